This design comes from an exercise in tuning for small area, a short achievable clock period and few clock cycles per item on the open sky130 flow, not from production work. RTL that was checked went through simulation tests only; none was proved equivalent to the original. Runs are listed by start time; runs that overlapped did not see each other's results, and the first one shown may already differ from the original design. The series may have gaps, and a smaller design here may also do less where the tests do not look. Function not checked in runs 4 to 6, 11 to 13 and 18: the RTL went through the layout flow alone.

===== flow/run.sh =====
#!/bin/bash
# synth_recipe.tcl (not shown) runs the flow's synth.tcl, then flattens the netlist and writes it again
# the make line also repeats each setting of config.mk as NAME=value (left out here)
make -C /OpenROAD-flow-scripts/flow DESIGN_CONFIG=/design/flow/config.mk WORK_HOME=/design/flow/orfs CLKGATE_MAP_FILE= SYNTH_SCRIPT=/design/flow/synth_recipe.tcl finish

===== flow/config.mk =====
export PLATFORM = sky130hd
export DESIGN_NAME = sha256_core
export DESIGN_NICKNAME = sha256_core
export VERILOG_FILES = /design/flow/design.v
export SDC_FILE = /design/flow/constraint.sdc
export NUM_CORES = 4
export LEC_CHECK = 0
export CAP_MARGIN = 20
export CORE_MARGIN = 2
export CORE_UTILIZATION = 40
export SLEW_MARGIN = 20

===== flow/constraint.sdc =====
create_clock -name core_clock -period 34.0 [get_ports {clk}]
set_input_delay 6.8000 -clock core_clock [delete_from_list [all_inputs] [get_ports {clk}]]
set_output_delay 6.8000 -clock core_clock [all_outputs]
set_load 0.01 [all_outputs]

===== flow/design.v =====
module sha256_core (
    input  wire         clk,
    input  wire         rst,
    input  wire         start,
    input  wire [255:0] state_in,
    input  wire [511:0] block_in,
    output wire         ready,
    output reg          done,
    output reg  [255:0] state_out
);
    localparam [2047:0] K = {
        32'h428a2f98, 32'h71374491, 32'hb5c0fbcf, 32'he9b5dba5,
        32'h3956c25b, 32'h59f111f1, 32'h923f82a4, 32'hab1c5ed5,
        32'hd807aa98, 32'h12835b01, 32'h243185be, 32'h550c7dc3,
        32'h72be5d74, 32'h80deb1fe, 32'h9bdc06a7, 32'hc19bf174,
        32'he49b69c1, 32'hefbe4786, 32'h0fc19dc6, 32'h240ca1cc,
        32'h2de92c6f, 32'h4a7484aa, 32'h5cb0a9dc, 32'h76f988da,
        32'h983e5152, 32'ha831c66d, 32'hb00327c8, 32'hbf597fc7,
        32'hc6e00bf3, 32'hd5a79147, 32'h06ca6351, 32'h14292967,
        32'h27b70a85, 32'h2e1b2138, 32'h4d2c6dfc, 32'h53380d13,
        32'h650a7354, 32'h766a0abb, 32'h81c2c92e, 32'h92722c85,
        32'ha2bfe8a1, 32'ha81a664b, 32'hc24b8b70, 32'hc76c51a3,
        32'hd192e819, 32'hd6990624, 32'hf40e3585, 32'h106aa070,
        32'h19a4c116, 32'h1e376c08, 32'h2748774c, 32'h34b0bcb5,
        32'h391c0cb3, 32'h4ed8aa4a, 32'h5b9cca4f, 32'h682e6ff3,
        32'h748f82ee, 32'h78a5636f, 32'h84c87814, 32'h8cc70208,
        32'h90befffa, 32'ha4506ceb, 32'hbef9a3f7, 32'hc67178f2
    };
    reg        busy;      
    reg        fin;       
    reg  [3:0] grp;       
    reg  [255:0] wst;     
    reg  [255:0] hsave;   
    reg  [511:0] wwin;    
    assign ready = ~busy;
    wire [1279:0] rs;             
    assign rs[1279:1024] = wst;
    genvar i;
    generate
        for (i = 0; i < 4; i = i + 1) begin : g_round
            wire [255:0] s_in = rs[1279 - 256*i -: 256];
            wire [31:0] ra = s_in[255:224];
            wire [31:0] rb = s_in[223:192];
            wire [31:0] rc = s_in[191:160];
            wire [31:0] rd = s_in[159:128];
            wire [31:0] re = s_in[127:96];
            wire [31:0] rf = s_in[95:64];
            wire [31:0] rg = s_in[63:32];
            wire [31:0] rh = s_in[31:0];
            wire [5:0]  t  = {grp, 2'b00} + i;
            wire [31:0] kt = K[2047 - 32*t -: 32];
            wire [31:0] wt = wwin[511 - 32*i -: 32];
            wire [31:0] bs1 = {re[5:0], re[31:6]} ^ {re[10:0], re[31:11]} ^ {re[24:0], re[31:25]};
            wire [31:0] ch  = (re & rf) ^ (~re & rg);
            wire [31:0] bs0 = {ra[1:0], ra[31:2]} ^ {ra[12:0], ra[31:13]} ^ {ra[21:0], ra[31:22]};
            wire [31:0] maj = (ra & rb) ^ (ra & rc) ^ (rb & rc);
            wire [31:0] t1  = rh + bs1 + ch + kt + wt;
            wire [31:0] t2  = bs0 + maj;
            assign rs[1279 - 256*(i+1) -: 256] = {t1 + t2, ra, rb, rc, rd + t1, re, rf, rg};
        end
    endgenerate
    wire [127:0] wnew;            
    wire [639:0] wall = {wwin, wnew};
    generate
        for (i = 0; i < 4; i = i + 1) begin : g_sched
            wire [31:0] w_m16 = wall[639 - 32*i        -: 32];
            wire [31:0] w_m15 = wall[639 - 32*(i + 1)  -: 32];
            wire [31:0] w_m7  = wall[639 - 32*(i + 9)  -: 32];
            wire [31:0] w_m2  = wall[639 - 32*(i + 14) -: 32];
            wire [31:0] ss0 = {w_m15[6:0], w_m15[31:7]} ^ {w_m15[17:0], w_m15[31:18]} ^ {3'b000, w_m15[31:3]};
            wire [31:0] ss1 = {w_m2[16:0], w_m2[31:17]} ^ {w_m2[18:0], w_m2[31:19]} ^ {10'b0, w_m2[31:10]};
            assign wnew[127 - 32*i -: 32] = ss1 + w_m7 + ss0 + w_m16;
        end
    endgenerate
    always @(posedge clk) begin
        if (rst) begin
            busy <= 1'b0;
            fin  <= 1'b0;
            grp  <= 4'd0;
            done <= 1'b0;
        end else begin
            done <= 1'b0;
            if (!busy) begin
                if (start) begin
                    busy <= 1'b1;
                    fin  <= 1'b0;
                    grp  <= 4'd0;
                end
            end else if (!fin) begin
                grp <= grp + 4'd1;
                if (grp == 4'd15)
                    fin <= 1'b1;
            end else begin
                busy <= 1'b0;
                fin  <= 1'b0;
                done <= 1'b1;
            end
        end
    end
    always @(posedge clk) begin
        if (!busy) begin
            if (start) begin
                wst   <= state_in;
                hsave <= state_in;
                wwin  <= block_in;
            end
        end else if (!fin) begin
            wst  <= rs[255:0];
            wwin <= {wwin[383:0], wnew};
        end else begin
            state_out <= {hsave[255:224] + wst[255:224],
                          hsave[223:192] + wst[223:192],
                          hsave[191:160] + wst[191:160],
                          hsave[159:128] + wst[159:128],
                          hsave[127:96]  + wst[127:96],
                          hsave[95:64]   + wst[95:64],
                          hsave[63:32]   + wst[63:32],
                          hsave[31:0]    + wst[31:0]};
        end
    end
endmodule

==> results.sh, run 1 <==
export IMPL_status="finished clean"
export IMPL_htreeDepth=4
export IMPL_drc=0
export IMPL_start_util=0.402
export IMPL_async_flop_share=0
export IMPL_cp_arrival_ns=32.91
export IMPL_whs_ns=0.512
export IMPL_synth_warnings=1
export IMPL_final_nets=14226
export IMPL_cts_sinks=1287
export IMPL_period_needed_ns=32.22
export IMPL_setup_viol=0
export IMPL_cp_max_fo=28
export IMPL_antenna_found_initial=65
export IMPL_clock_latency_ns=0.90
export IMPL_core_um2=282000
export IMPL_yosysSeqAreaShare=0.341
export IMPL_cts_buffer_depth=4
export IMPL_synth_top_area_share=0.340
export IMPL_cts_hold_buffers=0
export IMPL_syn_num_nets=12838
export IMPL_crit_top_cell="a21oi_1"
export IMPL_yosysUniqueCellTypes=89
export IMPL_gr_total_overflow=0
export IMPL_required_ns=34.69
export IMPL_fillers=26101
export IMPL_vias=92319
export IMPL_areaGrowthSynthToFinish_pct=20.8
export IMPL_place_gp_congestion=1.06
export IMPL_worstMarginPinSlew_ns=1.34
export IMPL_synth_area_um2=113000
export IMPL_finalCoreUtilization=0.485
export IMPL_path_buf_inv=8
export IMPL_cts_root_buf="clkbuf_16"
export IMPL_num_rows=195
export IMPL_io_buffers=1028
export IMPL_synthTopCellsByArea="edfxtp_1 (34%), fa_1 (13%), xnor2_1 (9.7%)"
export IMPL_fin_crit_sh=0.948
export IMPL_critPathKind="reg -> reg"
export IMPL_yosys_most_used_dff="edfxtp_1"
export IMPL_track_usage=0.413
export IMPL_drive_above_1_share=0.131
export IMPL_cts_buffers=158
export IMPL_startpoint_type="register"
export IMPL_first_iter_violations=11144
export IMPL_place_hpwl_um=514000
export IMPL_grt_pass1_vias=89148
export IMPL_hold_violations=0
export IMPL_placed_area_um2=132000
export IMPL_clkTransAtPathRegs_ns=0.06
export IMPL_slowest_stage="dfxtp_2"
export IMPL_synth_area_leader_cell="edfxtp_1"
export IMPL_hp_class="reg -> reg"
export IMPL_antenna_left=0
export IMPL_grt_max_degree=151
export IMPL_cts_tree="built"
export IMPL_synth_top_cells_by_count="inv_1 (1558), edfxtp_1 (1280), xnor2_1 (1260)"
export IMPL_dieArea_um2=287000
export IMPL_fin_ws_ns=1.78
export IMPL_ios=1029
export IMPL_avgSynthCellArea_um2=10.7
export IMPL_pre_cts_ws_ns=1.23
export IMPL_die_y_um=536
export IMPL_critical_path_max_stage_delay_ns=0.60
export IMPL_synth_most_common_cell="inv_1"
export IMPL_synth_edf_count=1280
export IMPL_drv_slew=0
export IMPL_fin_skew_ns=0.0863
export IMPL_via_per_inst=5.83
export IMPL_routed_wl_um=607000
export IMPL_dr_pass1_iters=8
export IMPL_design_area_um2=137000
export IMPL_synthCells=10532
export IMPL_wire_per_inst_um=38.3
export IMPL_critPathTopFamily="compound AO/OA/AOI/OAI gates"
export IMPL_die_x_um=536
export IMPL_grt_pass1_wl_um=790000
export IMPL_fmax_mhz=31.0
export IMPL_relSlewSlack=0.0987
export IMPL_cap_violations=0
export IMPL_ys_ff_latch=1287
export IMPL_cp_end_kind="register"
what timing repair did:
action	4_1_cts	5_1_grt
resized for setup	0	8
endpoints found under the setup margin	0	3
setup buffers	0	0
hold endpoints to repair	0	0
stage by stage:
step                      setup TNS [ns]  instances
after floorplan                        0      10532
after global placement                 0      15500
after detailed placement               0      15503
after CTS                              0      15784
after global routing             -0.0369      15785
final                                  0      15829
worst paths after layout:
path,slack (ns),from,cells past startpoint,to
max,1.78,grp[0]$_SDFFE_PP0P_,137,wst[255]$_DFFE_PP_
min,0.51,hsave[0]$_DFFE_PP_,1,state_out[0]$_DFFE_PP_
max reg2reg,1.78,grp[0]$_SDFFE_PP0P_,137,wst[255]$_DFFE_PP_
min reg2reg,0.51,hsave[0]$_DFFE_PP_,1,state_out[0]$_DFFE_PP_
per-layer routing:
layer / share of wire / vias to the layer above / track usage
li1: - / 38812 / -
met1: 0.39 / 46764 / 0.531
met2: 0.44 / 5520 / 0.633
met3: 0.089 / 1207 / 0.0882
met4: 0.075 / 16 / 0.259
met5: 0.00019 / - / 0
flip-flops by register name (all words and copies together) (netlist names):
name	cells
busy	1
wst	256
state_out	256
wwin	512
fin	1
grp	4
done	1
hsave	256
cell usage in the layout (no fill, tap or decap), types with 20 or more instances in the layout:
cell type,Yosys,layout
xor2_1,413,386
buf_4,1,420
o21bai_1,128,128
a31oi_1,57,56
xor2_2,0,26
nor2b_1,76,76
nand3_1,110,110
or2_2,24,24
inv_1,1558,1556
o211ai_1,29,29
nor3_1,132,131
nand2b_1,81,81
fa_1,756,755
clkdlybuf4s50_1,0,1028
diode_2,0,45
a21oi_1,591,586
nor2_1,526,522
maj3_1,71,71
mux2i_1,59,59
a21boi_0,43,43
and3_1,43,43
clkinv_2,0,32
a21o_1,222,222
a211oi_1,45,43
and2_1,20,20
ha_1,779,778
xnor2_1,1260,1170
nand2_1,356,356
o21a_1,86,86
mux2_2,738,738
clkinv_1,3,27
o31ai_1,47,46
clkbuf_16,0,160
or3_1,33,33
nand4_1,26,26
o21ai_0,440,437
edfxtp_1,1280,1280
xnor2_2,2,91
clkbuf_1,207,25
final cells by class:
cell class | instances | area [µm²] | area share
multi-input cells | 7456 | 68900 | 0.504
flip-flops and latches | 1287 | 38600 | 0.282
repair buffers | 1454 | 13500 | 0.0991
inverters | 1563 | 5880 | 0.0430
well taps | 3743 | 4680 | 0.0342
clock buffers | 187 | 4130 | 0.0302
clock inverters | 94 | 910 | 0.00665
diodes | 45 | 113 | 0.000823
worst reg2reg max path: cells and delay by family (launching register included):
kind,cells,cell delay [ns]
flip-flops,1,0.60
XOR/XNOR,11,2.09
AO/OA/AOI/OAI,73,14.89
adder cells (fa/ha/maj),20,8.28
buffers and inverters,8,1.40
AND/OR/NAND/NOR,25,4.80
cells by family after synthesis:
logic type,after synthesis,share of synthesized area
XOR/XNOR,1677,0.130
flip-flops,1287,0.341
AO/OA/AOI/OAI,1895,0.104
adder cells (fa/ha/maj),1606,0.226
multiplexers,797,0.0786
AND/OR/NAND/NOR,1481,0.0605
buffers and inverters,1789,0.0594
Testbench counts, summed over its fixed seeds: cycles 43,208, items 2,400.
Power of run 1 is left out: the tool's default activity adds up to more than one toggle a clock period on the data nets, which glitch-free logic cannot reach.
==> inputs of run 2 (changes only) <==
==> flow/design.v (replaced) <==
module sha256_core (
    input  wire         clk,
    input  wire         rst,
    input  wire         start,
    input  wire [255:0] state_in,
    input  wire [511:0] block_in,
    output wire         ready,
    output reg          done,
    output wire [255:0] state_out
);
    localparam integer NR = 2;             
    localparam integer NC = 64 / NR;       
    localparam integer CW = NC > 32 ? 6 : NC > 16 ? 5 : NC > 8 ? 4 : NC > 4 ? 3 : 2;
    localparam [2047:0] K = {
        32'h428a2f98, 32'h71374491, 32'hb5c0fbcf, 32'he9b5dba5,
        32'h3956c25b, 32'h59f111f1, 32'h923f82a4, 32'hab1c5ed5,
        32'hd807aa98, 32'h12835b01, 32'h243185be, 32'h550c7dc3,
        32'h72be5d74, 32'h80deb1fe, 32'h9bdc06a7, 32'hc19bf174,
        32'he49b69c1, 32'hefbe4786, 32'h0fc19dc6, 32'h240ca1cc,
        32'h2de92c6f, 32'h4a7484aa, 32'h5cb0a9dc, 32'h76f988da,
        32'h983e5152, 32'ha831c66d, 32'hb00327c8, 32'hbf597fc7,
        32'hc6e00bf3, 32'hd5a79147, 32'h06ca6351, 32'h14292967,
        32'h27b70a85, 32'h2e1b2138, 32'h4d2c6dfc, 32'h53380d13,
        32'h650a7354, 32'h766a0abb, 32'h81c2c92e, 32'h92722c85,
        32'ha2bfe8a1, 32'ha81a664b, 32'hc24b8b70, 32'hc76c51a3,
        32'hd192e819, 32'hd6990624, 32'hf40e3585, 32'h106aa070,
        32'h19a4c116, 32'h1e376c08, 32'h2748774c, 32'h34b0bcb5,
        32'h391c0cb3, 32'h4ed8aa4a, 32'h5b9cca4f, 32'h682e6ff3,
        32'h748f82ee, 32'h78a5636f, 32'h84c87814, 32'h8cc70208,
        32'h90befffa, 32'ha4506ceb, 32'hbef9a3f7, 32'hc67178f2
    };
    function [31:0] bsig0(input [31:0] x);
        bsig0 = {x[1:0], x[31:2]} ^ {x[12:0], x[31:13]} ^ {x[21:0], x[31:22]};
    endfunction
    function [31:0] bsig1(input [31:0] x);
        bsig1 = {x[5:0], x[31:6]} ^ {x[10:0], x[31:11]} ^ {x[24:0], x[31:25]};
    endfunction
    function [31:0] ssig0(input [31:0] x);
        ssig0 = {x[6:0], x[31:7]} ^ {x[17:0], x[31:18]} ^ {3'b000, x[31:3]};
    endfunction
    function [31:0] ssig1(input [31:0] x);
        ssig1 = {x[16:0], x[31:17]} ^ {x[18:0], x[31:19]} ^ {10'b0, x[31:10]};
    endfunction
    function [63:0] csa(input [31:0] x, input [31:0] y, input [31:0] z);
        csa = {x ^ y ^ z, ((x & y) | (x & z) | (y & z)) << 1};
    endfunction
    reg          busy;      
    reg [CW-1:0] cnt;       
    wire         last = (cnt == NC - 1);
    wire         acc  = start & ~busy;
    reg  [63:0]  kr;        
    reg  [255:0] wst;       
    reg  [255:0] hs;        
    reg  [511:0] wwin;      
    assign ready     = ~busy;
    assign state_out = hs;
    wire [32*(NR+4)-1:0] av;      
    wire [32*(NR+4)-1:0] ev;      
    assign av[127:0] = wst[255:128];
    assign ev[127:0] = wst[127:0];
    genvar i;
    generate
        for (i = 0; i < NR; i = i + 1) begin : g_round
            wire [31:0] ra = av[32*(i+4) - 1 -: 32];
            wire [31:0] rb = av[32*(i+3) - 1 -: 32];
            wire [31:0] rc = av[32*(i+2) - 1 -: 32];
            wire [31:0] rd = av[32*(i+1) - 1 -: 32];
            wire [31:0] re = ev[32*(i+4) - 1 -: 32];
            wire [31:0] rf = ev[32*(i+3) - 1 -: 32];
            wire [31:0] rg = ev[32*(i+2) - 1 -: 32];
            wire [31:0] rh = ev[32*(i+1) - 1 -: 32];
            wire [31:0] kt = kr[63 - 32*i -: 32];
            wire [31:0] wt = wwin[511 - 32*i -: 32];
            wire [31:0] ha = (i == NR - 1 && last) ? hs[255:224] : 32'd0;
            wire [31:0] he = (i == NR - 1 && last) ? hs[127:96]  : 32'd0;
            wire [31:0] s1 = bsig1(re);
            wire [31:0] ch = (re & rf) ^ (~re & rg);
            wire [31:0] s0 = bsig0(ra);
            wire [31:0] mj = (ra & rb) ^ (ra & rc) ^ (rb & rc);
            wire [63:0] p0 = csa(rh, kt, wt);
            wire [63:0] pe = csa(p0[63:32], p0[31:0], rd);
            wire [63:0] pa, pe2;
            if (i == 0) begin : g_first
                wire [63:0] x1 = csa(s1, ch, s0);
                wire [63:0] x2 = csa(p0[63:32], p0[31:0], mj);
                wire [63:0] x3 = csa(x1[63:32], x1[31:0], x2[63:32]);
                wire [63:0] x4 = csa(x3[63:32], x3[31:0], x2[31:0]);
                wire [63:0] y1 = csa(s1, ch, rd);
                wire [63:0] y2 = csa(p0[63:32], p0[31:0], y1[63:32]);
                wire [63:0] y3 = csa(y2[63:32], y2[31:0], y1[31:0]);
                if (NR == 1) begin : g_ff
                    wire [63:0] x5 = csa(x4[63:32], x4[31:0], ha);
                    wire [63:0] y4 = csa(y3[63:32], y3[31:0], he);
                    assign pa = x5;
                    assign pe2 = y4;
                end else begin : g_noff
                    assign pa = x4;
                    assign pe2 = y3;
                end
            end else begin : g_next
                wire [63:0] ea = csa(p0[63:32], p0[31:0], ha);
                wire [63:0] ee = csa(pe[63:32], pe[31:0], he);
                wire [63:0] x1 = csa(s1, ch, s0);
                wire [63:0] x2 = csa(ea[63:32], ea[31:0], mj);
                wire [63:0] x3 = csa(x1[63:32], x1[31:0], x2[63:32]);
                wire [63:0] x4 = csa(x3[63:32], x3[31:0], x2[31:0]);
                wire [63:0] y1 = csa(ee[63:32], ee[31:0], s1);
                wire [63:0] y2 = csa(y1[63:32], y1[31:0], ch);
                assign pa = x4;
                assign pe2 = y2;
            end
            assign av[32*(i+5) - 1 -: 32] = pa[63:32] + pa[31:0];
            assign ev[32*(i+5) - 1 -: 32] = pe2[63:32] + pe2[31:0];
        end
    endgenerate
    wire [255:0] nxt = {av[32*(NR+4)-1 -: 128], ev[32*(NR+4)-1 -: 128]};
    wire [32*NR-1:0] wnew;        
    wire [512+32*NR-1:0] wall = {wwin, wnew};
    generate
        for (i = 0; i < NR; i = i + 1) begin : g_sched
            localparam integer TOP = 512 + 32*NR - 1;
            wire [31:0] w_m16 = wall[TOP - 32*i        -: 32];
            wire [31:0] w_m15 = wall[TOP - 32*(i + 1)  -: 32];
            wire [31:0] w_m7  = wall[TOP - 32*(i + 9)  -: 32];
            wire [31:0] w_m2  = wall[TOP - 32*(i + 14) -: 32];
            assign wnew[32*NR - 1 - 32*i -: 32] = ssig1(w_m2) + w_m7 + ssig0(w_m15) + w_m16;
        end
    endgenerate
    always @(posedge clk) begin
        if (rst) begin
            busy <= 1'b0;
            done <= 1'b0;
        end else begin
            done <= busy & last;
            if (acc)
                busy <= 1'b1;
            else if (last)
                busy <= 1'b0;
        end
    end
    wire [CW-1:0] cnt_n = busy ? cnt + 1'b1 : {CW{1'b0}};
    always @(posedge clk) begin
        cnt <= cnt_n;
        kr  <= K[2047 - 64*cnt_n -: 64];
    end
    always @(posedge clk) begin
        if (!busy) begin
            wst  <= state_in;
            wwin <= block_in;
        end else begin
            wst  <= nxt;
            wwin <= wall[512+32*NR-1 - 32*NR -: 512];
        end
    end
    wire [255:0] ffa = last ? nxt : 256'd0;
    always @(posedge clk) begin
        if (!busy)
            hs <= state_in;
        else begin
            hs[255:224] <= last ? nxt[255:224] : hs[255:224];
            hs[223:192] <= hs[223:192] + ffa[223:192];
            hs[191:160] <= hs[191:160] + ffa[191:160];
            hs[159:128] <= hs[159:128] + ffa[159:128];
            hs[127:96]  <= last ? nxt[127:96] : hs[127:96];
            hs[95:64]   <= hs[95:64] + ffa[95:64];
            hs[63:32]   <= hs[63:32] + ffa[63:32];
            hs[31:0]    <= hs[31:0]  + ffa[31:0];
        end
    end
endmodule
==> results.sh, run 2 <==
export IMPL_status="finished clean"
export IMPL_final_cell_mix="dfxtp_1 (1030), clkdlybuf4s50_1 (1028), inv_1 (989)"
export IMPL_die_y_um=446
export IMPL_fin_skew_ns=0.0296
export IMPL_slowest_stage="dfxtp_1"
export IMPL_antenna_found_initial=81
export IMPL_wire_per_inst_um=33.6
export IMPL_syn_num_nets=9853
export IMPL_cts_resized=0
export IMPL_ios=1029
export IMPL_startpoint_type="register"
export IMPL_synth_most_common_cell="dfxtp_1"
export IMPL_drive_above_1_share=0.128
export IMPL_synth_warnings=1
export IMPL_place_hpwl_um=334000
export IMPL_die_x_um=446
export IMPL_layout_commonest_cell="dfxtp_1"
export IMPL_grt_max_degree=185
export IMPL_cp_end_kind="register"
export IMPL_synth_top_cells_by_count="dfxtp_1 (1031), inv_1 (991), mux2_2 (724)"
export IMPL_relSlewSlack=0.148
export IMPL_synthTopCellsByArea="dfxtp_1 (26%), fa_1 (16%), mux2_2 (10%)"
export IMPL_antenna_left=0
export IMPL_async_flop_share=0
export IMPL_synth_edf_count=64
export IMPL_synth_top_area_share=0.264
export IMPL_cap_violations=0
export IMPL_dieArea_um2=199000
export IMPL_synthCells=8044
export IMPL_track_usage=0.388
export IMPL_required_ns=34.54
export IMPL_final_nets=10837
export IMPL_ys_ff_latch=1095
export IMPL_hold_violations=0
export IMPL_yosysSeqAreaShare=0.288
export IMPL_routed_wl_um=396000
export IMPL_cts_buffers=135
export IMPL_setup_viol=0
export IMPL_clock_latency_ns=0.82
export IMPL_cp_arrival_ns=12.42
export IMPL_cts_tree="built"
export IMPL_regMostFlops="wwin"
export IMPL_gr_total_overflow=0
export IMPL_critical_path_max_stage_delay_ns=0.85
export IMPL_cts_root_buf="clkbuf_16"
export IMPL_cts_buffer_depth=3
export IMPL_largest_reg_flops=512
export IMPL_vias=66076
export IMPL_worstMarginPinSlew_ns=1.27
export IMPL_grt_pass1_vias=65233
export IMPL_rsz0062_at_grt="no"
export IMPL_fin_tns_setup_ns=0
export IMPL_cp_max_fo=8
export IMPL_cts_sinks=1095
export IMPL_crit_top_cell="fa_1"
export IMPL_areaGrowthSynthToFinish_pct=23.3
export IMPL_avgSynthCellArea_um2=9.73
export IMPL_finalCoreUtilization=0.495
export IMPL_fin_crit_sh=0.349
export IMPL_period_needed_ns=11.88
export IMPL_via_per_inst=5.61
export IMPL_core_um2=195000
export IMPL_cts_hold_buffers=0
export IMPL_post_cts_buffers=0
export IMPL_synth_area_um2=78300
export IMPL_rrSetupSlack_ns=22.12
export IMPL_drv_slew=0
export IMPL_dr_pass1_iters=6
export IMPL_io_buffers=1028
export IMPL_htreeDepth=4
export IMPL_grt_pass1_wl_um=532000
export IMPL_start_util=0.402
export IMPL_top_regs="wwin (512), hs (256), wst (256)"
export IMPL_synth_area_leader_cell="dfxtp_1"
export IMPL_fmax_mhz=84.2
export IMPL_num_rows=162
export IMPL_hp_class="reg -> reg"
export IMPL_place_gp_congestion=1.07
export IMPL_drc=0
export IMPL_clkTransAtPathRegs_ns=0.06
export IMPL_yosysUniqueCellTypes=93
export IMPL_critPathKind="reg -> reg"
export IMPL_first_iter_violations=7324
export IMPL_yosys_most_used_dff="dfxtp_1"
==> run 2: cell types whose count changed in the layout (fill, tap and decap cells not counted), moves of 197 or more <==
| cell | previous run | this run |
|---|---|---|
| xnor2_1 | 1170 | 566 |
| dfxtp_1 | 3 | 1030 |
| ha_1 | 778 | 391 |
| buf_4 | 420 | 127 |
| edfxtp_1 | 1280 | 64 |
| and2_1 | 20 | 245 |
| nand2_1 | 356 | 553 |
| inv_1 | 1556 | 989 |
==> run 2: worst paths after layout <==
path	from	end	cells past startpoint
worst max register to register	wst[125]$_DFF_P_	hs[248]$_DFFE_PP_	39
worst min-delay path	wwin[139]$_DFF_P_	wwin[203]$_DFF_P_	1
worst max-delay path	wst[125]$_DFF_P_	hs[248]$_DFFE_PP_	39
worst min register to register	wwin[139]$_DFF_P_	wwin[203]$_DFF_P_	1
==> run 2: metrics by stage <==
| stage | setup WS (ns) | cells | hold slack (ns) | cell area [µm²] |
|---|---|---|---|---|
| after floorplan | 24.35 | 8044 | 0.433 | 78300 |
| after global placement | 22.53 | 11514 | 0.436 | 91900 |
| after detailed placement | 22.48 | 11515 | 0.439 | 91900 |
| after CTS | 22.41 | 11759 | 0.450 | 96400 |
| after global routing | 21.68 | 11768 | 0.459 | 96500 |
| final | 22.12 | 11788 | 0.449 | 96500 |
==> run 2: metal layers <==
layer	vias to the layer above	global-route usage	part of all wire	wire, µm
met2	3574	0.577	0.43	170000
met3	769	0.0993	0.096	38100
met5	-	0	0.00055	219
met1	33054	0.524	0.42	165000
li1	28649	-	-	-
met4	30	0.188	0.056	22300
==> run 2: final cells by class <==
type	count	area, µm²
Fill cell	18342	98300
Inverter	992	3730
Clock buffer	187	3840
Tap cell	2624	3280
Multi-Input combinational cell	5646	51100
Timing Repair Buffer	1158	11300
Clock inverter	57	621
Antenna cell	29	72.6
Sequential cell	1095	22600
==> run 2: critical path: cells and delay by family (launching register included) <==
family                   cells  cell delay [ns]
XOR/XNOR                     6             1.39
AND/OR/NAND/NOR              4             0.55
buffers and inverters        6             0.57
flip-flops                   1             0.85
AO/OA/AOI/OAI               14             4.49
adder cells (fa/ha/maj)      8             3.42
multiplexers                 1             0.29
==> run 2: cell families after synthesis <==
kind of cell,Yosys count,synth area share
AO/OA/AOI/OAI,1394,0.113
buffers and inverters,1303,0.0626
AND/OR/NAND/NOR,1503,0.0904
XOR/XNOR,878,0.0997
flip-flops,1095,0.288
adder cells (fa/ha/maj),1103,0.236
multiplexers,768,0.110
Testbench counts for the RTL of run 2, summed over its fixed seeds: cycles 79,208, items 2,400.
Power of run 2 is left out for the same reason.
==> inputs of run 3 (changes only) <==
==> flow/flow/run.sh (new file) <==
#!/bin/bash
# The standard ORFS layout, with two changes to how it is made:
#  - the port buffers are the smallest buffer instead of the resizer's pick
#    (every port still gets its own buffer);
#  - timing repair aims for a larger setup slack than zero, so that the
#    achieved period gets shorter.  The clock and the SDC are the standard flow's.
set -euo pipefail
MARGIN=$(cat flow/margin.txt)
bash standard.sh "BUFFER_PORTS_ARGS=-buffer_cell sky130_fd_sc_hd__buf_1" \
    "SETUP_SLACK_MARGIN=$MARGIN" finish > standard.log 2>&1
==> flow/flow/margin.txt (new file) <==
25
==> flow/standard.sh (new file) <==
#!/bin/bash
# synth_recipe.tcl (not shown) runs the flow's synth.tcl, then flattens the netlist and writes it again
# the make line also repeats each setting of config.mk as NAME=value (left out here)
make -C /OpenROAD-flow-scripts/flow DESIGN_CONFIG=/design/flow/config.mk WORK_HOME=/design/flow/orfs CLKGATE_MAP_FILE= SYNTH_SCRIPT=/design/flow/synth_recipe.tcl "${@:-finish}"
removed: flow/run.sh
==> results.sh, run 3 <==
export IMPL_synthCells=8044
export IMPL_synth_warnings=1
export IMPL_cp_end_kind="register"
export IMPL_dr_pass1_iters=6
export IMPL_fin_crit_sh=0.290
export IMPL_track_usage=0.374
export IMPL_cp_arrival_ns=10.37
export IMPL_first_iter_violations=7685
export IMPL_grt_pass1_wl_um=514000
export IMPL_rsz0062_at_grt="yes"
export IMPL_cts_buffers=135
export IMPL_synth_most_common_cell="dfxtp_1"
export IMPL_clkTransAtPathRegs_ns=0.06
export IMPL_finalCoreUtilization=0.480
export IMPL_synth_top_area_share=0.264
export IMPL_regMostFlops="wwin"
export IMPL_critical_path_max_stage_delay_ns=0.56
export IMPL_ios=1029
export IMPL_vias=66429
export IMPL_cts_root_buf="clkbuf_16"
export IMPL_top_regs="wwin (512), hs (256), wst (256)"
export IMPL_synth_top_cells_by_count="dfxtp_1 (1031), inv_1 (991), mux2_2 (724)"
export IMPL_gr_total_overflow=0
export IMPL_syn_num_nets=9853
export IMPL_fmax_mhz=101
export IMPL_worstMarginPinSlew_ns=1.36
export IMPL_grt_max_degree=167
export IMPL_fin_tns_setup_ns=0
export IMPL_critPathKind="reg -> reg"
export IMPL_wire_per_inst_um=32.3
export IMPL_yosysUniqueCellTypes=93
export IMPL_htreeDepth=4
export IMPL_drv_slew=0
export IMPL_io_buffers=1028
export IMPL_die_y_um=446
export IMPL_period_needed_ns=9.86
export IMPL_cp_max_fo=6
export IMPL_cap_violations=0
export IMPL_start_util=0.402
export IMPL_place_hpwl_um=319000
export IMPL_ys_ff_latch=1095
export IMPL_cts_hold_buffers=0
export IMPL_clock_latency_ns=0.86
export IMPL_via_per_inst=5.59
export IMPL_antenna_found_initial=80
export IMPL_place_gp_congestion=1.04
export IMPL_die_x_um=446
export IMPL_drc=0
export IMPL_synth_edf_count=64
export IMPL_fin_skew_ns=0.0586
export IMPL_slowest_stage="xnor2_1"
export IMPL_avgSynthCellArea_um2=9.73
export IMPL_relSlewSlack=0.0931
export IMPL_hp_class="reg -> reg"
export IMPL_drive_above_1_share=0.173
export IMPL_startpoint_type="register"
export IMPL_final_nets=10952
export IMPL_largest_reg_flops=512
export IMPL_grt_pass1_vias=65284
export IMPL_dieArea_um2=199000
export IMPL_cts_sinks=1095
export IMPL_synthTopCellsByArea="dfxtp_1 (26%), fa_1 (16%), mux2_2 (10%)"
export IMPL_hold_violations=0
export IMPL_num_rows=162
export IMPL_antenna_left=0
export IMPL_synth_area_leader_cell="dfxtp_1"
export IMPL_yosys_most_used_dff="dfxtp_1"
export IMPL_yosysSeqAreaShare=0.288
export IMPL_core_um2=195000
export IMPL_layout_commonest_cell="buf_1"
export IMPL_setup_viol=0
export IMPL_required_ns=34.51
export IMPL_status="finished clean"
export IMPL_async_flop_share=0
export IMPL_cts_buffer_depth=3
export IMPL_areaGrowthSynthToFinish_pct=19.5
export IMPL_routed_wl_um=384000
export IMPL_cts_tree="built"
export IMPL_final_cell_mix="buf_1 (1028), dfxtp_1 (985), inv_1 (973)"
export IMPL_synth_area_um2=78300
run 3: cell types whose count changed in the layout (fill, tap and decap cells not counted), sizes merged:
cell / delta
buf: +1143
clkbuf: -7
clkdlybuf4s50: -1028
clkinv: -1
clkinvlp: +5
diode: -4
inv: -3
run 3: final cells by class:
| class | count | area (µm²) |
|---|---|---|
| flip-flops and latches | 1095 | 22700 |
| well taps | 2624 | 3280 |
| inverters | 992 | 3730 |
| fillers | 18570 | 101000 |
| repair buffers | 1273 | 5960 |
| clock inverters | 58 | 662 |
| diodes | 25 | 62.6 |
| multi-input cells | 5646 | 53400 |
| clock buffers | 180 | 3800 |
run 3: what timing repair did:
action,4_1_cts,5_1_grt
setup buffers,66,67
resized for setup,313,187
endpoints found under the setup margin,106,88
pin swaps,79,81
gates cloned,0,0
run 3: path summary, 6_finish.rpt:
check	from	end	slack [ns]	cells after the start
worst max-delay path	wst[248]$_DFF_P_	hs[255]$_DFFE_PP_	24.14	36
worst min-delay path	wwin[304]$_DFF_P_	wwin[368]$_DFF_P_	0.44	1
worst max register to register	wst[248]$_DFF_P_	hs[255]$_DFFE_PP_	24.14	36
worst min register to register	wwin[304]$_DFF_P_	wwin[368]$_DFF_P_	0.44	1
run 3: stage by stage:
step                setup WS [ns]  hold slack, ns  area, µm²  std cells
CTS                         24.21           0.433      91900      11801
global placement            22.69           0.435      85400      11496
detailed placement          22.65           0.438      85400      11497
global route                23.92           0.456      93500      11879
floorplan                   24.93           0.433      78400       8044
finish                      24.14           0.435      93500      11893
run 3: cells by family after synthesis:
| kind of cell | count (synthesis) | synth area share |
|---|---|---|
| AOI/OAI and AO/OA | 1394 | 0.113 |
| xor gates and xnor gates | 878 | 0.0997 |
| adders and majority gates | 1103 | 0.236 |
| buffers and inverters | 1303 | 0.0626 |
| DFF | 1095 | 0.288 |
| muxes | 768 | 0.110 |
| and+or+nand+nor | 1503 | 0.0904 |
run 3: worst max-delay path: cells and delay by family, from the launching register on:
family | cells | cell delay [ns]
compound gates | 14 | 3.24
fa+ha+maj | 7 | 3.08
xor+xnor | 7 | 1.52
buf+inv | 5 | 0.62
flops | 1 | 0.53
simple gates | 3 | 0.51
run 3: layer usage:
metal,GRT usage,up-vias,share of wire
met5,0.00293,-,0.00062
met4,0.198,24,0.061
met3,0.0972,762,0.099
met2,0.560,3578,0.43
met1,0.493,33212,0.40
li1,-,28853,-
Power of run 3 is left out for the same reason.
==> inputs of run 4 (changes only) <==
--- a/flow/design.v
+++ b/flow/design.v
@@ -45,6 +45,7 @@
         csa = {x ^ y ^ z, ((x & y) | (x & z) | (y & z)) << 1};
     endfunction
     reg          busy;      
+    reg          rdy;       
     reg [CW-1:0] cnt;       
     wire         last = (cnt == NC - 1);
     wire         acc  = start & ~busy;
@@ -52,7 +53,7 @@
     reg  [255:0] wst;       
     reg  [255:0] hs;        
     reg  [511:0] wwin;      
-    assign ready     = ~busy;
+    assign ready     = rdy;
     assign state_out = hs;
     wire [32*(NR+4)-1:0] av;      
     wire [32*(NR+4)-1:0] ev;      
@@ -129,13 +130,17 @@
     always @(posedge clk) begin
         if (rst) begin
             busy <= 1'b0;
+            rdy  <= 1'b1;
             done <= 1'b0;
         end else begin
             done <= busy & last;
-            if (acc)
+            if (acc) begin
                 busy <= 1'b1;
-            else if (last)
+                rdy  <= 1'b0;
+            end else if (last) begin
                 busy <= 1'b0;
+                rdy  <= 1'b1;
+            end
         end
     end
     wire [CW-1:0] cnt_n = busy ? cnt + 1'b1 : {CW{1'b0}};
==> results.sh, run 4 <==
export IMPL_status="finished clean"
export IMPL_yosys_most_used_dff="dfxtp_1"
export IMPL_io_buffers=1028
export IMPL_grt_pass1_vias=64836
export IMPL_synth_area_um2=78300
export IMPL_via_per_inst=5.62
export IMPL_rrSetupSlack_ns=24.08
export IMPL_final_nets=10965
export IMPL_async_flop_share=0
export IMPL_cts_root_buf="clkbuf_16"
export IMPL_cts_buffers=138
export IMPL_setup_viol=0
export IMPL_rr_startpoint="wst[244]$_DFF_P_"
export IMPL_grt_max_degree=178
export IMPL_final_cell_mix="buf_1 (1028), dfxtp_1 (999), inv_1 (971)"
export IMPL_grt_pass1_wl_um=517000
export IMPL_hold_violations=0
export IMPL_drv_slew=0
export IMPL_die_x_um=446
export IMPL_instances_no_fill=11832
export IMPL_synth_warnings=1
export IMPL_gr_total_overflow=0
export IMPL_crit_start="wst[244]$_DFF_P_"
export IMPL_drive_above_1_share=0.176
export IMPL_place_hpwl_um=322000
export IMPL_fillers=18566
export IMPL_slowest_stage="xnor2_1"
export IMPL_layout_commonest_cell="buf_1"
export IMPL_crit_top_cell="fa_1"
export IMPL_clock_latency_ns=0.84
export IMPL_period_needed_ns=9.92
export IMPL_crit_end="hs[254]$_DFFE_PP_"
export IMPL_r2r_cells=34
export IMPL_hp_class="reg -> reg"
export IMPL_dieArea_um2=199000
export IMPL_fmax_mhz=101
export IMPL_dp_cells=11402
export IMPL_regMostFlops="wwin"
export IMPL_num_rows=162
export IMPL_die_y_um=446
export IMPL_startpoint_type="register"
export IMPL_rsz0062_at_grt="yes"
export IMPL_first_iter_violations=7377
export IMPL_areaGrowthSynthToFinish_pct=20.1
export IMPL_routed_wl_um=387000
export IMPL_syn_num_nets=9839
export IMPL_fin_crit_sh=0.292
export IMPL_antenna_left=0
export IMPL_cp_max_fo=7
export IMPL_htreeDepth=4
export IMPL_ys_ff_latch=1096
export IMPL_vias=66488
export IMPL_critical_path_max_stage_delay_ns=0.69
export IMPL_place_gp_congestion=1.02
export IMPL_synth_top_cells_by_count="dfxtp_1 (1032), inv_1 (988), mux2_2 (736)"
export IMPL_top_regs="wwin (512), hs (256), wst (256)"
export IMPL_cp_arrival_ns=10.50
export IMPL_drc=0
export IMPL_required_ns=34.58
export IMPL_cts_hold_buffers=0
export IMPL_synth_edf_count=64
export IMPL_fin_tns_setup_ns=0
export IMPL_synthCells=8030
export IMPL_synthTopCellsByArea="dfxtp_1 (26%), fa_1 (16%), mux2_2 (11%)"
export IMPL_synth_top_area_share=0.264
export IMPL_worstMarginPinSlew_ns=1.37
export IMPL_wire_per_inst_um=32.7
export IMPL_largest_reg_flops=512
export IMPL_yosysSeqAreaShare=0.289
export IMPL_avgSynthCellArea_um2=9.75
export IMPL_placed_area_um2=85300
export IMPL_cts_sinks=1096
export IMPL_critPathKind="reg -> reg"
export IMPL_cap_violations=0
export IMPL_cp_end_kind="register"
export IMPL_cts_tree="built"
export IMPL_fin_skew_ns=0.0563
export IMPL_yosysUniqueCellTypes=101
export IMPL_track_usage=0.378
export IMPL_dr_pass1_iters=6
export IMPL_cts_buffer_depth=3
export IMPL_antenna_found_initial=83
export IMPL_relSlewSlack=0.0845
export IMPL_clkTransAtPathRegs_ns=0.06
export IMPL_worst_r2r_endpoint="hs[254]$_DFFE_PP_"
export IMPL_synth_most_common_cell="dfxtp_1"
export IMPL_ios=1029
export IMPL_design_area_um2=94000
export IMPL_start_util=0.402
export IMPL_synth_area_leader_cell="dfxtp_1"
export IMPL_core_um2=195000
## run 4: changes by cell type after synthesis, sizes merged, moves of 12 or more
cell    before  now
nor2       336  310
nand2      554  534
nand3       59   75
o21a        53   69
a21oi      403  418
o21bai      55   40
nand2b      38   52
mux2       724  736
## run 4: cells by family after synthesis
kind of cell,Yosys count,share of synthesized area
AO/OA/AOI/OAI,1404,0.114
XOR/XNOR,866,0.0976
multiplexers,780,0.112
buffers and inverters,1306,0.0629
AND/OR/NAND/NOR,1476,0.0895
flip-flops,1096,0.289
adder cells (fa/ha/maj),1102,0.236
## run 4: critical path: cells and delay by family (launching register included)
| kind | cells | cell delay [ns] |
|---|---|---|
| AOI/OAI and AO/OA | 16 | 3.82 |
| DFF | 1 | 0.46 |
| buffers and inverters | 2 | 0.13 |
| and+or+nand+nor | 2 | 0.28 |
| muxes | 1 | 0.27 |
| xor gates and xnor gates | 6 | 1.71 |
| adders and majority gates | 7 | 2.96 |
## run 4: worst min path at each step
| stage | start | end | slack [ns] | cells after the start |
|---|---|---|---|---|
| after floorplan | wwin[64]$_DFF_P_ | wwin[128]$_DFF_P_ | 0.43 | 1 |
| after global placement | wwin[100]$_DFF_P_ | wwin[164]$_DFF_P_ | 0.44 | 1 |
| after detailed placement | wwin[145]$_DFF_P_ | wwin[209]$_DFF_P_ | 0.44 | 1 |
| after CTS | wwin[69]$_DFF_P_ | wwin[133]$_DFF_P_ | 0.43 | 1 |
| after global routing | wwin[69]$_DFF_P_ | wwin[133]$_DFF_P_ | 0.45 | 1 |
| final | wwin[69]$_DFF_P_ | wwin[133]$_DFF_P_ | 0.43 | 1 |
## run 4: metrics by stage
stage / hold WS [ns] / util / setup WS (ns)
6_report: 0.427 / 0.483 / 24.08
5_1_grt: 0.446 / 0.483 / 23.87
4_1_cts: 0.425 / 0.477 / 24.11
3_5_place_dp: 0.438 / 0.438 / 22.53
3_3_place_gp: 0.435 / 0.438 / 22.59
2_1_floorplan: 0.433 / - / 24.88
## run 4: final cells by class
cell class	count	area (µm²)	share of cell area
multi-input combinational	5628	53300	0.567
sequential	1096	22700	0.241
timing repair buffer	1302	6240	0.0665
clock buffer	182	3880	0.0413
inverter	990	3720	0.0396
tap	2542	3180	0.0338
clock inverter	69	942	0.0100
antenna	23	57.6	0.000612
## run 4: per-layer routing
| layer | up-vias | global-route usage | part of all wire |
|---|---|---|---|
| met5 | - | 0 | 0.00043 |
| met1 | 33302 | 0.508 | 0.41 |
| met3 | 766 | 0.0976 | 0.10 |
| li1 | 28886 | - | - |
| met4 | 26 | 0.192 | 0.059 |
| met2 | 3508 | 0.558 | 0.43 |
## run 4: timing repair
action / in CTS / in global routing
setup buffers: 103 / 53
endpoints found under the setup margin: 113 / 85
resized for setup: 366 / 128
pin swaps: 147 / 113
Power of run 4 is left out for the same reason.
==> inputs of run 5 (changes only) <==
==> flow/flow/margin.txt (replaced) <==
26
--- a/flow/config.mk
+++ b/flow/config.mk
@@ -7,5 +7,6 @@
 export LEC_CHECK = 0
 export CAP_MARGIN = 20
 export CORE_MARGIN = 2
-export CORE_UTILIZATION = 40
+export CORE_UTILIZATION = 65
+export CTS_BUF_LIST = sky130_fd_sc_hd__clkbuf_8
 export SLEW_MARGIN = 20
==> results.sh, run 5 <==
export IMPL_status="failed layout checks"
export IMPL_check_faults="max-capacitance violations, max-slew violations"
export IMPL_clkTransAtPathRegs_ns=0.08
export IMPL_place_hpwl_um=281000
export IMPL_syn_num_nets=9839
export IMPL_ys_ff_latch=1096
export IMPL_cts_buffers=184
export IMPL_required_ns=34.74
export IMPL_synth_top_area_share=0.264
export IMPL_relSlewSlack=-0.0505
export IMPL_drive_above_1_share=0.255
export IMPL_yosys_most_used_dff="dfxtp_1"
export IMPL_antenna_left=0
export IMPL_worstMarginPinSlew_ns=1.56
export IMPL_cp_max_fo=7
export IMPL_regMostFlops="wwin"
export IMPL_grt_max_degree=197
export IMPL_synth_edf_count=64
export IMPL_yosysSeqAreaShare=0.289
export IMPL_dr_pass1_iters=17
export IMPL_cp_end_kind="register"
export IMPL_period_needed_ns=10.16
export IMPL_hold_violations=0
export IMPL_startpoint_type="register"
export IMPL_critPathKind="reg -> reg"
export IMPL_htreeDepth=4
export IMPL_avgSynthCellArea_um2=9.75
export IMPL_via_per_inst=6.89
export IMPL_fin_skew_ns=0.0919
export IMPL_die_x_um=351
export IMPL_fillers=6886
export IMPL_crit_top_cell="fa_2"
export IMPL_io_buffers=1028
export IMPL_instances_no_fill=11268
export IMPL_gr_total_overflow=0
export IMPL_slowest_stage="dfxtp_1"
export IMPL_synth_area_leader_cell="dfxtp_1"
export IMPL_synthCells=8030
export IMPL_die_y_um=351
export IMPL_core_um2=120000
export IMPL_fmax_mhz=98.4
export IMPL_critPathTopFamily="adder cells"
export IMPL_wire_per_inst_um=35.2
export IMPL_rsz0062_at_grt="yes"
export IMPL_track_usage=0.597
export IMPL_dieArea_um2=123000
export IMPL_cap_violations=1
export IMPL_synthTopCellsByArea="dfxtp_1 (26%), fa_1 (16%), mux2_2 (11%)"
export IMPL_cts_buffer_depth=3
export IMPL_antenna_found_initial=99
export IMPL_place_gp_congestion=1.10
export IMPL_layout_commonest_cell="inv_1"
export IMPL_cp_arrival_ns=10.90
export IMPL_fin_crit_sh=0.299
export IMPL_final_cell_mix="inv_1 (1021), dfxtp_1 (796), buf_1 (773)"
export IMPL_fin_ws_ns=23.84
export IMPL_dp_cells=10440
export IMPL_yosysUniqueCellTypes=101
export IMPL_start_util=0.654
export IMPL_synth_area_um2=78300
export IMPL_vias=77633
export IMPL_critical_path_max_stage_delay_ns=0.81
export IMPL_drv_slew=2
export IMPL_path_buf_inv=7
export IMPL_grt_pass1_vias=73748
export IMPL_top_regs="wwin (512), hs (256), wst (256)"
export IMPL_cts_sinks=1096
export IMPL_cts_hold_buffers=0
export IMPL_synth_most_common_cell="dfxtp_1"
export IMPL_async_flop_share=0
export IMPL_largest_reg_flops=512
export IMPL_setup_viol=0
export IMPL_synth_warnings=1
export IMPL_final_nets=11223
export IMPL_cts_root_buf="clkbuf_8"
export IMPL_fin_tns_setup_ns=0
export IMPL_ios=1029
export IMPL_areaGrowthSynthToFinish_pct=23.4
export IMPL_clock_latency_ns=1.05
export IMPL_grt_pass1_wl_um=517000
export IMPL_cts_tree="built"
export IMPL_num_rows=127
export IMPL_hp_class="reg -> reg"
export IMPL_pre_cts_ws_ns=23.07
export IMPL_synth_top_cells_by_count="dfxtp_1 (1032), inv_1 (988), mux2_2 (736)"
export IMPL_first_iter_violations=13516
export IMPL_drc=0
export IMPL_routed_wl_um=396000
run 5: worst paths after layout:
kind | startpoint | endpoint | slack [ns] | cells after the start
setup reg to reg | wst[228]$_DFF_P_ | hs[252]$_DFFE_PP_ | 23.84 | 43
hold / removal | wwin[254]$_DFF_P_ | wwin[318]$_DFF_P_ | 0.45 | 1
setup / recovery | wst[228]$_DFF_P_ | hs[252]$_DFFE_PP_ | 23.84 | 43
hold reg to reg | wwin[254]$_DFF_P_ | wwin[318]$_DFF_P_ | 0.45 | 1
run 5: stage by stage:
stage                util  hold WS, ns  area (µm²)
floorplan               -        0.433       78600
CTS                 0.783        0.448       93700
global route        0.806        0.458       96500
finish              0.807        0.446       96600
detailed placement  0.704        0.440       84200
global placement    0.703        0.434       84100
run 5: area by class of cell:
class                           instances  area, µm²  area share
Timing Repair Buffer                 1514       9460      0.0980
Tap cell                             1612       2020      0.0209
Inverter                              990       3730      0.0386
Clock inverter                        112        942     0.00975
Antenna cell                           90        225     0.00233
Clock buffer                          226       3110      0.0322
Sequential cell                      1096      23000       0.238
Multi-Input combinational cell       5628      54100       0.560
run 5: repair_timing:
item                                    in CTS  in global routing
gates resized for setup                    943                356
setup buffers                              246                151
pin swaps                                  139                182
endpoints found under the setup margin     383                383
run 5: cells by family after synthesis:
logic type / share of synthesized area
buf+inv: 0.0629
compound gates: 0.114
simple gates: 0.0895
xor+xnor: 0.0976
fa+ha+maj: 0.236
flops: 0.289
mux: 0.112
run 5: per-layer routing:
layer | wire [µm] | track usage
met4 | 44300 | 0.465
met5 | 2510 | 0.0793
met1 | 124000 | 0.676
met3 | 76200 | 0.363
met2 | 149000 | 0.799
Power of run 5 is left out for the same reason.
==> inputs of run 6 (changes only) <==
--- a/flow/design.v
+++ b/flow/design.v
@@ -43,6 +43,42 @@
     endfunction
     function [63:0] csa(input [31:0] x, input [31:0] y, input [31:0] z);
         csa = {x ^ y ^ z, ((x & y) | (x & z) | (y & z)) << 1};
+    endfunction
+    function [31:0] add_sk(input [31:0] x, input [31:0] y);
+        reg [31:0] g, p;
+        integer l, j;
+        begin
+            g = x & y;
+            p = x ^ y;
+            for (l = 0; l < 5; l = l + 1)
+                for (j = 0; j < 32; j = j + 1)
+                    if ((j >> l) & 1) begin
+                        g[j] = g[j] | (p[j] & g[((j >> l) << l) - 1]);
+                        p[j] = p[j] & p[((j >> l) << l) - 1];
+                    end
+            add_sk = (x ^ y) ^ {g[30:0], 1'b0};
+        end
+    endfunction
+    function [31:0] add_bk(input [31:0] x, input [31:0] y);
+        reg [31:0] g, p;
+        integer l, j;
+        begin
+            g = x & y;
+            p = x ^ y;
+            for (l = 0; l < 5; l = l + 1)
+                for (j = 0; j < 32; j = j + 1)
+                    if (((j + 1) % (2 << l)) == 0) begin
+                        g[j] = g[j] | (p[j] & g[j - (1 << l)]);
+                        p[j] = p[j] & p[j - (1 << l)];
+                    end
+            for (l = 3; l >= 0; l = l - 1)
+                for (j = 0; j < 32; j = j + 1)
+                    if (((j + 1) % (2 << l)) == (1 << l) && j >= (2 << l)) begin
+                        g[j] = g[j] | (p[j] & g[j - (1 << l)]);
+                        p[j] = p[j] & p[j - (1 << l)];
+                    end
+            add_bk = (x ^ y) ^ {g[30:0], 1'b0};
+        end
     endfunction
     reg          busy;      
     reg          rdy;       
@@ -110,8 +146,8 @@
                 assign pa = x4;
                 assign pe2 = y2;
             end
-            assign av[32*(i+5) - 1 -: 32] = pa[63:32] + pa[31:0];
-            assign ev[32*(i+5) - 1 -: 32] = pe2[63:32] + pe2[31:0];
+            assign av[32*(i+5) - 1 -: 32] = add_sk(pa[63:32], pa[31:0]);
+            assign ev[32*(i+5) - 1 -: 32] = add_sk(pe2[63:32], pe2[31:0]);
         end
     endgenerate
     wire [255:0] nxt = {av[32*(NR+4)-1 -: 128], ev[32*(NR+4)-1 -: 128]};
@@ -124,7 +160,9 @@
             wire [31:0] w_m15 = wall[TOP - 32*(i + 1)  -: 32];
             wire [31:0] w_m7  = wall[TOP - 32*(i + 9)  -: 32];
             wire [31:0] w_m2  = wall[TOP - 32*(i + 14) -: 32];
-            assign wnew[32*NR - 1 - 32*i -: 32] = ssig1(w_m2) + w_m7 + ssig0(w_m15) + w_m16;
+            wire [63:0] q1 = csa(ssig1(w_m2), w_m7, ssig0(w_m15));
+            wire [63:0] q2 = csa(q1[63:32], q1[31:0], w_m16);
+            assign wnew[32*NR - 1 - 32*i -: 32] = add_bk(q2[63:32], q2[31:0]);
         end
     endgenerate
     always @(posedge clk) begin
@@ -163,13 +201,13 @@
             hs <= state_in;
         else begin
             hs[255:224] <= last ? nxt[255:224] : hs[255:224];
-            hs[223:192] <= hs[223:192] + ffa[223:192];
-            hs[191:160] <= hs[191:160] + ffa[191:160];
-            hs[159:128] <= hs[159:128] + ffa[159:128];
+            hs[223:192] <= add_bk(hs[223:192], ffa[223:192]);
+            hs[191:160] <= add_bk(hs[191:160], ffa[191:160]);
+            hs[159:128] <= add_bk(hs[159:128], ffa[159:128]);
             hs[127:96]  <= last ? nxt[127:96] : hs[127:96];
-            hs[95:64]   <= hs[95:64] + ffa[95:64];
-            hs[63:32]   <= hs[63:32] + ffa[63:32];
-            hs[31:0]    <= hs[31:0]  + ffa[31:0];
+            hs[95:64]   <= add_bk(hs[95:64], ffa[95:64]);
+            hs[63:32]   <= add_bk(hs[63:32], ffa[63:32]);
+            hs[31:0]    <= add_bk(hs[31:0], ffa[31:0]);
         end
     end
 endmodule
==> flow/flow/margin.txt (replaced) <==
25
--- a/flow/config.mk
+++ b/flow/config.mk
@@ -7,6 +7,5 @@
 export LEC_CHECK = 0
 export CAP_MARGIN = 20
 export CORE_MARGIN = 2
-export CORE_UTILIZATION = 65
-export CTS_BUF_LIST = sky130_fd_sc_hd__clkbuf_8
+export CORE_UTILIZATION = 40
 export SLEW_MARGIN = 20
==> results.sh, run 6 <==
export IMPL_antenna_left=0
export IMPL_largest_reg_flops=512
export IMPL_drive_above_1_share=0.162
export IMPL_setup_viol=0
export IMPL_cp_end_kind="register"
export IMPL_final_cell_mix="buf_1 (1028), dfxtp_1 (1003), fa_1 (763)"
export IMPL_cts_buffers=135
export IMPL_place_gp_congestion=1.02
export IMPL_fmax_mhz=94.2
export IMPL_clkTransAtPathRegs_ns=0.06
export IMPL_synth_area_um2=74700
export IMPL_via_per_inst=5.44
export IMPL_cap_violations=0
export IMPL_cp_arrival_ns=11.19
export IMPL_yosysSeqAreaShare=0.302
export IMPL_synthCells=7287
export IMPL_wire_per_inst_um=32.6
export IMPL_top_regs="wwin (512), hs (256), wst (256)"
export IMPL_synthMuxAreaShare=0.105
export IMPL_yosys_area_share_simple=0.0895
export IMPL_worstMarginPinSlew_ns=1.31
export IMPL_regMostFlops="wwin"
export IMPL_ios=1029
export IMPL_status="finished clean"
export IMPL_slowest_stage="xnor2_1"
export IMPL_critical_path_max_stage_delay_ns=1.01
export IMPL_synth_area_leader_cell="dfxtp_1"
export IMPL_cts_tree="built"
export IMPL_vias=59599
export IMPL_cts_hold_buffers=0
export IMPL_synth_comb_area_leader="adder cells"
export IMPL_required_ns=34.57
export IMPL_num_rows=158
export IMPL_gr_total_overflow=0
export IMPL_synthTopCellsByArea="dfxtp_1 (28%), fa_1 (21%), mux2_2 (10%)"
export IMPL_synth_compound_area_frac=0.0768
export IMPL_yosys_most_used_dff="dfxtp_1"
export IMPL_crit_top_cell="fa_1"
export IMPL_clock_latency_ns=0.87
export IMPL_drv_slew=0
export IMPL_fin_tns_setup_ns=0
export IMPL_cts_sinks=1096
export IMPL_grt_max_degree=104
export IMPL_critPathKind="reg -> reg"
export IMPL_first_iter_violations=6109
export IMPL_layout_commonest_cell="buf_1"
export IMPL_synth_fa_ha_area_frac=0.279
export IMPL_dieArea_um2=190000
export IMPL_place_hpwl_um=298000
export IMPL_ys_ff_latch=1096
export IMPL_io_buffers=1028
export IMPL_dr_pass1_iters=6
export IMPL_areaGrowthSynthToFinish_pct=18.8
export IMPL_grt_pass1_wl_um=481000
export IMPL_core_um2=185000
export IMPL_synth_most_common_cell="dfxtp_1"
export IMPL_antenna_found_initial=57
export IMPL_relSlewSlack=0.119
export IMPL_synth_edf_count=64
export IMPL_syn_num_nets=9209
export IMPL_start_util=0.403
export IMPL_cts_buffer_depth=3
export IMPL_track_usage=0.367
export IMPL_hp_class="reg -> reg"
export IMPL_rsz0062_at_grt="yes"
export IMPL_hold_violations=0
export IMPL_startpoint_type="register"
export IMPL_synth_top_area_share=0.276
export IMPL_cp_max_fo=7
export IMPL_htreeDepth=4
export IMPL_async_flop_share=0
export IMPL_yosysUniqueCellTypes=71
export IMPL_die_y_um=436
export IMPL_synth_warnings=1
export IMPL_period_needed_ns=10.61
export IMPL_final_nets=10266
export IMPL_avgSynthCellArea_um2=10.3
export IMPL_drc=0
export IMPL_fillers=17665
export IMPL_grt_pass1_vias=59917
export IMPL_synth_xor_xnor_area_share=0.0923
export IMPL_routed_wl_um=356000
export IMPL_rrSetupSlack_ns=23.39
export IMPL_cts_root_buf="clkbuf_16"
export IMPL_fin_skew_ns=0.0478
export IMPL_synth_top_cells_by_count="dfxtp_1 (1032), fa_1 (775), inv_1 (764)"
export IMPL_fin_crit_sh=0.312
export IMPL_die_x_um=436
run 6: path summary, 6_finish.rpt:
| check | from | endpoint | cells past startpoint |
|---|---|---|---|
| max | wst[232]$_DFF_P_ | hs[255]$_DFFE_PP_ | 39 |
| min | wwin[231]$_DFF_P_ | wwin[295]$_DFF_P_ | 1 |
| max reg2reg | wst[232]$_DFF_P_ | hs[255]$_DFFE_PP_ | 39 |
| min reg2reg | wwin[231]$_DFF_P_ | wwin[295]$_DFF_P_ | 1 |
run 6: cell type report:
type	count	area [µm²]	area share
Timing Repair Buffer	1246	5660	0.0638
Antenna cell	20	50.0	0.000564
Multi-Input combinational cell	5098	49700	0.560
Sequential cell	1096	22700	0.255
Tap cell	2480	3100	0.0350
Inverter	767	2880	0.0325
Clock inverter	66	937	0.0106
Clock buffer	176	3760	0.0424
run 6: worst max-delay path: cells and delay by family, from the launching register on:
| family | cells | cell delay [ns] |
|---|---|---|
| adder cells (fa/ha/maj) | 8 | 3.56 |
| AO/OA/AOI/OAI | 12 | 2.52 |
| XOR/XNOR | 9 | 2.51 |
| buffers and inverters | 6 | 0.67 |
| AND/OR/NAND/NOR | 3 | 0.49 |
| flip-flops | 1 | 0.30 |
| multiplexers | 1 | 0.26 |
run 6: per-stage QoR:
stage          setup slack [ns]  utilization  instance area (µm²)  hold WS (ns)  std cells
6_report                  23.39        0.479                88800         0.442      10949
5_1_grt                   23.37        0.479                88800         0.449      10941
4_1_cts                   23.50        0.472                87600         0.423      10887
3_5_place_dp              22.39        0.440                81600         0.439      10586
3_3_place_gp              22.43        0.440                81600         0.436      10585
2_1_floorplan             24.57            -                74900         0.433       7287
run 6: layer usage:
| layer | GRT usage | routed length (µm) | up-vias |
|---|---|---|---|
| li1 | - | - | 25848 |
| met1 | 0.493 | 147000 | 30349 |
| met2 | 0.565 | 161000 | 2869 |
| met3 | 0.0832 | 31400 | 529 |
| met4 | 0.157 | 16800 | 4 |
| met5 | 0 | 30 | - |
run 6: cell families (layout without fill, tap and decap cells):
group	after synthesis	in the layout
AO/OA/AOI/OAI	917	917
XOR/XNOR	783	783
adder cells (fa/ha/maj)	1214	1214
buffers and inverters	1093	2255
flip-flops	1096	1096
multiplexers	702	702
other	0	20
AND/OR/NAND/NOR	1482	1482
run 6: what timing repair did:
action,CTS,global route
resized for setup,171,149
setup buffers,59,41
pin swaps,64,71
endpoints found under the setup margin,119,102
gates cloned,0,0
Power of run 6 is left out for the same reason.
==> inputs of run 7 (changes only) <==
--- a/flow/design.v
+++ b/flow/design.v
@@ -43,21 +43,6 @@
     endfunction
     function [63:0] csa(input [31:0] x, input [31:0] y, input [31:0] z);
         csa = {x ^ y ^ z, ((x & y) | (x & z) | (y & z)) << 1};
-    endfunction
-    function [31:0] add_sk(input [31:0] x, input [31:0] y);
-        reg [31:0] g, p;
-        integer l, j;
-        begin
-            g = x & y;
-            p = x ^ y;
-            for (l = 0; l < 5; l = l + 1)
-                for (j = 0; j < 32; j = j + 1)
-                    if ((j >> l) & 1) begin
-                        g[j] = g[j] | (p[j] & g[((j >> l) << l) - 1]);
-                        p[j] = p[j] & p[((j >> l) << l) - 1];
-                    end
-            add_sk = (x ^ y) ^ {g[30:0], 1'b0};
-        end
     endfunction
     function [31:0] add_bk(input [31:0] x, input [31:0] y);
         reg [31:0] g, p;
@@ -146,8 +131,8 @@
                 assign pa = x4;
                 assign pe2 = y2;
             end
-            assign av[32*(i+5) - 1 -: 32] = add_sk(pa[63:32], pa[31:0]);
-            assign ev[32*(i+5) - 1 -: 32] = add_sk(pe2[63:32], pe2[31:0]);
+            assign av[32*(i+5) - 1 -: 32] = pa[63:32] + pa[31:0];
+            assign ev[32*(i+5) - 1 -: 32] = pe2[63:32] + pe2[31:0];
         end
     endgenerate
     wire [255:0] nxt = {av[32*(NR+4)-1 -: 128], ev[32*(NR+4)-1 -: 128]};
--- a/flow/config.mk
+++ b/flow/config.mk
@@ -8,4 +8,5 @@
 export CAP_MARGIN = 20
 export CORE_MARGIN = 2
 export CORE_UTILIZATION = 40
+export PLACE_DENSITY = 0.75
 export SLEW_MARGIN = 20
==> results.sh, run 7 <==
export IMPL_setup_viol=0
export IMPL_io_buffers=1028
export IMPL_avgSynthCellArea_um2=10.2
export IMPL_cts_buffer_depth=3
export IMPL_syn_num_nets=9286
export IMPL_instances_no_fill=11105
export IMPL_async_flop_share=0
export IMPL_clock_latency_ns=0.85
export IMPL_cts_sinks=1096
export IMPL_synthTopCellsByArea="dfxtp_1 (27%), fa_1 (20%), mux2_2 (10%)"
export IMPL_num_rows=159
export IMPL_synth_most_common_cell="dfxtp_1"
export IMPL_layout_commonest_cell="buf_1"
export IMPL_rsz0062_at_grt="yes"
export IMPL_grt_busiest_layer="met2"
export IMPL_fmax_mhz=98.7
export IMPL_cts_tree="built"
export IMPL_place_gp_congestion=1.07
export IMPL_status="finished clean"
export IMPL_gr_total_overflow=0
export IMPL_relSlewSlack=0.178
export IMPL_place_hpwl_um=296000
export IMPL_antenna_found_initial=76
export IMPL_final_nets=10393
export IMPL_fin_ws_ns=23.87
export IMPL_htreeDepth=4
export IMPL_yosys_most_used_dff="dfxtp_1"
export IMPL_hp_class="reg -> reg"
export IMPL_regMostFlops="wwin"
export IMPL_synthCells=7373
export IMPL_die_y_um=438
export IMPL_areaGrowthSynthToFinish_pct=19.9
export IMPL_antenna_left=0
export IMPL_synth_edf_count=64
export IMPL_ys_ff_latch=1096
export IMPL_critical_path_max_stage_delay_ns=0.57
export IMPL_wire_per_inst_um=32.1
export IMPL_start_util=0.401
export IMPL_grt_max_degree=166
export IMPL_fin_tns_setup_ns=0
export IMPL_dr_pass1_iters=9
export IMPL_fillers=17608
export IMPL_grt_use_met2=0.533
export IMPL_period_needed_ns=10.13
export IMPL_synth_top_area_share=0.275
export IMPL_synth_top_cells_by_count="dfxtp_1 (1032), fa_1 (763), inv_1 (749)"
export IMPL_grt_pass1_vias=61640
export IMPL_via_per_inst=5.55
export IMPL_cts_hold_buffers=0
export IMPL_path_buf_inv=5
export IMPL_yosysUniqueCellTypes=84
export IMPL_use_met1=0.475
export IMPL_drv_slew=0
export IMPL_cts_buffers=136
export IMPL_cts_root_buf="clkbuf_16"
export IMPL_drive_above_1_share=0.172
export IMPL_hold_violations=0
export IMPL_cp_max_fo=7
export IMPL_final_cell_mix="buf_1 (1028), dfxtp_1 (1008), fa_1 (739)"
export IMPL_core_um2=187000
export IMPL_finalCoreUtilization=0.482
export IMPL_dieArea_um2=192000
export IMPL_critPathTopFamily="adder cells"
export IMPL_dp_cells=10707
export IMPL_cp_end_kind="register"
export IMPL_fin_crit_sh=0.298
export IMPL_fin_skew_ns=0.0465
export IMPL_cp_arrival_ns=10.70
export IMPL_vias=61581
export IMPL_die_x_um=438
export IMPL_cap_violations=0
export IMPL_largest_reg_flops=512
export IMPL_routed_wl_um=357000
export IMPL_first_iter_violations=6983
export IMPL_required_ns=34.57
export IMPL_grtUsageMet3=0.107
export IMPL_drc=0
export IMPL_slowest_stage="fa_1"
export IMPL_pre_cts_ws_ns=22.61
export IMPL_synth_area_leader_cell="dfxtp_1"
export IMPL_track_usage=0.364
export IMPL_critPathKind="reg -> reg"
export IMPL_ios=1029
export IMPL_startpoint_type="register"
export IMPL_synth_area_um2=75200
export IMPL_synth_warnings=1
export IMPL_grt_pass1_wl_um=481000
export IMPL_clkTransAtPathRegs_ns=0.06
export IMPL_top_regs="wwin (512), hs (256), wst (256)"
export IMPL_worstMarginPinSlew_ns=1.23
export IMPL_yosysSeqAreaShare=0.300
run 7: changes by cell type in the layout (fill, tap and decap cells not counted), sizes merged, moves of 13 or more:
cell	change
clkbuf	+13
a21oi	+41
o21bai	+15
buf	+36
o21ai	+54
inv	-13
run 7: worst paths after layout:
| path | start | end | slack, ns | cells past startpoint |
|---|---|---|---|---|
| hold / removal | wwin[248]$_DFF_P_ | wwin[312]$_DFF_P_ | 0.45 | 1 |
| hold reg to reg | wwin[248]$_DFF_P_ | wwin[312]$_DFF_P_ | 0.45 | 1 |
| setup reg to reg | wst[226]$_DFF_P_ | hs[247]$_DFFE_PP_ | 23.87 | 39 |
| setup / recovery | wst[226]$_DFF_P_ | hs[247]$_DFFE_PP_ | 23.87 | 39 |
run 7: kinds of logic after synthesis:
kind of cell               share of synthesized area
AOI/OAI and AO/OA                             0.0842
adders and majority gates                      0.275
buffers and inverters                         0.0534
xor gates and xnor gates                      0.0938
and+or+nand+nor                               0.0876
DFF                                            0.300
muxes                                          0.106
run 7: final cells by class:
| type | count | area, µm² | area share |
|---|---|---|---|
| multi-input combinational | 5210 | 50800 | 0.563 |
| sequential | 1096 | 22600 | 0.251 |
| timing repair buffer | 1283 | 6030 | 0.0668 |
| clock buffer | 188 | 3920 | 0.0435 |
| tap | 2495 | 3120 | 0.0346 |
| inverter | 753 | 2830 | 0.0313 |
| clock inverter | 50 | 786 | 0.00871 |
| antenna | 30 | 75.1 | 0.000832 |
run 7: layer usage:
metal | up-vias | share of wire
met5 | - | 0.00073
li1 | 26335 | -
met2 | 3485 | 0.43
met3 | 868 | 0.10
met1 | 30851 | 0.40
met4 | 42 | 0.069
run 7: timing repair:
item                                    in CTS  in global routing
resized for setup                          268                149
endpoints found under the setup margin     116                 93
pin swaps                                   83                102
endpoints found under the hold margin        0                  0
gates cloned                                 0                  0
setup buffers                               78                 51
run 7: through the flow:
stage / cell area [µm²] / hold WS [ns]
global route: 90200 / 0.462
detailed placement: 82300 / 0.439
finish: 90200 / 0.453
CTS: 89100 / 0.452
floorplan: 75400 / 0.433
global placement: 82300 / 0.435
Testbench counts for the RTL of run 7, summed over its fixed seeds: cycles 79,208, items 2,400.
Power of run 7 is left out for the same reason.
==> inputs of run 8 (changes only) <==
--- a/flow/config.mk
+++ b/flow/config.mk
@@ -8,5 +8,4 @@
 export CAP_MARGIN = 20
 export CORE_MARGIN = 2
 export CORE_UTILIZATION = 40
-export PLACE_DENSITY = 0.75
 export SLEW_MARGIN = 20
==> results.sh, run 8 <==
export IMPL_hold_depth=1
export IMPL_instances_no_fill=11123
export IMPL_drc=0
export IMPL_synth_top_area_share=0.275
export IMPL_ios=1029
export IMPL_grt_pass1_wl_um=482000
export IMPL_cts_buffer_depth=3
export IMPL_cts_root_buf="clkbuf_16"
export IMPL_drv_slew=0
export IMPL_regMostFlops="wwin"
export IMPL_io_buffers=1028
export IMPL_yosysSeqAreaShare=0.300
export IMPL_core_um2=187000
export IMPL_cap_violations=0
export IMPL_fin_crit_sh=0.297
export IMPL_cts_hold_buffers=0
export IMPL_critPathTopFamily="adder cells"
export IMPL_via_per_inst=5.49
export IMPL_synthCells=7373
export IMPL_slowest_stage="fa_1"
export IMPL_setup_viol=0
export IMPL_synth_top_cells_by_count="dfxtp_1 (1032), fa_1 (763), inv_1 (749)"
export IMPL_min_from="wwin[293]$_DFF_P_"
export IMPL_dp_cells=10720
export IMPL_cts_tree="built"
export IMPL_worst_r2r_endpoint="hs[255]$_DFFE_PP_"
export IMPL_final_nets=10398
export IMPL_avgSynthCellArea_um2=10.2
export IMPL_track_usage=0.366
export IMPL_cp_max_fo=7
export IMPL_relSlewSlack=0.185
export IMPL_gr_total_overflow=0
export IMPL_fin_skew_ns=0.0512
export IMPL_syn_num_nets=9286
export IMPL_drive_above_1_share=0.171
export IMPL_antenna_found_initial=79
export IMPL_critical_path_max_stage_delay_ns=0.58
export IMPL_path_buf_inv=3
export IMPL_routed_wl_um=359000
export IMPL_largest_reg_flops=512
export IMPL_clock_latency_ns=0.85
export IMPL_synth_warnings=1
export IMPL_synth_most_common_cell="dfxtp_1"
export IMPL_fin_ws_ns=23.90
export IMPL_final_cell_mix="buf_1 (1028), dfxtp_1 (1001), fa_1 (745)"
export IMPL_wire_per_inst_um=32.3
export IMPL_htreeDepth=4
export IMPL_cts_sinks=1096
export IMPL_rr_startpoint="wst[226]$_DFF_P_"
export IMPL_place_gp_congestion=1.03
export IMPL_synth_area_leader_cell="dfxtp_1"
export IMPL_grt_max_degree=182
export IMPL_async_flop_share=0
export IMPL_top_regs="wwin (512), hs (256), wst (256)"
export IMPL_synth_area_um2=75200
export IMPL_fin_tns_setup_ns=0
export IMPL_status="finished clean"
export IMPL_worstMarginPinSlew_ns=1.22
export IMPL_hp_class="reg -> reg"
export IMPL_synthTopCellsByArea="dfxtp_1 (27%), fa_1 (20%), mux2_2 (10%)"
export IMPL_yosysUniqueCellTypes=84
export IMPL_rsz0062_at_grt="yes"
export IMPL_yosys_most_used_dff="dfxtp_1"
export IMPL_ys_ff_latch=1096
export IMPL_fmax_mhz=99.0
export IMPL_dr_pass1_iters=6
export IMPL_pre_cts_ws_ns=22.41
export IMPL_fillers=17825
export IMPL_place_hpwl_um=299000
export IMPL_critPathKind="reg -> reg"
export IMPL_required_ns=34.55
export IMPL_areaGrowthSynthToFinish_pct=19.7
export IMPL_dieArea_um2=192000
export IMPL_worst_hold_path_endpoint="wwin[357]$_DFF_P_"
export IMPL_first_iter_violations=6578
export IMPL_die_y_um=438
export IMPL_cp_end_kind="register"
export IMPL_hold_violations=0
export IMPL_cp_arrival_ns=10.65
export IMPL_grt_pass1_vias=60358
export IMPL_clkTransAtPathRegs_ns=0.06
export IMPL_layout_commonest_cell="buf_1"
export IMPL_period_needed_ns=10.10
export IMPL_startpoint_type="register"
export IMPL_num_rows=159
export IMPL_synth_edf_count=64
export IMPL_rrSetupSlack_ns=23.90
export IMPL_cts_buffers=136
export IMPL_antenna_left=0
export IMPL_die_x_um=438
export IMPL_start_util=0.401
export IMPL_vias=61029
export IMPL_r2r_cells=37
-- run 8: cell counts after synthesis --
No cell type changed its count.
-- run 8: kinds of logic (layout without fill, tap and decap cells) --
logic type	count (synthesis)	in the layout	share of synthesized area
simple gates	1464	1464	0.0876
fa+ha+maj	1206	1206	0.275
flops	1096	1096	0.300
buf+inv	1067	2288	0.0534
compound gates	1026	1026	0.0842
xor+xnor	799	799	0.0938
mux	715	715	0.106
other cells	0	34	0
-- run 8: worst max path at each step --
stage | startpoint | end | slack, ns | cells after the start
floorplan | wst[104]$_DFF_P_ | hs[255]$_DFFE_PP_ | 24.86 | 41
global placement | wst[123]$_DFF_P_ | hs[127]$_DFFE_PP_ | 22.53 | 40
detailed placement | wst[122]$_DFF_P_ | hs[127]$_DFFE_PP_ | 22.41 | 39
CTS | wst[2]$_DFF_P_ | hs[255]$_DFFE_PP_ | 23.93 | 39
global route | wst[2]$_DFF_P_ | hs[255]$_DFFE_PP_ | 23.65 | 39
finish | wst[226]$_DFF_P_ | hs[255]$_DFFE_PP_ | 23.90 | 37
-- run 8: stage by stage --
stage / cell area, µm² / hold slack [ns] / util
6_report: 90100 / 0.447 / 0.481
5_1_grt: 90000 / 0.461 / 0.480
4_1_cts: 88900 / 0.448 / 0.474
3_5_place_dp: 82300 / 0.438 / 0.439
3_3_place_gp: 82300 / 0.435 / 0.439
2_1_floorplan: 75400 / 0.433 / -
-- run 8: what timing repair did --
action / 4_1_cts / 5_1_grt
pin swaps: 96 / 70
setup buffers: 76 / 46
resized for setup: 241 / 153
endpoints found under the hold margin: 0 / 0
endpoints found under the setup margin: 116 / 92
-- run 8: per-layer routing --
layer / wire length, µm / track usage / vias up
met2: 158000 / 0.551 / 3276
met3: 36300 / 0.0988 / 652
met4: 20800 / 0.182 / 18
met1: 144000 / 0.482 / 30722
met5: 136 / 0 / -
li1: - / - / 26361
-- run 8: final cells by class --
| cell class | count | area (µm²) | area share |
|---|---|---|---|
| clock buffer | 196 | 3990 | 0.0443 |
| sequential | 1096 | 22600 | 0.251 |
| multi-input combinational | 5210 | 50600 | 0.562 |
| tap | 2495 | 3120 | 0.0347 |
| timing repair buffer | 1288 | 6060 | 0.0673 |
| inverter | 753 | 2830 | 0.0314 |
| clock inverter | 51 | 687 | 0.00763 |
| antenna | 34 | 85.1 | 0.000945 |
Power of run 8 is left out for the same reason.
==> inputs of run 9 (changes only) <==
==> flow/flow/run.sh (replaced) <==
#!/bin/bash
# The standard ORFS layout (standard.sh), with three changes to how
# it is made:
#  - synthesis skips the generic ABC pass that Yosys's synth runs before the
#    adder extraction (SYNTH_ARGS=-noabc); the registers are the same, and
#    the final ABC mapping still runs;
#  - the port buffers are the smallest buffer instead of the resizer's pick
#    (every port still gets its own buffer);
#  - timing repair aims for a larger setup slack than zero, so that the
#    achieved period gets shorter.  The clock and the SDC are the standard flow's.
# The tools' output goes to standard.log; ORFS's own logs are under orfs/logs.
set -euo pipefail
MARGIN=$(cat flow/margin.txt)
bash standard.sh "SYNTH_ARGS=-noabc" \
    "BUFFER_PORTS_ARGS=-buffer_cell sky130_fd_sc_hd__buf_1" \
    "SETUP_SLACK_MARGIN=$MARGIN" finish > standard.log 2>&1
==> results.sh, run 9 <==
export IMPL_status="finished clean"
export IMPL_htreeDepth=4
export IMPL_yosysSeqAreaShare=0.313
export IMPL_cp_end_kind="register"
export IMPL_drv_slew=0
export IMPL_clock_latency_ns=0.82
export IMPL_antenna_found_initial=57
export IMPL_crit_top_cell="fa_1"
export IMPL_synth_top_cells_by_count="dfxtp_1 (1032), fa_1 (797), mux2_2 (700)"
export IMPL_core_um2=179000
export IMPL_setup_viol=0
export IMPL_cts_sinks=1096
export IMPL_final_nets=9527
export IMPL_rrSetupSlack_ns=23.96
export IMPL_avgSynthCellArea_um2=11.1
export IMPL_cp_arrival_ns=10.59
export IMPL_dieArea_um2=184000
export IMPL_rr_startpoint="wst[231]$_DFF_P_"
export IMPL_hold_depth=1
export IMPL_top_regs="wwin (512), hs (256), wst (256)"
export IMPL_ios=1029
export IMPL_cp_max_fo=7
export IMPL_start_util=0.403
export IMPL_critPathKind="reg -> reg"
export IMPL_hp_class="reg -> reg"
export IMPL_clkTransAtPathRegs_ns=0.06
export IMPL_synth_edf_count=64
export IMPL_fin_skew_ns=0.0389
export IMPL_cts_buffer_depth=3
export IMPL_syn_num_nets=8451
export IMPL_worst_r2r_endpoint="hs[248]$_DFFE_PP_"
export IMPL_routed_wl_um=338000
export IMPL_track_usage=0.360
export IMPL_wire_per_inst_um=33.5
export IMPL_place_hpwl_um=282000
export IMPL_die_y_um=429
export IMPL_fin_ws_ns=23.96
export IMPL_place_gp_congestion=1.01
export IMPL_synthCells=6519
export IMPL_grt_pass1_wl_um=457000
export IMPL_startpoint_type="register"
export IMPL_synth_area_leader_cell="dfxtp_1"
export IMPL_vias=56796
export IMPL_yosys_most_used_dff="dfxtp_1"
export IMPL_fmax_mhz=99.6
export IMPL_synth_area_um2=72100
export IMPL_via_per_inst=5.64
export IMPL_synth_most_common_cell="dfxtp_1"
export IMPL_gr_total_overflow=0
export IMPL_worstMarginPinSlew_ns=1.28
export IMPL_fin_tns_setup_ns=0
export IMPL_pre_cts_ws_ns=22.45
export IMPL_layout_commonest_cell="buf_1"
export IMPL_regMostFlops="wwin"
export IMPL_synthTopCellsByArea="dfxtp_1 (29%), fa_1 (22%), mux2_2 (11%)"
export IMPL_yosysUniqueCellTypes=77
export IMPL_first_iter_violations=6002
export IMPL_slowest_stage="xnor2_1"
export IMPL_cts_root_buf="clkbuf_16"
export IMPL_period_needed_ns=10.04
export IMPL_cap_violations=0
export IMPL_hold_violations=0
export IMPL_largest_reg_flops=512
export IMPL_grt_max_degree=98
export IMPL_async_flop_share=0
export IMPL_r2r_cells=34
export IMPL_fin_crit_sh=0.295
export IMPL_areaGrowthSynthToFinish_pct=19.8
export IMPL_num_rows=155
export IMPL_cts_buffers=133
export IMPL_relSlewSlack=0.141
export IMPL_synth_warnings=1
export IMPL_die_x_um=429
export IMPL_io_buffers=1028
export IMPL_min_from="wwin[249]$_DFF_P_"
export IMPL_worst_hold_path_endpoint="wwin[313]$_DFF_P_"
export IMPL_rsz0062_at_grt="yes"
export IMPL_critical_path_max_stage_delay_ns=0.63
export IMPL_drc=0
export IMPL_synth_top_area_share=0.287
export IMPL_antenna_left=0
export IMPL_dr_pass1_iters=6
export IMPL_crit_start="wst[231]$_DFF_P_"
export IMPL_required_ns=34.55
export IMPL_ys_ff_latch=1096
export IMPL_final_cell_mix="buf_1 (1028), dfxtp_1 (986), fa_1 (786)"
export IMPL_drive_above_1_share=0.185
export IMPL_cts_tree="built"
export IMPL_grt_pass1_vias=56985
[run 9: cell count changes after synthesis, moves of 16 or more]
cell / before / now
o21ai_0: 231 / 183
a211oi_1: 42 / 18
o21bai_1: 26 / 43
mux2i_1: 43 / 4
xnor2_1: 629 / 687
a21boi_0: 18 / 1
inv_1: 749 / 67
mux2_2: 672 / 700
fa_1: 763 / 797
nor2_1: 306 / 281
xor2_1: 164 / 83
nand2_1: 687 / 650
nand3_1: 40 / 56
[run 9: kinds of logic (layout without fill, tap and decap cells)]
family,count (synthesis),after routing,share of synthesized area
buffers and inverters,369,1551,0.0192
muxes,705,705,0.110
adders and majority gates,1225,1225,0.293
xor gates and xnor gates,771,771,0.0938
other,0,19,0
and+or+nand+nor,1412,1412,0.0888
AOI/OAI and AO/OA,941,941,0.0815
DFF,1096,1096,0.313
[run 9: metal layers]
layer,vias up,part of all wire,track usage
met2,3007,0.44,0.546
met5,-,0.00033,0
li1,24275,-,-
met4,16,0.046,0.151
met1,28971,0.41,0.482
met3,527,0.10,0.101
[run 9: cell type report]
cell class / instances / area [µm²]
inverters: 67 / 254
multi-input cells: 5054 / 50100
well taps: 2355 / 2950
flip-flops and latches: 1096 / 22700
clock inverters: 64 / 841
diodes: 19 / 47.5
clock buffers: 177 / 3790
repair buffers: 1243 / 5730
fillers: 16748 / 92500
[run 9: worst max path at each step]
stage | end | slack, ns
after global routing | hs[248]$_DFFE_PP_ | 23.85
after detailed placement | hs[127]$_DFFE_PP_ | 22.45
after floorplan | hs[255]$_DFFE_PP_ | 25.01
final | hs[248]$_DFFE_PP_ | 23.96
after CTS | hs[255]$_DFFE_PP_ | 24.17
after global placement | hs[127]$_DFFE_PP_ | 22.51
[run 9: timing repair]
item / in CTS / in global routing
pin swaps: 85 / 93
setup buffers: 48 / 43
endpoints found under the setup margin: 104 / 95
resized for setup: 215 / 140
hold buffers: 0 / 0
[run 9: metrics by stage]
stage / utilization / instance area (µm²) / instances / hold WS, ns
2_1_floorplan: - / 72300 / 6519 / 0.433
3_3_place_gp: 0.442 / 79100 / 9723 / 0.435
3_5_place_dp: 0.442 / 79100 / 9723 / 0.438
4_1_cts: 0.477 / 85200 / 10012 / 0.451
5_1_grt: 0.483 / 86300 / 10064 / 0.460
6_report: 0.483 / 86400 / 10075 / 0.449
[run 9: worst max-delay path, delay by kind of cell (launching register included)]
family / cells / cell delay [ns]
mux: 1 / 0.27
xor+xnor: 5 / 1.53
flops: 1 / 0.30
buf+inv: 5 / 0.79
compound gates: 14 / 2.91
fa+ha+maj: 8 / 3.82
simple gates: 1 / 0.10
Power of run 9 is left out for the same reason.
==> inputs of run 10 (changes only) <==
--- a/flow/config.mk
+++ b/flow/config.mk
@@ -5,6 +5,7 @@
 export SDC_FILE = /design/flow/constraint.sdc
 export NUM_CORES = 4
 export LEC_CHECK = 0
+export ABC_AREA = 1
 export CAP_MARGIN = 20
 export CORE_MARGIN = 2
 export CORE_UTILIZATION = 40
==> results.sh, run 10 <==
export IMPL_setup_viol=0
export IMPL_crit_top_cell="fa_1"
export IMPL_start_util=0.402
export IMPL_synthTopCellsByArea="dfxtp_1 (29%), fa_1 (22%), nand2_1 (14%)"
export IMPL_min_from="wwin[145]$_DFF_P_"
export IMPL_status="finished clean"
export IMPL_gr_total_overflow=0
export IMPL_ys_ff_latch=1096
export IMPL_r2r_cells=32
export IMPL_worstMarginPinSlew_ns=1.28
export IMPL_synth_most_common_cell="nand2_1"
export IMPL_first_iter_violations=8120
export IMPL_wl_met1_um=167000
export IMPL_synth_warnings=1
export IMPL_antenna_left=0
export IMPL_cts_hold_buffers=0
export IMPL_period_needed_ns=9.01
export IMPL_track_usage=0.475
export IMPL_final_nets=11337
export IMPL_grt_max_degree=206
export IMPL_top_layer="met5"
export IMPL_clock_latency_ns=0.84
export IMPL_synth_top_cells_by_count="nand2_1 (2626), dfxtp_1 (1032), fa_1 (797)"
export IMPL_yosysUniqueCellTypes=66
export IMPL_worst_r2r_endpoint="hs[244]$_DFFE_PP_"
export IMPL_via_per_inst=5.77
export IMPL_fin_crit_sh=0.265
export IMPL_core_um2=178000
export IMPL_areaGrowthSynthToFinish_pct=24.0
export IMPL_io_buffers=1028
export IMPL_die_x_um=428
export IMPL_relSlewSlack=0.139
export IMPL_yosys_most_used_dff="dfxtp_1"
export IMPL_syn_num_nets=10156
export IMPL_rr_startpoint="wst[230]$_DFF_P_"
export IMPL_multi_input_area_um2=49800
export IMPL_critPathKind="reg -> reg"
export IMPL_largest_reg_flops=512
export IMPL_regMostFlops="wwin"
export IMPL_crit_start="wst[230]$_DFF_P_"
export IMPL_whs_ns=0.419
export IMPL_crit_end="hs[244]$_DFFE_PP_"
export IMPL_dr_wl_met2_um=187000
export IMPL_dieArea_um2=183000
export IMPL_cp_max_fo=6
export IMPL_top_regs="wwin (512), hs (256), wst (256)"
export IMPL_synth_area_leader_cell="dfxtp_1"
export IMPL_dr_pass1_iters=6
export IMPL_final_cell_mix="nand2_1 (2607), buf_1 (1028), dfxtp_1 (947)"
export IMPL_avgSynthCellArea_um2=8.72
export IMPL_fin_skew_ns=0.0486
export IMPL_place_hpwl_um=380000
export IMPL_num_rows=155
export IMPL_async_flop_share=0
export IMPL_yosysSeqAreaShare=0.315
export IMPL_drv_slew=0
export IMPL_required_ns=34.61
export IMPL_cp_arrival_ns=9.62
export IMPL_layout_commonest_cell="nand2_1"
export IMPL_synth_area_um2=71800
export IMPL_cts_tree="built"
export IMPL_hold_violations=0
export IMPL_vias=68819
export IMPL_die_y_um=428
export IMPL_synth_edf_count=64
export IMPL_clkTransAtPathRegs_ns=0.07
export IMPL_seq_area_um2=22800
export IMPL_fmax_mhz=111
export IMPL_fillers=17336
export IMPL_grt_pass1_vias=65904
export IMPL_wire_per_inst_um=37.2
export IMPL_finalCoreUtilization=0.499
export IMPL_routed_wl_um=443000
export IMPL_startpoint_type="register"
export IMPL_cts_buffer_depth=3
export IMPL_drc=0
export IMPL_cts_buffers=138
export IMPL_critical_path_max_stage_delay_ns=0.55
export IMPL_synth_top_area_share=0.288
export IMPL_cp_end_kind="register"
export IMPL_htreeDepth=4
export IMPL_slowest_stage="a21oi_1"
export IMPL_cap_violations=0
export IMPL_wl_met3_um=47900
export IMPL_fin_tns_setup_ns=0
export IMPL_hp_class="reg -> reg"
export IMPL_synthCells=8224
export IMPL_cts_sinks=1096
export IMPL_rrSetupSlack_ns=24.99
export IMPL_cts_root_buf="clkbuf_16"
export IMPL_drive_above_1_share=0.117
export IMPL_antenna_found_initial=67
export IMPL_rsz0062_at_grt="yes"
export IMPL_ios=1029
export IMPL_place_gp_congestion=1.11
export IMPL_grt_pass1_wl_um=576000
==> run 10: changes by cell type in the layout (fill, tap and decap cells not counted), sizes merged, moves of 111 or more <==
cell	before	now
nor2	281	473
and2	240	2
xnor2	687	449
nand2	650	2639
inv	76	482
nand3	56	167
mux2	701	0
o21ai	185	591
xor2	83	241
==> run 10: worst min-delay path by stage <==
| stage | depth (start not counted) | end | slack (ns) |
|---|---|---|---|
| final | 2 | wwin[209]$_DFF_P_ | 0.42 |
| after global routing | 2 | wwin[332]$_DFF_P_ | 0.43 |
| after CTS | 2 | wwin[393]$_DFF_P_ | 0.42 |
| after detailed placement | 2 | wwin[325]$_DFF_P_ | 0.41 |
| after global placement | 2 | wwin[384]$_DFF_P_ | 0.41 |
| after floorplan | 2 | wwin[128]$_DFF_P_ | 0.40 |
==> run 10: stage by stage <==
stage	setup slack (ns)	area, µm²	instances
3_3_place_gp	21.48	78500	11452
3_5_place_dp	22.07	78600	11457
2_1_floorplan	26.34	71800	8224
5_1_grt	24.90	88900	11894
6_report	24.99	89000	11930
4_1_cts	24.85	86800	11801
==> run 10: timing repair <==
action / CTS / global route
setup buffers: 92 / 71
pin swaps: 23 / 63
hold endpoints to repair: 0 / 0
endpoints found under the setup margin: 121 / 59
resized for setup: 446 / 277
==> run 10: cells by family after synthesis <==
| kind of cell | after synthesis | synth area share |
|---|---|---|
| AO/OA/AOI/OAI | 1107 | 0.0870 |
| AND/OR/NAND/NOR | 3387 | 0.185 |
| adder cells (fa/ha/maj) | 1161 | 0.286 |
| buffers and inverters | 783 | 0.0414 |
| XOR/XNOR | 690 | 0.0865 |
| flip-flops | 1096 | 0.315 |
==> run 10: area by class of cell <==
class / instances / share of cell area
Multi-Input combinational cell: 6345 / 0.559
Sequential cell: 1096 / 0.256
Timing Repair Buffer: 1301 / 0.0701
Clock buffer: 189 / 0.0434
Tap cell: 2355 / 0.0331
Inverter: 523 / 0.0240
Clock inverter: 63 / 0.0123
Antenna cell: 58 / 0.00163
==> run 10: worst max-delay path: cells and delay by family, from the launching register on <==
| kind | cells | cell delay, ns |
|---|---|---|
| xor+xnor | 3 | 0.89 |
| fa+ha+maj | 8 | 3.67 |
| compound gates | 7 | 1.66 |
| flops | 1 | 0.47 |
| buf+inv | 5 | 0.75 |
| simple gates | 9 | 1.32 |
==> run 10: per-layer routing <==
metal  global-route usage  vias to the layer above
li1                     -                    28561
met1                0.591                    34531
met2                0.690                     4467
met3                0.147                     1214
met4                0.356                       46
met5              0.00547                        -
Power of run 10 is left out for the same reason.
==> inputs of run 11 (changes only) <==
--- a/flow/design.v
+++ b/flow/design.v
@@ -43,6 +43,21 @@
     endfunction
     function [63:0] csa(input [31:0] x, input [31:0] y, input [31:0] z);
         csa = {x ^ y ^ z, ((x & y) | (x & z) | (y & z)) << 1};
+    endfunction
+    function [31:0] add_sk(input [31:0] x, input [31:0] y);
+        reg [31:0] g, p;
+        integer l, j;
+        begin
+            g = x & y;
+            p = x ^ y;
+            for (l = 0; l < 5; l = l + 1)
+                for (j = 0; j < 32; j = j + 1)
+                    if ((j >> l) & 1) begin
+                        g[j] = g[j] | (p[j] & g[((j >> l) << l) - 1]);
+                        p[j] = p[j] & p[((j >> l) << l) - 1];
+                    end
+            add_sk = (x ^ y) ^ {g[30:0], 1'b0};
+        end
     endfunction
     function [31:0] add_bk(input [31:0] x, input [31:0] y);
         reg [31:0] g, p;
@@ -131,8 +146,8 @@
                 assign pa = x4;
                 assign pe2 = y2;
             end
-            assign av[32*(i+5) - 1 -: 32] = pa[63:32] + pa[31:0];
-            assign ev[32*(i+5) - 1 -: 32] = pe2[63:32] + pe2[31:0];
+            assign av[32*(i+5) - 1 -: 32] = add_sk(pa[63:32], pa[31:0]);
+            assign ev[32*(i+5) - 1 -: 32] = add_sk(pe2[63:32], pe2[31:0]);
         end
     endgenerate
     wire [255:0] nxt = {av[32*(NR+4)-1 -: 128], ev[32*(NR+4)-1 -: 128]};
==> results.sh, run 11 <==
export IMPL_status="finished clean"
export IMPL_cp_max_fo=6
export IMPL_avgSynthCellArea_um2=8.81
export IMPL_hold_depth=2
export IMPL_cp_arrival_ns=9.37
export IMPL_fillers=17271
export IMPL_crit_top_cell="fa_1"
export IMPL_rrSetupSlack_ns=25.14
export IMPL_synth_area_leader_cell="dfxtp_1"
export IMPL_hp_class="reg -> reg"
export IMPL_synth_top_cells_by_count="nand2_1 (2684), dfxtp_1 (1032), fa_1 (809)"
export IMPL_wire_per_inst_um=30.6
export IMPL_fmax_mhz=113
export IMPL_yosysUniqueCellTypes=63
export IMPL_first_iter_violations=6953
export IMPL_startpoint_type="register"
export IMPL_antenna_left=0
export IMPL_ios=1029
export IMPL_place_gp_congestion=1.07
export IMPL_cts_tree="built"
export IMPL_place_hpwl_um=299000
export IMPL_rsz0062_at_grt="yes"
export IMPL_critical_path_max_stage_delay_ns=0.57
export IMPL_routed_wl_um=354000
export IMPL_layout_commonest_cell="nand2_1"
export IMPL_synthCells=8039
export IMPL_yosys_most_used_dff="dfxtp_1"
export IMPL_die_y_um=425
export IMPL_final_nets=11065
export IMPL_synth_top_area_share=0.292
export IMPL_grt_pass1_wl_um=473000
export IMPL_htreeDepth=4
export IMPL_drv_slew=0
export IMPL_synth_most_common_cell="nand2_1"
export IMPL_dieArea_um2=180000
export IMPL_cts_root_buf="clkbuf_16"
export IMPL_gr_total_overflow=0
export IMPL_core_um2=176000
export IMPL_syn_num_nets=9980
export IMPL_grt_pass1_vias=60199
export IMPL_track_usage=0.382
export IMPL_drive_above_1_share=0.0865
export IMPL_synth_edf_count=64
export IMPL_die_x_um=425
export IMPL_antenna_found_initial=31
export IMPL_num_rows=154
export IMPL_synth_warnings=1
export IMPL_final_cell_mix="nand2_1 (2669), buf_1 (1028), dfxtp_1 (980)"
export IMPL_worstMarginPinSlew_ns=1.20
export IMPL_fin_crit_sh=0.261
export IMPL_r2r_cells=29
export IMPL_relSlewSlack=0.189
export IMPL_yosysSeqAreaShare=0.319
export IMPL_grt_max_degree=230
export IMPL_top_regs="wwin (512), hs (256), wst (256)"
export IMPL_regMostFlops="wwin"
export IMPL_worst_r2r_endpoint="hs[250]$_DFFE_PP_"
export IMPL_required_ns=34.51
export IMPL_worst_hold_path_endpoint="wwin[406]$_DFF_P_"
export IMPL_cp_end_kind="register"
export IMPL_rr_startpoint="wst[248]$_DFF_P_"
export IMPL_via_per_inst=5.39
export IMPL_setup_viol=0
export IMPL_largest_reg_flops=512
export IMPL_vias=62481
export IMPL_cts_buffers=135
export IMPL_clkTransAtPathRegs_ns=0.07
export IMPL_critPathKind="reg -> reg"
export IMPL_fin_skew_ns=0.0295
export IMPL_synth_area_um2=70800
export IMPL_cts_buffer_depth=3
export IMPL_ys_ff_latch=1096
export IMPL_drc=0
export IMPL_cts_hold_buffers=0
export IMPL_areaGrowthSynthToFinish_pct=20.1
export IMPL_start_util=0.402
export IMPL_clock_latency_ns=0.81
export IMPL_hold_violations=0
export IMPL_io_buffers=1028
export IMPL_fin_tns_setup_ns=0
export IMPL_period_needed_ns=8.86
export IMPL_slowest_stage="fa_1"
export IMPL_cts_sinks=1096
export IMPL_dr_pass1_iters=8
export IMPL_async_flop_share=0
export IMPL_min_from="wwin[342]$_DFF_P_"
export IMPL_cap_violations=0
export IMPL_synthTopCellsByArea="dfxtp_1 (29%), fa_1 (23%), nand2_1 (14%)"
==> run 11: cell count changes in the layout (fill, tap and decap cells not counted), moves of 25 or more <==
cell / change
nand2_1: +62
o21ai_0: -27
inv_1: +51
nand3_1: -41
a21oi_1: -51
diode_2: -45
dfxtp_1: +33
nor2_1: -42
buf_4: -79
xnor2_1: +29
ha_1: +25
==> run 11: cells by family after synthesis <==
| logic type | Yosys count | share of synthesized area |
|---|---|---|
| AO/OA/AOI/OAI | 906 | 0.0717 |
| XOR/XNOR | 697 | 0.0880 |
| adder cells (fa/ha/maj) | 1170 | 0.292 |
| buffers and inverters | 818 | 0.0443 |
| flip-flops | 1096 | 0.319 |
| AND/OR/NAND/NOR | 3352 | 0.185 |
==> run 11: per-layer routing <==
metal	track usage	wire length, µm
met5	0	44
met4	0.170	18300
met3	0.104	35300
met2	0.563	153000
met1	0.523	148000
==> run 11: final cells by class <==
class | count | area [µm²] | area share
Antenna cell | 13 | 32.5 | 0.000383
Tap cell | 2340 | 2930 | 0.0344
Multi-Input combinational cell | 6125 | 47100 | 0.554
Clock inverter | 66 | 746 | 0.00877
Timing Repair Buffer | 1211 | 5470 | 0.0644
Clock buffer | 180 | 3840 | 0.0452
Sequential cell | 1096 | 22700 | 0.267
Inverter | 555 | 2200 | 0.0259
==> run 11: repair_timing <==
| item | in CTS | in global routing |
|---|---|---|
| pin swaps | 4 | 46 |
| endpoints found under the setup margin | 100 | 83 |
| gates resized for setup | 141 | 258 |
| setup buffers | 30 | 73 |
==> run 11: critical path, delay by kind of cell, from the launching register on <==
kind / cells / cell delay, ns
flops: 1 / 0.40
buf+inv: 2 / 0.36
compound gates: 10 / 1.81
xor+xnor: 6 / 1.98
fa+ha+maj: 8 / 3.63
simple gates: 3 / 0.34
==> run 11: how the worst max path moves through the flow <==
stage                                   end             start  slack, ns
after global routing      hs[250]$_DFFE_PP_   wst[99]$_DFF_P_      24.88
after global placement    hs[252]$_DFFE_PP_  wst[122]$_DFF_P_      23.16
after CTS                 hs[252]$_DFFE_PP_  wst[105]$_DFF_P_      24.87
after detailed placement  hs[252]$_DFFE_PP_  wst[122]$_DFF_P_      23.79
after floorplan           hs[252]$_DFFE_PP_    wst[2]$_DFF_P_      26.05
final                     hs[250]$_DFFE_PP_  wst[248]$_DFF_P_      25.14
==> run 11: metrics by stage <==
stage / hold slack, ns / setup WS [ns] / util / std cells / area, µm²
CTS: 0.414 / 24.87 / 0.471 / 11500 / 83000
global route: 0.437 / 24.88 / 0.483 / 11581 / 85000
detailed placement: 0.408 / 23.79 / 0.439 / 11224 / 77300
floorplan: 0.403 / 26.05 / - / 8039 / 70800
global placement: 0.405 / 23.16 / 0.439 / 11222 / 77200
finish: 0.417 / 25.14 / 0.483 / 11586 / 85000
Power of run 11 is left out for the same reason.
==> inputs of run 12 (changes only) <==
--- a/flow/config.mk
+++ b/flow/config.mk
@@ -9,4 +9,5 @@
 export CAP_MARGIN = 20
 export CORE_MARGIN = 2
 export CORE_UTILIZATION = 40
+export CTS_BUF_LIST = sky130_fd_sc_hd__clkbuf_4 sky130_fd_sc_hd__clkbuf_8
 export SLEW_MARGIN = 20
==> results.sh, run 12 <==
export IMPL_cap_violations=0
export IMPL_cp_max_fo=7
export IMPL_num_rows=154
export IMPL_core_um2=176000
export IMPL_die_x_um=425
export IMPL_crit_top_cell="fa_1"
export IMPL_crit_end="hs[252]$_DFFE_PP_"
export IMPL_synthCells=8039
export IMPL_grt_max_degree=230
export IMPL_slowest_stage="o21ai_0"
export IMPL_wl_met3_um=34800
export IMPL_r2r_cells=28
export IMPL_cts_root_buf="clkbuf_8"
export IMPL_clkTransAtPathRegs_ns=0.06
export IMPL_drc=0
export IMPL_yosysSeqAreaShare=0.319
export IMPL_synth_top_cells_by_count="nand2_1 (2684), dfxtp_1 (1032), fa_1 (809)"
export IMPL_wl_met1_um=148000
export IMPL_layout_commonest_cell="nand2_1"
export IMPL_vias=62793
export IMPL_ios=1029
export IMPL_rr_startpoint="wst[79]$_DFF_P_"
export IMPL_period_needed_ns=8.86
export IMPL_via_per_inst=5.35
export IMPL_routed_wl_um=354000
export IMPL_yosys_area_share_simple=0.185
export IMPL_synth_compound_area_frac=0.0717
export IMPL_crit_start="wst[79]$_DFF_P_"
export IMPL_yosysUniqueCellTypes=63
export IMPL_htreeDepth=4
export IMPL_synth_warnings=1
export IMPL_hold_violations=0
export IMPL_areaGrowthSynthToFinish_pct=20.5
export IMPL_cp_arrival_ns=9.62
export IMPL_drive_above_1_share=0.104
export IMPL_yosys_most_used_dff="dfxtp_1"
export IMPL_fin_crit_sh=0.261
export IMPL_antenna_left=0
export IMPL_synth_top_area_share=0.292
export IMPL_dr_pass1_iters=6
export IMPL_cts_buffer_depth=3
export IMPL_antenna_found_initial=34
export IMPL_wire_per_inst_um=30.2
export IMPL_worstMarginPinSlew_ns=1.21
export IMPL_regMostFlops="wwin"
export IMPL_dieArea_um2=180000
export IMPL_rrSetupSlack_ns=25.14
export IMPL_rsz0062_at_grt="no"
export IMPL_synth_xor_xnor_area_share=0.0880
export IMPL_synth_comb_area_leader="adder cells"
export IMPL_clock_latency_ns=1.01
export IMPL_synthMuxAreaShare=0
export IMPL_async_flop_share=0
export IMPL_startpoint_type="register"
export IMPL_fmax_mhz=113
export IMPL_die_y_um=425
export IMPL_first_iter_violations=6716
export IMPL_place_gp_congestion=1.07
export IMPL_gr_total_overflow=0
export IMPL_largest_reg_flops=512
export IMPL_grt_pass1_vias=60707
export IMPL_synth_area_um2=70800
export IMPL_ys_ff_latch=1096
export IMPL_setup_viol=0
export IMPL_critPathKind="reg -> reg"
export IMPL_cts_buffers=198
export IMPL_top_regs="wwin (512), hs (256), wst (256)"
export IMPL_place_hpwl_um=299000
export IMPL_hp_class="reg -> reg"
export IMPL_fin_tns_setup_ns=0
export IMPL_status="finished clean"
export IMPL_critical_path_max_stage_delay_ns=0.76
export IMPL_io_buffers=1028
export IMPL_final_nets=11144
export IMPL_final_cell_mix="nand2_1 (2668), buf_1 (1028), dfxtp_1 (972)"
export IMPL_synth_fa_ha_area_frac=0.292
export IMPL_fin_skew_ns=0.0562
export IMPL_start_util=0.402
export IMPL_synth_most_common_cell="nand2_1"
export IMPL_worst_r2r_endpoint="hs[252]$_DFFE_PP_"
export IMPL_cts_hold_buffers=0
export IMPL_fin_ws_ns=25.14
export IMPL_drv_slew=0
export IMPL_synth_edf_count=64
export IMPL_track_usage=0.382
export IMPL_required_ns=34.75
export IMPL_top_layer="met5"
export IMPL_synth_area_leader_cell="dfxtp_1"
export IMPL_cts_sinks=1096
export IMPL_grt_pass1_wl_um=474000
export IMPL_relSlewSlack=0.191
export IMPL_syn_num_nets=9980
export IMPL_cts_tree="built"
export IMPL_avgSynthCellArea_um2=8.81
export IMPL_synthTopCellsByArea="dfxtp_1 (29%), fa_1 (23%), nand2_1 (14%)"
export IMPL_pre_cts_ws_ns=23.79
export IMPL_cp_end_kind="register"
export IMPL_dr_wl_met2_um=153000
-- run 12: cell count changes in the layout (fill, tap and decap cells not counted), moves of 12 or more --
| cell | previous run | this run |
|---|---|---|
| clkbuf_4 | 0 | 44 |
| clkbuf_1 | 21 | 0 |
| clkbuf_8 | 19 | 246 |
| buf_4 | 161 | 179 |
| clkbuf_16 | 140 | 0 |
| diode_2 | 13 | 25 |
-- run 12: cell families (layout without fill, tap and decap cells) --
family                   count (synthesis)  in the layout
AO/OA/AOI/OAI                          906            906
XOR/XNOR                               697            697
adder cells (fa/ha/maj)               1170           1170
buffers and inverters                  818           2143
flip-flops                            1096           1096
other                                    0             25
AND/OR/NAND/NOR                       3352           3352
-- run 12: through the flow --
stage	instances	cell area [µm²]	util	hold WS, ns
after global placement	11222	77200	0.439	0.405
after CTS	11612	82900	0.471	0.418
after global routing	11715	85300	0.485	0.436
after floorplan	8039	70800	-	0.403
final	11729	85400	0.485	0.416
after detailed placement	11224	77300	0.439	0.408
-- run 12: routing by layer --
| layer | up-vias | global-route usage |
|---|---|---|
| li1 | 27633 | - |
| met1 | 31377 | 0.523 |
| met2 | 3153 | 0.563 |
| met3 | 622 | 0.103 |
| met4 | 8 | 0.173 |
| met5 | - | 0 |
-- run 12: worst max-delay path, delay by kind of cell (launching register included) --
kind | cells | cell delay [ns]
buffers and inverters | 2 | 0.40
flip-flops | 1 | 0.45
AO/OA/AOI/OAI | 10 | 2.62
AND/OR/NAND/NOR | 8 | 1.36
adder cells (fa/ha/maj) | 8 | 3.77
-- run 12: repair_timing --
| item | in CTS | in global routing |
|---|---|---|
| setup buffers | 27 | 92 |
| pin swaps | 5 | 67 |
| cloned | 0 | 0 |
| gates resized for setup | 140 | 304 |
| setup endpoints to repair | 99 | 84 |
-- run 12: worst min path at each step --
stage,startpoint,to,slack (ns),cells past startpoint
finish,wwin[350]$_DFF_P_,wwin[414]$_DFF_P_,0.42,2
global route,wwin[243]$_DFF_P_,wwin[307]$_DFF_P_,0.44,2
CTS,wwin[65]$_DFF_P_,wwin[129]$_DFF_P_,0.42,2
detailed placement,wwin[152]$_DFF_P_,wwin[216]$_DFF_P_,0.41,2
global placement,wwin[331]$_DFF_P_,wwin[395]$_DFF_P_,0.41,2
floorplan,wwin[64]$_DFF_P_,wwin[128]$_DFF_P_,0.40,2
-- run 12: cell type report --
class,instances,area (µm²)
sequential,1096,22700
clock inverter,71,845
timing repair buffer,1227,5580
multi-input combinational,6125,47300
inverter,555,2230
fill,17318,90700
antenna,25,62.6
clock buffer,290,3720
tap,2340,2930
Power of run 12 is left out for the same reason.
==> inputs of run 13 (changes only) <==
==> flow/flow/margin.txt (replaced) <==
23
--- a/flow/config.mk
+++ b/flow/config.mk
@@ -9,5 +9,4 @@
 export CAP_MARGIN = 20
 export CORE_MARGIN = 2
 export CORE_UTILIZATION = 40
-export CTS_BUF_LIST = sky130_fd_sc_hd__clkbuf_4 sky130_fd_sc_hd__clkbuf_8
 export SLEW_MARGIN = 20
==> results.sh, run 13 <==
export IMPL_status="finished clean"
export IMPL_grt_max_degree=230
export IMPL_dp_cells=11224
export IMPL_crit_top_cell="nand2_1"
export IMPL_num_rows=154
export IMPL_yosysUniqueCellTypes=63
export IMPL_dieArea_um2=180000
export IMPL_cp_max_fo=8
export IMPL_antenna_found_initial=29
export IMPL_r2r_cells=34
export IMPL_fmax_mhz=94.1
export IMPL_yosys_most_used_dff="dfxtp_1"
export IMPL_die_y_um=425
export IMPL_cts_sinks=1096
export IMPL_yosysSeqAreaShare=0.319
export IMPL_vias=61730
export IMPL_first_iter_violations=6711
export IMPL_regMostFlops="wwin"
export IMPL_synth_area_um2=70800
export IMPL_place_hpwl_um=299000
export IMPL_whs_ns=0.415
export IMPL_htreeDepth=4
export IMPL_fin_skew_ns=0.0313
export IMPL_cp_arrival_ns=11.07
export IMPL_instances_no_fill=11487
export IMPL_syn_num_nets=9980
export IMPL_synth_xor_xnor_area_share=0.0880
export IMPL_start_util=0.402
export IMPL_via_per_inst=5.37
export IMPL_cts_buffer_depth=3
export IMPL_slowest_stage="a31oi_1"
export IMPL_gr_total_overflow=0
export IMPL_fin_crit_sh=0.313
export IMPL_final_nets=10962
export IMPL_antenna_left=0
export IMPL_synth_area_leader_cell="dfxtp_1"
export IMPL_worstMarginPinSlew_ns=1.18
export IMPL_place_gp_congestion=1.07
export IMPL_period_needed_ns=10.63
export IMPL_post_cts_buffers=0
export IMPL_drc=0
export IMPL_top_regs="wwin (512), hs (256), wst (256)"
export IMPL_synth_top_area_share=0.292
export IMPL_largest_reg_flops=512
export IMPL_drive_above_1_share=0.0473
export IMPL_drv_slew=0
export IMPL_synth_most_common_cell="nand2_1"
export IMPL_synth_warnings=1
export IMPL_hold_depth=2
export IMPL_clock_latency_ns=0.81
export IMPL_track_usage=0.380
export IMPL_final_cell_mix="nand2_1 (2683), dfxtp_1 (1031), buf_1 (1028)"
export IMPL_yosys_area_share_simple=0.185
export IMPL_cts_tree="built"
export IMPL_crit_start="wst[97]$_DFF_P_"
export IMPL_required_ns=34.45
export IMPL_dr_pass1_iters=6
export IMPL_cap_violations=0
export IMPL_synthMuxAreaShare=0
export IMPL_rsz0062_at_grt="no"
export IMPL_areaGrowthSynthToFinish_pct=15.7
export IMPL_synthTopCellsByArea="dfxtp_1 (29%), fa_1 (23%), nand2_1 (14%)"
export IMPL_ys_ff_latch=1096
export IMPL_avgSynthCellArea_um2=8.81
export IMPL_synth_edf_count=64
export IMPL_setup_viol=0
export IMPL_rr_startpoint="wst[97]$_DFF_P_"
export IMPL_layout_commonest_cell="nand2_1"
export IMPL_clkTransAtPathRegs_ns=0.07
export IMPL_cp_end_kind="register"
export IMPL_io_buffers=1028
export IMPL_hold_violations=0
export IMPL_critical_path_max_stage_delay_ns=0.82
export IMPL_async_flop_share=0
export IMPL_hp_class="reg -> reg"
export IMPL_fillers=17524
export IMPL_synth_top_cells_by_count="nand2_1 (2684), dfxtp_1 (1032), fa_1 (809)"
export IMPL_routed_wl_um=351000
export IMPL_startpoint_type="register"
export IMPL_synth_comb_area_leader="adder cells"
export IMPL_min_from="wwin[342]$_DFF_P_"
export IMPL_core_um2=176000
export IMPL_synth_fa_ha_area_frac=0.292
export IMPL_grt_pass1_vias=59933
export IMPL_grt_pass1_wl_um=471000
export IMPL_relSlewSlack=0.208
export IMPL_wire_per_inst_um=30.6
export IMPL_cts_root_buf="clkbuf_16"
export IMPL_synth_compound_area_frac=0.0717
export IMPL_synthCells=8039
export IMPL_die_x_um=425
export IMPL_fin_tns_setup_ns=0
export IMPL_cts_hold_buffers=0
export IMPL_cts_resized=0
export IMPL_critPathKind="reg -> reg"
export IMPL_ios=1029
export IMPL_cts_buffers=135
[run 13: area by class of cell]
| type | instances | area (µm²) | area share |
|---|---|---|---|
| Antenna cell | 17 | 42.5 | 0.000519 |
| Clock buffer | 180 | 3840 | 0.0469 |
| Clock inverter | 66 | 746 | 0.00910 |
| Inverter | 555 | 2090 | 0.0255 |
| Multi-Input combinational cell | 6125 | 45300 | 0.552 |
| Sequential cell | 1096 | 22600 | 0.275 |
| Tap cell | 2340 | 2930 | 0.0357 |
| Timing Repair Buffer | 1108 | 4490 | 0.0548 |
[run 13: final timing paths]
| path | end | slack, ns |
|---|---|---|
| max | hs[123]$_DFFE_PP_ | 23.38 |
| min | wwin[406]$_DFF_P_ | 0.42 |
| max reg2reg | hs[123]$_DFFE_PP_ | 23.38 |
| min reg2reg | wwin[406]$_DFF_P_ | 0.42 |
[run 13: worst max-delay path: cells and delay by family, from the launching register on]
| kind | cells | cell delay (ns) |
|---|---|---|
| buf+inv | 2 | 0.45 |
| simple gates | 15 | 1.89 |
| flops | 1 | 0.62 |
| xor+xnor | 2 | 1.36 |
| fa+ha+maj | 8 | 3.48 |
| compound gates | 7 | 2.42 |
[run 13: cells by family after synthesis]
group / Yosys count
buffers and inverters: 818
AO/OA/AOI/OAI: 906
AND/OR/NAND/NOR: 3352
XOR/XNOR: 697
adder cells (fa/ha/maj): 1170
flip-flops: 1096
[run 13: per-layer routing]
| metal | global-route usage | vias to the layer above | wire length [µm] |
|---|---|---|---|
| li1 | - | 27282 | - |
| met3 | 0.104 | 554 | 35100 |
| met4 | 0.164 | 12 | 17700 |
| met5 | 0 | - | 159 |
| met2 | 0.564 | 3010 | 152000 |
| met1 | 0.518 | 30872 | 147000 |
[run 13: stage by stage]
step / utilization / setup WS (ns) / area (µm²)
2_1_floorplan: - / 26.05 / 70800
3_3_place_gp: 0.439 / 23.16 / 77200
3_5_place_dp: 0.439 / 23.79 / 77300
4_1_cts: 0.465 / 23.73 / 81900
5_1_grt: 0.465 / 23.11 / 82000
6_report: 0.466 / 23.38 / 82000
Power of run 13 is left out for the same reason.
==> inputs of run 14 (changes only) <==
--- a/flow/design.v
+++ b/flow/design.v
@@ -85,7 +85,7 @@
     reg [CW-1:0] cnt;       
     wire         last = (cnt == NC - 1);
     wire         acc  = start & ~busy;
-    reg  [63:0]  kr;        
+    reg  [31:0]  kr;        
     reg  [255:0] wst;       
     reg  [255:0] hs;        
     reg  [511:0] wwin;      
@@ -106,7 +106,13 @@
             wire [31:0] rf = ev[32*(i+3) - 1 -: 32];
             wire [31:0] rg = ev[32*(i+2) - 1 -: 32];
             wire [31:0] rh = ev[32*(i+1) - 1 -: 32];
-            wire [31:0] kt = kr[63 - 32*i -: 32];
+            wire [31:0] kt;
+            if (i == 0) begin : g_kreg
+                assign kt = kr;
+            end else begin : g_krom
+                wire [5:0] t = {cnt, 1'b1};
+                assign kt = K[2047 - 32*t -: 32];
+            end
             wire [31:0] wt = wwin[511 - 32*i -: 32];
             wire [31:0] ha = (i == NR - 1 && last) ? hs[255:224] : 32'd0;
             wire [31:0] he = (i == NR - 1 && last) ? hs[127:96]  : 32'd0;
@@ -184,7 +190,7 @@
     wire [CW-1:0] cnt_n = busy ? cnt + 1'b1 : {CW{1'b0}};
     always @(posedge clk) begin
         cnt <= cnt_n;
-        kr  <= K[2047 - 64*cnt_n -: 64];
+        kr  <= K[2047 - 64*cnt_n -: 32];
     end
     always @(posedge clk) begin
         if (!busy) begin
==> flow/flow/margin.txt (replaced) <==
25
==> results.sh, run 14 <==
export IMPL_fin_tns_setup_ns=0
export IMPL_ys_ff_latch=1064
export IMPL_critical_path_max_stage_delay_ns=0.79
export IMPL_cts_tree="built"
export IMPL_crit_top_cell="nand2_1"
export IMPL_io_buffers=1028
export IMPL_dr_pass1_iters=6
export IMPL_required_ns=34.54
export IMPL_crit_end="hs[253]$_DFFE_PP_"
export IMPL_clock_latency_ns=0.82
export IMPL_cp_arrival_ns=9.47
export IMPL_synth_top_area_share=0.286
export IMPL_pre_cts_ws_ns=23.42
export IMPL_cts_buffer_depth=3
export IMPL_yosysUniqueCellTypes=60
export IMPL_place_hpwl_um=296000
export IMPL_hp_class="reg -> reg"
export IMPL_routed_wl_um=351000
export IMPL_final_nets=11011
export IMPL_fmax_mhz=112
export IMPL_setup_viol=0
export IMPL_fin_ws_ns=25.07
export IMPL_cts_root_buf="clkbuf_16"
export IMPL_yosys_most_used_dff="dfxtp_1"
export IMPL_hold_violations=0
export IMPL_status="finished clean"
export IMPL_start_util=0.402
export IMPL_min_from="wwin[290]$_DFF_P_"
export IMPL_synthCells=7982
export IMPL_startpoint_type="register"
export IMPL_critPathKind="reg -> reg"
export IMPL_crit_start="wst[122]$_DFF_P_"
export IMPL_synthTopCellsByArea="dfxtp_1 (29%), fa_1 (23%), nand2_1 (15%)"
export IMPL_antenna_found_initial=39
export IMPL_rsz0062_at_grt="yes"
export IMPL_grt_max_degree=190
export IMPL_syn_num_nets=9923
export IMPL_areaGrowthSynthToFinish_pct=20.2
export IMPL_fin_skew_ns=0.0379
export IMPL_rr_startpoint="wst[122]$_DFF_P_"
export IMPL_slowest_stage="fa_1"
export IMPL_wire_per_inst_um=30.4
export IMPL_cts_buffers=130
export IMPL_regMostFlops="wwin"
export IMPL_drv_slew=0
export IMPL_antenna_left=0
export IMPL_final_cell_mix="nand2_1 (2692), buf_1 (1028), dfxtp_1 (943)"
export IMPL_via_per_inst=5.39
export IMPL_cp_end_kind="register"
export IMPL_yosysSeqAreaShare=0.313
export IMPL_first_iter_violations=7309
export IMPL_die_y_um=422
export IMPL_cts_sinks=1064
export IMPL_synth_edf_count=64
export IMPL_drc=0
export IMPL_cts_hold_buffers=0
export IMPL_layout_commonest_cell="nand2_1"
export IMPL_synth_area_leader_cell="dfxtp_1"
export IMPL_relSlewSlack=0.169
export IMPL_period_needed_ns=8.93
export IMPL_synth_area_um2=70000
export IMPL_r2r_cells=35
export IMPL_fin_crit_sh=0.263
export IMPL_grt_pass1_vias=60777
export IMPL_worstMarginPinSlew_ns=1.24
export IMPL_die_x_um=422
export IMPL_top_regs="wwin (512), hs (256), wst (256)"
export IMPL_worst_r2r_endpoint="hs[253]$_DFFE_PP_"
export IMPL_largest_reg_flops=512
export IMPL_vias=62075
export IMPL_place_gp_congestion=1.07
export IMPL_rrSetupSlack_ns=25.07
export IMPL_cp_max_fo=5
export IMPL_synth_warnings=1
export IMPL_drive_above_1_share=0.0872
export IMPL_track_usage=0.383
export IMPL_core_um2=174000
export IMPL_htreeDepth=4
export IMPL_clkTransAtPathRegs_ns=0.06
export IMPL_gr_total_overflow=0
export IMPL_num_rows=153
export IMPL_grt_pass1_wl_um=472000
export IMPL_ios=1029
export IMPL_synth_most_common_cell="nand2_1"
export IMPL_synth_top_cells_by_count="nand2_1 (2707), dfxtp_1 (1000), fa_1 (809)"
export IMPL_async_flop_share=0
export IMPL_cap_violations=0
export IMPL_dieArea_um2=178000
export IMPL_avgSynthCellArea_um2=8.77
-- run 14: through the flow --
| stage | hold slack (ns) | std cells | util | cell area, µm² |
|---|---|---|---|---|
| final | 0.410 | 11519 | 0.484 | 84200 |
| after global routing | 0.427 | 11507 | 0.484 | 84200 |
| after CTS | 0.414 | 11433 | 0.474 | 82400 |
| after detailed placement | 0.409 | 11153 | 0.440 | 76500 |
| after global placement | 0.406 | 11153 | 0.439 | 76500 |
| after floorplan | 0.403 | 7982 | - | 70000 |
-- run 14: logic make-up after synthesis --
logic type,count (synthesis),synth area share
adder cells (fa/ha/maj),1170,0.296
flip-flops,1064,0.313
AND/OR/NAND/NOR,3410,0.190
XOR/XNOR,709,0.0905
AO/OA/AOI/OAI,873,0.0697
buffers and inverters,756,0.0412
-- run 14: repair_timing --
| action | CTS | global route |
|---|---|---|
| resized for setup | 190 | 217 |
| pin swaps | 15 | 45 |
| setup buffers | 44 | 66 |
| endpoints found under the setup margin | 104 | 81 |
-- run 14: cell type report --
type	instances	area, µm²
inverters	492	1960
well taps	2325	2910
multi-input cells	6162	47200
diodes	20	50.0
clock inverters	67	790
repair buffers	1220	5560
fillers	17042	89800
clock buffers	169	3650
flip-flops and latches	1064	22100
-- run 14: worst min-delay path by stage --
stage                        end  slack, ns  depth (start not counted)
2_1_floorplan  wwin[128]$_DFF_P_       0.40                          2
3_3_place_gp   wwin[298]$_DFF_P_       0.41                          2
3_5_place_dp   wwin[394]$_DFF_P_       0.41                          2
4_1_cts        wwin[354]$_DFF_P_       0.41                          2
5_1_grt        wwin[354]$_DFF_P_       0.43                          2
6_report       wwin[354]$_DFF_P_       0.41                          2
-- run 14: routing by layer --
layer	vias up	part of all wire	wire, µm	GRT usage
li1	27316	-	-	-
met3	628	0.11	36900	0.115
met2	3160	0.43	152000	0.569
met4	18	0.057	20100	0.182
met1	30953	0.40	142000	0.510
met5	-	0.00033	114	0
-- run 14: worst max-delay path: cells and delay by family (launching register included) --
family / cells / cell delay [ns]
adders and majority gates: 10 / 4.61
buffers and inverters: 5 / 0.84
DFF: 1 / 0.42
xor gates and xnor gates: 3 / 0.79
and+or+nand+nor: 15 / 1.50
AOI/OAI and AO/OA: 2 / 0.48
Testbench counts for the RTL of run 14, summed over its fixed seeds: cycles 79,208, items 2,400.
Power of run 14 is left out for the same reason.
==> inputs of run 15 (changes only) <==
==> flow/flow/margin.txt (replaced) <==
26
==> results.sh, run 15 <==
export IMPL_largest_reg_flops=512
export IMPL_ios=1029
export IMPL_gr_total_overflow=0
export IMPL_drive_above_1_share=0.192
export IMPL_status="finished clean"
export IMPL_synth_area_um2=70000
export IMPL_clkTransAtPathRegs_ns=0.06
export IMPL_cp_arrival_ns=9.24
export IMPL_drv_slew=0
export IMPL_fin_tns_setup_ns=0
export IMPL_rrSetupSlack_ns=25.33
export IMPL_grt_busiest_layer="met2"
export IMPL_fmax_mhz=115
export IMPL_worstMarginPinSlew_ns=1.24
export IMPL_cts_tree="built"
export IMPL_yosysSeqAreaShare=0.313
export IMPL_pre_cts_ws_ns=23.66
export IMPL_use_met1=0.517
export IMPL_avgSynthCellArea_um2=8.77
export IMPL_hold_violations=0
export IMPL_async_flop_share=0
export IMPL_cap_violations=0
export IMPL_grt_use_met2=0.590
export IMPL_wire_per_inst_um=30.3
export IMPL_vias=63938
export IMPL_hp_class="reg -> reg"
export IMPL_yosysUniqueCellTypes=60
export IMPL_dieArea_um2=178000
export IMPL_synthCells=7982
export IMPL_grt_max_degree=164
export IMPL_synth_top_cells_by_count="nand2_1 (2707), dfxtp_1 (1000), fa_1 (809)"
export IMPL_antenna_found_initial=30
export IMPL_first_iter_violations=6892
export IMPL_fillers=16491
export IMPL_cts_buffers=130
export IMPL_r2r_cells=37
export IMPL_relSlewSlack=0.166
export IMPL_die_x_um=422
export IMPL_synth_most_common_cell="nand2_1"
export IMPL_critPathTopFamily="adder cells"
export IMPL_synthTopCellsByArea="dfxtp_1 (29%), fa_1 (23%), nand2_1 (15%)"
export IMPL_synth_warnings=1
export IMPL_place_hpwl_um=297000
export IMPL_place_gp_congestion=1.06
export IMPL_crit_top_cell="nand2_4"
export IMPL_num_rows=153
export IMPL_htreeDepth=4
export IMPL_required_ns=34.57
export IMPL_core_um2=174000
export IMPL_clock_latency_ns=0.84
export IMPL_ys_ff_latch=1064
export IMPL_critPathKind="reg -> reg"
export IMPL_startpoint_type="register"
export IMPL_grtUsageMet3=0.106
export IMPL_top_regs="wwin (512), hs (256), wst (256)"
export IMPL_worst_r2r_endpoint="hs[253]$_DFFE_PP_"
export IMPL_via_per_inst=5.41
export IMPL_cp_end_kind="register"
export IMPL_die_y_um=422
export IMPL_period_needed_ns=8.67
export IMPL_layout_commonest_cell="nand2_1"
export IMPL_path_buf_inv=3
export IMPL_areaGrowthSynthToFinish_pct=29.8
export IMPL_io_buffers=1028
export IMPL_cp_max_fo=5
export IMPL_whs_ns=0.415
export IMPL_final_nets=11329
export IMPL_slowest_stage="fa_2"
export IMPL_fin_skew_ns=0.0406
export IMPL_cts_root_buf="clkbuf_16"
export IMPL_final_cell_mix="nand2_1 (2638), buf_1 (788), fa_1 (780)"
export IMPL_track_usage=0.390
export IMPL_rr_startpoint="wwin[482]$_DFF_P_"
export IMPL_regMostFlops="wwin"
export IMPL_yosys_most_used_dff="dfxtp_1"
export IMPL_drc=0
export IMPL_critical_path_max_stage_delay_ns=0.64
export IMPL_fin_crit_sh=0.255
export IMPL_cts_buffer_depth=3
export IMPL_dr_pass1_iters=6
export IMPL_synth_top_area_share=0.286
export IMPL_syn_num_nets=9923
export IMPL_fin_ws_ns=25.33
export IMPL_crit_start="wwin[482]$_DFF_P_"
export IMPL_routed_wl_um=358000
export IMPL_setup_viol=0
export IMPL_cp_num_cells=37
export IMPL_grt_pass1_wl_um=480000
export IMPL_synth_area_leader_cell="dfxtp_1"
export IMPL_rsz0062_at_grt="yes"
export IMPL_cts_sinks=1064
export IMPL_antenna_left=0
export IMPL_start_util=0.402
export IMPL_crit_end="hs[253]$_DFFE_PP_"
export IMPL_synth_edf_count=64
export IMPL_grt_pass1_vias=62341
[run 15: changes by cell type in the layout (fill, tap and decap cells not counted), moves of 33 or more]
cell	before	now
dfxtp_4	17	78
buf_4	169	449
xor2_1	148	113
o21ai_0	465	416
dfxtp_1	943	744
nand2_1	2692	2638
buf_1	1028	788
xnor2_1	421	388
dfxtp_2	40	178
nand2_2	23	57
buf_6	3	242
[run 15: stage by stage]
| stage | cell area (µm²) | instances | util |
|---|---|---|---|
| CTS | 87700 | 11673 | 0.504 |
| floorplan | 70000 | 7982 | - |
| global route | 90900 | 11823 | 0.522 |
| detailed placement | 76400 | 11146 | 0.439 |
| global placement | 76400 | 11145 | 0.439 |
| finish | 90900 | 11826 | 0.522 |
[run 15: tightest hold or removal path, delay by kind of cell (launching register included)]
| kind | cells | cell delay [ns] |
|---|---|---|
| AND/OR/NAND/NOR | 2 | 0.10 |
| flip-flops | 1 | 0.31 |
[run 15: metal layers]
layer | wire (µm) | part of all wire
met1 | 143000 | 0.40
met2 | 157000 | 0.44
met3 | 36800 | 0.10
met4 | 21200 | 0.059
met5 | 259 | 0.00072
[run 15: how the worst min path moves through the flow]
stage | from | to | slack [ns] | depth (start not counted)
after detailed placement | wwin[159]$_DFF_P_ | wwin[223]$_DFF_P_ | 0.41 | 2
after global routing | wwin[300]$_DFF_P_ | wwin[364]$_DFF_P_ | 0.43 | 2
final | wwin[111]$_DFF_P_ | wwin[175]$_DFF_P_ | 0.42 | 2
after global placement | wwin[315]$_DFF_P_ | wwin[379]$_DFF_P_ | 0.41 | 2
after floorplan | wwin[64]$_DFF_P_ | wwin[128]$_DFF_P_ | 0.40 | 2
after CTS | wwin[111]$_DFF_P_ | wwin[175]$_DFF_P_ | 0.41 | 2
[run 15: timing repair]
| item | in CTS | in global routing |
|---|---|---|
| endpoints found under the hold margin | 0 | 0 |
| hold buffers | 0 | 0 |
| setup buffers | 291 | 143 |
| resized for setup | 1192 | 423 |
| pin swaps | 80 | 174 |
| setup endpoints to repair | 383 | 360 |
[run 15: area by class of cell]
class                   instances  area (µm²)  area share
multi-input cells            6162       49200       0.542
diodes                          9        22.5    0.000248
clock inverters                65         938      0.0103
repair buffers               1538        9720       0.107
flip-flops and latches       1064       22500       0.247
clock buffers                 171        3630      0.0399
inverters                     492        1980      0.0218
well taps                    2325        2910      0.0320
[run 15: cell families after synthesis]
logic type	count (synthesis)	synth area share
xor+xnor	709	0.0905
flops	1064	0.313
simple gates	3410	0.190
buf+inv	756	0.0412
compound gates	873	0.0697
fa+ha+maj	1170	0.296
Power of run 15 is left out for the same reason.
==> inputs of run 16 (changes only) <==
==> flow/flow/margin.txt (replaced) <==
24.5
==> results.sh, run 16 <==
export IMPL_whs_ns=0.412
export IMPL_synth_area_leader_cell="dfxtp_1"
export IMPL_core_um2=174000
export IMPL_cts_sinks=1064
export IMPL_first_iter_violations=7167
export IMPL_cts_buffer_depth=3
export IMPL_yosys_most_used_dff="dfxtp_1"
export IMPL_start_util=0.402
export IMPL_status="finished clean"
export IMPL_hold_violations=0
export IMPL_synth_top_area_share=0.286
export IMPL_num_rows=153
export IMPL_regMostFlops="wwin"
export IMPL_antenna_left=0
export IMPL_vias=62002
export IMPL_clkTransAtPathRegs_ns=0.06
export IMPL_min_from="wwin[290]$_DFF_P_"
export IMPL_drc=0
export IMPL_ys_ff_latch=1064
export IMPL_cts_hold_buffers=0
export IMPL_r2r_cells=39
export IMPL_critical_path_max_stage_delay_ns=0.54
export IMPL_worst_hold_path_endpoint="wwin[354]$_DFF_P_"
export IMPL_fin_crit_sh=0.270
export IMPL_final_cell_mix="nand2_1 (2700), buf_1 (1028), dfxtp_1 (954)"
export IMPL_fin_skew_ns=0.0356
export IMPL_dp_cells=11153
export IMPL_cts_buffers=130
export IMPL_largest_reg_flops=512
export IMPL_drv_slew=0
export IMPL_final_nets=10973
export IMPL_fin_tns_setup_ns=0
export IMPL_hp_class="reg -> reg"
export IMPL_track_usage=0.382
export IMPL_synth_edf_count=64
export IMPL_synth_most_common_cell="nand2_1"
export IMPL_place_gp_congestion=1.07
export IMPL_grt_max_degree=190
export IMPL_instances_no_fill=11487
export IMPL_gr_total_overflow=0
export IMPL_clock_latency_ns=0.82
export IMPL_yosysSeqAreaShare=0.313
export IMPL_layout_commonest_cell="nand2_1"
export IMPL_die_y_um=422
export IMPL_die_x_um=422
export IMPL_synthCells=7982
export IMPL_setup_viol=0
export IMPL_required_ns=34.55
export IMPL_cp_end_kind="register"
export IMPL_wire_per_inst_um=30.4
export IMPL_dieArea_um2=178000
export IMPL_finalCoreUtilization=0.478
export IMPL_fillers=17125
export IMPL_synth_warnings=1
export IMPL_synth_top_cells_by_count="nand2_1 (2707), dfxtp_1 (1000), fa_1 (809)"
export IMPL_cp_arrival_ns=9.73
export IMPL_synthTopCellsByArea="dfxtp_1 (29%), fa_1 (23%), nand2_1 (15%)"
export IMPL_rr_startpoint="wst[98]$_DFF_P_"
export IMPL_yosysUniqueCellTypes=60
export IMPL_worst_r2r_endpoint="hs[253]$_DFFE_PP_"
export IMPL_routed_wl_um=349000
export IMPL_ios=1029
export IMPL_fmax_mhz=109
export IMPL_top_regs="wwin (512), hs (256), wst (256)"
export IMPL_rrSetupSlack_ns=24.82
export IMPL_via_per_inst=5.40
export IMPL_io_buffers=1028
export IMPL_slowest_stage="fa_1"
export IMPL_syn_num_nets=9923
export IMPL_period_needed_ns=9.18
export IMPL_place_hpwl_um=296000
export IMPL_cts_tree="built"
export IMPL_worstMarginPinSlew_ns=1.23
export IMPL_avgSynthCellArea_um2=8.77
export IMPL_async_flop_share=0
export IMPL_cp_max_fo=6
export IMPL_areaGrowthSynthToFinish_pct=18.7
export IMPL_cts_root_buf="clkbuf_16"
export IMPL_startpoint_type="register"
export IMPL_htreeDepth=4
export IMPL_drive_above_1_share=0.0728
export IMPL_crit_top_cell="nand2_1"
export IMPL_hold_depth=2
export IMPL_critPathKind="reg -> reg"
export IMPL_dr_pass1_iters=6
export IMPL_rsz0062_at_grt="no"
export IMPL_relSlewSlack=0.175
export IMPL_grt_pass1_vias=60497
export IMPL_cap_violations=0
export IMPL_synth_area_um2=70000
export IMPL_grt_pass1_wl_um=471000
export IMPL_antenna_found_initial=37
==> run 16: worst max-delay path by stage <==
stage / start / to / slack (ns) / cells after the start
floorplan: wst[98]$_DFF_P_ / hs[252]$_DFFE_PP_ / 25.98 / 39
global route: wst[112]$_DFF_P_ / hs[253]$_DFFE_PP_ / 24.50 / 44
global placement: wst[97]$_DFF_P_ / hs[253]$_DFFE_PP_ / 23.37 / 35
finish: wst[98]$_DFF_P_ / hs[253]$_DFFE_PP_ / 24.82 / 39
CTS: wst[96]$_DFF_P_ / hs[253]$_DFFE_PP_ / 24.50 / 42
detailed placement: wst[97]$_DFF_P_ / hs[252]$_DFFE_PP_ / 23.42 / 39
==> run 16: kinds of logic (layout without fill, tap and decap cells) <==
kind of cell	count (synthesis)	after routing	share of synthesized area
AND/OR/NAND/NOR	3410	3410	0.190
other	0	26	0
adder cells (fa/ha/maj)	1170	1170	0.296
XOR/XNOR	709	709	0.0905
buffers and inverters	756	1910	0.0412
flip-flops	1064	1064	0.313
AO/OA/AOI/OAI	873	873	0.0697
==> run 16: per-layer routing <==
layer  vias to the layer above  GRT usage  routed length [µm]
li1                      27282          -                   -
met1                     30924      0.510              142000
met2                      3143      0.565              151000
met3                       633      0.110               36300
met4                        20      0.185               19900
met5                         -          0                 146
==> run 16: final cells by class <==
class	instances	area, µm²	share of cell area
multi-input combinational	6162	46600	0.560
sequential	1064	22000	0.265
timing repair buffer	1182	5180	0.0623
clock buffer	169	3650	0.0439
tap	2325	2910	0.0350
inverter	492	1930	0.0232
clock inverter	67	790	0.00949
antenna	26	65.1	0.000782
==> run 16: repair_timing <==
item / 4_1_cts / 5_1_grt
pin swaps: 3 / 21
setup buffers: 11 / 61
gates cloned: 0 / 0
endpoints found under the setup margin: 89 / 42
gates resized for setup: 73 / 201
endpoints found under the hold margin: 0 / 0
==> run 16: worst max-delay path: cells and delay by family, from the launching register on <==
| family | cells | cell delay (ns) |
|---|---|---|
| AO/OA/AOI/OAI | 4 | 0.92 |
| buffers and inverters | 3 | 0.47 |
| flip-flops | 1 | 0.40 |
| XOR/XNOR | 3 | 1.02 |
| AND/OR/NAND/NOR | 20 | 2.22 |
| adder cells (fa/ha/maj) | 9 | 3.85 |
==> run 16: per-stage QoR <==
stage | area (µm²) | setup slack (ns)
floorplan | 70000 | 25.98
global placement | 76500 | 23.37
detailed placement | 76500 | 23.42
CTS | 81500 | 24.50
global route | 83100 | 24.50
finish | 83200 | 24.82
Power of run 16 is left out for the same reason.
==> inputs of run 17 (changes only) <==
==> flow/flow/run.sh (replaced) <==
#!/bin/bash
# The standard ORFS layout (standard.sh), with these changes to how
# it is made:
#  - synthesis skips the generic ABC pass that Yosys's synth runs before the
#    adder extraction (SYNTH_ARGS=-noabc); the registers are the same, and
#    the final ABC mapping still runs;
#  - the port buffers are the smallest buffer instead of the resizer's pick
#    (every port still gets its own buffer);
#  - from clock tree synthesis on, timing repair aims for a larger setup
#    slack than zero, so that the achieved period gets shorter.  The clock
#    and the SDC are the standard flow's.
# The tools' output goes to standard_*.log; ORFS's own logs are under orfs/logs.
set -euo pipefail
MARGIN=$(cat flow/margin.txt)
COMMON=("SYNTH_ARGS=-noabc" "BUFFER_PORTS_ARGS=-buffer_cell sky130_fd_sc_hd__buf_1")
bash standard.sh "${COMMON[@]}" synth floorplan place > standard_1.log 2>&1
bash standard.sh "${COMMON[@]}" "SETUP_SLACK_MARGIN=$MARGIN" cts route finish > standard_2.log 2>&1
==> flow/flow/margin.txt (replaced) <==
25
==> results.sh, run 17 <==
export IMPL_status="finished clean"
export IMPL_fillers=17042
export IMPL_dieArea_um2=178000
export IMPL_num_rows=153
export IMPL_die_x_um=422
export IMPL_grt_pass1_wl_um=472000
export IMPL_critical_path_max_stage_delay_ns=0.79
export IMPL_design_area_um2=84200
export IMPL_antenna_found_initial=39
export IMPL_critPathTopFamily="adder cells"
export IMPL_synth_area_um2=70000
export IMPL_setup_viol=0
export IMPL_start_util=0.402
export IMPL_grt_max_degree=190
export IMPL_whs_ns=0.410
export IMPL_place_hpwl_um=296000
export IMPL_dr_pass1_iters=6
export IMPL_multi_input_area_um2=47200
export IMPL_top_regs="wwin (512), hs (256), wst (256)"
export IMPL_placed_area_um2=76500
export IMPL_cp_max_fo=5
export IMPL_synth_area_leader_cell="dfxtp_1"
export IMPL_cp_num_cells=35
export IMPL_routed_wl_um=351000
export IMPL_fin_tns_setup_ns=0
export IMPL_async_flop_share=0
export IMPL_rsz0062_at_grt="yes"
export IMPL_cts_buffers=130
export IMPL_antenna_left=0
export IMPL_slowest_stage="fa_1"
export IMPL_synth_top_cells_by_count="nand2_1 (2707), dfxtp_1 (1000), fa_1 (809)"
export IMPL_grt_pass1_vias=60777
export IMPL_yosys_most_used_dff="dfxtp_1"
export IMPL_vias=62075
export IMPL_regMostFlops="wwin"
export IMPL_final_cell_mix="nand2_1 (2692), buf_1 (1028), dfxtp_1 (943)"
export IMPL_areaGrowthSynthToFinish_pct=20.2
export IMPL_cp_arrival_ns=9.47
export IMPL_hold_depth=2
export IMPL_cts_tree="built"
export IMPL_final_nets=11011
export IMPL_fin_skew_ns=0.0379
export IMPL_fmax_mhz=112
export IMPL_place_gp_congestion=1.07
export IMPL_cp_end_kind="register"
export IMPL_synthTopCellsByArea="dfxtp_1 (29%), fa_1 (23%), nand2_1 (15%)"
export IMPL_critPathKind="reg -> reg"
export IMPL_hp_class="reg -> reg"
export IMPL_synth_top_area_share=0.286
export IMPL_drive_above_1_share=0.0872
export IMPL_track_usage=0.383
export IMPL_cap_violations=0
export IMPL_via_per_inst=5.39
export IMPL_largest_reg_flops=512
export IMPL_htreeDepth=4
export IMPL_ios=1029
export IMPL_drv_slew=0
export IMPL_clock_latency_ns=0.82
export IMPL_ys_ff_latch=1064
export IMPL_required_ns=34.54
export IMPL_yosysSeqAreaShare=0.313
export IMPL_io_buffers=1028
export IMPL_seq_area_um2=22100
export IMPL_synth_warnings=1
export IMPL_synth_most_common_cell="nand2_1"
export IMPL_die_y_um=422
export IMPL_relSlewSlack=0.169
export IMPL_first_iter_violations=7309
export IMPL_worstMarginPinSlew_ns=1.24
export IMPL_cts_root_buf="clkbuf_16"
export IMPL_drc=0
export IMPL_syn_num_nets=9923
export IMPL_layout_commonest_cell="nand2_1"
export IMPL_fin_crit_sh=0.263
export IMPL_cts_buffer_depth=3
export IMPL_period_needed_ns=8.93
export IMPL_clkTransAtPathRegs_ns=0.06
export IMPL_wire_per_inst_um=30.4
export IMPL_cts_sinks=1064
export IMPL_gr_total_overflow=0
export IMPL_synthCells=7982
export IMPL_core_um2=174000
export IMPL_startpoint_type="register"
export IMPL_r2r_cells=35
export IMPL_path_buf_inv=5
export IMPL_yosysUniqueCellTypes=60
export IMPL_hold_violations=0
export IMPL_avgSynthCellArea_um2=8.77
export IMPL_crit_top_cell="nand2_1"
export IMPL_finalCoreUtilization=0.484
export IMPL_synth_edf_count=64
run 17: cell counts after synthesis:
No cell type changed its count.
run 17: layer usage:
metal / GRT usage / vias up / part of all wire
li1: - / 27316 / -
met1: 0.510 / 30953 / 0.40
met2: 0.569 / 3160 / 0.43
met3: 0.115 / 628 / 0.11
met4: 0.182 / 18 / 0.057
met5: 0 / - / 0.00033
run 17: tightest hold or removal path, delay by kind of cell (launching register included):
family | cells | cell delay [ns]
and+or+nand+nor | 2 | 0.10
DFF | 1 | 0.31
run 17: cell families after synthesis:
| logic type | count (synthesis) | synth area share |
|---|---|---|
| AO/OA/AOI/OAI | 873 | 0.0697 |
| XOR/XNOR | 709 | 0.0905 |
| adder cells (fa/ha/maj) | 1170 | 0.296 |
| buffers and inverters | 756 | 0.0412 |
| flip-flops | 1064 | 0.313 |
| AND/OR/NAND/NOR | 3410 | 0.190 |
run 17: timing repair:
| item | CTS | global route |
|---|---|---|
| hold buffers | 0 | 0 |
| resized for setup | 190 | 217 |
| setup buffers | 44 | 66 |
| cloned | 0 | 0 |
| setup endpoints to repair | 104 | 81 |
| pin swaps | 15 | 45 |
run 17: final timing paths:
check                                    endpoint              start  slack (ns)
worst max-delay path            hs[253]$_DFFE_PP_   wst[122]$_DFF_P_       25.07
worst min-delay path            wwin[354]$_DFF_P_  wwin[290]$_DFF_P_        0.41
worst max register to register  hs[253]$_DFFE_PP_   wst[122]$_DFF_P_       25.07
worst min register to register  wwin[354]$_DFF_P_  wwin[290]$_DFF_P_        0.41
run 17: area by class of cell:
class | instances | area share
multi-input combinational | 6162 | 0.561
sequential | 1064 | 0.262
timing repair buffer | 1220 | 0.0661
clock buffer | 169 | 0.0434
tap | 2325 | 0.0345
inverter | 492 | 0.0233
clock inverter | 67 | 0.00938
antenna | 20 | 0.000594
run 17: metrics by stage:
stage / setup slack, ns / cells
3_5_place_dp: 23.42 / 11153
6_report: 25.07 / 11519
4_1_cts: 25.00 / 11433
2_1_floorplan: 25.98 / 7982
5_1_grt: 24.82 / 11507
3_3_place_gp: 23.37 / 11153
Power of run 17 is left out for the same reason.
==> inputs of run 18 (changes only) <==
--- a/flow/design.v
+++ b/flow/design.v
@@ -6,7 +6,7 @@
     input  wire [511:0] block_in,
     output wire         ready,
     output reg          done,
-    output wire [255:0] state_out
+    output reg  [255:0] state_out
 );
     localparam integer NR = 2;             
     localparam integer NC = 64 / NR;       
@@ -86,11 +86,13 @@
     wire         last = (cnt == NC - 1);
     wire         acc  = start & ~busy;
     reg  [31:0]  kr;        
-    reg  [255:0] wst;       
-    reg  [255:0] hs;        
+    reg  [95:0]  wbcd;      
+    reg  [95:0]  wfgh;      
+    reg  [31:0]  h0, h4;    
+    wire [255:0] wst = {state_out[255:224], wbcd, state_out[127:96], wfgh};
+    wire [255:0] hs  = {h0, state_out[223:128], h4, state_out[95:0]};
     reg  [511:0] wwin;      
     assign ready     = rdy;
-    assign state_out = hs;
     wire [32*(NR+4)-1:0] av;      
     wire [32*(NR+4)-1:0] ev;      
     assign av[127:0] = wst[255:128];
@@ -192,28 +194,27 @@
         cnt <= cnt_n;
         kr  <= K[2047 - 64*cnt_n -: 32];
     end
+    wire [255:0] ffa = last ? nxt : 256'd0;
     always @(posedge clk) begin
         if (!busy) begin
-            wst  <= state_in;
-            wwin <= block_in;
+            state_out <= state_in;
+            wbcd      <= state_in[223:128];
+            wfgh      <= state_in[95:0];
+            h0        <= state_in[255:224];
+            h4        <= state_in[127:96];
+            wwin      <= block_in;
         end else begin
-            wst  <= nxt;
-            wwin <= wall[512+32*NR-1 - 32*NR -: 512];
-        end
-    end
-    wire [255:0] ffa = last ? nxt : 256'd0;
-    always @(posedge clk) begin
-        if (!busy)
-            hs <= state_in;
-        else begin
-            hs[255:224] <= last ? nxt[255:224] : hs[255:224];
-            hs[223:192] <= add_bk(hs[223:192], ffa[223:192]);
-            hs[191:160] <= add_bk(hs[191:160], ffa[191:160]);
-            hs[159:128] <= add_bk(hs[159:128], ffa[159:128]);
-            hs[127:96]  <= last ? nxt[127:96] : hs[127:96];
-            hs[95:64]   <= add_bk(hs[95:64], ffa[95:64]);
-            hs[63:32]   <= add_bk(hs[63:32], ffa[63:32]);
-            hs[31:0]    <= add_bk(hs[31:0], ffa[31:0]);
+            state_out[255:224] <= nxt[255:224];
+            state_out[223:192] <= add_bk(state_out[223:192], ffa[223:192]);
+            state_out[191:160] <= add_bk(state_out[191:160], ffa[191:160]);
+            state_out[159:128] <= add_bk(state_out[159:128], ffa[159:128]);
+            state_out[127:96]  <= nxt[127:96];
+            state_out[95:64]   <= add_bk(state_out[95:64], ffa[95:64]);
+            state_out[63:32]   <= add_bk(state_out[63:32], ffa[63:32]);
+            state_out[31:0]    <= add_bk(state_out[31:0], ffa[31:0]);
+            wbcd               <= nxt[223:128];
+            wfgh               <= nxt[95:0];
+            wwin               <= wall[512+32*NR-1 - 32*NR -: 512];
         end
     end
 endmodule
==> flow/flow/run.sh (replaced) <==
#!/bin/bash
# The standard ORFS layout (standard.sh), with three changes to how
# it is made:
#  - synthesis skips the generic ABC pass that Yosys's synth runs before the
#    adder extraction (SYNTH_ARGS=-noabc); the registers are the same, and
#    the final ABC mapping still runs;
#  - the port buffers are the smallest buffer instead of the resizer's pick
#    (every port still gets its own buffer);
#  - timing repair aims for a larger setup slack than zero, so that the
#    achieved period gets shorter.  The clock and the SDC are the standard flow's.
# The tools' output goes to standard.log; ORFS's own logs are under orfs/logs.
set -euo pipefail
MARGIN=$(cat flow/margin.txt)
bash standard.sh "SYNTH_ARGS=-noabc" \
    "BUFFER_PORTS_ARGS=-buffer_cell sky130_fd_sc_hd__buf_1" \
    "SETUP_SLACK_MARGIN=$MARGIN" finish > standard.log 2>&1
--- a/flow/config.mk
+++ b/flow/config.mk
@@ -8,5 +8,5 @@
 export ABC_AREA = 1
 export CAP_MARGIN = 20
 export CORE_MARGIN = 2
-export CORE_UTILIZATION = 40
+export CORE_UTILIZATION = 50
 export SLEW_MARGIN = 20
==> results.sh, run 18 <==
export IMPL_status="finished clean"
export IMPL_startpoint_type="register"
export IMPL_largest_reg_flops=512
export IMPL_setup_viol=0
export IMPL_yosys_most_used_dff="dfxtp_1"
export IMPL_io_buffers=1028
export IMPL_fin_skew_ns=0.113
export IMPL_antenna_found_initial=42
export IMPL_cp_end_kind="register"
export IMPL_critPathKind="reg -> reg"
export IMPL_drc=0
export IMPL_synth_warnings=1
export IMPL_antenna_left=0
export IMPL_routed_wl_um=356000
export IMPL_ys_ff_latch=1064
export IMPL_final_nets=11010
export IMPL_htreeDepth=3
export IMPL_via_per_inst=5.83
export IMPL_cts_root_buf="clkbuf_16"
export IMPL_vias=64616
export IMPL_dieArea_um2=145000
export IMPL_grt_max_degree=229
export IMPL_worstMarginPinSlew_ns=1.25
export IMPL_place_gp_congestion=1.13
export IMPL_required_ns=34.62
export IMPL_top_regs="wwin (512), state_out (256)"
export IMPL_cap_violations=0
export IMPL_final_cell_mix="nand2_1 (2672), buf_1 (1028), dfxtp_1 (939)"
export IMPL_die_y_um=380
export IMPL_seq_area_um2=22100
export IMPL_drive_above_1_share=0.0849
export IMPL_hp_class="reg -> reg"
export IMPL_cts_sinks=1064
export IMPL_synth_edf_count=64
export IMPL_period_needed_ns=8.91
export IMPL_hold_violations=0
export IMPL_first_iter_violations=9086
export IMPL_num_rows=138
export IMPL_track_usage=0.480
export IMPL_fin_crit_sh=0.262
export IMPL_start_util=0.502
export IMPL_cp_max_fo=5
export IMPL_synth_area_leader_cell="dfxtp_1"
export IMPL_yosysSeqAreaShare=0.310
export IMPL_relSlewSlack=0.168
export IMPL_grt_pass1_vias=61099
export IMPL_gr_total_overflow=0
export IMPL_areaGrowthSynthToFinish_pct=18.2
export IMPL_cts_buffer_depth=3
export IMPL_rsz0062_at_grt="no"
export IMPL_regMostFlops="wwin"
export IMPL_grt_pass1_wl_um=476000
export IMPL_core_um2=141000
export IMPL_cts_buffers=117
export IMPL_cp_arrival_ns=9.53
export IMPL_drv_slew=0
export IMPL_synth_top_cells_by_count="nand2_1 (2682), dfxtp_1 (1000), fa_1 (809)"
export IMPL_synthTopCellsByArea="dfxtp_1 (28%), fa_1 (23%), nand2_1 (14%)"
export IMPL_layout_commonest_cell="nand2_1"
export IMPL_ios=1029
export IMPL_wire_per_inst_um=32.2
export IMPL_cts_tree="built"
export IMPL_synth_area_um2=70900
export IMPL_yosysUniqueCellTypes=62
export IMPL_fillers=12700
export IMPL_place_hpwl_um=301000
export IMPL_async_flop_share=0
export IMPL_synthCells=8080
export IMPL_clock_latency_ns=0.82
export IMPL_die_x_um=380
export IMPL_dr_pass1_iters=6
export IMPL_synth_most_common_cell="nand2_1"
export IMPL_synth_top_area_share=0.283
export IMPL_fmax_mhz=112
export IMPL_avgSynthCellArea_um2=8.77
export IMPL_clkTransAtPathRegs_ns=0.06
export IMPL_syn_num_nets=10021
export IMPL_fin_tns_setup_ns=0
export IMPL_multi_input_area_um2=47400
-- run 18: cell types whose count changed in the layout (fill, tap and decap cells not counted), moves of 13 or more --
cell,previous run,this run
inv_1,440,502
nand3_1,148,116
nor2_1,438,412
buf_4,169,146
nand2_1,2692,2672
a21oi_1,173,190
clkbuf_16,132,118
o31ai_1,12,25
-- run 18: metal layers --
layer	vias to the layer above	routed length, µm	GRT usage
li1	27342	-	-
met1	31649	137000	0.645
met2	4697	141000	0.651
met4	30	22600	0.241
met3	898	56100	0.210
met5	-	304	0.00628
-- run 18: cell families after synthesis --
logic type | share of synthesized area
XOR/XNOR | 0.0897
adder cells (fa/ha/maj) | 0.292
AND/OR/NAND/NOR | 0.184
flip-flops | 0.310
buffers and inverters | 0.0512
AO/OA/AOI/OAI | 0.0728
-- run 18: final cells by class --
type	count	share of cell area
sequential	1064	0.264
antenna	20	0.000598
multi-input combinational	6132	0.566
inverter	557	0.0263
timing repair buffer	1197	0.0644
clock buffer	152	0.0386
clock inverter	70	0.0128
tap	1890	0.0282
-- run 18: through the flow --
| step | area, µm² | instances | hold WS, ns | setup slack [ns] | utilization |
|---|---|---|---|---|---|
| 2_1_floorplan | 70900 | 8080 | 0.403 | 26.22 | - |
| 3_3_place_gp | 76200 | 10743 | 0.404 | 23.55 | 0.540 |
| 3_5_place_dp | 76200 | 10743 | 0.409 | 23.71 | 0.540 |
| 4_1_cts | 81400 | 10985 | 0.359 | 24.99 | 0.577 |
| 5_1_grt | 83700 | 11069 | 0.400 | 24.95 | 0.593 |
| 6_report | 83700 | 11082 | 0.368 | 25.09 | 0.594 |
-- run 18: final timing paths --
| kind | slack [ns] | cells past startpoint | end | from |
|---|---|---|---|---|
| setup / recovery | 25.09 | 24 | state_out[243]$_DFF_P_ | state_out[96]$_DFF_P_ |
| hold / removal | 0.37 | 2 | wwin[160]$_DFF_P_ | wwin[96]$_DFF_P_ |
| setup reg to reg | 25.09 | 24 | state_out[243]$_DFF_P_ | state_out[96]$_DFF_P_ |
| hold reg to reg | 0.37 | 2 | wwin[160]$_DFF_P_ | wwin[96]$_DFF_P_ |
-- run 18: timing repair --
action | in CTS | in global routing
setup endpoints to repair | 49 | 37
resized for setup | 139 | 276
hold buffers | 0 | 0
setup buffers | 20 | 77
pin swaps | 7 | 49
-- run 18: worst max-delay path: stages (launching register included) --
cell and delay, ns:
dfxtp_2 0.48, inv_1 0.21, xor2_2 0.19, buf_4 0.19, fa_1 0.52, fa_1 0.53
fa_1 0.44, ha_1 0.37, a21oi_1 0.27, o211ai_4 0.16, buf_4 0.16, fa_1 0.75
inv_1 0.27, a21oi_1 0.76, fa_1 0.55, fa_1 0.51, fa_1 0.47, ha_1 0.33
nand4_1 0.18, o31ai_4 0.46, nand3_1 0.12, nand2_1 0.11, a21oi_1 0.08, xor2_1 0.14
o21ai_1 0.53
Power of run 18 is left out for the same reason.
==> inputs of run 19 (changes only) <==
==> flow/design.v: back to that of run 14 <==
==> flow/flow/margin.txt (replaced) <==
25.3
==> results.sh, run 19 <==
export IMPL_ys_ff_latch=1064
export IMPL_synth_most_common_cell="nand2_1"
export IMPL_setup_viol=0
export IMPL_start_util=0.503
export IMPL_routed_wl_um=326000
export IMPL_core_um2=139000
export IMPL_antenna_found_initial=38
export IMPL_hp_class="reg -> reg"
export IMPL_cts_buffers=118
export IMPL_grt_pass1_vias=59981
export IMPL_cts_root_buf="clkbuf_16"
export IMPL_rsz0062_at_grt="yes"
export IMPL_wire_per_inst_um=29.4
export IMPL_yosysSeqAreaShare=0.313
export IMPL_drive_above_1_share=0.0931
export IMPL_fin_skew_ns=0.0528
export IMPL_synth_area_um2=70000
export IMPL_syn_num_nets=9923
export IMPL_fin_tns_setup_ns=0
export IMPL_num_rows=137
export IMPL_grt_pass1_wl_um=441000
export IMPL_drv_slew=0
export IMPL_place_hpwl_um=270000
export IMPL_worstMarginPinSlew_ns=1.23
export IMPL_place_gp_congestion=1.13
export IMPL_synth_top_cells_by_count="nand2_1 (2707), dfxtp_1 (1000), fa_1 (809)"
export IMPL_final_cell_mix="nand2_1 (2673), buf_1 (1028), dfxtp_1 (947)"
export IMPL_grt_max_degree=154
export IMPL_die_y_um=378
export IMPL_track_usage=0.446
export IMPL_clkTransAtPathRegs_ns=0.06
export IMPL_final_nets=11011
export IMPL_relSlewSlack=0.172
export IMPL_areaGrowthSynthToFinish_pct=19.5
export IMPL_cap_violations=0
export IMPL_yosys_most_used_dff="dfxtp_1"
export IMPL_fmax_mhz=113
export IMPL_htreeDepth=3
export IMPL_synth_area_leader_cell="dfxtp_1"
export IMPL_die_x_um=378
export IMPL_avgSynthCellArea_um2=8.77
export IMPL_hold_violations=0
export IMPL_synthCells=7982
export IMPL_dieArea_um2=143000
export IMPL_antenna_left=0
export IMPL_io_buffers=1028
export IMPL_fin_crit_sh=0.261
export IMPL_cts_tree="built"
export IMPL_cp_max_fo=5
export IMPL_critPathKind="reg -> reg"
export IMPL_slowest_stage="fa_1"
export IMPL_via_per_inst=5.67
export IMPL_yosysUniqueCellTypes=60
export IMPL_startpoint_type="register"
export IMPL_first_iter_violations=7612
export IMPL_drc=0
export IMPL_synth_top_area_share=0.286
export IMPL_top_regs="wwin (512), hs (256), wst (256)"
export IMPL_required_ns=34.51
export IMPL_async_flop_share=0
export IMPL_synth_edf_count=64
export IMPL_critical_path_max_stage_delay_ns=0.53
export IMPL_synth_warnings=1
export IMPL_cp_arrival_ns=9.37
export IMPL_clock_latency_ns=0.78
export IMPL_status="finished clean"
export IMPL_cts_buffer_depth=3
export IMPL_synthTopCellsByArea="dfxtp_1 (29%), fa_1 (23%), nand2_1 (15%)"
export IMPL_cp_end_kind="register"
export IMPL_period_needed_ns=8.86
export IMPL_regMostFlops="wwin"
export IMPL_largest_reg_flops=512
export IMPL_vias=62772
export IMPL_dp_cells=10695
export IMPL_dr_pass1_iters=7
export IMPL_gr_total_overflow=0
export IMPL_cts_sinks=1064
export IMPL_layout_commonest_cell="nand2_1"
export IMPL_instances_no_fill=11078
export IMPL_ios=1029
## run 19: changes by cell type after synthesis, sizes merged, moves of 8 or more
cell and change:
or2 -8, o21bai -13, nor2 +30, nand2 +18
o2111ai +8, buf -65, o21ai +15, o31ai -12
a21o -12, a21oi -19, nand4 -11, nand3 +37
inv -65, a22oi -9
## run 19: through the flow
step	setup WS [ns]	utilization	hold slack (ns)	area [µm²]
floorplan	25.98	-	0.403	70000
global placement	23.68	0.545	0.405	75800
detailed placement	23.64	0.545	0.407	75800
CTS	25.27	0.589	0.413	82000
global route	24.98	0.601	0.432	83700
finish	25.14	0.602	0.411	83700
## run 19: cells by family (layout without fill, tap and decap cells)
| group | after synthesis | in the layout | share of synthesized area |
|---|---|---|---|
| XOR/XNOR | 709 | 709 | 0.0905 |
| other | 0 | 27 | 0 |
| AO/OA/AOI/OAI | 873 | 873 | 0.0697 |
| buffers and inverters | 756 | 1949 | 0.0412 |
| AND/OR/NAND/NOR | 3410 | 3410 | 0.190 |
| flip-flops | 1064 | 1064 | 0.313 |
| adder cells (fa/ha/maj) | 1170 | 1170 | 0.296 |
## run 19: critical path, delay by kind of cell (launching register included)
family          cells  cell delay [ns]
buf+inv             5             0.81
simple gates       17             2.46
fa+ha+maj           9             3.87
xor+xnor            1             0.27
flops               1             0.43
compound gates      3             0.72
## run 19: timing repair
action / CTS / global route
endpoints found under the setup margin: 104 / 72
gates resized for setup: 281 / 241
hold buffers: 0 / 0
pin swaps: 30 / 114
cloned: 0 / 0
setup buffers: 75 / 55
## run 19: path summary, 6_finish.rpt
kind         depth (start not counted)              start                 to  slack (ns)
max                                 35    wst[98]$_DFF_P_  hs[252]$_DFFE_PP_       25.14
min                                  2  wwin[244]$_DFF_P_  wwin[308]$_DFF_P_        0.41
max reg2reg                         35    wst[98]$_DFF_P_  hs[252]$_DFFE_PP_       25.14
min reg2reg                          2  wwin[244]$_DFF_P_  wwin[308]$_DFF_P_        0.41
## run 19: metal layers
metal / GRT usage / up-vias / part of all wire
li1: - / 27324 / -
met1: 0.602 / 30860 / 0.40
met2: 0.621 / 3896 / 0.41
met3: 0.179 / 678 / 0.14
met4: 0.201 / 14 / 0.053
met5: 0.0223 / - / 0.00097
## run 19: cell type report
type / instances / area (µm²)
fill: 12624 / 55500
multi-input combinational: 6162 / 47700
sequential: 1064 / 22000
timing repair buffer: 1232 / 5610
clock buffer: 156 / 3250
tap: 1876 / 2350
inverter: 492 / 1960
clock inverter: 69 / 787
antenna: 27 / 67.6
Testbench counts for the RTL of run 19, summed over its fixed seeds: cycles 79,208, items 2,400.
Power of run 19 is left out for the same reason.
==> inputs of run 20 (changes only) <==
==> flow/flow/margin.txt (replaced) <==
25
==> results.sh, run 20 <==
export IMPL_status="finished clean"
export IMPL_fin_tns_setup_ns=0
export IMPL_cap_violations=0
export IMPL_cts_tree="built"
export IMPL_setup_viol=0
export IMPL_die_x_um=378
export IMPL_yosysSeqAreaShare=0.313
export IMPL_gr_total_overflow=0
export IMPL_fmax_mhz=112
export IMPL_cp_max_fo=4
export IMPL_synth_edf_count=64
export IMPL_cp_arrival_ns=9.34
export IMPL_cp_end_kind="register"
export IMPL_die_y_um=378
export IMPL_regMostFlops="wwin"
export IMPL_clock_latency_ns=0.78
export IMPL_areaGrowthSynthToFinish_pct=18.2
export IMPL_io_buffers=1028
export IMPL_ys_ff_latch=1064
export IMPL_final_nets=10970
export IMPL_grt_use_met2=0.620
export IMPL_num_rows=137
export IMPL_drc=0
export IMPL_synth_most_common_cell="nand2_1"
export IMPL_yosysUniqueCellTypes=60
export IMPL_relSlewSlack=0.0905
export IMPL_grtUsageMet3=0.177
export IMPL_vias=62506
export IMPL_first_iter_violations=7384
export IMPL_rsz0062_at_grt="yes"
export IMPL_grt_pass1_vias=59710
export IMPL_required_ns=34.44
export IMPL_place_gp_congestion=1.13
export IMPL_drive_above_1_share=0.0801
export IMPL_synth_area_um2=70000
export IMPL_dr_pass1_iters=6
export IMPL_place_hpwl_um=270000
export IMPL_synth_warnings=1
export IMPL_wire_per_inst_um=29.4
export IMPL_critPathKind="reg -> reg"
export IMPL_cts_buffer_depth=3
export IMPL_largest_reg_flops=512
export IMPL_cts_root_buf="clkbuf_16"
export IMPL_top_regs="wwin (512), hs (256), wst (256)"
export IMPL_seq_area_um2=22100
export IMPL_grt_max_degree=154
export IMPL_fin_skew_ns=0.0450
export IMPL_period_needed_ns=8.90
export IMPL_htreeDepth=3
export IMPL_slowest_stage="fa_1"
export IMPL_antenna_found_initial=41
export IMPL_synthTopCellsByArea="dfxtp_1 (29%), fa_1 (23%), nand2_1 (15%)"
export IMPL_startpoint_type="register"
export IMPL_hold_violations=0
export IMPL_fin_crit_sh=0.262
export IMPL_use_met1=0.602
export IMPL_grt_busiest_layer="met2"
export IMPL_rrSetupSlack_ns=25.10
export IMPL_hp_class="reg -> reg"
export IMPL_via_per_inst=5.66
export IMPL_synth_area_leader_cell="dfxtp_1"
export IMPL_track_usage=0.444
export IMPL_multi_input_area_um2=47100
export IMPL_critical_path_max_stage_delay_ns=0.67
export IMPL_final_cell_mix="nand2_1 (2694), buf_1 (1028), dfxtp_1 (943)"
export IMPL_ios=1029
export IMPL_worstMarginPinSlew_ns=1.36
export IMPL_synth_top_cells_by_count="nand2_1 (2707), dfxtp_1 (1000), fa_1 (809)"
export IMPL_cts_hold_buffers=0
export IMPL_synth_top_area_share=0.286
export IMPL_synthCells=7982
export IMPL_grt_pass1_wl_um=440000
export IMPL_routed_wl_um=324000
export IMPL_start_util=0.503
export IMPL_async_flop_share=0
export IMPL_clkTransAtPathRegs_ns=0.06
export IMPL_dieArea_um2=143000
export IMPL_syn_num_nets=9923
export IMPL_yosys_most_used_dff="dfxtp_1"
export IMPL_cts_sinks=1064
export IMPL_fillers=12717
export IMPL_drv_slew=0
export IMPL_antenna_left=0
export IMPL_core_um2=139000
export IMPL_cts_buffers=118
export IMPL_layout_commonest_cell="nand2_1"
export IMPL_avgSynthCellArea_um2=8.77
[run 20: cell counts after synthesis]
No cell type changed its count.
[run 20: cells by family (layout without fill, tap and decap cells)]
| family | count (synthesis) | in the layout | synth area share |
|---|---|---|---|
| AND/OR/NAND/NOR | 3410 | 3410 | 0.190 |
| adder cells (fa/ha/maj) | 1170 | 1170 | 0.296 |
| flip-flops | 1064 | 1064 | 0.313 |
| AO/OA/AOI/OAI | 873 | 873 | 0.0697 |
| buffers and inverters | 756 | 1908 | 0.0412 |
| XOR/XNOR | 709 | 709 | 0.0905 |
| other | 0 | 28 | 0 |
[run 20: repair_timing]
action	in CTS	in global routing
setup buffers	33	57
gates resized for setup	151	242
endpoints found under the setup margin	96	66
endpoints found under the hold margin	0	0
pin swaps	8	46
[run 20: through the flow]
stage,utilization,std cells,cell area [µm²],hold WS [ns],setup WS (ns)
final,0.595,11038,82800,0.414,25.10
after global routing,0.595,11025,82800,0.432,24.81
after CTS,0.582,10953,80900,0.413,25.01
after detailed placement,0.545,10695,75800,0.407,23.64
after global placement,0.545,10695,75800,0.405,23.68
after floorplan,-,7982,70000,0.403,25.98
[run 20: worst max-delay path: cells and delay by family (launching register included)]
kind                       cells  cell delay [ns]
AOI/OAI and AO/OA              4             0.64
xor gates and xnor gates       3             0.79
adders and majority gates     11             4.71
buffers and inverters          4             0.79
DFF                            1             0.42
and+or+nand+nor               12             1.16
[run 20: path summary, 6_finish.rpt]
path | start | end | depth (start not counted)
worst min-delay path | wwin[244]$_DFF_P_ | wwin[308]$_DFF_P_ | 2
worst max register to register | wst[98]$_DFF_P_ | hs[246]$_DFFE_PP_ | 34
worst min register to register | wwin[244]$_DFF_P_ | wwin[308]$_DFF_P_ | 2
worst max-delay path | wst[98]$_DFF_P_ | hs[246]$_DFFE_PP_ | 34
[run 20: metal layers]
layer	wire length, µm	vias to the layer above
met2	134000	3779
li1	-	27246
met3	45200	677
met4	16500	16
met5	409	-
met1	129000	30788
[run 20: final cells by class]
cell class | instances | area share
antenna | 28 | 0.000846
clock buffer | 156 | 0.0392
clock inverter | 69 | 0.00951
inverter | 492 | 0.0236
multi-input combinational | 6162 | 0.569
sequential | 1064 | 0.266
tap | 1876 | 0.0284
timing repair buffer | 1191 | 0.0633
Power of run 20 is left out for the same reason.
==> inputs of run 21 (changes only) <==
--- a/flow/config.mk
+++ b/flow/config.mk
@@ -10,3 +10,4 @@
 export CORE_MARGIN = 2
 export CORE_UTILIZATION = 50
 export SLEW_MARGIN = 20
+export TNS_END_PERCENT = 5
==> results.sh, run 21 <==
export IMPL_place_hpwl_um=270000
export IMPL_critPathTopFamily="adder cells"
export IMPL_critPathKind="reg -> reg"
export IMPL_period_needed_ns=8.96
export IMPL_cts_buffer_depth=3
export IMPL_top_regs="wwin (512), hs (256), wst (256)"
export IMPL_slowest_stage="o21ai_0"
export IMPL_yosysSeqAreaShare=0.313
export IMPL_cts_tree="built"
export IMPL_whs_ns=0.408
export IMPL_synth_most_common_cell="nand2_1"
export IMPL_path_buf_inv=3
export IMPL_final_nets=10967
export IMPL_critical_path_max_stage_delay_ns=0.68
export IMPL_htreeDepth=3
export IMPL_fin_crit_sh=0.263
export IMPL_synth_edf_count=64
export IMPL_fin_skew_ns=0.0438
export IMPL_cts_sinks=1064
export IMPL_wire_per_inst_um=29.4
export IMPL_syn_num_nets=9923
export IMPL_drive_above_1_share=0.0803
export IMPL_die_x_um=378
export IMPL_synthCells=7982
export IMPL_crit_top_cell="nand2_1"
export IMPL_yosys_most_used_dff="dfxtp_1"
export IMPL_grt_pass1_vias=59746
export IMPL_regMostFlops="wwin"
export IMPL_die_y_um=378
export IMPL_clock_latency_ns=0.78
export IMPL_hp_class="reg -> reg"
export IMPL_avgSynthCellArea_um2=8.77
export IMPL_async_flop_share=0
export IMPL_vias=62825
export IMPL_gr_total_overflow=0
export IMPL_relSlewSlack=0.0959
export IMPL_via_per_inst=5.69
export IMPL_worstMarginPinSlew_ns=1.36
export IMPL_largest_reg_flops=512
export IMPL_io_buffers=1028
export IMPL_drv_slew=0
export IMPL_antenna_left=0
export IMPL_fmax_mhz=112
export IMPL_ios=1029
export IMPL_synthTopCellsByArea="dfxtp_1 (29%), fa_1 (23%), nand2_1 (15%)"
export IMPL_rsz0062_at_grt="yes"
export IMPL_cts_root_buf="clkbuf_16"
export IMPL_layout_commonest_cell="nand2_1"
export IMPL_cp_end_kind="register"
export IMPL_startpoint_type="register"
export IMPL_instances_no_fill=11035
export IMPL_status="finished clean"
export IMPL_cap_violations=0
export IMPL_track_usage=0.444
export IMPL_start_util=0.503
export IMPL_yosysUniqueCellTypes=60
export IMPL_grt_pass1_wl_um=440000
export IMPL_areaGrowthSynthToFinish_pct=18.2
export IMPL_grt_max_degree=154
export IMPL_cts_buffers=118
export IMPL_synth_area_um2=70000
export IMPL_final_cell_mix="nand2_1 (2690), buf_1 (1028), dfxtp_1 (943)"
export IMPL_cp_arrival_ns=9.38
export IMPL_cp_max_fo=6
export IMPL_synth_top_cells_by_count="nand2_1 (2707), dfxtp_1 (1000), fa_1 (809)"
export IMPL_hold_violations=0
export IMPL_place_gp_congestion=1.13
export IMPL_core_um2=139000
export IMPL_ys_ff_latch=1064
export IMPL_dp_cells=10695
export IMPL_antenna_found_initial=44
export IMPL_dr_pass1_iters=6
export IMPL_synth_area_leader_cell="dfxtp_1"
export IMPL_finalCoreUtilization=0.595
export IMPL_synth_top_area_share=0.286
export IMPL_required_ns=34.43
export IMPL_dieArea_um2=143000
export IMPL_setup_viol=0
export IMPL_num_rows=137
export IMPL_routed_wl_um=325000
export IMPL_drc=0
export IMPL_clkTransAtPathRegs_ns=0.06
export IMPL_first_iter_violations=7700
export IMPL_synth_warnings=1
export IMPL_cts_hold_buffers=0
export IMPL_fin_tns_setup_ns=0
## run 21: cell types whose count changed in the layout (fill, tap and decap cells not counted), sizes merged
cell      change
buf           -3
clkinvlp      -1
inv           +1
## run 21: cell type report
cell class              count  area, µm²
diodes                     28       70.1
clock buffers             156       3250
clock inverters            69        787
fillers                 12714      56400
inverters                 492       1950
multi-input cells        6162      47100
flip-flops and latches   1064      22100
well taps                1876       2350
repair buffers           1188       5230
## run 21: cell families after synthesis
kind of cell	after synthesis	synth area share
AND/OR/NAND/NOR	3410	0.190
adder cells (fa/ha/maj)	1170	0.296
flip-flops	1064	0.313
AO/OA/AOI/OAI	873	0.0697
buffers and inverters	756	0.0412
XOR/XNOR	709	0.0905
## run 21: worst reg2reg max path, delay by kind of cell, from the launching register on
family,cells,cell delay [ns]
DFF,1,0.42
xor gates and xnor gates,4,0.80
AOI/OAI and AO/OA,8,2.40
buffers and inverters,3,0.72
and+or+nand+nor,11,1.23
adders and majority gates,7,3.05
## run 21: metal layers
layer | part of all wire | up-vias | wire, µm | global-route usage
li1 | - | 27258 | - | -
met1 | 0.40 | 30949 | 129000 | 0.603
met2 | 0.41 | 3903 | 133000 | 0.618
met3 | 0.14 | 699 | 44800 | 0.176
met4 | 0.053 | 16 | 17200 | 0.200
met5 | 0.0018 | - | 578 | 0.0110
## run 21: path summary, 6_finish.rpt
check                    start                end  slack (ns)  cells past startpoint
max            wst[98]$_DFF_P_  hs[121]$_DFFE_PP_       25.04                     33
min          wwin[244]$_DFF_P_  wwin[308]$_DFF_P_        0.41                      2
max reg2reg    wst[98]$_DFF_P_  hs[121]$_DFFE_PP_       25.04                     33
min reg2reg  wwin[244]$_DFF_P_  wwin[308]$_DFF_P_        0.41                      2
## run 21: repair_timing
action                     4_1_cts  5_1_grt
setup endpoints to repair       96       67
hold endpoints to repair         0        0
setup buffers                   33       54
pin swaps                        8       55
gates resized for setup        150      246
## run 21: metrics by stage
stage	cell area, µm²	setup WS (ns)
after floorplan	70000	25.98
after global placement	75800	23.68
after detailed placement	75800	23.64
after CTS	80900	25.00
after global routing	82700	24.85
final	82800	25.04
Power of run 21 is left out for the same reason.
==> inputs of run 22 (changes only) <==
==> flow/flow/margin.txt (replaced) <==
26
==> results.sh, run 22 <==
export IMPL_final_cell_mix="nand2_1 (2673), buf_1 (1028), dfxtp_1 (933)"
export IMPL_final_nets=11049
export IMPL_slowest_stage="fa_1"
export IMPL_via_per_inst=5.71
export IMPL_crit_end="hs[254]$_DFFE_PP_"
export IMPL_critPathKind="reg -> reg"
export IMPL_grt_pass1_wl_um=445000
export IMPL_cts_sinks=1064
export IMPL_rsz0062_at_grt="yes"
export IMPL_crit_top_cell="fa_1"
export IMPL_synth_top_area_share=0.286
export IMPL_cap_violations=0
export IMPL_relSlewSlack=0.150
export IMPL_die_x_um=378
export IMPL_placed_area_um2=75900
export IMPL_syn_num_nets=9923
export IMPL_routed_wl_um=331000
export IMPL_cp_max_fo=4
export IMPL_layout_commonest_cell="nand2_1"
export IMPL_async_flop_share=0
export IMPL_fin_tns_setup_ns=0
export IMPL_antenna_found_initial=38
export IMPL_cp_arrival_ns=9.42
export IMPL_crit_start="wst[248]$_DFF_P_"
export IMPL_htreeDepth=3
export IMPL_cp_num_cells=33
export IMPL_fmax_mhz=114
export IMPL_hold_violations=0
export IMPL_drv_slew=0
export IMPL_worst_r2r_endpoint="hs[254]$_DFFE_PP_"
export IMPL_yosys_most_used_dff="dfxtp_1"
export IMPL_clock_latency_ns=0.80
export IMPL_areaGrowthSynthToFinish_pct=21.3
export IMPL_rrSetupSlack_ns=25.20
export IMPL_drive_above_1_share=0.106
export IMPL_cp_end_kind="register"
export IMPL_synth_most_common_cell="nand2_1"
export IMPL_cts_hold_buffers=0
export IMPL_synth_edf_count=64
export IMPL_grt_max_degree=202
export IMPL_dr_pass1_iters=9
export IMPL_critPathTopFamily="adder cells"
export IMPL_gr_total_overflow=0
export IMPL_first_iter_violations=8158
export IMPL_track_usage=0.449
export IMPL_core_um2=139000
export IMPL_grt_pass1_vias=60318
export IMPL_yosysUniqueCellTypes=60
export IMPL_start_util=0.503
export IMPL_fin_skew_ns=0.0918
export IMPL_fin_ws_ns=25.20
export IMPL_clkTransAtPathRegs_ns=0.07
export IMPL_cts_tree="built"
export IMPL_cts_buffer_depth=3
export IMPL_ios=1029
export IMPL_synthCells=7982
export IMPL_required_ns=34.62
export IMPL_synth_area_leader_cell="dfxtp_1"
export IMPL_dieArea_um2=143000
export IMPL_synth_warnings=1
export IMPL_rr_startpoint="wst[248]$_DFF_P_"
export IMPL_status="finished clean"
export IMPL_top_regs="wwin (512), hs (256), wst (256)"
export IMPL_critical_path_max_stage_delay_ns=0.54
export IMPL_synth_area_um2=70000
export IMPL_startpoint_type="register"
export IMPL_largest_reg_flops=512
export IMPL_yosysSeqAreaShare=0.313
export IMPL_avgSynthCellArea_um2=8.77
export IMPL_synth_top_cells_by_count="nand2_1 (2707), dfxtp_1 (1000), fa_1 (809)"
export IMPL_worstMarginPinSlew_ns=1.28
export IMPL_period_needed_ns=8.80
export IMPL_wire_per_inst_um=29.7
export IMPL_ys_ff_latch=1064
export IMPL_synthTopCellsByArea="dfxtp_1 (29%), fa_1 (23%), nand2_1 (15%)"
export IMPL_hp_class="reg -> reg"
export IMPL_io_buffers=1028
export IMPL_num_rows=137
export IMPL_regMostFlops="wwin"
export IMPL_die_y_um=378
export IMPL_design_area_um2=84900
export IMPL_cts_buffers=117
export IMPL_drc=0
export IMPL_cts_root_buf="clkbuf_16"
export IMPL_place_gp_congestion=1.07
export IMPL_whs_ns=0.416
export IMPL_place_hpwl_um=272000
export IMPL_path_buf_inv=5
export IMPL_pre_cts_ws_ns=23.86
export IMPL_r2r_cells=33
export IMPL_fillers=12235
export IMPL_fin_crit_sh=0.259
export IMPL_vias=63507
export IMPL_setup_viol=0
export IMPL_antenna_left=0
==> run 22: cell counts after synthesis <==
No cell type changed its count.
==> run 22: layout make-up <==
type / instances / area (µm²) / area share
multi-input combinational: 6162 / 48200 / 0.568
sequential: 1064 / 22100 / 0.260
timing repair buffer: 1271 / 5980 / 0.0704
clock buffer: 151 / 3280 / 0.0386
tap: 1876 / 2350 / 0.0276
inverter: 492 / 1980 / 0.0233
clock inverter: 73 / 941 / 0.0111
antenna: 24 / 60.1 / 0.000707
==> run 22: worst reg2reg max path, delay by kind of cell, from the launching register on <==
| family | cells | cell delay [ns] |
|---|---|---|
| simple gates | 9 | 1.37 |
| xor+xnor | 4 | 1.09 |
| fa+ha+maj | 9 | 3.81 |
| buf+inv | 5 | 0.62 |
| flops | 1 | 0.43 |
| compound gates | 6 | 1.35 |
==> run 22: cells by family (layout without fill, tap and decap cells) <==
family,count (synthesis),count (layout),synth area share
other,0,24,0
adders and majority gates,1170,1170,0.296
DFF,1064,1064,0.313
AOI/OAI and AO/OA,873,873,0.0697
and+or+nand+nor,3410,3410,0.190
buffers and inverters,756,1987,0.0412
xor gates and xnor gates,709,709,0.0905
==> run 22: how the worst min path moves through the flow <==
stage	startpoint	end	depth (start not counted)
detailed placement	wwin[238]$_DFF_P_	wwin[302]$_DFF_P_	2
finish	wwin[308]$_DFF_P_	wwin[372]$_DFF_P_	2
global route	wwin[127]$_DFF_P_	wwin[191]$_DFF_P_	2
CTS	wwin[308]$_DFF_P_	wwin[372]$_DFF_P_	2
global placement	wwin[303]$_DFF_P_	wwin[367]$_DFF_P_	2
floorplan	wwin[64]$_DFF_P_	wwin[128]$_DFF_P_	2
==> run 22: repair_timing <==
item | in CTS | in global routing
setup buffers | 98 | 73
gates resized for setup | 335 | 298
pin swaps | 72 | 122
endpoints found under the setup margin | 379 | 366
hold endpoints to repair | 0 | 0
==> run 22: through the flow <==
| stage | util | cells |
|---|---|---|
| 6_report | 0.610 | 11113 |
| 3_3_place_gp | 0.545 | 10692 |
| 3_5_place_dp | 0.545 | 10694 |
| 5_1_grt | 0.610 | 11104 |
| 2_1_floorplan | - | 7982 |
| 4_1_cts | 0.594 | 11016 |
==> run 22: per-layer routing <==
metal,global-route usage,up-vias,wire (µm)
met1,0.614,31342,131000
met5,0,-,445
met4,0.212,18,19100
met3,0.155,805,43700
li1,-,27402,-
met2,0.636,3940,137000
Power of run 22 is left out for the same reason.

-- re-timing with driven ports --
The results above use ideal ports. As a check the final layouts listed here were re-extracted and re-timed, cells and wires unchanged. Step 1, drivers: a clkbuf_16 drives clk and a buf_2 each remaining input, both assumed. Step 2, shift: input delay + t, output delay - t, t = (earliest + latest rising clock arrival at the registers) / 2. This alone moves slack from input paths to output paths. Three values: ideal, step 1, step 2; two values: the first two.
run | t (ns) | setup WS [ns] | slew at the worst register clock pin (ns)
run 1 | 0.971 | 1.783 / 1.783 / 1.783 | 0.07 / 0.07
run 2 | 0.890 | 22.120 / 22.120 / 22.120 | 0.08 / 0.08
run 3 | 0.926 | 24.141 / 24.141 / 24.141 | 0.07 / 0.07
run 4 | 0.903 | 24.082 / 24.082 / 24.082 | 0.07 / 0.07
run 5 | 1.087 | 23.837 / 23.837 / 23.837 | 0.09 / 0.09
run 6 | 0.940 | 23.388 / 23.388 / 23.388 | 0.07 / 0.07
run 7 | 0.917 | 23.869 / 23.869 / 23.869 | 0.07 / 0.07
run 8 | 0.909 | 23.900 / 23.900 / 23.900 | 0.07 / 0.07
run 9 | 0.901 | 23.964 / 23.964 / 23.964 | 0.07 / 0.07
run 10 | 0.919 | 24.991 / 24.991 / 24.991 | 0.07 / 0.07
run 11 | 0.891 | 25.137 / 25.137 / 25.137 | 0.07 / 0.07
run 12 | 1.067 | 25.135 / 25.135 / 25.135 | 0.07 / 0.07
run 13 | 0.891 | 23.375 / 23.375 / 23.375 | 0.07 / 0.07
run 14 | 0.885 | 25.074 / 25.074 / 25.074 | 0.07 / 0.07
run 15 | 0.921 | 25.330 / 25.330 / 25.330 | 0.07 / 0.07
run 16 | 0.886 | 24.819 / 24.819 / 24.819 | 0.07 / 0.07
run 17 | 0.885 | 25.074 / 25.074 / 25.074 | 0.07 / 0.07
run 18 | 0.837 | 25.085 / 25.085 / 25.085 | 0.07 / 0.07
run 19 | 0.845 | 25.142 / 25.142 / 25.142 | 0.07 / 0.07
run 20 | 0.849 | 25.104 / 25.104 / 25.104 | 0.07 / 0.07
run 21 | 0.850 | 25.045 / 25.045 / 25.045 | 0.07 / 0.07
run 22 | 0.843 | 25.199 / 25.199 / 25.199 | 0.07 / 0.07
